This is an optimization exercise on Yosys and OpenROAD, whose aim is small area and a short achievable clock period, not a production implementation. Where RTL was checked, it was by simulation tests only, not by an equivalence proof against the original. The runs stand in the order in which they began. Some may have run side by side, so a run need not build on the results above it, and the first need not be the original design. The series may have gaps, and a smaller design here may also do less where the tests do not look. No functional check of the RTL was part of run 10. Power figures rest on the tool's default switching activity, not on a simulated workload.

**design/flow/config.mk**
```make
export PLATFORM = sky130hd
export DESIGN_NAME = store_cvt
export DESIGN_NICKNAME = store_cvt
export VERILOG_FILES = /design/flow/design.v
export SDC_FILE = /design/flow/constraint.sdc
export NUM_CORES = 4
export LEC_CHECK = 0
export CAP_MARGIN = 40
export CORE_MARGIN = 2
export CORE_UTILIZATION = 20
export PLACE_DENSITY = 0.3
export SLEW_MARGIN = 40
```
**design/flow/constraint.sdc**
```tcl
create_clock -name core_clock -period 30.0 [get_ports {clk}]
set_input_delay 6.0000 -clock core_clock [delete_from_list [all_inputs] [get_ports {clk}]]
set_output_delay 6.0000 -clock core_clock [all_outputs]
set_load 0.01 [all_outputs]
```
**design/flow/design.v**
```verilog
module sc_fp_round #(
    parameter EW     = 5,         
    parameter MW     = 10,        
    parameter BIAS   = 15,
    parameter MAXENC = 'h7BFF,    
    parameter INFENC = 'h7C00     
) (
    input  wire               sign,
    input  wire               zero,
    input  wire signed [11:0] exp,
    input  wire        [31:0] sig,
    input  wire        [1:0]  mode,      
    input  wire        [15:0] u,         
    input  wire               has_inf,   
    output reg  [EW+MW:0]     enc,
    output reg                is_inf,
    output reg                is_sat,
    output reg                is_flush
);
    localparam signed [11:0] EMIN = 1 - BIAS;
    localparam        [11:0] BIAS_M1 = BIAS - 1;
    reg signed [11:0] e_q;       
    reg        [11:0] d;         
    reg        [6:0]  t;         
    reg        [79:0] wide;
    reg        [31:0] n;
    reg        [15:0] r16;
    reg               sticky;
    reg               up;
    reg        [32:0] n2;
    reg        [11:0] e_field;   
    reg        [MW+12:0] mag;
    always @(*) begin
        e_q = (exp < EMIN) ? EMIN : exp;
        d   = e_q - exp;
        if (d > 48)
            t = 48;
        else if ((31 - MW) + d > 48)
            t = 48;
        else
            t = (31 - MW) + d[6:0];
        wide   = {sig, 48'b0} >> t;
        n      = wide[79:48];
        r16    = wide[47:32];
        sticky = |wide[31:0];
        case (mode)
            2'd2:    up = 1'b0;
            2'd3:    up = (u < r16);
            default: up = r16[15] & ((|r16[14:0]) | sticky | n[0]);
        endcase
        n2  = {1'b0, n} + up;
        e_field = e_q + BIAS_M1;
        mag = ({{(MW+1){1'b0}}, e_field} << MW) + n2;
        enc      = {sign, {(EW+MW){1'b0}}};
        is_inf   = 1'b0;
        is_sat   = 1'b0;
        is_flush = 1'b0;
        if (zero) begin
            enc = {sign, {(EW+MW){1'b0}}};
        end else if (n2 == 0) begin
            is_flush = 1'b1;
        end else if (mag > MAXENC) begin
            if (has_inf && mode != 2'd2) begin
                enc    = {sign, INFENC[EW+MW-1:0]};
                is_inf = 1'b1;
            end else begin
                enc    = {sign, MAXENC[EW+MW-1:0]};
                is_sat = 1'b1;
            end
        end else begin
            enc = {sign, mag[EW+MW-1:0]};
        end
    end
endmodule
module sc_int_round #(
    parameter W = 8
) (
    input  wire               sign,
    input  wire               zero,
    input  wire signed [11:0] exp,
    input  wire        [31:0] sig,
    input  wire        [1:0]  mode,      
    input  wire        [15:0] u,
    output reg  [W-1:0]       val,
    output reg                is_sat,
    output reg                is_flush
);
    localparam [32:0] POS_LIM = (33'd1 << (W - 1)) - 33'd1;
    localparam [32:0] NEG_LIM = (33'd1 << (W - 1));
    reg        big;              
    reg [6:0]  t;
    reg [79:0] wide;
    reg [31:0] n;
    reg [15:0] r16;
    reg        sticky;
    reg        up;
    reg [32:0] n2;
    reg [32:0] neg_n2;
    always @(*) begin
        big = (exp > 12'sd31);
        if (exp < -12'sd17)
            t = 48;
        else if (big)
            t = 0;
        else
            t = 7'd31 - exp[6:0];
        wide   = {sig, 48'b0} >> t;
        n      = wide[79:48];
        r16    = wide[47:32];
        sticky = |wide[31:0];
        case (mode)
            2'd2:    up = 1'b0;
            2'd3:    up = (u < r16);
            default: up = r16[15] & ((|r16[14:0]) | sticky | n[0]);
        endcase
        n2     = {1'b0, n} + up;
        neg_n2 = ~n2 + 33'd1;
        is_sat   = 1'b0;
        is_flush = 1'b0;
        if (zero) begin
            val = {W{1'b0}};
        end else if (big || (sign ? (n2 > NEG_LIM) : (n2 > POS_LIM))) begin
            is_sat = 1'b1;
            val    = sign ? NEG_LIM[W-1:0] : POS_LIM[W-1:0];
        end else begin
            is_flush = (n2 == 0);
            val      = sign ? neg_n2[W-1:0] : n2[W-1:0];
        end
    end
endmodule
module sc_log8 (
    input  wire               sign,
    input  wire               zero,
    input  wire signed [11:0] exp,
    input  wire        [31:0] sig,
    input  wire               rtz,
    output reg  [7:0]         enc,
    output reg                is_sat,
    output reg                is_flush
);
    function [16:0] tab(input [3:0] f);
        case (f)
            4'd0: tab = 17'h08000;
            4'd1: tab = 17'h08B96;
            4'd2: tab = 17'h09838;
            4'd3: tab = 17'h0A5FF;
            4'd4: tab = 17'h0B505;
            4'd5: tab = 17'h0C567;
            4'd6: tab = 17'h0D745;
            4'd7: tab = 17'h0EAC1;
            default: tab = 17'h10000;
        endcase
    endfunction
    reg        [2:0]  f_lo;
    reg signed [11:0] l_lo;
    reg        [32:0] mid;       
    reg               up;
    reg        [6:0]  l;
    integer           k;
    always @(*) begin
        f_lo = 3'd0;
        for (k = 1; k < 8; k = k + 1)
            if ({1'b0, sig} >= {tab(k), 16'b0})
                f_lo = k;
        l_lo = 12'sd64 + (exp <<< 3) + {9'd0, f_lo};
        mid  = {tab({1'b0, f_lo}), 16'b0} + {tab({1'b0, f_lo} + 4'd1), 16'b0};
        if ({sig, 1'b0} > mid)
            up = 1'b1;
        else if ({sig, 1'b0} == mid)
            up = l_lo[0];
        else
            up = 1'b0;
        is_sat = 1'b0;
        if (exp > 12'sd7) begin
            l      = 7'd127;
            is_sat = 1'b1;
        end else if (exp == 12'sd7 && f_lo == 3'd7) begin
            l      = 7'd127;
            is_sat = ({1'b0, sig} > {tab(4'd7), 16'b0});
        end else if (exp >= -12'sd8) begin
            if (rtz)
                l = l_lo[6:0];
            else if (l_lo == 0)
                l = 7'd1;
            else
                l = l_lo[6:0] + {6'd0, up};
        end else if (exp == -12'sd9) begin
            l = (!rtz && {1'b0, sig} > {tab(4'd1), 16'b0}) ? 7'd1 : 7'd0;
        end else begin
            l = 7'd0;
        end
        if (zero) begin
            enc      = {sign, 7'd0};
            is_sat   = 1'b0;
            is_flush = 1'b0;
        end else begin
            enc      = {sign, l};
            is_flush = (l == 7'd0);
        end
    end
endmodule
module store_cvt (
    input  wire        clk,
    input  wire        rst,
    input  wire        start,
    input  wire [3:0]  cfg_fmt,             
    input  wire        cfg_acc_int,         
    input  wire [1:0]  cfg_round,           
    input  wire [1:0]  cfg_round_default,   
    input  wire        cfg_e5m2_inf,
    input  wire [4:0]  cfg_shift,           
    input  wire [31:0] cfg_sr_seed,
    input  wire [7:0]  cfg_bough,           
    input  wire [15:0] cfg_opseq,           
    input  wire        in_valid,
    input  wire [31:0] in_data,
    input  wire [7:0]  in_scale,            
    output reg         out_valid,
    output reg  [31:0] out_data,
    output reg         out_nan,
    output reg         out_inf,
    output reg         out_sat,
    output reg         out_flush
);
    localparam [3:0] F_FP32 = 4'h0, F_FP16 = 4'h1, F_BF16 = 4'h2, F_E4M3 = 4'h3,
                     F_E5M2 = 4'h4, F_E3M2 = 4'h5, F_E2M3 = 4'h6, F_E2M1 = 4'h7,
                     F_LOG8 = 4'h8, F_INT8 = 4'h9, F_INT4 = 4'hA, F_INT32 = 4'hB;
    localparam [1:0] M_RNE = 2'd1, M_RTZ = 2'd2, M_SR = 2'd3;
    reg [3:0]  fmt;
    reg        acc_int;
    reg [1:0]  mode;
    reg        e5m2_inf;
    reg [4:0]  shift;
    reg [31:0] sr_state;
    wire [31:0] seed_mix = cfg_sr_seed
                         ^ ({24'd0, cfg_bough} * 32'h9E37_79B9)
                         ^ ({16'd0, cfg_opseq} * 32'h85EB_CA6B);
    wire [31:0] xs1 = sr_state ^ (sr_state << 13);
    wire [31:0] xs2 = xs1 ^ (xs1 >> 17);
    wire [31:0] xs3 = xs2 ^ (xs2 << 5);
    wire [15:0] u   = xs3[31:16];
    always @(posedge clk) begin
        if (start) begin
            fmt      <= cfg_fmt;
            acc_int  <= cfg_acc_int;
            mode     <= (cfg_round == 2'd0) ? cfg_round_default : cfg_round;
            e5m2_inf <= cfg_e5m2_inf;
            shift    <= cfg_shift;
            sr_state <= (seed_mix == 32'd0) ? 32'd1 : seed_mix;
        end else if (in_valid && mode == M_SR) begin
            sr_state <= xs3;
        end
    end
    wire       f_sign = in_data[31];
    wire [7:0] f_expf = in_data[30:23];
    wire [22:0] f_frac = in_data[22:0];
    wire       f_nan  = (f_expf == 8'hFF) && (f_frac != 0);
    wire       f_inf  = (f_expf == 8'hFF) && (f_frac == 0);
    reg               sign;
    reg        [31:0] raw;
    reg signed [11:0] raw_exp;
    reg        [5:0]  lz;
    reg        [31:0] sig;
    reg signed [11:0] exp;
    reg               zero;
    integer           i;
    always @(*) begin
        if (acc_int) begin
            sign    = in_data[31];
            raw     = in_data[31] ? (~in_data + 32'd1) : in_data;
            raw_exp = (fmt == F_FP32) ? 12'sd31 : 12'sd31 - {7'd0, shift};
        end else begin
            sign    = f_sign;
            raw     = {(f_expf != 8'd0), f_frac, 8'd0};
            raw_exp = (f_expf == 8'd0) ? -12'sd126 : {4'd0, f_expf} - 12'sd127;
        end
        lz = 6'd32;
        for (i = 0; i < 32; i = i + 1)
            if (raw[i])
                lz = 6'd31 - i[5:0];
        zero = (raw == 32'd0);
        sig  = raw << lz[4:0];
        exp  = raw_exp - {6'd0, lz};
    end
    wire signed [11:0] exp_b = exp + 12'sd127 - {4'd0, in_scale};
    wire [15:0] fp16_enc, bf16_enc;
    wire [7:0]  e4m3_enc, e5m2_enc, log8_enc;
    wire [5:0]  e3m2_enc, e2m3_enc;
    wire [3:0]  e2m1_enc;
    wire [31:0] fp32_enc;
    wire [7:0]  int8_val;
    wire [3:0]  int4_val;
    wire [31:0] int32_val;
    wire fp16_inf, fp16_sat, fp16_fl;
    wire bf16_inf, bf16_sat, bf16_fl;
    wire e4m3_inf, e4m3_sat, e4m3_fl;
    wire e5m2_inf_o, e5m2_sat, e5m2_fl;
    wire e3m2_inf, e3m2_sat, e3m2_fl;
    wire e2m3_inf, e2m3_sat, e2m3_fl;
    wire e2m1_inf, e2m1_sat, e2m1_fl;
    wire fp32_inf, fp32_sat, fp32_fl;
    wire log8_sat, log8_fl;
    wire int8_sat, int8_fl, int4_sat, int4_fl, int32_sat, int32_fl;
    sc_fp_round #(.EW(5), .MW(10), .BIAS(15), .MAXENC('h7BFF), .INFENC('h7C00)) u_fp16 (
        .sign(sign), .zero(zero), .exp(exp), .sig(sig), .mode(mode), .u(u), .has_inf(1'b1),
        .enc(fp16_enc), .is_inf(fp16_inf), .is_sat(fp16_sat), .is_flush(fp16_fl));
    sc_fp_round #(.EW(8), .MW(7), .BIAS(127), .MAXENC('h7F7F), .INFENC('h7F80)) u_bf16 (
        .sign(sign), .zero(zero), .exp(exp), .sig(sig), .mode(mode), .u(u), .has_inf(1'b1),
        .enc(bf16_enc), .is_inf(bf16_inf), .is_sat(bf16_sat), .is_flush(bf16_fl));
    sc_fp_round #(.EW(4), .MW(3), .BIAS(7), .MAXENC('h7E), .INFENC('h7E)) u_e4m3 (
        .sign(sign), .zero(zero), .exp(exp), .sig(sig), .mode(mode), .u(u), .has_inf(1'b0),
        .enc(e4m3_enc), .is_inf(e4m3_inf), .is_sat(e4m3_sat), .is_flush(e4m3_fl));
    sc_fp_round #(.EW(5), .MW(2), .BIAS(15), .MAXENC('h7B), .INFENC('h7C)) u_e5m2 (
        .sign(sign), .zero(zero), .exp(exp), .sig(sig), .mode(mode), .u(u), .has_inf(e5m2_inf),
        .enc(e5m2_enc), .is_inf(e5m2_inf_o), .is_sat(e5m2_sat), .is_flush(e5m2_fl));
    sc_fp_round #(.EW(3), .MW(2), .BIAS(3), .MAXENC('h1F), .INFENC('h1F)) u_e3m2 (
        .sign(sign), .zero(zero), .exp(exp_b), .sig(sig), .mode(mode), .u(u), .has_inf(1'b0),
        .enc(e3m2_enc), .is_inf(e3m2_inf), .is_sat(e3m2_sat), .is_flush(e3m2_fl));
    sc_fp_round #(.EW(2), .MW(3), .BIAS(1), .MAXENC('h1F), .INFENC('h1F)) u_e2m3 (
        .sign(sign), .zero(zero), .exp(exp_b), .sig(sig), .mode(mode), .u(u), .has_inf(1'b0),
        .enc(e2m3_enc), .is_inf(e2m3_inf), .is_sat(e2m3_sat), .is_flush(e2m3_fl));
    sc_fp_round #(.EW(2), .MW(1), .BIAS(1), .MAXENC('h7), .INFENC('h7)) u_e2m1 (
        .sign(sign), .zero(zero), .exp(exp_b), .sig(sig), .mode(mode), .u(u), .has_inf(1'b0),
        .enc(e2m1_enc), .is_inf(e2m1_inf), .is_sat(e2m1_sat), .is_flush(e2m1_fl));
    sc_fp_round #(.EW(8), .MW(23), .BIAS(127), .MAXENC('h7F7FFFFF), .INFENC('h7F800000)) u_fp32 (
        .sign(sign), .zero(zero), .exp(exp), .sig(sig), .mode(mode), .u(u), .has_inf(1'b1),
        .enc(fp32_enc), .is_inf(fp32_inf), .is_sat(fp32_sat), .is_flush(fp32_fl));
    sc_log8 u_log8 (
        .sign(sign), .zero(zero), .exp(exp), .sig(sig), .rtz(mode == M_RTZ),
        .enc(log8_enc), .is_sat(log8_sat), .is_flush(log8_fl));
    sc_int_round #(.W(8)) u_int8 (
        .sign(sign), .zero(zero), .exp(exp), .sig(sig), .mode(mode), .u(u),
        .val(int8_val), .is_sat(int8_sat), .is_flush(int8_fl));
    sc_int_round #(.W(4)) u_int4 (
        .sign(sign), .zero(zero), .exp(exp), .sig(sig), .mode(mode), .u(u),
        .val(int4_val), .is_sat(int4_sat), .is_flush(int4_fl));
    sc_int_round #(.W(32)) u_int32 (
        .sign(sign), .zero(zero), .exp(exp), .sig(sig), .mode(mode), .u(u),
        .val(int32_val), .is_sat(int32_sat), .is_flush(int32_fl));
    reg [31:0] res;
    reg        c_nan, c_inf, c_sat, c_flush;
    always @(*) begin
        res     = 32'd0;
        c_nan   = 1'b0;
        c_inf   = 1'b0;
        c_sat   = 1'b0;
        c_flush = 1'b0;
        if (acc_int) begin
            case (fmt)
                F_INT32: res = in_data;
                F_INT8:  begin res = {24'd0, int8_val}; c_sat = int8_sat; c_flush = int8_fl; end
                F_INT4:  begin res = {28'd0, int4_val}; c_sat = int4_sat; c_flush = int4_fl; end
                default: begin res = fp32_enc; c_flush = fp32_fl; end
            endcase
        end else begin
            case (fmt)
                F_FP32: begin
                    res   = in_data;
                    c_nan = f_nan;
                    c_inf = f_inf;
                end
                F_FP16: begin
                    if (f_nan)      begin res = {16'd0, f_sign, 15'h7E00}; c_nan = 1'b1; end
                    else if (f_inf) begin res = {16'd0, f_sign, 15'h7C00}; c_inf = 1'b1; end
                    else begin res = {16'd0, fp16_enc}; c_inf = fp16_inf; c_sat = fp16_sat; c_flush = fp16_fl; end
                end
                F_BF16: begin
                    if (f_nan)      begin res = {16'd0, f_sign, 15'h7FC0}; c_nan = 1'b1; end
                    else if (f_inf) begin res = {16'd0, f_sign, 15'h7F80}; c_inf = 1'b1; end
                    else begin res = {16'd0, bf16_enc}; c_inf = bf16_inf; c_sat = bf16_sat; c_flush = bf16_fl; end
                end
                F_E4M3: begin
                    if (f_nan)      begin res = {24'd0, f_sign, 7'h7F}; c_nan = 1'b1; end
                    else if (f_inf) begin res = {24'd0, f_sign, 7'h7E}; c_sat = 1'b1; end
                    else begin res = {24'd0, e4m3_enc}; c_sat = e4m3_sat; c_flush = e4m3_fl; end
                end
                F_E5M2: begin
                    if (f_nan)      begin res = {24'd0, f_sign, 7'h7F}; c_nan = 1'b1; end
                    else if (f_inf) begin
                        if (e5m2_inf) begin res = {24'd0, f_sign, 7'h7C}; c_inf = 1'b1; end
                        else          begin res = {24'd0, f_sign, 7'h7B}; c_sat = 1'b1; end
                    end
                    else begin res = {24'd0, e5m2_enc}; c_inf = e5m2_inf_o; c_sat = e5m2_sat; c_flush = e5m2_fl; end
                end
                F_E3M2: begin
                    if (f_nan || in_scale == 8'hFF) begin res = 32'd0; c_nan = 1'b1; end
                    else if (f_inf) begin res = {26'd0, f_sign, 5'h1F}; c_sat = 1'b1; end
                    else begin res = {26'd0, e3m2_enc}; c_sat = e3m2_sat; c_flush = e3m2_fl; end
                end
                F_E2M3: begin
                    if (f_nan || in_scale == 8'hFF) begin res = 32'd0; c_nan = 1'b1; end
                    else if (f_inf) begin res = {26'd0, f_sign, 5'h1F}; c_sat = 1'b1; end
                    else begin res = {26'd0, e2m3_enc}; c_sat = e2m3_sat; c_flush = e2m3_fl; end
                end
                F_E2M1: begin
                    if (f_nan || in_scale == 8'hFF) begin res = 32'd0; c_nan = 1'b1; end
                    else if (f_inf) begin res = {28'd0, f_sign, 3'h7}; c_sat = 1'b1; end
                    else begin res = {28'd0, e2m1_enc}; c_sat = e2m1_sat; c_flush = e2m1_fl; end
                end
                F_LOG8: begin
                    if (f_nan)      begin res = 32'd0; c_nan = 1'b1; end
                    else if (f_inf) begin res = {24'd0, f_sign, 7'h7F}; c_sat = 1'b1; end
                    else begin res = {24'd0, log8_enc}; c_sat = log8_sat; c_flush = log8_fl; end
                end
                F_INT8: begin
                    if (f_nan)      begin res = 32'd0; c_nan = 1'b1; end
                    else if (f_inf) begin res = {24'd0, f_sign ? 8'h80 : 8'h7F}; c_sat = 1'b1; end
                    else begin res = {24'd0, int8_val}; c_sat = int8_sat; c_flush = int8_fl; end
                end
                F_INT4: begin
                    if (f_nan)      begin res = 32'd0; c_nan = 1'b1; end
                    else if (f_inf) begin res = {28'd0, f_sign ? 4'h8 : 4'h7}; c_sat = 1'b1; end
                    else begin res = {28'd0, int4_val}; c_sat = int4_sat; c_flush = int4_fl; end
                end
                default: begin  
                    if (f_nan)      begin res = 32'd0; c_nan = 1'b1; end
                    else if (f_inf) begin res = f_sign ? 32'h8000_0000 : 32'h7FFF_FFFF; c_sat = 1'b1; end
                    else begin res = int32_val; c_sat = int32_sat; c_flush = int32_fl; end
                end
            endcase
        end
    end
    always @(posedge clk) begin
        if (rst)
            out_valid <= 1'b0;
        else
            out_valid <= in_valid;
        out_data  <= res;
        out_nan   <= c_nan;
        out_inf   <= c_inf;
        out_sat   <= c_sat;
        out_flush <= c_flush;
    end
endmodule
```
**design/flow/run.sh**
```bash
#!/bin/bash
# synth_recipe.tcl (not shown) runs the flow's synth.tcl, then flattens the netlist and writes it again
# the make line also repeats each setting of config.mk as NAME=value (left out here)
make -C /OpenROAD-flow-scripts/flow DESIGN_CONFIG=/design/flow/config.mk WORK_HOME=/design/flow/orfs CLKGATE_MAP_FILE= SYNTH_SCRIPT=/design/flow/synth_recipe.tcl finish
```
==> results of run 1 <==
## logic make-up after synthesis
| kind of cell | synth area share |
|---|---|
| AOI/OAI and AO/OA | 0.350 |
| xor gates and xnor gates | 0.0649 |
| adders and majority gates | 0.155 |
| buffers and inverters | 0.0654 |
| DFF | 0.0294 |
| muxes | 0.0392 |
| other | 0.0000528 |
| and+or+nand+nor | 0.296 |
## state kept, by name (all words and copies together), names as in the netlist
name,cells
acc_int,1
out_sat,1
fmt,4
out_data,32
e5m2_inf,1
shift,5
out_flush,1
out_inf,1
sr_state,32
out_valid,1
mode,2
out_nan,1
## area by class of cell
| cell class | count | area share |
|---|---|---|
| Antenna cell | 40 | 0.00123 |
| Clock buffer | 11 | 0.00287 |
| Clock inverter | 5 | 0.000678 |
| Inverter | 434 | 0.0201 |
| Multi-Input combinational cell | 9403 | 0.809 |
| Sequential cell | 82 | 0.0258 |
| Tap cell | 4730 | 0.0729 |
| Timing Repair Buffer | 674 | 0.0672 |
## path summary, 6_finish.rpt
kind                              startpoint            to  slack (ns)  cells past startpoint
worst max register to register       acc_int       out_sat        6.97                     83
worst min register to register  sr_state[10]  sr_state[15]        0.77                      2
worst max-delay path             in_data[10]       out_sat        1.14                     83
worst min-delay path            sr_state[10]  sr_state[15]        0.77                      2
## critical path: cells and delay by family
family | cells | cell delay (ns)
multiplexers | 1 | 0.21
AO/OA/AOI/OAI | 36 | 8.48
AND/OR/NAND/NOR | 24 | 8.27
buffers and inverters | 11 | 2.71
XOR/XNOR | 3 | 0.40
adder cells (fa/ha/maj) | 8 | 2.97
## routing by layer
layer	vias to the layer above	share of wire	GRT usage
li1	40400	-	-
met1	48100	0.41	0.424
met2	5911	0.42	0.507
met3	1473	0.086	0.0740
met4	34	0.079	0.222
met5	-	0.00052	0.00174
## cell usage in the layout, fill, tap and decap left out, types with 46 or more instances in the layout
cell type / Yosys / final
nand3_1: 374 / 374
o21bai_1: 51 / 51
xor2_1: 159 / 149
a31oi_1: 174 / 167
nand2b_1: 97 / 95
nor2b_1: 87 / 85
and4_1: 50 / 50
o211ai_1: 183 / 183
a21o_1: 143 / 143
o21ai_0: 590 / 571
and2_1: 114 / 113
xnor2_1: 365 / 352
inv_1: 410 / 407
a32oi_1: 60 / 59
o221ai_1: 60 / 56
a221oi_1: 68 / 64
a2111oi_0: 54 / 46
nand2_1: 1071 / 1064
clkdlybuf4s50_1: 0 / 148
fa_1: 213 / 211
nor2_1: 1102 / 1064
mux2_2: 55 / 55
o21a_1: 110 / 110
a211oi_1: 156 / 140
o31ai_1: 107 / 101
a21oi_1: 741 / 724
or2_2: 58 / 58
nor4_1: 164 / 152
or3_1: 75 / 74
buf_4: 19 / 510
and3_1: 123 / 121
a211o_1: 51 / 50
nor3_1: 496 / 470
ha_1: 540 / 538
o21ai_1: 42 / 49
o22ai_1: 169 / 162
mux2i_1: 168 / 166
a22oi_1: 169 / 169
nand4_1: 252 / 252
## per-stage QoR
stage / util / std cells / instance area, sq um / hold WS [ns] / worst slack, ns
floorplan: - / 10700 / 71100 / 0.581 / 5.64
global placement: 0.227 / 15300 / 80100 / 0.748 / 0.0154
detailed placement: 0.228 / 15300 / 80700 / 0.759 / 0.617
CTS: 0.229 / 15300 / 81000 / 0.776 / 1.04
global route: 0.230 / 15300 / 81100 / 0.848 / 0.221
finish: 0.230 / 15400 / 81200 / 0.773 / 1.14
## what timing repair did
item                                    4_1_cts  5_1_grt
endpoints found under the setup margin        0        6
gates resized for setup                       0        7
hold buffers                                  0        0
setup buffers                                 0        0
hold endpoints to repair                      0        0
## cells in the mapped netlist (all sizes together), types with 171 or more instances
master,count,area [sq um]
fa,213,4260
nand3,377,1900
nor4,178,1260
xnor2,365,3200
nand2,1072,4030
a31oi,176,1110
o211ai,187,1420
clkbuf,544,2040
a21oi,748,3780
nor3,507,2610
o21ai,634,3190
ha,540,6760
nand4,253,1590
inv,424,1590
nor2,1111,4200
buf,198,975
a22oi,171,1290
==> impl_metrics.ini, run 1 <==
[worst_setup_path]
end_kind = register
criticalPathCategory = in2reg
cp_common_cell = a21oi_1
startpoint_type = input port
max_stage_delay_ns = 0.84
crit_arrival_ns = 29.15
cp.required_ns = 30.29
cp_slowest_cell = a311oi_1
cp_max_fo = 26

[sta]
fin_crit_ns = 28.86
max_freq_mhz = 34.6
setup_violations = 0
skew_ns = 0.0244
hold_viol = 0
finalMaxSlewViolations = 0
worst_pin_slew_ns = 1.04
totalNegativeSetupSlack_ns = 0
rsz0062_at_grt = no
maxSlewHeadroom = 0.302
fin_crit_sh = 0.962

[drt]
drc = 0
drtIter0Drc = 12800
wl_per_cell_um = 40.8
routed_wl_um = 627000
vias_per_cell = 6.24
vias = 96000
ant_nets = 0
first_pass_iters = 7

[grt]
gr-usage-all-layers = 0.335
antenna_found_initial = 68
grt_overflow_total = 0
grt_max_degree = 129
grt_pass1_wl_um = 833000
grt_pass1_vias = 90600

[synth]
synthDistinctLibCells = 136
synthFlopType = edfxtp_1
synth-warning-count = 13
ys_seq_area_frac = 0.0294
synth_area_sq_um = 71100
postSynthAreaPerCell_sq_um = 6.67
async_reset_ff_frac = 0
synth-seq-cells = 82
synth_cells = 10700
synth-edff-count = 45

[placed_design]
gp_congestion = 1.06
port_buffers = 151
dp_hpwl_um = 494000

[die]
die_h_um = 600
ioPinCount = 152
fp.coreArea_sq_um = 353000
die_area_sq_um = 360000
die_w_um = 600
start_util = 0.201
rows = 218

[finish]
fill_cells = 40100
area_growth_pct = 14.3
multi_input_area_sq_um = 65700
layout-drive-gt1-share = 0.101
nets = 11500
seqCellArea_sq_um = 2090

[clocking]
clk_pin_slew_ns = 0.09
cts-htree-levels = 3
clock_path_buffers = 2
cts_tree = done
clk_latency_ns = 0.44
clockRootBuffer = clkbuf_16
cts_buffers = 9
clock_sinks = 82

[flow_run]
cap_violations = 0

[run_status]
status = finished clean

[hold_path]
hold_path.class = reg2reg
Power of run 1 is not shown: the default activity estimate is doubtful for this run.
==> run 2: changes to the inputs <==
==> design/flow/design.v (replaced) <==
module sc_seed_mix(input wire [7:0] b, input wire [15:0] o, output wire [31:0] p);
  wire t1 = b[3] ^ ~b[0] ^ 1'b1;
  wire t2 = (b[3] & ~b[0]) | (b[3] & 1'b1) | (~b[0] & 1'b1);
  wire t3 = b[6] ^ ~b[3] ^ ~b[0];
  wire t4 = (b[6] & ~b[3]) | (b[6] & ~b[0]) | (~b[3] & ~b[0]);
  wire t5 = b[7] ^ ~b[4] ^ ~b[1];
  wire t6 = (b[7] & ~b[4]) | (b[7] & ~b[1]) | (~b[4] & ~b[1]);
  wire t7 = ~b[6] ^ ~b[3] ^ b[0];
  wire t8 = (~b[6] & ~b[3]) | (~b[6] & b[0]) | (~b[3] & b[0]);
  wire t9 = ~b[7] ^ ~b[4] ^ b[1];
  wire t10 = (~b[7] & ~b[4]) | (~b[7] & b[1]) | (~b[4] & b[1]);
  wire t11 = ~b[5] ^ b[2] ^ ~b[0];
  wire t12 = (~b[5] & b[2]) | (~b[5] & ~b[0]) | (b[2] & ~b[0]);
  wire t13 = ~b[6] ^ b[3] ^ ~b[1];
  wire t14 = (~b[6] & b[3]) | (~b[6] & ~b[1]) | (b[3] & ~b[1]);
  wire t15 = ~b[7] ^ b[4] ^ ~b[2];
  wire t16 = (~b[7] & b[4]) | (~b[7] & ~b[2]) | (b[4] & ~b[2]);
  wire t17 = b[5] ^ ~b[3] ^ 1'b1;
  wire t18 = (b[5] & ~b[3]) | (b[5] & 1'b1) | (~b[3] & 1'b1);
  wire t19 = b[6] ^ ~b[4] ^ ~b[0];
  wire t20 = (b[6] & ~b[4]) | (b[6] & ~b[0]) | (~b[4] & ~b[0]);
  wire t21 = b[7] ^ ~b[5] ^ ~b[1];
  wire t22 = (b[7] & ~b[5]) | (b[7] & ~b[1]) | (~b[5] & ~b[1]);
  wire t23 = ~b[7] ^ ~b[3] ^ b[0];
  wire t24 = (~b[7] & ~b[3]) | (~b[7] & b[0]) | (~b[3] & b[0]);
  wire t25 = ~b[4] ^ b[1] ^ 1'b1;
  wire t26 = (~b[4] & b[1]) | (~b[4] & 1'b1) | (b[1] & 1'b1);
  wire t27 = ~b[5] ^ b[2] ^ 1'b1;
  wire t28 = (~b[5] & b[2]) | (~b[5] & 1'b1) | (b[2] & 1'b1);
  wire t29 = ~b[6] ^ b[3] ^ ~b[0];
  wire t30 = (~b[6] & b[3]) | (~b[6] & ~b[0]) | (b[3] & ~b[0]);
  wire t31 = ~b[7] ^ b[4] ^ ~b[1];
  wire t32 = (~b[7] & b[4]) | (~b[7] & ~b[1]) | (b[4] & ~b[1]);
  wire t33 = b[5] ^ ~b[2] ^ 1'b1;
  wire t34 = (b[5] & ~b[2]) | (b[5] & 1'b1) | (~b[2] & 1'b1);
  wire t35 = b[6] ^ ~b[3] ^ 1'b1;
  wire t36 = (b[6] & ~b[3]) | (b[6] & 1'b1) | (~b[3] & 1'b1);
  wire t37 = b[7] ^ ~b[4] ^ b[0];
  wire t38 = (b[7] & ~b[4]) | (b[7] & b[0]) | (~b[4] & b[0]);
  wire t39 = ~b[5] ^ b[1] ^ 1'b1;
  wire t40 = (~b[5] & b[1]) | (~b[5] & 1'b1) | (b[1] & 1'b1);
  wire t41 = ~b[6] ^ b[2] ^ b[0];
  wire t42 = t2 ^ b[4] ^ ~b[1];
  wire t43 = (t2 & b[4]) | (t2 & ~b[1]) | (b[4] & ~b[1]);
  wire t44 = t6 ^ ~b[5] ^ ~b[2];
  wire t45 = (t6 & ~b[5]) | (t6 & ~b[2]) | (~b[5] & ~b[2]);
  wire t46 = t22 ^ ~b[6] ^ ~b[2];
  wire t47 = (t22 & ~b[6]) | (t22 & ~b[2]) | (~b[6] & ~b[2]);
  wire t48 = t36 ^ t37 ^ 1'b1;
  wire t49 = (t36 & t37) | (t36 & 1'b1) | (t37 & 1'b1);
  wire t50 = t40 ^ t41 ^ 1'b1;
  wire t51 = t43 ^ b[5] ^ ~b[2];
  wire t52 = (t43 & b[5]) | (t43 & ~b[2]) | (b[5] & ~b[2]);
  wire t53 = t47 ^ ~b[7] ^ ~b[3];
  wire t54 = (t47 & ~b[7]) | (t47 & ~b[3]) | (~b[7] & ~b[3]);
  wire t55 = t49 ^ t38 ^ t39;
  wire t56 = (t49 & t38) | (t49 & t39) | (t38 & t39);
  wire t57 = t52 ^ t3 ^ 1'b1;
  wire t58 = (t52 & t3) | (t52 & 1'b1) | (t3 & 1'b1);
  wire t59 = t54 ^ ~b[4] ^ ~b[0];
  wire t60 = (t54 & ~b[4]) | (t54 & ~b[0]) | (~b[4] & ~b[0]);
  wire t61 = t58 ^ t4 ^ t5;
  wire t62 = (t58 & t4) | (t58 & t5) | (t4 & t5);
  wire t63 = t60 ^ ~b[5] ^ ~b[1];
  wire t64 = (t60 & ~b[5]) | (t60 & ~b[1]) | (~b[5] & ~b[1]);
  wire t65 = t64 ^ ~b[6] ^ ~b[2];
  wire t66 = (t64 & ~b[6]) | (t64 & ~b[2]) | (~b[6] & ~b[2]);
  wire [31:0] ra0 = {t56, t55, t48, t34, t32, t30, t28, t26, t24, t66, t65, t63, t59, t53, t46, t20, t18, t16, t14, t12, t10, t8, t45, t62, t61, t57, t51, t42, t1, b[2], b[1], b[0]};
  wire [31:0] rb0 = {t50, 1'b0, 1'b0, t35, t33, t31, t29, t27, t25, t23, 1'b0, 1'b0, 1'b0, 1'b0, 1'b0, t21, t19, t17, t15, t13, t11, t9, t7, t44, 1'b0, 1'b0, 1'b0, 1'b0, 1'b0, 1'b0, 1'b0, 1'b0};
  wire t67 = ~o[2] ^ ~o[0] ^ 1'b1;
  wire t68 = (~o[2] & ~o[0]) | (~o[2] & 1'b1) | (~o[0] & 1'b1);
  wire t69 = ~o[4] ^ ~o[2] ^ ~o[0];
  wire t70 = (~o[4] & ~o[2]) | (~o[4] & ~o[0]) | (~o[2] & ~o[0]);
  wire t71 = ~o[5] ^ ~o[3] ^ ~o[1];
  wire t72 = (~o[5] & ~o[3]) | (~o[5] & ~o[1]) | (~o[3] & ~o[1]);
  wire t73 = ~o[6] ^ ~o[4] ^ ~o[2];
  wire t74 = (~o[6] & ~o[4]) | (~o[6] & ~o[2]) | (~o[4] & ~o[2]);
  wire t75 = ~o[7] ^ ~o[5] ^ ~o[3];
  wire t76 = (~o[7] & ~o[5]) | (~o[7] & ~o[3]) | (~o[5] & ~o[3]);
  wire t77 = ~o[8] ^ ~o[6] ^ ~o[4];
  wire t78 = (~o[8] & ~o[6]) | (~o[8] & ~o[4]) | (~o[6] & ~o[4]);
  wire t79 = ~o[9] ^ ~o[7] ^ ~o[5];
  wire t80 = (~o[9] & ~o[7]) | (~o[9] & ~o[5]) | (~o[7] & ~o[5]);
  wire t81 = ~o[10] ^ ~o[8] ^ ~o[6];
  wire t82 = (~o[10] & ~o[8]) | (~o[10] & ~o[6]) | (~o[8] & ~o[6]);
  wire t83 = ~o[11] ^ ~o[9] ^ ~o[7];
  wire t84 = (~o[11] & ~o[9]) | (~o[11] & ~o[7]) | (~o[9] & ~o[7]);
  wire t85 = o[4] ^ o[2] ^ o[0];
  wire t86 = (o[4] & o[2]) | (o[4] & o[0]) | (o[2] & o[0]);
  wire t87 = ~o[12] ^ ~o[10] ^ ~o[8];
  wire t88 = (~o[12] & ~o[10]) | (~o[12] & ~o[8]) | (~o[10] & ~o[8]);
  wire t89 = o[5] ^ o[3] ^ o[1];
  wire t90 = (o[5] & o[3]) | (o[5] & o[1]) | (o[3] & o[1]);
  wire t91 = ~o[13] ^ ~o[11] ^ ~o[9];
  wire t92 = (~o[13] & ~o[11]) | (~o[13] & ~o[9]) | (~o[11] & ~o[9]);
  wire t93 = o[6] ^ o[4] ^ o[2];
  wire t94 = (o[6] & o[4]) | (o[6] & o[2]) | (o[4] & o[2]);
  wire t95 = ~o[14] ^ ~o[12] ^ ~o[10];
  wire t96 = (~o[14] & ~o[12]) | (~o[14] & ~o[10]) | (~o[12] & ~o[10]);
  wire t97 = o[7] ^ o[5] ^ o[3];
  wire t98 = (o[7] & o[5]) | (o[7] & o[3]) | (o[5] & o[3]);
  wire t99 = ~o[15] ^ ~o[13] ^ ~o[11];
  wire t100 = (~o[15] & ~o[13]) | (~o[15] & ~o[11]) | (~o[13] & ~o[11]);
  wire t101 = o[8] ^ o[6] ^ o[4];
  wire t102 = (o[8] & o[6]) | (o[8] & o[4]) | (o[6] & o[4]);
  wire t103 = ~o[14] ^ ~o[12] ^ o[9];
  wire t104 = (~o[14] & ~o[12]) | (~o[14] & o[9]) | (~o[12] & o[9]);
  wire t105 = o[7] ^ o[5] ^ ~o[2];
  wire t106 = (o[7] & o[5]) | (o[7] & ~o[2]) | (o[5] & ~o[2]);
  wire t107 = ~o[15] ^ ~o[13] ^ o[10];
  wire t108 = (~o[15] & ~o[13]) | (~o[15] & o[10]) | (~o[13] & o[10]);
  wire t109 = o[8] ^ o[6] ^ ~o[3];
  wire t110 = (o[8] & o[6]) | (o[8] & ~o[3]) | (o[6] & ~o[3]);
  wire t111 = ~o[14] ^ o[11] ^ o[9];
  wire t112 = (~o[14] & o[11]) | (~o[14] & o[9]) | (o[11] & o[9]);
  wire t113 = o[7] ^ ~o[4] ^ ~o[0];
  wire t114 = (o[7] & ~o[4]) | (o[7] & ~o[0]) | (~o[4] & ~o[0]);
  wire t115 = ~o[15] ^ o[12] ^ o[10];
  wire t116 = (~o[15] & o[12]) | (~o[15] & o[10]) | (o[12] & o[10]);
  wire t117 = o[8] ^ ~o[5] ^ ~o[1];
  wire t118 = (o[8] & ~o[5]) | (o[8] & ~o[1]) | (~o[5] & ~o[1]);
  wire t119 = o[13] ^ o[11] ^ o[9];
  wire t120 = (o[13] & o[11]) | (o[13] & o[9]) | (o[11] & o[9]);
  wire t121 = ~o[6] ^ ~o[2] ^ ~o[0];
  wire t122 = (~o[6] & ~o[2]) | (~o[6] & ~o[0]) | (~o[2] & ~o[0]);
  wire t123 = o[14] ^ o[12] ^ o[10];
  wire t124 = (o[14] & o[12]) | (o[14] & o[10]) | (o[12] & o[10]);
  wire t125 = ~o[7] ^ ~o[3] ^ ~o[1];
  wire t126 = (~o[7] & ~o[3]) | (~o[7] & ~o[1]) | (~o[3] & ~o[1]);
  wire t127 = o[15] ^ o[13] ^ o[11];
  wire t128 = (o[15] & o[13]) | (o[15] & o[11]) | (o[13] & o[11]);
  wire t129 = ~o[8] ^ ~o[4] ^ ~o[2];
  wire t130 = (~o[8] & ~o[4]) | (~o[8] & ~o[2]) | (~o[4] & ~o[2]);
  wire t131 = o[14] ^ o[12] ^ ~o[9];
  wire t132 = (o[14] & o[12]) | (o[14] & ~o[9]) | (o[12] & ~o[9]);
  wire t133 = ~o[5] ^ ~o[3] ^ 1'b1;
  wire t134 = (~o[5] & ~o[3]) | (~o[5] & 1'b1) | (~o[3] & 1'b1);
  wire t135 = o[15] ^ o[13] ^ ~o[10];
  wire t136 = (o[15] & o[13]) | (o[15] & ~o[10]) | (o[13] & ~o[10]);
  wire t137 = ~o[6] ^ ~o[4] ^ 1'b1;
  wire t138 = (~o[6] & ~o[4]) | (~o[6] & 1'b1) | (~o[4] & 1'b1);
  wire t139 = o[14] ^ ~o[11] ^ ~o[7];
  wire t140 = (o[14] & ~o[11]) | (o[14] & ~o[7]) | (~o[11] & ~o[7]);
  wire t141 = o[15] ^ ~o[12] ^ ~o[8];
  wire t142 = (o[15] & ~o[12]) | (o[15] & ~o[8]) | (~o[12] & ~o[8]);
  wire t143 = ~o[13] ^ ~o[9] ^ ~o[7];
  wire t144 = (~o[13] & ~o[9]) | (~o[13] & ~o[7]) | (~o[9] & ~o[7]);
  wire t145 = ~o[14] ^ ~o[10] ^ ~o[8];
  wire t146 = (~o[14] & ~o[10]) | (~o[14] & ~o[8]) | (~o[10] & ~o[8]);
  wire t147 = ~o[15] ^ ~o[11] ^ ~o[9];
  wire t148 = (~o[15] & ~o[11]) | (~o[15] & ~o[9]) | (~o[11] & ~o[9]);
  wire t149 = ~o[12] ^ ~o[10] ^ ~o[5];
  wire t150 = (~o[12] & ~o[10]) | (~o[12] & ~o[5]) | (~o[10] & ~o[5]);
  wire t151 = ~o[13] ^ ~o[11] ^ ~o[6];
  wire t152 = o[4] ^ o[0] ^ 1'b1;
  wire t153 = t68 ^ ~o[3] ^ ~o[1];
  wire t154 = (t68 & ~o[3]) | (t68 & ~o[1]) | (~o[3] & ~o[1]);
  wire t155 = t74 ^ t75 ^ o[0];
  wire t156 = (t74 & t75) | (t74 & o[0]) | (t75 & o[0]);
  wire t157 = t76 ^ t77 ^ o[1];
  wire t158 = (t76 & t77) | (t76 & o[1]) | (t77 & o[1]);
  wire t159 = t78 ^ t79 ^ o[2];
  wire t160 = (t78 & t79) | (t78 & o[2]) | (t79 & o[2]);
  wire t161 = t80 ^ t81 ^ o[3];
  wire t162 = (t80 & t81) | (t80 & o[3]) | (t81 & o[3]);
  wire t163 = t82 ^ t83 ^ t85;
  wire t164 = (t82 & t83) | (t82 & t85) | (t83 & t85);
  wire t165 = t84 ^ t86 ^ t87;
  wire t166 = (t84 & t86) | (t84 & t87) | (t86 & t87);
  wire t167 = t88 ^ t90 ^ t91;
  wire t168 = (t88 & t90) | (t88 & t91) | (t90 & t91);
  wire t169 = t92 ^ t94 ^ t95;
  wire t170 = (t92 & t94) | (t92 & t95) | (t94 & t95);
  wire t171 = t97 ^ ~o[0] ^ 1'b1;
  wire t172 = (t97 & ~o[0]) | (t97 & 1'b1) | (~o[0] & 1'b1);
  wire t173 = t96 ^ t98 ^ t99;
  wire t174 = (t96 & t98) | (t96 & t99) | (t98 & t99);
  wire t175 = t100 ^ t102 ^ t103;
  wire t176 = (t100 & t102) | (t100 & t103) | (t102 & t103);
  wire t177 = t104 ^ t106 ^ t107;
  wire t178 = (t104 & t106) | (t104 & t107) | (t106 & t107);
  wire t179 = t108 ^ t110 ^ t111;
  wire t180 = (t108 & t110) | (t108 & t111) | (t110 & t111);
  wire t181 = t112 ^ t114 ^ t115;
  wire t182 = (t112 & t114) | (t112 & t115) | (t114 & t115);
  wire t183 = t116 ^ t118 ^ t119;
  wire t184 = (t116 & t118) | (t116 & t119) | (t118 & t119);
  wire t185 = t120 ^ t122 ^ t123;
  wire t186 = (t120 & t122) | (t120 & t123) | (t122 & t123);
  wire t187 = t124 ^ t126 ^ t127;
  wire t188 = (t124 & t126) | (t124 & t127) | (t126 & t127);
  wire t189 = t128 ^ t130 ^ t131;
  wire t190 = (t128 & t130) | (t128 & t131) | (t130 & t131);
  wire t191 = t132 ^ t134 ^ t135;
  wire t192 = (t132 & t134) | (t132 & t135) | (t134 & t135);
  wire t193 = t136 ^ t138 ^ t139;
  wire t194 = (t136 & t138) | (t136 & t139) | (t138 & t139);
  wire t195 = t140 ^ t141 ^ ~o[6];
  wire t196 = (t140 & t141) | (t140 & ~o[6]) | (t141 & ~o[6]);
  wire t197 = t142 ^ t143 ^ ~o[2];
  wire t198 = (t142 & t143) | (t142 & ~o[2]) | (t143 & ~o[2]);
  wire t199 = t144 ^ t145 ^ ~o[3];
  wire t200 = (t144 & t145) | (t144 & ~o[3]) | (t145 & ~o[3]);
  wire t201 = t146 ^ t147 ^ ~o[4];
  wire t202 = (t146 & t147) | (t146 & ~o[4]) | (t147 & ~o[4]);
  wire t203 = t148 ^ t149 ^ o[3];
  wire t204 = (t148 & t149) | (t148 & o[3]) | (t149 & o[3]);
  wire t205 = t150 ^ t151 ^ t152;
  wire t206 = t154 ^ t69 ^ 1'b1;
  wire t207 = (t154 & t69) | (t154 & 1'b1) | (t69 & 1'b1);
  wire t208 = t158 ^ t159 ^ o[0];
  wire t209 = (t158 & t159) | (t158 & o[0]) | (t159 & o[0]);
  wire t210 = t160 ^ t161 ^ o[1];
  wire t211 = (t160 & t161) | (t160 & o[1]) | (t161 & o[1]);
  wire t212 = t164 ^ t165 ^ t89;
  wire t213 = (t164 & t165) | (t164 & t89) | (t165 & t89);
  wire t214 = t166 ^ t167 ^ t93;
  wire t215 = (t166 & t167) | (t166 & t93) | (t167 & t93);
  wire t216 = t168 ^ t169 ^ t171;
  wire t217 = (t168 & t169) | (t168 & t171) | (t169 & t171);
  wire t218 = t170 ^ t172 ^ t173;
  wire t219 = (t170 & t172) | (t170 & t173) | (t172 & t173);
  wire t220 = t174 ^ t175 ^ t105;
  wire t221 = (t174 & t175) | (t174 & t105) | (t175 & t105);
  wire t222 = t176 ^ t177 ^ t109;
  wire t223 = (t176 & t177) | (t176 & t109) | (t177 & t109);
  wire t224 = t178 ^ t179 ^ t113;
  wire t225 = (t178 & t179) | (t178 & t113) | (t179 & t113);
  wire t226 = t180 ^ t181 ^ t117;
  wire t227 = (t180 & t181) | (t180 & t117) | (t181 & t117);
  wire t228 = t182 ^ t183 ^ t121;
  wire t229 = (t182 & t183) | (t182 & t121) | (t183 & t121);
  wire t230 = t184 ^ t185 ^ t125;
  wire t231 = (t184 & t185) | (t184 & t125) | (t185 & t125);
  wire t232 = t186 ^ t187 ^ t129;
  wire t233 = (t186 & t187) | (t186 & t129) | (t187 & t129);
  wire t234 = t188 ^ t189 ^ t133;
  wire t235 = (t188 & t189) | (t188 & t133) | (t189 & t133);
  wire t236 = t190 ^ t191 ^ t137;
  wire t237 = (t190 & t191) | (t190 & t137) | (t191 & t137);
  wire t238 = t192 ^ t193 ^ ~o[5];
  wire t239 = (t192 & t193) | (t192 & ~o[5]) | (t193 & ~o[5]);
  wire t240 = t194 ^ t195 ^ ~o[1];
  wire t241 = (t194 & t195) | (t194 & ~o[1]) | (t195 & ~o[1]);
  wire t242 = t196 ^ t197 ^ o[0];
  wire t243 = (t196 & t197) | (t196 & o[0]) | (t197 & o[0]);
  wire t244 = t198 ^ t199 ^ o[1];
  wire t245 = (t198 & t199) | (t198 & o[1]) | (t199 & o[1]);
  wire t246 = t200 ^ t201 ^ o[2];
  wire t247 = (t200 & t201) | (t200 & o[2]) | (t201 & o[2]);
  wire t248 = t202 ^ t203 ^ 1'b1;
  wire t249 = (t202 & t203) | (t202 & 1'b1) | (t203 & 1'b1);
  wire t250 = t207 ^ t70 ^ t71;
  wire t251 = (t207 & t70) | (t207 & t71) | (t70 & t71);
  wire t252 = t211 ^ t162 ^ t163;
  wire t253 = (t211 & t162) | (t211 & t163) | (t162 & t163);
  wire t254 = t217 ^ t218 ^ t101;
  wire t255 = (t217 & t218) | (t217 & t101) | (t218 & t101);
  wire t256 = t219 ^ t220 ^ 1'b1;
  wire t257 = (t219 & t220) | (t219 & 1'b1) | (t220 & 1'b1);
  wire t258 = t221 ^ t222 ^ 1'b1;
  wire t259 = (t221 & t222) | (t221 & 1'b1) | (t222 & 1'b1);
  wire t260 = t223 ^ t224 ^ 1'b1;
  wire t261 = (t223 & t224) | (t223 & 1'b1) | (t224 & 1'b1);
  wire t262 = t225 ^ t226 ^ 1'b1;
  wire t263 = (t225 & t226) | (t225 & 1'b1) | (t226 & 1'b1);
  wire t264 = t227 ^ t228 ^ 1'b1;
  wire t265 = (t227 & t228) | (t227 & 1'b1) | (t228 & 1'b1);
  wire t266 = t229 ^ t230 ^ 1'b1;
  wire t267 = (t229 & t230) | (t229 & 1'b1) | (t230 & 1'b1);
  wire t268 = t231 ^ t232 ^ 1'b1;
  wire t269 = (t231 & t232) | (t231 & 1'b1) | (t232 & 1'b1);
  wire t270 = t237 ^ t238 ^ ~o[0];
  wire t271 = (t237 & t238) | (t237 & ~o[0]) | (t238 & ~o[0]);
  wire t272 = t249 ^ t204 ^ t205;
  wire t273 = t251 ^ t72 ^ t73;
  wire t274 = (t251 & t72) | (t251 & t73) | (t72 & t73);
  wire t275 = t269 ^ t233 ^ t234;
  wire t276 = (t269 & t233) | (t269 & t234) | (t233 & t234);
  wire t277 = t271 ^ t239 ^ t240;
  wire t278 = (t271 & t239) | (t271 & t240) | (t239 & t240);
  wire t279 = t276 ^ t235 ^ t236;
  wire t280 = (t276 & t235) | (t276 & t236) | (t235 & t236);
  wire t281 = t278 ^ t241 ^ t242;
  wire t282 = (t278 & t241) | (t278 & t242) | (t241 & t242);
  wire t283 = t282 ^ t243 ^ t244;
  wire t284 = (t282 & t243) | (t282 & t244) | (t243 & t244);
  wire t285 = t284 ^ t245 ^ t246;
  wire t286 = (t284 & t245) | (t284 & t246) | (t245 & t246);
  wire t287 = t286 ^ t247 ^ t248;
  wire t288 = (t286 & t247) | (t286 & t248) | (t247 & t248);
  wire [31:0] ra1 = {t288, t287, t285, t283, t281, t277, t280, t279, t275, t267, t265, t263, t261, t259, t257, t255, t254, t215, t213, t253, t252, t209, t208, t156, t274, t273, t250, t206, t153, t67, ~o[1], ~o[0]};
  wire [31:0] rb1 = {t272, 1'b0, 1'b0, 1'b0, 1'b0, 1'b0, t270, 1'b0, 1'b0, t268, t266, t264, t262, t260, t258, t256, ~o[1], t216, t214, t212, 1'b0, t210, 1'b0, t157, t155, 1'b0, 1'b0, 1'b0, 1'b0, 1'b0, 1'b0, 1'b1};
  assign p = (ra0 + rb0) ^ (ra1 + rb1);
endmodule
module store_cvt (
    input  wire        clk,
    input  wire        rst,
    input  wire        start,
    input  wire [3:0]  cfg_fmt,             
    input  wire        cfg_acc_int,         
    input  wire [1:0]  cfg_round,           
    input  wire [1:0]  cfg_round_default,   
    input  wire        cfg_e5m2_inf,
    input  wire [4:0]  cfg_shift,           
    input  wire [31:0] cfg_sr_seed,
    input  wire [7:0]  cfg_bough,           
    input  wire [15:0] cfg_opseq,           
    input  wire        in_valid,
    input  wire [31:0] in_data,
    input  wire [7:0]  in_scale,            
    output reg         out_valid,
    output reg  [31:0] out_data,
    output reg         out_nan,
    output reg         out_inf,
    output reg         out_sat,
    output reg         out_flush
);
    localparam [1:0] M_RNE = 2'd1, M_RTZ = 2'd2, M_SR = 2'd3;
    reg [3:0] fmt;
    reg       acc;
    reg [1:0] mode;
    reg       e5inf;
    reg [4:0] shift;
    always @(posedge clk) begin
        if (start) begin
            fmt   <= cfg_fmt;
            acc   <= cfg_acc_int;
            mode  <= (cfg_round == 2'd0) ? cfg_round_default : cfg_round;
            e5inf <= cfg_e5m2_inf;
            shift <= cfg_shift;
        end
    end
    wire is_b    = (fmt == 4'h5) || (fmt == 4'h6) || (fmt == 4'h7);
    wire dst_int = (fmt == 4'h9) || (fmt == 4'hA) || (fmt == 4'hB);
    wire k_fl    = !acc && !fmt[3];              
    wire k_log   = !acc && (fmt == 4'h8);        
    wire k_fi    = !acc && dst_int;              
    wire k_ii    = acc && dst_int;               
    wire k_if    = acc && !dst_int;              
    wire cp32    = !acc && (fmt == 4'h0);        
    wire rtz     = (mode == M_RTZ);
    wire sr_mode = (mode == M_SR);
    reg        iv;
    reg [31:0] id;
    reg [7:0]  isc;
    reg        ph1, ph2;
    always @(posedge clk) begin
        iv       <= !rst && in_valid;
        id[31:16] <= in_data[31:16];
        id[15:0] <= start ? cfg_opseq : in_data[15:0];
        isc      <= start ? cfg_bough : in_scale;
        ph1      <= start;
        ph2      <= ph1;
    end
    reg  [31:0] sr;
    wire [31:0] mix;
    sc_seed_mix u_mix (.b(isc), .o(id[15:0]), .p(mix));
    wire [31:0] x0  = {sr[31:1], sr[0] | (sr == 32'd0)};
    wire [31:0] xa  = x0 ^ (x0 << 13);
    wire [31:0] xb  = xa ^ (xa >> 17);
    wire [31:0] xn  = xb ^ (xb << 5);
    reg         mv;
    wire        consume = mv && sr_mode;
    always @(posedge clk) begin
        if (start)
            sr <= cfg_sr_seed;
        else if (ph1)
            sr <= sr ^ mix;
        else if (ph2 || consume)
            sr <= xn;
    end
    wire [15:0] u = sr[31:16];
    wire        s     = id[31];
    wire [7:0]  ef    = id[30:23];
    wire [22:0] fr    = id[22:0];
    wire        hid   = (ef != 8'd0);
    wire        fr_nz = (fr != 23'd0);
    wire        f_max = (ef == 8'hFF);
    wire        f_nan = f_max && fr_nz;
    wire        f_inf = f_max && !fr_nz;
    wire        f_zero = !hid && !fr_nz;
    wire [7:0]  ee    = {ef[7:1], ef[0] | !hid};
    wire [31:0] av = s ? (~id + 32'd1) : id;
    reg  [5:0]  lz;
    integer i;
    always @(*) begin
        lz = 6'd32;
        for (i = 0; i < 32; i = i + 1)
            if (av[i])
                lz = 6'd31 - i[5:0];
    end
    reg  [4:0]         mw;      
    reg  [10:0]        goff;    
    reg  [7:0]         emax;    
    always @(*) begin
        case (fmt[2:0])
            3'd1:    begin mw = 5'd10; goff = 11'h790;   emax = 8'd30;  end
            3'd2:    begin mw = 5'd7;  goff = 11'd0;     emax = 8'd254; end
            3'd3:    begin mw = 5'd3;  goff = 11'h788;   emax = 8'd15;  end
            3'd4:    begin mw = 5'd2;  goff = 11'h790;   emax = 8'd30;  end
            3'd5:    begin mw = 5'd2;  goff = 11'd3;     emax = 8'd7;   end
            3'd6:    begin mw = 5'd3;  goff = 11'd1;     emax = 8'd3;   end
            3'd7:    begin mw = 5'd1;  goff = 11'd1;     emax = 8'd3;   end
            default: begin mw = 5'd23; goff = 11'd0;     emax = 8'd255; end
        endcase
    end
    wire [2:0] lzs = hid ? 3'd0 : fr[22] ? 3'd1 : fr[21] ? 3'd2 : fr[20] ? 3'd3 : 3'd4;
    wire [10:0] g    = {3'b0, ee} + goff - (is_b ? {3'b0, isc} : 11'd0);
    wire [10:0] e_d  = g - {8'b0, lzs};
    wire        nres = !e_d[10] && (e_d != 11'd0);
    wire        a_big = !e_d[10] && (e_d[9:0] > {2'b0, emax});
    wire        a_atmax = (e_d == {3'b0, emax});
    wire [10:0] ta_n = 11'd23 - {6'b0, mw} - {8'b0, lzs};
    wire [10:0] ta_s = 11'd24 - {6'b0, mw} - g;
    wire [10:0] ta   = nres ? ta_n : ta_s;
    reg  [22:0] keep;
    always @(*) begin
        case (lzs)
            3'd0:    keep = 23'h7FFFFF;
            3'd1:    keep = 23'h3FFFFF;
            3'd2:    keep = 23'h1FFFFF;
            default: keep = 23'h0FFFFF;
        endcase
    end
    wire [31:0] wa = nres ? (({1'b0, e_d[7:0], 23'b0} >> lzs) | {9'b0, fr & keep})
                          : {8'b0, hid, fr};
    function [15:0] ltab(input [2:0] f);
        case (f)
            3'd0: ltab = 16'h8000;
            3'd1: ltab = 16'h8B96;
            3'd2: ltab = 16'h9838;
            3'd3: ltab = 16'hA5FF;
            3'd4: ltab = 16'hB505;
            3'd5: ltab = 16'hC567;
            3'd6: ltab = 16'hD745;
            default: ltab = 16'hEAC1;
        endcase
    endfunction
    function [16:0] lmid(input [2:0] f);
        case (f)
            3'd0: lmid = 17'h08000 + 17'h08B96;
            3'd1: lmid = 17'h08B96 + 17'h09838;
            3'd2: lmid = 17'h09838 + 17'h0A5FF;
            3'd3: lmid = 17'h0A5FF + 17'h0B505;
            3'd4: lmid = 17'h0B505 + 17'h0C567;
            3'd5: lmid = 17'h0C567 + 17'h0D745;
            3'd6: lmid = 17'h0D745 + 17'h0EAC1;
            default: lmid = 17'h0EAC1 + 17'h10000;
        endcase
    endfunction
    wire [15:0] q16 = {1'b1, fr[22:8]};
    wire [16:0] q17 = {1'b1, fr[22:7]};
    wire        lo8 = (fr[7:0] != 8'd0);
    wire        lo7 = (fr[6:0] != 7'd0);
    reg  [2:0]  f_lo;
    integer k;
    always @(*) begin
        f_lo = 3'd0;
        for (k = 1; k < 8; k = k + 1)
            if (q16 >= ltab(k))
                f_lo = k;
    end
    wire [16:0] mid   = lmid(f_lo);
    wire        l_gt  = (q17 > mid) || ((q17 == mid) && lo7);
    wire        l_eq  = (q17 == mid) && !lo7;
    wire [3:0]  lhi   = ee[3:0] + 4'd9;        
    wire [6:0]  l_lo  = {lhi, f_lo};
    wire        l_up  = l_gt || (l_eq && l_lo[0]);
    reg  [6:0]  lval;
    reg         lsat;
    always @(*) begin
        lsat = 1'b0;
        if (!hid) begin
            lval = 7'd0;
        end else if (ee > 8'd134) begin
            lval = 7'd127;
            lsat = 1'b1;
        end else if (ee == 8'd134 && f_lo == 3'd7) begin
            lval = 7'd127;
            lsat = (q16 > 16'hEAC1) || ((q16 == 16'hEAC1) && lo8);
        end else if (ee >= 8'd119) begin
            if (rtz)
                lval = l_lo;
            else if (l_lo == 7'd0)
                lval = 7'd1;
            else
                lval = l_lo + {6'd0, l_up};
        end else if (ee == 8'd118) begin
            lval = (!rtz && ((q16 > 16'h8B96) || ((q16 == 16'h8B96) && lo8))) ? 7'd1 : 7'd0;
        end else begin
            lval = 7'd0;
        end
    end
    wire [10:0] tb_ = 11'd150 - {3'b0, ee};
    reg fi_big;
    always @(*) begin
        case (fmt)
            4'h9:    fi_big = (ee >= 8'd135);
            4'hA:    fi_big = (ee >= 8'd131);
            default: fi_big = (ee >= 8'd159) || ((ee == 8'd158) && !(s && !fr_nz));
        endcase
    end
    wire [6:0] lzsh = {1'b0, lz} + {2'b0, shift};
    reg ii_big;
    always @(*) begin
        case (fmt)
            4'h9:    ii_big = (lzsh <= 7'd23);
            4'hA:    ii_big = (lzsh <= 7'd27);
            default: ii_big = 1'b0;
        endcase
    end
    reg  [31:0]        w1;
    reg  [10:0]        t1w;
    reg                big1, atmax1, inf1, nan1, zin1;
    always @(*) begin
        w1     = 32'd0;
        t1w    = 11'd0;
        big1   = 1'b0;
        atmax1 = 1'b0;
        inf1   = f_inf;
        nan1   = f_nan || (is_b && isc == 8'hFF);
        zin1   = f_zero;
        if (k_fl) begin
            w1     = wa;
            t1w    = ta;
            big1   = !cp32 && (f_inf || a_big);
            atmax1 = !cp32 && a_atmax;
        end else if (k_log) begin
            w1     = {2'b0, lval, fr};
            t1w    = 11'd23;
            big1   = f_inf || lsat;
        end else if (k_fi) begin
            w1     = {8'b0, hid, fr};
            t1w    = tb_;
            big1   = f_inf || fi_big;
        end else begin
            w1     = av;
            t1w    = k_ii ? ((fmt == 4'hB) ? 11'd0 : {6'b0, shift}) : (11'd8 - {5'b0, lz});
            big1   = k_ii && ii_big;
            inf1   = 1'b0;
            nan1   = 1'b0;
            zin1   = (id == 32'd0);
        end
    end
    wire [6:0] t1 = (!t1w[10] && t1w > 11'd48) ? 7'd48 : (t1w[10] && t1w < 11'h7E8) ? 7'h68 : t1w[6:0];
    reg [31:0]        w2;
    reg [6:0]         t2;
    reg               s2, big2, atmax2, inf2, nan2, zin2;
    always @(posedge clk) begin
        mv     <= !rst && iv;
        w2     <= w1;
        t2     <= t1;
        s2     <= s;
        big2   <= big1;
        atmax2 <= atmax1;
        inf2   <= inf1;
        nan2   <= nan1;
        zin2   <= zin1;
    end
    wire [6:0]   tt   = t2 + 7'd24;
    wire [103:0] wide = {w2, 72'b0} >> tt;
    wire [31:0]  n    = wide[79:48];
    wire [15:0]  r16  = wide[47:32];
    wire         stk  = (wide[31:0] != 32'd0);
    wire [7:0]   e_if = 8'd150 + {t2[6], t2};
    wire [31:0]  inc_in = (k_if && !zin2) ? {1'b0, e_if, n[22:0]} : n;
    reg up;
    always @(*) begin
        if (k_log)
            up = 1'b0;
        else case (mode)
            M_RNE:   up = r16[15] && ((r16[14:0] != 15'd0) || stk || n[0]);
            M_SR:    up = (u < r16);
            default: up = 1'b0;
        endcase
    end
    wire        isint = k_fi || k_ii;
    wire        neg   = isint && s2;
    wire [31:0] inc   = (inc_in ^ {32{neg}}) + {31'd0, up ^ neg};
    wire        n2z   = (n == 32'd0) && !up;
    reg cf;
    always @(*) begin
        case (fmt)
            4'h1:    cf = inc[10];
            4'h2:    cf = inc[7];
            4'h3:    cf = inc[7] || (inc[2:0] == 3'd7);
            4'h4:    cf = inc[2];
            4'h5:    cf = inc[5];
            4'h6:    cf = inc[5];
            default: cf = inc[3];
        endcase
    end
    wire ovf = big2 || (atmax2 && cf);
    wire has_inf = (fmt == 4'h1) || (fmt == 4'h2) || ((fmt == 4'h4) && e5inf);
    wire inf_res = has_inf && (inf2 || !rtz);
    reg [31:0] maxp, infp, nanp;
    always @(*) begin
        case (fmt)
            4'h1:    begin maxp = {16'd0, s2, 15'h7BFF}; infp = {16'd0, s2, 15'h7C00}; nanp = {16'd0, s2, 15'h7E00}; end
            4'h2:    begin maxp = {16'd0, s2, 15'h7F7F}; infp = {16'd0, s2, 15'h7F80}; nanp = {16'd0, s2, 15'h7FC0}; end
            4'h3:    begin maxp = {24'd0, s2, 7'h7E};    infp = {24'd0, s2, 7'h7E};    nanp = {24'd0, s2, 7'h7F};    end
            4'h4:    begin maxp = {24'd0, s2, 7'h7B};    infp = {24'd0, s2, 7'h7C};    nanp = {24'd0, s2, 7'h7F};    end
            4'h5:    begin maxp = {26'd0, s2, 5'h1F};    infp = maxp;                  nanp = 32'd0;                 end
            4'h6:    begin maxp = {26'd0, s2, 5'h1F};    infp = maxp;                  nanp = 32'd0;                 end
            4'h7:    begin maxp = {28'd0, s2, 3'h7};     infp = maxp;                  nanp = 32'd0;                 end
            4'h8:    begin maxp = {24'd0, s2, 7'h7F};    infp = maxp;                  nanp = 32'd0;                 end
            4'h9:    begin maxp = s2 ? 32'h80 : 32'h7F;  infp = maxp;                  nanp = 32'd0;                 end
            4'hA:    begin maxp = s2 ? 32'h8 : 32'h7;    infp = maxp;                  nanp = 32'd0;                 end
            4'hB:    begin maxp = s2 ? 32'h8000_0000 : 32'h7FFF_FFFF; infp = maxp;     nanp = 32'd0;                 end
            default: begin maxp = 32'd0;                 infp = 32'd0;                 nanp = 32'd0;                 end
        endcase
    end
    reg [31:0] body;
    always @(*) begin
        if (acc)
            case (fmt)
                4'h9:    body = {24'd0, inc[7:0]};
                4'hA:    body = {28'd0, inc[3:0]};
                4'hB:    body = inc;
                default: body = {s2, inc[30:0]};
            endcase
        else
            case (fmt)
                4'h0:    body = {s2, inc[30:0]};
                4'h1, 4'h2: body = {16'd0, s2, inc[14:0]};
                4'h3, 4'h4, 4'h8: body = {24'd0, s2, inc[6:0]};
                4'h5, 4'h6: body = {26'd0, s2, inc[4:0]};
                4'h7:    body = {28'd0, s2, inc[2:0]};
                4'h9:    body = {24'd0, inc[7:0]};
                4'hA:    body = {28'd0, inc[3:0]};
                default: body = inc;
            endcase
    end
    reg satk;
    always @(*) begin
        case (fmt)
            4'h9:    satk = s2 ? (inc[8] && !inc[7]) : (inc[8] || inc[7]);
            4'hA:    satk = s2 ? (inc[4] && !inc[3]) : (inc[4] || inc[3]);
            default: satk = 1'b0;
        endcase
    end
    reg [31:0] res;
    reg        c_nan, c_inf, c_sat, c_flush;
    always @(*) begin
        res     = body;
        c_nan   = 1'b0;
        c_inf   = 1'b0;
        c_sat   = 1'b0;
        c_flush = 1'b0;
        if (cp32) begin
            c_nan = nan2;
            c_inf = inf2;
        end else if (nan2) begin
            res   = nanp;
            c_nan = 1'b1;
        end else if (isint) begin
            if (big2 || satk) begin
                res   = maxp;
                c_sat = 1'b1;
            end else begin
                c_flush = n2z && !zin2;
            end
        end else if (ovf) begin
            if (inf_res) begin
                res   = infp;
                c_inf = 1'b1;
            end else begin
                res   = maxp;
                c_sat = 1'b1;
            end
        end else begin
            c_flush = n2z && !zin2;
        end
    end
    always @(posedge clk) begin
        out_valid <= !rst && mv;
        out_data  <= res;
        out_nan   <= c_nan;
        out_inf   <= c_inf;
        out_sat   <= c_sat;
        out_flush <= c_flush;
    end
endmodule
==> run 2 against run 1 <==
- still clean
- first-iteration DRC count shrank 84%
- register-to-register slack gained 14 ns
- core utilization grew 0.26 points
- die area shrank 64%
- critical path type is now reg2reg
==> impl_metrics.ini, run 2 <==
[run_status]
status = finished clean

[finish]
insertedDiodeCount = 0
fill_cells = 13800
seqCellArea_sq_um = 3880
nets = 3553
multi_input_area_sq_um = 19700
area_growth_pct = 15.8
layout-drive-gt1-share = 0.0892
stdcell_area_sq_um = 29100
layout_common_cells = nor2_1, nand2_1, inv_1
final_cells = 4833
final_common_cell = nor2_1

[sta]
max_freq_mhz = 115
setup_ws_ns = 21.32
skew_ns = 0.0217
hold_viol = 0
worst_pin_slew_ns = 0.928
setup_violations = 0
fin_crit_sh = 0.289
totalNegativeSetupSlack_ns = 0
rsz0062_at_grt = no
maxSlewHeadroom = 0.373
finalMaxSlewViolations = 0
fin_crit_ns = 8.68

[drt]
wl_per_cell_um = 24.9
vias = 24400
m1WireLength_um = 59700
vias_per_cell = 5.04
highest_layer = met4
routed_wl_um = 121000
ant_nets = 0
drc = 0
first_pass_iters = 5
drtIter0Drc = 2061
wl_met3_um = 4970
route.met2.wl_um = 54300

[worst_setup_path]
ff2ff_setup_slack_ns = 21.32
end_kind = register
cp_common_cell = ha_1
startpoint_type = register
cp_slowest_cell = ha_1
crit_arrival_ns = 9.13
cp_max_fo = 53
max_stage_delay_ns = 0.84
criticalPathCategory = reg2reg
cp.required_ns = 30.45

[synth]
async_reset_ff_frac = 0
post-synth-top-count-cell = nor2_1
synth_top_area_frac = 0.100
ys_seq_area_frac = 0.154
yosys-top-cells-count = nor2_1, nand2_1, inv_1
synthFlopType = dfxtp_1
synth-warning-count = 1
synth_area_sq_um = 25100
synth-seq-cells = 171
synth-edff-count = 45
synthTopCellsByArea = dfxtp_1, fa_1, xnor2_1
postSynthAreaPerCell_sq_um = 8.11
yosys.area.top_type = dfxtp_1
synthDistinctLibCells = 113
synth_cells = 3098

[clocking]
cts_setup_buffers = 0
clockRootBuffer = clkbuf_16
cts-htree-levels = 4
cts_tree = done
cts_buffers = 17
clock_sinks = 171
cts_resized = 0
cts_hold_buffers = 0
clock_path_buffers = 2
clk_latency_ns = 0.54
clk_pin_slew_ns = 0.08

[die]
start_util = 0.201
fp.coreArea_sq_um = 125000
die_area_sq_um = 128000
ioPinCount = 152
die_h_um = 358
rows = 130
die_w_um = 358

[power]
totalPowerFinal_w = 0.00329
swShare = 0.560
power_density_nw_per_um2 = 113
leakagePower_nw = 11.0
switchingPower_w = 0.00184
ir_worst_vdd_mv = 0.0625
cellInternalPower_w = 0.00145
combPwrFrac = 0.804
clockPowerShare = 0.070
seq_power_share = 0.126

[flow_run]
cap_violations = 0

[grt]
gr-usage-all-layers = 0.186
grt_overflow_total = 0
grt_pass1_vias = 24100
grt_pass1_wl_um = 175000
grt_max_degree = 70
antenna_found_initial = 1

[placed_design]
place_area_sq_um = 28500
place_inst = 4800
port_buffers = 151
dp_hpwl_um = 97500
place_ws_ns = 21.39
gp_congestion = 0.885

[hold_path]
hold_path.class = reg2reg
==> run 2: changes by cell type in the layout (fill, tap and decap cells not counted), sizes merged, moves of 422 or more <==
| cell | change |
|---|---|
| o21ai | -436 |
| nand2 | -818 |
| buf | -458 |
| nor3 | -422 |
| nor2 | -851 |
| a21oi | -571 |
==> run 2: cell type report <==
| type | instances | area share |
|---|---|---|
| Clock buffer | 18 | 0.0149 |
| Clock inverter | 14 | 0.00426 |
| Inverter | 243 | 0.0314 |
| Multi-Input combinational cell | 2521 | 0.677 |
| Sequential cell | 171 | 0.133 |
| Tap cell | 1650 | 0.0710 |
| Timing Repair Buffer | 216 | 0.0686 |
==> run 2: stage by stage <==
| step | util | hold WS, ns |
|---|---|---|
| 2_1_floorplan | - | 0.329 |
| 3_3_place_gp | 0.227 | 0.447 |
| 3_5_place_dp | 0.228 | 0.441 |
| 4_1_cts | 0.232 | 0.466 |
| 5_1_grt | 0.233 | 0.483 |
| 6_report | 0.233 | 0.461 |
==> run 2: worst paths after layout <==
| kind | start | to | cells past startpoint |
|---|---|---|---|
| setup / recovery | t2[3] | out_data[18] | 28 |
| setup reg to reg | t2[3] | out_data[18] | 28 |
| hold / removal | iv | mv | 1 |
| hold reg to reg | iv | mv | 1 |
==> run 2: cells by family after synthesis <==
group                    synth area share
AO/OA/AOI/OAI                       0.221
XOR/XNOR                            0.103
adder cells (fa/ha/maj)             0.169
buffers and inverters              0.0666
flip-flops                          0.154
multiplexers                       0.0952
other                            0.000149
AND/OR/NAND/NOR                     0.190
==> run 2: per-layer routing <==
layer  track usage  vias to the layer above
met5             0                        -
met4        0.0336                        0
met3        0.0241                       65
met2         0.294                      677
met1         0.270                    12300
li1              -                    11300
==> run 2: power groups by stage <==
stage / clock [W] / sequential, W / combinational (W)
after global placement: 0 / 0.000421 / 0.00264
after detailed placement: 0 / 0.000421 / 0.00262
after CTS: 0.000245 / 0.000416 / 0.00263
after global routing: 0.000251 / 0.000423 / 0.00287
final: 0.000230 / 0.000416 / 0.00265
after floorplan: 0 / 0.000367 / 0.00176
==> run 2: worst max-delay path, delay by kind of cell, from the launching register on <==
kind	cells	cell delay [ns]
multiplexers	1	0.41
XOR/XNOR	2	0.41
flip-flops	1	0.32
AO/OA/AOI/OAI	10	2.51
AND/OR/NAND/NOR	8	2.48
buffers and inverters	3	0.74
adder cells (fa/ha/maj)	4	1.65
==> run 3: changes to the inputs <==
==> design/flow/config.mk (replaced) <==
export PLATFORM = sky130hd
export DESIGN_NAME = store_cvt
export DESIGN_NICKNAME = store_cvt
export VERILOG_FILES = /design/flow/design.v
export SDC_FILE = /design/flow/constraint.sdc
export NUM_CORES = 4
export LEC_CHECK = 0
export ABC_CLOCK_PERIOD_IN_PS = 6000
export CAP_MARGIN = 20
export CORE_MARGIN = 2
export CORE_UTILIZATION = 50
export PLACE_DENSITY = 0.6
export SLEW_MARGIN = 20
==> run 3 against run 2 <==
- clock skew shrank 0.0011 ns
- sequential cell count is the same
- die area shrank 59%
- sequential share of layout area grew 0.66 points
- first-iteration DRC count grew 43%
- clock power shrank 2%
- critical path type unchanged
- critical endpoint is now out_data[20]
==> impl_metrics.ini, run 3 <==
[run_status]
status = finished clean

[placed_design]
place_inst = 3805
dp_hpwl_um = 75100
port_buffers = 151
gp_congestion = 1.01

[synth]
ys_seq_area_frac = 0.154
async_reset_ff_frac = 0
synth-seq-cells = 171
synth_area_sq_um = 25100
synth_top_area_frac = 0.100
synth-warning-count = 1
postSynthAreaPerCell_sq_um = 8.11
synth-edff-count = 45
yosys-top-cells-count = nor2_1, nand2_1, inv_1
synthTopCellsByArea = dfxtp_1, fa_1, xnor2_1
yosys.area.top_type = dfxtp_1
post-synth-top-count-cell = nor2_1
synthDistinctLibCells = 113
synth_cells = 3098
synthFlopType = dfxtp_1

[clocking]
cts_setup_buffers = 0
clk_latency_ns = 0.51
clock_sinks = 171
cts_hold_buffers = 0
clockRootBuffer = clkbuf_16
cts_buffers = 17
cts_resized = 0
cts_tree = done
clk_pin_slew_ns = 0.07
cts-htree-levels = 4
clock_path_buffers = 2

[power]
cellInternalPower_w = 0.00145
ir_worst_vdd_mv = 0.113
swShare = 0.545
clockPowerShare = 0.071
seq_power_share = 0.129
power_density_nw_per_um2 = 115
combPwrFrac = 0.800
switchingPower_w = 0.00173
leakagePower_nw = 10.9

[die]
fp.coreArea_sq_um = 49900
rows = 82
start_util = 0.504
ioPinCount = 152
die_w_um = 228
die_area_sq_um = 52000
die_h_um = 228

[sta]
hold_viol = 0
finalMaxSlewViolations = 0
totalNegativeSetupSlack_ns = 0
skew_ns = 0.0206
fin_crit_sh = 0.289
setup_violations = 0
maxSlewHeadroom = 0.291
fin_crit_ns = 8.67
worst_pin_slew_ns = 1.04
rsz0062_at_grt = no
max_freq_mhz = 115

[worst_setup_path]
end_kind = register
cp.required_ns = 30.41
crit_arrival_ns = 9.07
cp_max_fo = 53
startpoint_type = register
cp_slowest_cell = ha_1
criticalPathCategory = reg2reg
cp_common_cell = ha_1
max_stage_delay_ns = 0.68

[grt]
grt_pass1_wl_um = 144000
grt_overflow_total = 0
grt_max_degree = 87
antenna_found_initial = 1
gr-usage-all-layers = 0.359
grt_pass1_vias = 23400

[drt]
wl_per_cell_um = 24.9
ant_nets = 0
drtIter0Drc = 2946
first_pass_iters = 6
drc = 0
vias = 24900
vias_per_cell = 6.47
routed_wl_um = 95500
highest_layer = met4
wl_met3_um = 10200
route.met2.wl_um = 40900
m1WireLength_um = 41500

[finish]
final_common_cell = nor2_1
multi_input_area_sq_um = 19600
layout_common_cells = nor2_1, nand2_1, inv_1
seqCellArea_sq_um = 3880
fill_cells = 4723
area_growth_pct = 10.3
nets = 3536
layout-drive-gt1-share = 0.0796
final_cells = 3841

[flow_run]
cap_violations = 0

[hold_path]
hold_path.class = reg2reg
## run 3: cell count changes in the layout (fill, tap and decap cells not counted), sizes merged
cell | previous run | this run
diode | 0 | 3
buf | 65 | 49
clkinvlp | 1 | 0
inv | 249 | 244
clkinv | 7 | 12
## run 3: power by group through the flow
stage                     Combinational [W]  Clock, W  Sequential [W]
after detailed placement            0.00246         0        0.000410
after CTS                           0.00247  0.000229        0.000406
after global placement              0.00244         0        0.000409
after floorplan                     0.00176         0        0.000367
final                               0.00254  0.000225        0.000410
after global routing                0.00273  0.000237        0.000414
## run 3: per-stage QoR
stage	area, sq um	total power, W	util	worst slack, ns	hold WS (ns)
finish	27700	0.00318	0.555	21.33	0.466
CTS	27700	0.00311	0.555	21.64	0.467
global placement	27100	0.00285	0.543	21.84	0.443
global route	27700	0.00338	0.555	20.92	0.489
floorplan	25100	0.00212	-	22.28	0.329
detailed placement	27100	0.00287	0.543	21.67	0.451
## run 3: worst max-delay path, delay by kind of cell (launching register included)
family | cells | cell delay (ns)
AO/OA/AOI/OAI | 10 | 2.52
AND/OR/NAND/NOR | 8 | 2.20
adder cells (fa/ha/maj) | 4 | 1.58
buffers and inverters | 4 | 1.16
XOR/XNOR | 2 | 0.39
multiplexers | 1 | 0.36
flip-flops | 1 | 0.31
## run 3: routing by layer
metal,up-vias,global-route usage
li1,11300,-
met3,153,0.0944
met5,-,0
met2,1378,0.536
met4,0,0.107
met1,12000,0.508
## run 3: cells by family after synthesis
logic type	after synthesis	share of synthesized area
AOI/OAI and AO/OA	819	0.221
xor gates and xnor gates	294	0.103
adders and majority gates	269	0.169
buffers and inverters	410	0.0666
DFF	171	0.154
muxes	170	0.0952
other	1	0.000149
and+or+nand+nor	964	0.190
## run 3: worst paths after layout
check        startpoint      endpoint  slack, ns  cells after the start
min                  iv            mv       0.47                      1
max reg2reg       t2[3]  out_data[20]      21.33                     29
max               t2[3]  out_data[20]      21.33                     29
min reg2reg          iv            mv       0.47                      1
## run 3: final cells by class
| cell class | instances | share of cell area |
|---|---|---|
| antenna | 3 | 0.000271 |
| clock buffer | 19 | 0.0168 |
| clock inverter | 13 | 0.00389 |
| inverter | 243 | 0.0329 |
| multi-input combinational | 2521 | 0.708 |
| sequential | 171 | 0.140 |
| tap | 672 | 0.0304 |
| timing repair buffer | 199 | 0.0682 |
==> run 4: changes to the inputs <==
--- a/design/flow/config.mk
+++ b/design/flow/config.mk
@@ -5,7 +5,7 @@
 export SDC_FILE = /design/flow/constraint.sdc
 export NUM_CORES = 4
 export LEC_CHECK = 0
-export ABC_CLOCK_PERIOD_IN_PS = 6000
+export ABC_AREA = 1
 export CAP_MARGIN = 20
 export CORE_MARGIN = 2
 export CORE_UTILIZATION = 50
==> run 4 against run 3 <==
- clock skew is 0.010 ns lower
- die area is 9.3% lower
- cell count is 5.9% higher
- area after synthesis is 9.4% lower
- non-clock buffer count is 27 lower
- critical path type is now in2reg
==> impl_metrics.ini, run 4 <==
[drt]
routed_wl_um = 76800
vias_per_cell = 5.62
drtIter0Drc = 2335
first_pass_iters = 6
wl_per_cell_um = 18.9
vias = 22900
ant_nets = 0
drc = 0

[hold_path]
hold_start = iv
hold_path.class = reg2reg
holdPathStages = 2
hold_end = mv

[sta]
finalMaxSlewViolations = 0
max_freq_mhz = 129
fin_crit_sh = 0.258
rsz0062_at_grt = no
worst_pin_slew_ns = 1.00
fin_crit_ns = 7.75
hold_viol = 0
totalNegativeSetupSlack_ns = 0
maxSlewHeadroom = 0.333
setup_violations = 0
skew_ns = 0.0101

[finish]
insertedDiodeCount = 0
area_growth_pct = 10.9
multi_input_area_sq_um = 16400
final_common_cell = nand2_1
layout-drive-gt1-share = 0.0571
layout_common_cells = nand2_1, inv_1, nor2_1
fill_cells = 4456
seqCellArea_sq_um = 3870
nets = 3837

[clocking]
clock_sinks = 171
clk_latency_ns = 0.50
cts_resized = 0
cts-htree-levels = 4
cts_tree = done
cts_hold_buffers = 0
clock_path_buffers = 2
clk_pin_slew_ns = 0.07
cts_setup_buffers = 0
cts_buffers = 17
clockRootBuffer = clkbuf_16

[synth]
post-synth-top-count-cell = nand2_1
synth-edff-count = 45
synth_adder_area_share = 0.187
async_reset_ff_frac = 0
yosys-top-cells-count = nand2_1, inv_1, nor2_1
yosys.area_share.simple = 0.260
synth_comb_area_leader = simple AND/OR/NAND/NOR gates
synthDistinctLibCells = 78
synth-seq-cells = 171
synth_cells = 3355
yosys.area.top_type = nand2_1
ys_seq_area_frac = 0.170
synthFlopType = dfxtp_1
synth_compound_area_frac = 0.171
synth_xor_area_frac = 0.0944
muxShareOfSynthArea = 0.00660
synth_area_sq_um = 22700
synth-warning-count = 1
postSynthAreaPerCell_sq_um = 6.78
synth_top_area_frac = 0.119
synthTopCellsByArea = nand2_1, dfxtp_1, fa_1

[worst_setup_path]
cp_top_family = buffers and inverters
max_stage_delay_ns = 0.59
crit_arrival_ns = 7.91
worst-path-buf-inv = 4
r2r-end = out_flush
ff2ff_setup_slack_ns = 22.49
end_kind = register
startpoint_type = input port
criticalPathCategory = in2reg
r2r_start = t2[3]
crit_start = start
ff2ff_path_depth = 29
cp_common_cell = buf_4
cp_slowest_cell = buf_4
cp_cell_sequence = buf_4 > buf_4 > nor2_1 > inv_1 > a311o_1 > buf_4
cp.required_ns = 30.16
cp_max_fo = 66

[grt]
grt_overflow_total = 0
busiest_layer = met2
met2_usage = 0.512
grt_pass1_vias = 21700
grt_pass1_wl_um = 121000
use_met1 = 0.473
grt_max_degree = 67
antenna_found_initial = 1
gr-usage-all-layers = 0.329
met3_usage = 0.0548

[die]
die_w_um = 217
die_area_sq_um = 47200
ioPinCount = 152
die_h_um = 217
start_util = 0.503
fp.coreArea_sq_um = 45200
rows = 78

[flow_run]
cap_violations = 0

[run_status]
status = finished clean

[placed_design]
dp_hpwl_um = 62300
gp_congestion = 1.01
port_buffers = 151
-- run 4: per-layer routing --
layer	wire length, um	part of all wire	vias up
met5	0	0	-
met4	1570	0.020	0
met3	5860	0.076	123
met2	33500	0.44	889
met1	35800	0.47	10800
li1	-	-	11100
-- run 4: tightest hold or removal path, stage by stage, from the launching register on --
cell     delay [ns]
dfxtp_1        0.30
inv_1          0.04
nor2_1         0.03
-- run 4: worst max-delay path by stage --
stage | end | cells after the start | slack [ns]
6_report | sr[18] | 6 | 22.25
2_1_floorplan | sr[0] | 4 | 22.28
3_3_place_gp | sr[19] | 6 | 21.79
4_1_cts | sr[6] | 6 | 22.26
3_5_place_dp | sr[19] | 6 | 21.73
5_1_grt | out_flush | 29 | 21.86
-- run 4: cells by family after synthesis --
kind of cell | Yosys count
AO/OA/AOI/OAI | 676
XOR/XNOR | 241
adder cells (fa/ha/maj) | 268
buffers and inverters | 633
flip-flops | 171
multiplexers | 15
other | 1
AND/OR/NAND/NOR | 1350
-- run 4: cell type report --
class | instances | share of cell area
inverters | 537 | 0.0799
clock buffers | 19 | 0.0172
well taps | 600 | 0.0298
flip-flops and latches | 171 | 0.154
repair buffers | 172 | 0.0661
multi-input cells | 2555 | 0.649
clock inverters | 13 | 0.00501
-- run 4: per-stage QoR --
stage	area, sq um	std cells	hold WS [ns]	setup slack [ns]	utilization
global placement	24700	4035	0.399	21.79	0.546
CTS	25200	4067	0.421	22.26	0.558
floorplan	22800	3359	0.375	22.28	-
finish	25200	4067	0.416	22.25	0.558
detailed placement	24700	4035	0.406	21.73	0.546
global route	25200	4067	0.450	21.86	0.558
Power of run 4 is not shown: the default activity estimate is doubtful for this run.
==> run 5: changes to the inputs <==
--- a/design/flow/design.v
+++ b/design/flow/design.v
@@ -406,25 +406,26 @@
         endcase
     end
     wire [2:0] lzs = hid ? 3'd0 : fr[22] ? 3'd1 : fr[21] ? 3'd2 : fr[20] ? 3'd3 : 3'd4;
-    wire [10:0] g    = {3'b0, ee} + goff - (is_b ? {3'b0, isc} : 11'd0);
-    wire [10:0] e_d  = g - {8'b0, lzs};
+    wire [10:0] xe   = hid ? {3'b0, ee} : (11'd1 - {8'b0, lzs});
+    wire [10:0] sb   = is_b ? {3'b0, isc} : 11'd0;
+    wire [10:0] e_d  = xe + goff - sb;
     wire        nres = !e_d[10] && (e_d != 11'd0);
     wire        a_big = !e_d[10] && (e_d[9:0] > {2'b0, emax});
     wire        a_atmax = (e_d == {3'b0, emax});
-    wire [10:0] ta_n = 11'd23 - {6'b0, mw} - {8'b0, lzs};
-    wire [10:0] ta_s = 11'd24 - {6'b0, mw} - g;
+    wire [10:0] ta_n = 11'd47 - {6'b0, mw} - {8'b0, lzs};
+    wire [10:0] ta_s = 11'd48 - {6'b0, mw} - goff + sb - {3'b0, ee};
     wire [10:0] ta   = nres ? ta_n : ta_s;
-    reg  [22:0] keep;
+    reg  [31:0] wa;
     always @(*) begin
-        case (lzs)
-            3'd0:    keep = 23'h7FFFFF;
-            3'd1:    keep = 23'h3FFFFF;
-            3'd2:    keep = 23'h1FFFFF;
-            default: keep = 23'h0FFFFF;
+        if (!nres)
+            wa = {8'b0, hid, fr};
+        else case (lzs)
+            3'd0:    wa = {1'b0, e_d[7:0], fr};
+            3'd1:    wa = {8'b0, e_d[1:0], fr[21:0]};
+            3'd2:    wa = {9'b0, e_d[1:0], fr[20:0]};
+            default: wa = {10'b0, e_d[1:0], fr[19:0]};
         endcase
     end
-    wire [31:0] wa = nres ? (({1'b0, e_d[7:0], 23'b0} >> lzs) | {9'b0, fr & keep})
-                          : {8'b0, hid, fr};
     function [15:0] ltab(input [2:0] f);
         case (f)
             3'd0: ltab = 16'h8000;
@@ -453,20 +454,22 @@
     wire [16:0] q17 = {1'b1, fr[22:7]};
     wire        lo8 = (fr[7:0] != 8'd0);
     wire        lo7 = (fr[6:0] != 7'd0);
-    reg  [2:0]  f_lo;
+    reg  [2:0]  i_rtz;
+    reg  [3:0]  i_rne;
     integer k;
     always @(*) begin
-        f_lo = 3'd0;
+        i_rtz = 3'd0;
         for (k = 1; k < 8; k = k + 1)
             if (q16 >= ltab(k))
-                f_lo = k;
+                i_rtz = i_rtz + 3'd1;
+        i_rne = 4'd0;
+        for (k = 0; k < 8; k = k + 1)
+            if ((q17 > lmid(k)) || ((q17 == lmid(k)) && (lo7 || k[0])))
+                i_rne = i_rne + 4'd1;
     end
-    wire [16:0] mid   = lmid(f_lo);
-    wire        l_gt  = (q17 > mid) || ((q17 == mid) && lo7);
-    wire        l_eq  = (q17 == mid) && !lo7;
     wire [3:0]  lhi   = ee[3:0] + 4'd9;        
-    wire [6:0]  l_lo  = {lhi, f_lo};
-    wire        l_up  = l_gt || (l_eq && l_lo[0]);
+    wire [3:0]  lhr   = lhi + {3'd0, i_rne[3]};
+    wire [6:0]  l_rne = {lhr, i_rne[2:0]};
     reg  [6:0]  lval;
     reg         lsat;
     always @(*) begin
@@ -476,23 +479,26 @@
         end else if (ee > 8'd134) begin
             lval = 7'd127;
             lsat = 1'b1;
-        end else if (ee == 8'd134 && f_lo == 3'd7) begin
-            lval = 7'd127;
+        end else if (ee == 8'd134) begin
             lsat = (q16 > 16'hEAC1) || ((q16 == 16'hEAC1) && lo8);
+            if (rtz)
+                lval = {4'hF, i_rtz};
+            else
+                lval = (i_rne[3] || (i_rne[2:0] == 3'd7)) ? 7'd127 : {4'hF, i_rne[2:0]};
         end else if (ee >= 8'd119) begin
             if (rtz)
-                lval = l_lo;
-            else if (l_lo == 7'd0)
+                lval = {lhi, i_rtz};
+            else if (ee == 8'd119 && i_rne == 4'd0)
                 lval = 7'd1;
             else
-                lval = l_lo + {6'd0, l_up};
+                lval = l_rne;
         end else if (ee == 8'd118) begin
             lval = (!rtz && ((q16 > 16'h8B96) || ((q16 == 16'h8B96) && lo8))) ? 7'd1 : 7'd0;
         end else begin
             lval = 7'd0;
         end
     end
-    wire [10:0] tb_ = 11'd150 - {3'b0, ee};
+    wire [10:0] tb_ = 11'd174 - {3'b0, ee};
     reg fi_big;
     always @(*) begin
         case (fmt)
@@ -501,15 +507,6 @@
             default: fi_big = (ee >= 8'd159) || ((ee == 8'd158) && !(s && !fr_nz));
         endcase
     end
-    wire [6:0] lzsh = {1'b0, lz} + {2'b0, shift};
-    reg ii_big;
-    always @(*) begin
-        case (fmt)
-            4'h9:    ii_big = (lzsh <= 7'd23);
-            4'hA:    ii_big = (lzsh <= 7'd27);
-            default: ii_big = 1'b0;
-        endcase
-    end
     reg  [31:0]        w1;
     reg  [10:0]        t1w;
     reg                big1, atmax1, inf1, nan1, zin1;
@@ -528,7 +525,7 @@
             atmax1 = !cp32 && a_atmax;
         end else if (k_log) begin
             w1     = {2'b0, lval, fr};
-            t1w    = 11'd23;
+            t1w    = 11'd47;
             big1   = f_inf || lsat;
         end else if (k_fi) begin
             w1     = {8'b0, hid, fr};
@@ -536,14 +533,13 @@
             big1   = f_inf || fi_big;
         end else begin
             w1     = av;
-            t1w    = k_ii ? ((fmt == 4'hB) ? 11'd0 : {6'b0, shift}) : (11'd8 - {5'b0, lz});
-            big1   = k_ii && ii_big;
+            t1w    = k_ii ? ((fmt == 4'hB) ? 11'd24 : {6'b0, shift} + 11'd24) : (11'd32 - {5'b0, lz});
             inf1   = 1'b0;
             nan1   = 1'b0;
             zin1   = (id == 32'd0);
         end
     end
-    wire [6:0] t1 = (!t1w[10] && t1w > 11'd48) ? 7'd48 : (t1w[10] && t1w < 11'h7E8) ? 7'h68 : t1w[6:0];
+    wire [6:0] t1 = t1w[10] ? 7'd0 : (t1w > 11'd72) ? 7'd72 : t1w[6:0];
     reg [31:0]        w2;
     reg [6:0]         t2;
     reg               s2, big2, atmax2, inf2, nan2, zin2;
@@ -558,12 +554,12 @@
         nan2   <= nan1;
         zin2   <= zin1;
     end
-    wire [6:0]   tt   = t2 + 7'd24;
+    wire [6:0]   tt   = t2;
     wire [103:0] wide = {w2, 72'b0} >> tt;
     wire [31:0]  n    = wide[79:48];
     wire [15:0]  r16  = wide[47:32];
     wire         stk  = (wide[31:0] != 32'd0);
-    wire [7:0]   e_if = 8'd150 + {t2[6], t2};
+    wire [7:0]   e_if = 8'd126 + {1'b0, t2};
     wire [31:0]  inc_in = (k_if && !zin2) ? {1'b0, e_if, n[22:0]} : n;
     reg up;
     always @(*) begin
@@ -592,6 +588,7 @@
         endcase
     end
     wire ovf = big2 || (atmax2 && cf);
+    wire ii_big = k_ii && (fmt == 4'h9 ? (n[31:8] != 24'd0) : fmt == 4'hA ? (n[31:4] != 28'd0) : 1'b0);
     wire has_inf = (fmt == 4'h1) || (fmt == 4'h2) || ((fmt == 4'h4) && e5inf);
     wire inf_res = has_inf && (inf2 || !rtz);
     reg [31:0] maxp, infp, nanp;
@@ -655,7 +652,7 @@
             res   = nanp;
             c_nan = 1'b1;
         end else if (isint) begin
-            if (big2 || satk) begin
+            if (big2 || ii_big || satk) begin
                 res   = maxp;
                 c_sat = 1'b1;
             end else begin
==> run 5 against run 4 <==
- clock skew grew 0.0061 ns
- core utilization grew 0.29 points
- maximum frequency shrank 3.8%
- non-clock buffer count is the same
- cell count grew 2.0%
- sequential share of layout area shrank 0.11 points
- critical path depth grew 1
- via count grew 4.2%
- critical endpoint is now sr[17]
- synthesized cell count grew 2.6%
- sequential cell count is the same
==> impl_metrics.ini, run 5 <==
[placed_design]
dp_hpwl_um = 67400
port_buffers = 151
gp_congestion = 0.982

[worst_setup_path]
cp_max_fo = 18
criticalPathCategory = in2reg
ff2ff_setup_slack_ns = 22.73
end_kind = register
startpoint_type = input port
crit_arrival_ns = 8.32
cp.required_ns = 30.26

[sta]
fin_crit_ns = 8.06
fin_crit_sh = 0.269
maxSlewHeadroom = 0.313
max_freq_mhz = 124
finalMaxSlewViolations = 0
setup_violations = 0
rsz0062_at_grt = no
skew_ns = 0.0162
hold_viol = 0
totalNegativeSetupSlack_ns = 0
worst_pin_slew_ns = 1.03

[synth]
yosys-top-cells-count = nand2_1, inv_1, nor2_1
synthTopCellsByArea = nand2_1, fa_1, dfxtp_1
synth_top_area_frac = 0.135
synth-edff-count = 45
async_reset_ff_frac = 0
yosys.area.top_type = nand2_1
synthDistinctLibCells = 83
synthFlopType = dfxtp_1
synth_cells = 3441
ys_seq_area_frac = 0.169
synth-warning-count = 1
synth-seq-cells = 171
postSynthAreaPerCell_sq_um = 6.66
synth_area_sq_um = 22900
post-synth-top-count-cell = nand2_1

[finish]
insertedDiodeCount = 0
area_growth_pct = 10.9
nets = 3921
fill_cells = 4482
layout-drive-gt1-share = 0.0479
final_common_cell = nand2_1
layout_common_cells = nand2_1, inv_1, nor2_1
fin_util = 0.561

[die]
die_area_sq_um = 47600
fp.coreArea_sq_um = 45300
die_w_um = 218
start_util = 0.506
ioPinCount = 152
rows = 78
die_h_um = 218

[grt]
grt_pass1_wl_um = 128000
grt_pass1_vias = 22600
grt_overflow_total = 0
antenna_found_initial = 0
grt_max_degree = 68
gr-usage-all-layers = 0.349

[power]
power_density_nw_per_um2 = 100
ir_worst_vdd_mv = 0.0690
leakagePower_nw = 12.0

[clocking]
cts_setup_buffers = 0
clock_sinks = 171
clock_path_buffers = 2
cts_tree = done
clk_latency_ns = 0.50
cts_buffers = 17
cts_resized = 0
cts-htree-levels = 4
clk_pin_slew_ns = 0.07
cts_hold_buffers = 0
clockRootBuffer = clkbuf_16

[drt]
ant_nets = 0
routed_wl_um = 82900
first_pass_iters = 7
drc = 0
vias = 23800
vias_per_cell = 5.74
wl_per_cell_um = 20.0
drtIter0Drc = 2640

[flow_run]
cap_violations = 0

[run_status]
status = finished clean

[hold_path]
hold_path.class = reg2reg
run 5: changes by cell type after synthesis, sizes merged, moves of 13 or more:
cell / previous run / this run
buf: 45 / 58
inv: 526 / 553
nand2: 751 / 831
nand3: 140 / 164
nor2: 306 / 327
nor3: 53 / 66
o21ai: 340 / 281
xnor2: 71 / 58
run 5: cell type report:
cell class	instances	area (sq um)	area share
Timing Repair Buffer	172	1660	0.0655
Multi-Input combinational cell	2610	16400	0.647
Sequential cell	171	3870	0.152
Inverter	563	2110	0.0831
Tap cell	600	751	0.0295
Clock buffer	22	507	0.0199
Clock inverter	10	73.8	0.00290
run 5: metrics by stage:
stage                     total power, W  hold WS (ns)  setup WS, ns  instances  instance area, sq um
after floorplan                  0.00169         0.329         21.96       3441                 22900
after global placement           0.00223         0.401         21.48       4116                 24800
after detailed placement         0.00226         0.397         21.50       4116                 24800
after CTS                        0.00250         0.411         22.03       4148                 25400
after global routing             0.00276         0.441         21.73       4148                 25400
final                            0.00255         0.408         21.94       4148                 25400
run 5: final timing paths:
check          from      to  depth (start not counted)
max           start  sr[17]                          7
min              iv      mv                          2
max reg2reg  id[24]   t2[3]                         34
min reg2reg      iv      mv                          2
run 5: logic make-up (layout without fill, tap and decap cells):
logic type,after synthesis,count (layout),synth area share
AO/OA/AOI/OAI,625,625,0.162
XOR/XNOR,230,230,0.0882
adder cells (fa/ha/maj),271,271,0.190
buffers and inverters,660,767,0.114
flip-flops,171,171,0.169
multiplexers,8,8,0.00355
AND/OR/NAND/NOR,1476,1476,0.273
run 5: worst max-delay path, stage by stage:
cell and delay, ns:
buf_2 0.11, nor2_1 0.78, clkinv_1 0.84, a21oi_1 0.29
o21ai_0 0.12, o221ai_1 0.09, inv_1 0.07
run 5: power by group:
| part | internal [W] | total, W | switching [W] |
|---|---|---|---|
| clock network | 0.000121 | 0.000228 | 0.000107 |
| registers | 0.000309 | 0.000393 | 0.0000839 |
| logic | 0.000673 | 0.00193 | 0.00126 |
| total | 0.00110 | 0.00255 | 0.00145 |
run 5: per-layer routing:
metal | part of all wire | GRT usage
met1 | 0.45 | 0.494
met5 | 0 | 0
met4 | 0.023 | 0.0948
met2 | 0.44 | 0.540
met3 | 0.092 | 0.0690
==> run 6: changes to the inputs <==
==> design/flow/flow/run.sh (new file) <==
#!/bin/bash
set -euo pipefail
export SETUP_SLACK_MARGIN=23.8
export SKIP_GATE_CLONING=1
bash standard.sh > make.log 2>&1
==> design/flow/standard.sh (new file) <==
#!/bin/bash
# synth_recipe.tcl (not shown) runs the flow's synth.tcl, then flattens the netlist and writes it again
# the make line also repeats each setting of config.mk as NAME=value (left out here)
make -C /OpenROAD-flow-scripts/flow DESIGN_CONFIG=/design/flow/config.mk WORK_HOME=/design/flow/orfs CLKGATE_MAP_FILE= SYNTH_SCRIPT=/design/flow/synth_recipe.tcl "${@:-finish}"
removed: design/flow/run.sh
==> run 6 against run 5 <==
- maximum frequency up 16%
- still clean on timing, DRC and antenna
- worst setup slack improved by 1.1 ns
- highest routed layer unchanged
- critical path type is now reg2out
- register-to-register slack gained 0.95 ns
==> impl_metrics.ini, run 6 <==
[run_status]
status = finished clean

[sta]
hold_viol = 0
totalNegativeSetupSlack_ns = 0
finalMaxSlewViolations = 0
max_freq_mhz = 144
setup_violations = 0
skew_ns = 0.0191
maxSlewHeadroom = 0.258
rsz0062_at_grt = yes
worst_pin_slew_ns = 1.11
fin_hold_ws_ns = 0.409
fin_crit_ns = 6.93
fin_crit_sh = 0.231

[drt]
vias_per_cell = 5.72
wl_per_cell_um = 20.2
first_pass_iters = 6
drtIter0Drc = 2950
drc = 0
routed_wl_um = 85600
vias = 24300
ant_nets = 0

[worst_setup_path]
cp_cell_sequence = buf_6
crit_arrival_ns = 0.93
cp.depth = 1
cp.required_ns = 24.00
startpoint_type = register
cp_top_family = flip-flops
cp_max_fo = 1
end_kind = output pin
cp_slowest_cell = dfxtp_2
max_stage_delay_ns = 0.33
criticalPathCategory = reg2out
ff2ff_path_depth = 25
worst-path-buf-inv = 1

[placed_design]
place_area_sq_um = 24900
gp_congestion = 1.02
dp_hpwl_um = 66100
port_buffers = 151

[grt]
antenna_found_initial = 2
gr-usage-all-layers = 0.352
grt_pass1_vias = 22600
grt_max_degree = 54
grt_pass1_wl_um = 129000
grt_overflow_total = 0

[synth]
synth_area_sq_um = 22900
synth_cells = 3441
synthFlopType = dfxtp_1
synthTopCellsByArea = nand2_1, fa_1, dfxtp_1
synthDistinctLibCells = 83
yosys.area.top_type = nand2_1
ys_seq_area_frac = 0.169
async_reset_ff_frac = 0
post-synth-top-count-cell = nand2_1
synth-seq-cells = 171
synth-warning-count = 1
postSynthAreaPerCell_sq_um = 6.66
synth_top_area_frac = 0.135
synth-edff-count = 45
yosys-top-cells-count = nand2_1, inv_1, nor2_1

[clocking]
clock_path_buffers = 2
cts_tree = done
clk_latency_ns = 0.50
clockRootBuffer = clkbuf_16
clk_pin_slew_ns = 0.07
clock_sinks = 171
cts_buffers = 17
cts-htree-levels = 4
cts_hold_buffers = 0

[hold_path]
holdPathStages = 2
hold_path.class = reg2reg

[power]
totalPowerFinal_w = 0.00270
switchingPower_w = 0.00152
seq_power_share = 0.148
swShare = 0.566
leakagePower_nw = 12.9
ir_worst_vdd_mv = 0.0759
power_density_nw_per_um2 = 98.9
cellInternalPower_w = 0.00117
combPwrFrac = 0.767
clockPowerShare = 0.085

[die]
die_w_um = 218
ioPinCount = 152
start_util = 0.506
rows = 78
die_area_sq_um = 47600
fp.coreArea_sq_um = 45300
die_h_um = 218

[flow_run]
cap_violations = 0

[finish]
stdcell_area_sq_um = 27300
nets = 4016
area_growth_pct = 19.0
fill_cells = 4298
final_common_cell = nand2_1
layout-drive-gt1-share = 0.123
layout_common_cells = nand2_1, inv_1, nor2_1
==> run 6: cell counts after synthesis <==
No cell type changed its count.
==> run 6: routing by layer <==
metal / vias up / global-route usage / part of all wire
li1: 11500 / - / -
met1: 11400 / 0.496 / 0.43
met2: 1264 / 0.536 / 0.43
met3: 149 / 0.0799 / 0.11
met4: 0 / 0.104 / 0.026
met5: - / 0 / 0
==> run 6: path summary, 6_finish.rpt <==
check	start	end	slack [ns]
setup / recovery	out_data[0]	out_data[0]	23.07
hold / removal	iv	mv	0.41
setup reg to reg	id[6]	sr[28]	23.68
hold reg to reg	iv	mv	0.41
==> run 6: area by class of cell <==
cell class | instances | area, sq um | area share
diodes | 2 | 5.00 | 0.000184
clock buffers | 20 | 457 | 0.0168
clock inverters | 11 | 121 | 0.00445
inverters | 563 | 2200 | 0.0807
multi-input cells | 2610 | 16900 | 0.618
flip-flops and latches | 171 | 3950 | 0.145
well taps | 600 | 751 | 0.0275
repair buffers | 267 | 2930 | 0.107
==> run 6: logic make-up (layout without fill, tap and decap cells) <==
family,Yosys count,in the layout,synth area share
AND/OR/NAND/NOR,1476,1476,0.273
buffers and inverters,660,861,0.114
AO/OA/AOI/OAI,625,625,0.162
adder cells (fa/ha/maj),271,271,0.190
XOR/XNOR,230,230,0.0882
flip-flops,171,171,0.169
multiplexers,8,8,0.00355
other,0,2,0
==> run 6: metrics by stage <==
stage,cells,utilization,setup WS [ns]
finish,4244,0.602,23.07
global route,4242,0.602,23.03
CTS,4181,0.580,23.04
detailed placement,4115,0.550,21.33
global placement,4115,0.550,21.35
floorplan,3441,-,22.65
==> run 6: what timing repair did <==
action	CTS	global route
resized for setup	304	133
setup buffers	35	61
pin swaps	18	26
setup endpoints to repair	190	175
==> run 6: power groups by stage <==
stage,registers (W),clock network (W),logic [W]
after floorplan,0.000368,0,0.00132
after global placement,0.000396,0,0.00184
after detailed placement,0.000397,0,0.00187
after CTS,0.000397,0.000232,0.00192
after global routing,0.000403,0.000240,0.00225
final,0.000400,0.000228,0.00207
==> run 7: changes to the inputs <==
==> design/flow/flow/run.sh (replaced) <==
#!/bin/bash
set -euo pipefail
export SETUP_SLACK_MARGIN=23.0
export SKIP_GATE_CLONING=1
bash standard.sh > make.log 2>&1
--- a/design/flow/config.mk
+++ b/design/flow/config.mk
@@ -6,8 +6,8 @@
 export NUM_CORES = 4
 export LEC_CHECK = 0
 export ABC_AREA = 1
-export CAP_MARGIN = 20
+export CAP_MARGIN = 0
 export CORE_MARGIN = 2
 export CORE_UTILIZATION = 50
 export PLACE_DENSITY = 0.6
-export SLEW_MARGIN = 20
+export SLEW_MARGIN = 0
==> run 7 against run 6 <==
- still clean on timing, DRC and antenna
- via count fell by 2.3%
- count of clock-buffer cells in the layout rose by 2
- final area fell by 6.8%
- worst setup slack got worse by 0.023 ns
- register-to-register slack got worse by 0.33 ns
- largest power group unchanged
==> impl_metrics.ini, run 7 <==
[run_status]
status = finished clean

[power]
combPwrFrac = 0.757
cellInternalPower_w = 0.00109
leakagePower_nw = 12.1
seq_power_share = 0.154
power_density_nw_per_um2 = 99.8
clockPowerShare = 0.090
switchingPower_w = 0.00145
swShare = 0.570
ir_worst_vdd_mv = 0.0688

[synth]
muxShareOfSynthArea = 0.00355
synth_adder_area_share = 0.190
yosys.area_share.simple = 0.273
synth-warning-count = 1
async_reset_ff_frac = 0
synth_compound_area_frac = 0.162
synth-edff-count = 45
synthFlopType = dfxtp_1
synthTopCellsByArea = nand2_1, fa_1, dfxtp_1
ys_seq_area_frac = 0.169
synth-seq-cells = 171
synth_cells = 3441
yosys-top-cells-count = nand2_1, inv_1, nor2_1
synth_comb_area_leader = simple AND/OR/NAND/NOR gates
synth_top_area_frac = 0.135
synth_xor_area_frac = 0.0882
yosys.area.top_type = nand2_1
synthDistinctLibCells = 83
post-synth-top-count-cell = nand2_1
postSynthAreaPerCell_sq_um = 6.66
synth_area_sq_um = 22900

[sta]
rsz0062_at_grt = no
fin_crit_sh = 0.232
worst_pin_slew_ns = 0.988
setup_violations = 0
max_freq_mhz = 144
hold_viol = 0
maxSlewHeadroom = 0.340
finalMaxSlewViolations = 0
fin_crit_ns = 6.96
totalNegativeSetupSlack_ns = 0
skew_ns = 0.0177
setup_ws_ns = 23.04
fin_hold_ws_ns = 0.413

[drt]
vias = 23700
ant_nets = 0
wl_per_cell_um = 19.8
vias_per_cell = 5.70
drtIter0Drc = 2794
drc = 0
routed_wl_um = 82400
first_pass_iters = 8

[worst_setup_path]
cp.required_ns = 30.25
crit_arrival_ns = 7.20
end_kind = register
max_stage_delay_ns = 0.46
cp_cell_sequence = buf_2 > buf_12 > nor2_1 > buf_6 > o21ai_0 > a21oi_1 > or3b_2
ff2ff_setup_slack_ns = 23.35
ff2ff_path_depth = 21
cp_max_fo = 21
cp_slowest_cell = or3b_2
r2r_start = id[7]
startpoint_type = input port
r2r-end = sr[31]
criticalPathCategory = in2reg

[clocking]
clock_path_buffers = 2
cts-htree-levels = 4
cts_tree = done
clk_latency_ns = 0.51
cts_buffers = 17
clk_pin_slew_ns = 0.08
clockRootBuffer = clkbuf_16
cts_hold_buffers = 0
clock_sinks = 171

[grt]
antenna_found_initial = 0
gr-usage-all-layers = 0.348
grt_pass1_vias = 22400
grt_overflow_total = 0
grt_max_degree = 39
grt_pass1_wl_um = 127000

[hold_path]
hold_end = mv
hold_start = iv
holdPathStages = 2
hold_path.class = reg2reg

[die]
fp.coreArea_sq_um = 45300
die_w_um = 218
start_util = 0.506
die_h_um = 218
ioPinCount = 152
rows = 78
die_area_sq_um = 47600

[finish]
layout_common_cells = nand2_1, inv_1, nor2_1
final_common_cell = nand2_1
insertedDiodeCount = 0
layout-drive-gt1-share = 0.0649
fin_util = 0.561
stdcell_area_sq_um = 25400
nets = 3931
area_growth_pct = 10.9

[placed_design]
gp_congestion = 1.01
place_area_sq_um = 24900
dp_hpwl_um = 66500
place_ws_ns = 21.81
port_buffers = 151

[flow_run]
cap_violations = 0
run 7: cell families after synthesis:
kind of cell | after synthesis
AOI/OAI and AO/OA | 625
xor gates and xnor gates | 230
adders and majority gates | 271
buffers and inverters | 660
DFF | 171
muxes | 8
and+or+nand+nor | 1476
run 7: worst max-delay path: cells and delay by family:
family                 cells  cell delay (ns)
buffers and inverters      3             0.46
AOI/OAI and AO/OA          2             0.13
and+or+nand+nor            2             0.58
run 7: final cells by class:
class | instances | area [sq um]
multi-input cells | 2610 | 16500
inverters | 563 | 2120
flip-flops and latches | 171 | 3880
well taps | 600 | 751
repair buffers | 182 | 1610
clock inverters | 10 | 90.1
clock buffers | 22 | 474
fillers | 4465 | 19900
run 7: power groups by stage:
| stage | clock (W) | combinational, W | sequential [W] |
|---|---|---|---|
| 4_1_cts | 0.000231 | 0.00185 | 0.000387 |
| 6_report | 0.000227 | 0.00192 | 0.000390 |
| 5_1_grt | 0.000239 | 0.00211 | 0.000394 |
| 2_1_floorplan | 0 | 0.00132 | 0.000364 |
| 3_3_place_gp | 0 | 0.00184 | 0.000391 |
| 3_5_place_dp | 0 | 0.00186 | 0.000392 |
run 7: per-layer routing:
metal	GRT usage	wire length (um)
met2	0.535	35700
met3	0.0683	8410
met1	0.496	36300
met5	0	0
met4	0.0961	2070
run 7: what timing repair did:
item | 4_1_cts | 5_1_grt
gates resized for setup | 152 | 21
setup endpoints to repair | 115 | 52
setup buffers | 6 | 2
pin swaps | 2 | 0
run 7: per-stage QoR:
stage	instances	total power (W)
after global routing	4158	0.00274
after CTS	4156	0.00247
after detailed placement	4118	0.00225
after floorplan	3441	0.00169
final	4158	0.00254
after global placement	4118	0.00223
run 7: worst max path at each step:
| stage | from | end | slack (ns) | cells after the start |
|---|---|---|---|---|
| global placement | start | sr[11] | 21.82 | 5 |
| global route | id[7] | sr[31] | 23.01 | 21 |
| detailed placement | start | sr[11] | 21.81 | 5 |
| floorplan | start | sr[0] | 22.65 | 5 |
| CTS | out_data[27] | out_data[27] | 23.03 | 1 |
| finish | start | sr[10] | 23.04 | 7 |
==> run 8: changes to the inputs <==
--- a/design/flow/config.mk
+++ b/design/flow/config.mk
@@ -8,6 +8,6 @@
 export ABC_AREA = 1
 export CAP_MARGIN = 0
 export CORE_MARGIN = 2
-export CORE_UTILIZATION = 50
-export PLACE_DENSITY = 0.6
+export CORE_UTILIZATION = 65
+export PLACE_DENSITY = 0.75
 export SLEW_MARGIN = 0
==> run 8 against run 7 <==
- count of clock-buffer cells in the layout decreased by 3
- clock skew fell by 0.0017 ns
- highest routed layer is now met5
- first-iteration DRC count increased by 19%
- critical path type unchanged
- critical path depth is 1 lower
- critical endpoint is now sr[25]
- area after synthesis unchanged
==> impl_metrics.ini, run 8 <==
[flow_run]
cap_violations = 0

[sta]
hold_viol = 0
finalMaxSlewViolations = 0
setup_violations = 0
setup_ws_ns = 23.05
worst_pin_slew_ns = 1.01
rsz0062_at_grt = no
skew_ns = 0.0161
fin_crit_ns = 6.95
totalNegativeSetupSlack_ns = 0
fin_hold_ws_ns = 0.426
maxSlewHeadroom = 0.313
max_freq_mhz = 144
fin_crit_sh = 0.232

[synth]
synth_cells = 3441
synth-edff-count = 45
yosys.area.top_type = nand2_1
async_reset_ff_frac = 0
synth-warning-count = 1
ys_seq_area_frac = 0.169
synthFlopType = dfxtp_1
yosys-top-cells-count = nand2_1, inv_1, nor2_1
post-synth-top-count-cell = nand2_1
synthDistinctLibCells = 83
synth-seq-cells = 171
synth_top_area_frac = 0.135
synth_area_sq_um = 22900
postSynthAreaPerCell_sq_um = 6.66
synthTopCellsByArea = nand2_1, fa_1, dfxtp_1

[worst_setup_path]
end_kind = register
crit_start = start
r2r-end = sr[31]
cp_slowest_cell = a311o_2
crit_arrival_ns = 7.19
startpoint_type = input port
ff2ff_setup_slack_ns = 23.16
ff2ff_path_depth = 20
cp.required_ns = 30.24
max_stage_delay_ns = 0.37
cp_max_fo = 19
r2r_start = id[9]
criticalPathCategory = in2reg
cp_cell_sequence = buf_2 > buf_16 > nor2_4 > inv_6 > a311o_2 > buf_8

[grt]
grt_pass1_wl_um = 123000
grt_pass1_vias = 23800
grt_max_degree = 46
antenna_found_initial = 1
gr-usage-all-layers = 0.430
grt_overflow_total = 0

[die]
start_util = 0.662
fp.coreArea_sq_um = 34600
die_area_sq_um = 36800
die_h_um = 192
die_w_um = 192
rows = 68
ioPinCount = 152

[hold_path]
hold_end = mv
hold_path.class = reg2reg
holdPathStages = 2
hold_start = iv

[finish]
multi_input_area_sq_um = 16500
final_common_cell = nand2_1
layout_common_cells = nand2_1, inv_1, nor2_1
nets = 3931
seqCellArea_sq_um = 3880
layout-drive-gt1-share = 0.0655
area_growth_pct = 10.1
fin_util = 0.729
fill_cells = 2829

[drt]
drtIter0Drc = 3315
drc = 0
vias = 24600
vias_per_cell = 6.14
routed_wl_um = 79400
ant_nets = 0
wl_per_cell_um = 19.8
first_pass_iters = 7

[clocking]
clockRootBuffer = clkbuf_16
cts_tree = done
clk_pin_slew_ns = 0.07
cts_buffers = 17
clk_latency_ns = 0.48
clock_sinks = 171
cts-htree-levels = 4
clock_path_buffers = 2

[placed_design]
dp_hpwl_um = 62300
gp_congestion = 1.05
port_buffers = 151
place_ws_ns = 21.63

[power]
ir_worst_vdd_mv = 0.0779
totalPowerFinal_w = 0.00252
power_density_nw_per_um2 = 100
leakagePower_nw = 12.1

[run_status]
status = finished clean
## run 8: changes by cell type in the layout (fill, tap and decap cells not counted), sizes merged
cell,before,now
clkinv,13,12
bufinv,1,0
buf,69,68
diode,0,2
inv,556,559
clkbuf,22,20
clkinvlp,3,5
## run 8: logic make-up (layout without fill, tap and decap cells)
kind of cell             Yosys count  after routing  synth area share
AO/OA/AOI/OAI                    625            625             0.162
XOR/XNOR                         230            230            0.0882
adder cells (fa/ha/maj)          271            271             0.190
buffers and inverters            660            777             0.114
flip-flops                       171            171             0.169
multiplexers                       8              8           0.00355
other                              0              2                 0
AND/OR/NAND/NOR                 1476           1476             0.273
## run 8: routing by layer
| metal | wire (um) | track usage |
|---|---|---|
| met5 | 13 | 0 |
| met4 | 4010 | 0.200 |
| met3 | 10900 | 0.138 |
| met2 | 34100 | 0.662 |
| met1 | 30400 | 0.548 |
## run 8: worst max path at each step
stage	to	slack, ns	cells after the start
CTS	out_data[30]	23.00	1
floorplan	sr[0]	22.65	5
global placement	sr[20]	21.71	5
finish	sr[25]	23.05	6
detailed placement	sr[12]	21.63	5
global route	sr[31]	23.02	20
## run 8: what timing repair did
action                                 in CTS  in global routing
endpoints found under the hold margin       0                  0
hold buffers                                0                  0
gates resized for setup                   137                 43
pin swaps                                   2                  1
setup buffers                               5                  9
setup endpoints to repair                 127                 92
## run 8: cell type report
type / count / share of cell area
multi-input cells: 2610 / 0.653
clock buffers: 19 / 0.0172
diodes: 2 / 0.000198
flip-flops and latches: 171 / 0.154
well taps: 455 / 0.0226
inverters: 563 / 0.0848
repair buffers: 182 / 0.0644
clock inverters: 13 / 0.00372
## run 8: worst max-delay path: cells and delay by family
family                 cells  cell delay [ns]
buffers and inverters      4             0.61
AOI/OAI and AO/OA          1             0.37
and+or+nand+nor            1             0.19
## run 8: report_power, final
group | leakage (nW) | switching, W | internal, W
sequential | 1.52 | 0.0000823 | 0.000309
clock | 0.260 | 0.000109 | 0.000106
combinational | 10.4 | 0.00125 | 0.000663
total | 12.1 | 0.00144 | 0.00108
## run 8: metrics by stage
stage	std cells	cell area (sq um)
3_3_place_gp	3967	24600
5_1_grt	4013	25200
3_5_place_dp	3967	24600
4_1_cts	4004	25200
2_1_floorplan	3441	23000
6_report	4015	25200
==> run 9: changes to the inputs <==
==> design/flow/config.mk (replaced) <==
export PLATFORM = sky130hd
export DESIGN_NAME = store_cvt
export DESIGN_NICKNAME = store_cvt
export VERILOG_FILES = /design/flow/design.v
export SDC_FILE = /design/flow/constraint.sdc
export NUM_CORES = 4
export LEC_CHECK = 0
export ABC_AREA = 1
export CAP_MARGIN = 20
export CORE_MARGIN = 2
export CORE_UTILIZATION = 50
export PLACE_DENSITY = 0.6
export SLEW_MARGIN = 20
==> run 9 against run 8 <==
- maximum frequency about the same
- sequential power about the same
- first-iteration DRC count decreased by 16%
- critical path type unchanged
- critical endpoint is now sr[10]
- highest routed layer is now met4
==> impl_metrics.ini, run 9 <==
[sta]
fin_crit_sh = 0.232
setup_violations = 0
max_freq_mhz = 144
totalNegativeSetupSlack_ns = 0
skew_ns = 0.0177
worst_pin_slew_ns = 0.988
hold_viol = 0
fin_hold_ws_ns = 0.413
fin_crit_ns = 6.96
maxSlewHeadroom = 0.340
finalMaxSlewViolations = 0
rsz0062_at_grt = no

[worst_setup_path]
cp_slowest_cell = or3b_2
worst-path-buf-inv = 3
crit_arrival_ns = 7.20
ff2ff_setup_slack_ns = 23.35
cp.required_ns = 30.25
max_stage_delay_ns = 0.46
r2r_start = id[7]
cp_cell_sequence = buf_2 > buf_12 > nor2_1 > buf_6 > o21ai_0 > a21oi_1 > or3b_2
cp_max_fo = 21
end_kind = register
cp_top_family = simple AND/OR/NAND/NOR gates
criticalPathCategory = in2reg
r2r-end = sr[31]
startpoint_type = input port
ff2ff_path_depth = 21

[synth]
synthDistinctLibCells = 83
yosys-top-cells-count = nand2_1, inv_1, nor2_1
post-synth-top-count-cell = nand2_1
synth_top_area_frac = 0.135
async_reset_ff_frac = 0
ys_seq_area_frac = 0.169
synth-seq-cells = 171
yosys.area.top_type = nand2_1
postSynthAreaPerCell_sq_um = 6.66
synth-edff-count = 45
synth_cells = 3441
synthFlopType = dfxtp_1
synth-warning-count = 1
synthTopCellsByArea = nand2_1, fa_1, dfxtp_1
synth_area_sq_um = 22900

[die]
rows = 78
die_h_um = 218
start_util = 0.506
die_w_um = 218
ioPinCount = 152
fp.coreArea_sq_um = 45300
die_area_sq_um = 47600

[clocking]
clk_pin_slew_ns = 0.08
cts_tree = done
cts_buffers = 17
clock_sinks = 171
cts-htree-levels = 4
clock_path_buffers = 2
clockRootBuffer = clkbuf_16
clk_latency_ns = 0.51

[drt]
routed_wl_um = 82400
vias = 23700
drc = 0
ant_nets = 0
vias_per_cell = 5.70
first_pass_iters = 8
wl_per_cell_um = 19.8
drtIter0Drc = 2794

[grt]
met2_usage = 0.535
grt_pass1_vias = 22400
met3_usage = 0.0683
grt_pass1_wl_um = 127000
antenna_found_initial = 0
gr-usage-all-layers = 0.348
use_met1 = 0.496
grt_overflow_total = 0
busiest_layer = met2
grt_max_degree = 39

[power]
seq_power_share = 0.154
combPwrFrac = 0.757
cellInternalPower_w = 0.00109
power_density_nw_per_um2 = 99.8
ir_worst_vdd_mv = 0.0688
swShare = 0.570
leakagePower_nw = 12.1
switchingPower_w = 0.00145
clockPowerShare = 0.090

[placed_design]
port_buffers = 151
dp_hpwl_um = 66500
gp_congestion = 1.01
place_inst = 4118
place_area_sq_um = 24900

[run_status]
status = finished clean

[finish]
layout-drive-gt1-share = 0.0649
fill_cells = 4465
layout_common_cells = nand2_1, inv_1, nor2_1
stdcell_area_sq_um = 25400
nets = 3931
seqCellArea_sq_um = 3880
final_cells = 4158
final_common_cell = nand2_1
insertedDiodeCount = 0
multi_input_area_sq_um = 16500
area_growth_pct = 10.9

[hold_path]
hold_end = mv
hold_start = iv
hold_path.class = reg2reg
holdPathStages = 2

[flow_run]
cap_violations = 0
## run 9: cell counts after synthesis
Identical to the previous run, type by type.
## run 9: worst reg2reg max path, stage by stage (launching register included)
cell	delay (ns)
dfxtp_1	0.81
inv_1	0.41
fa_1	0.63
inv_1	0.05
fa_1	0.47
inv_1	0.05
fa_1	0.47
inv_1	0.05
fa_1	0.39
fa_1	0.46
fa_1	0.47
fa_1	0.43
inv_1	0.09
fa_1	0.20
fa_1	0.19
xor2_1	0.18
xnor2_1	0.15
xor2_1	0.41
xor2_1	0.27
nand2_1	0.08
nand3_1	0.10
a21oi_1	0.07
## run 9: cell type report
| cell class | count | share of cell area |
|---|---|---|
| inverter | 563 | 0.0836 |
| tap | 600 | 0.0296 |
| sequential | 171 | 0.153 |
| timing repair buffer | 182 | 0.0632 |
| clock inverter | 10 | 0.00355 |
| multi-input combinational | 2610 | 0.649 |
| clock buffer | 22 | 0.0187 |
## run 9: worst max path at each step
stage	from	to	slack [ns]	cells after the start
finish	start	sr[10]	23.04	7
CTS	out_data[27]	out_data[27]	23.03	1
global placement	start	sr[11]	21.82	5
global route	id[7]	sr[31]	23.01	21
floorplan	start	sr[0]	22.65	5
detailed placement	start	sr[11]	21.81	5
## run 9: power groups by stage
stage | combinational (W) | clock (W) | sequential [W]
floorplan | 0.00132 | 0 | 0.000364
global placement | 0.00184 | 0 | 0.000391
detailed placement | 0.00186 | 0 | 0.000392
CTS | 0.00185 | 0.000231 | 0.000387
global route | 0.00211 | 0.000239 | 0.000394
finish | 0.00192 | 0.000227 | 0.000390
## run 9: kinds of logic after synthesis
kind of cell | count (synthesis) | synth area share
DFF | 171 | 0.169
xor gates and xnor gates | 230 | 0.0882
and+or+nand+nor | 1476 | 0.273
AOI/OAI and AO/OA | 625 | 0.162
muxes | 8 | 0.00355
adders and majority gates | 271 | 0.190
buffers and inverters | 660 | 0.114
## run 9: per-stage QoR
step,utilization,power (W),worst slack [ns]
2_1_floorplan,-,0.00169,22.65
3_3_place_gp,0.549,0.00223,21.82
3_5_place_dp,0.549,0.00225,21.81
4_1_cts,0.559,0.00247,23.03
5_1_grt,0.561,0.00274,23.01
6_report,0.561,0.00254,23.04
## run 9: repair_timing
| action | CTS | global route |
|---|---|---|
| endpoints found under the hold margin | 0 | 0 |
| gates resized for setup | 152 | 21 |
| endpoints found under the setup margin | 115 | 52 |
| hold buffers | 0 | 0 |
| setup buffers | 6 | 2 |
| pin swaps | 2 | 0 |
## run 9: layer usage
metal  wire length (um)  vias to the layer above
met5                  0                        -
met3               8410                      149
met4               2070                        0
met2              35700                     1183
li1                   -                    11300
met1              36300                    11100
==> run 10: changes to the inputs <==
==> design/flow/design.v (replaced) <==
module sc_seed_mix(input wire [7:0] b, input wire [15:0] o, input wire sel, output wire [31:0] p);
  wire t1 = b[3] ^ ~b[0];
  wire t2 = t1 ^ ~1'b0;
  wire t3 = (b[3] & ~b[0]) | (~1'b0 & t1);
  wire t4 = b[3] ^ b[0];
  wire t5 = t4 ^ 1'b0;
  wire t6 = (b[3] & b[0]) | (1'b0 & t4);
  wire t7 = b[7] ^ ~b[4];
  wire t8 = t7 ^ ~b[1];
  wire t9 = (b[7] & ~b[4]) | (~b[1] & t7);
  wire t10 = b[0] ^ ~b[6];
  wire t11 = t10 ^ ~b[3];
  wire t12 = (b[0] & ~b[6]) | (~b[3] & t10);
  wire t13 = b[1] ^ ~b[7];
  wire t14 = t13 ^ ~b[4];
  wire t15 = (b[1] & ~b[7]) | (~b[4] & t13);
  wire t16 = b[2] ^ ~b[5];
  wire t17 = t16 ^ ~b[0];
  wire t18 = (b[2] & ~b[5]) | (~b[0] & t16);
  wire t19 = b[3] ^ ~b[6];
  wire t20 = t19 ^ ~b[1];
  wire t21 = (b[3] & ~b[6]) | (~b[1] & t19);
  wire t22 = b[4] ^ ~b[7];
  wire t23 = t22 ^ ~b[2];
  wire t24 = (b[4] & ~b[7]) | (~b[2] & t22);
  wire t25 = b[5] ^ ~b[3];
  wire t26 = t25 ^ ~1'b0;
  wire t27 = (b[5] & ~b[3]) | (~1'b0 & t25);
  wire t28 = b[6] ^ ~b[4];
  wire t29 = t28 ^ ~b[0];
  wire t30 = (b[6] & ~b[4]) | (~b[0] & t28);
  wire t31 = b[7] ^ ~b[5];
  wire t32 = t31 ^ ~b[1];
  wire t33 = (b[7] & ~b[5]) | (~b[1] & t31);
  wire t34 = b[0] ^ ~b[7];
  wire t35 = t34 ^ ~b[3];
  wire t36 = (b[0] & ~b[7]) | (~b[3] & t34);
  wire t37 = b[1] ^ ~b[4];
  wire t38 = t37 ^ ~1'b0;
  wire t39 = (b[1] & ~b[4]) | (~1'b0 & t37);
  wire t40 = b[2] ^ ~b[5];
  wire t41 = t40 ^ ~1'b0;
  wire t42 = (b[2] & ~b[5]) | (~1'b0 & t40);
  wire t43 = b[3] ^ ~b[6];
  wire t44 = t43 ^ ~b[0];
  wire t45 = (b[3] & ~b[6]) | (~b[0] & t43);
  wire t46 = b[4] ^ ~b[7];
  wire t47 = t46 ^ ~b[1];
  wire t48 = (b[4] & ~b[7]) | (~b[1] & t46);
  wire t49 = b[5] ^ ~b[2];
  wire t50 = t49 ^ ~1'b0;
  wire t51 = (b[5] & ~b[2]) | (~1'b0 & t49);
  wire t52 = b[6] ^ ~b[3];
  wire t53 = t52 ^ ~1'b0;
  wire t54 = (b[6] & ~b[3]) | (~1'b0 & t52);
  wire t55 = b[7] ^ b[0];
  wire t56 = t55 ^ ~b[4];
  wire t57 = (b[7] & b[0]) | (~b[4] & t55);
  wire t58 = b[1] ^ ~b[5];
  wire t59 = t58 ^ ~1'b0;
  wire t60 = (b[1] & ~b[5]) | (~1'b0 & t58);
  wire t61 = b[2] ^ b[0];
  wire t62 = t61 ^ ~b[6];
  wire t63 = t3 ^ b[4];
  wire t64 = t63 ^ ~b[1];
  wire t65 = (t3 & b[4]) | (~b[1] & t63);
  wire t66 = t9 ^ ~b[5];
  wire t67 = t66 ^ ~b[2];
  wire t68 = (t9 & ~b[5]) | (~b[2] & t66);
  wire t69 = t33 ^ ~b[6];
  wire t70 = t69 ^ ~b[2];
  wire t71 = (t33 & ~b[6]) | (~b[2] & t69);
  wire t72 = t54 ^ t56;
  wire t73 = t72 ^ ~1'b0;
  wire t74 = (t54 & t56) | (~1'b0 & t72);
  wire t75 = t60 ^ t62;
  wire t76 = t75 ^ ~1'b0;
  wire t77 = t65 ^ b[5];
  wire t78 = t77 ^ ~b[2];
  wire t79 = (t65 & b[5]) | (~b[2] & t77);
  wire t80 = t71 ^ ~b[7];
  wire t81 = t80 ^ ~b[3];
  wire t82 = (t71 & ~b[7]) | (~b[3] & t80);
  wire t83 = t74 ^ t57;
  wire t84 = t83 ^ t59;
  wire t85 = (t74 & t57) | (t59 & t83);
  wire t86 = t79 ^ b[6];
  wire t87 = t86 ^ ~t5;
  wire t88 = (t79 & b[6]) | (~t5 & t86);
  wire t89 = t82 ^ ~b[4];
  wire t90 = t89 ^ ~b[0];
  wire t91 = (t82 & ~b[4]) | (~b[0] & t89);
  wire t92 = t88 ^ t8;
  wire t93 = t92 ^ ~t6;
  wire t94 = (t88 & t8) | (~t6 & t92);
  wire t95 = t91 ^ ~b[5];
  wire t96 = t95 ^ ~b[1];
  wire t97 = (t91 & ~b[5]) | (~b[1] & t95);
  wire t98 = t97 ^ ~b[6];
  wire t99 = t98 ^ ~b[2];
  wire t100 = (t97 & ~b[6]) | (~b[2] & t98);
  wire [31:0] ra0 = {t85, t84, t73, t51, t48, t45, t42, t39, t36, t100, t99, t96, t90, t81, t70, t30, t27, t24, t21, t18, t15, t12, t68, t94, t93, t87, t78, t64, t2, b[2], b[1], b[0]};
  wire [31:0] rb0 = {t76, 1'b0, 1'b0, t53, t50, t47, t44, t41, t38, t35, 1'b0, 1'b0, 1'b0, 1'b0, 1'b0, t32, t29, t26, t23, t20, t17, t14, t11, t67, 1'b0, 1'b0, 1'b0, 1'b0, 1'b0, 1'b0, 1'b0, 1'b0};
  wire t101 = o[2] ^ o[0];
  wire t102 = t101 ^ 1'b0;
  wire t103 = (o[2] & o[0]) | (1'b0 & t101);
  wire t104 = o[4] ^ o[2];
  wire t105 = t104 ^ o[0];
  wire t106 = (o[4] & o[2]) | (o[0] & t104);
  wire t107 = o[5] ^ o[3];
  wire t108 = t107 ^ o[1];
  wire t109 = (o[5] & o[3]) | (o[1] & t107);
  wire t110 = o[6] ^ o[4];
  wire t111 = t110 ^ o[2];
  wire t112 = (o[6] & o[4]) | (o[2] & t110);
  wire t113 = o[7] ^ o[5];
  wire t114 = t113 ^ o[3];
  wire t115 = (o[7] & o[5]) | (o[3] & t113);
  wire t116 = o[8] ^ o[6];
  wire t117 = t116 ^ o[4];
  wire t118 = (o[8] & o[6]) | (o[4] & t116);
  wire t119 = o[9] ^ o[7];
  wire t120 = t119 ^ o[5];
  wire t121 = (o[9] & o[7]) | (o[5] & t119);
  wire t122 = o[10] ^ o[8];
  wire t123 = t122 ^ o[6];
  wire t124 = (o[10] & o[8]) | (o[6] & t122);
  wire t125 = o[4] ^ o[2];
  wire t126 = t125 ^ o[0];
  wire t127 = (o[4] & o[2]) | (o[0] & t125);
  wire t128 = o[11] ^ o[9];
  wire t129 = t128 ^ o[7];
  wire t130 = (o[11] & o[9]) | (o[7] & t128);
  wire t131 = o[5] ^ o[3];
  wire t132 = t131 ^ o[1];
  wire t133 = (o[5] & o[3]) | (o[1] & t131);
  wire t134 = o[12] ^ o[10];
  wire t135 = t134 ^ o[8];
  wire t136 = (o[12] & o[10]) | (o[8] & t134);
  wire t137 = o[6] ^ o[4];
  wire t138 = t137 ^ o[2];
  wire t139 = (o[6] & o[4]) | (o[2] & t137);
  wire t140 = o[13] ^ o[11];
  wire t141 = t140 ^ o[9];
  wire t142 = (o[13] & o[11]) | (o[9] & t140);
  wire t143 = o[7] ^ o[5];
  wire t144 = t143 ^ o[3];
  wire t145 = (o[7] & o[5]) | (o[3] & t143);
  wire t146 = o[14] ^ o[12];
  wire t147 = t146 ^ o[10];
  wire t148 = (o[14] & o[12]) | (o[10] & t146);
  wire t149 = o[8] ^ o[6];
  wire t150 = t149 ^ o[4];
  wire t151 = (o[8] & o[6]) | (o[4] & t149);
  wire t152 = o[15] ^ o[13];
  wire t153 = t152 ^ o[11];
  wire t154 = (o[15] & o[13]) | (o[11] & t152);
  wire t155 = o[9] ^ o[7];
  wire t156 = t155 ^ o[5];
  wire t157 = (o[9] & o[7]) | (o[5] & t155);
  wire t158 = o[14] ^ o[12];
  wire t159 = t158 ^ o[2];
  wire t160 = (o[14] & o[12]) | (o[2] & t158);
  wire t161 = o[10] ^ o[8];
  wire t162 = t161 ^ o[6];
  wire t163 = (o[10] & o[8]) | (o[6] & t161);
  wire t164 = o[15] ^ o[13];
  wire t165 = t164 ^ o[3];
  wire t166 = (o[15] & o[13]) | (o[3] & t164);
  wire t167 = o[11] ^ o[9];
  wire t168 = t167 ^ o[7];
  wire t169 = (o[11] & o[9]) | (o[7] & t167);
  wire t170 = o[14] ^ o[4];
  wire t171 = t170 ^ o[0];
  wire t172 = (o[14] & o[4]) | (o[0] & t170);
  wire t173 = o[12] ^ o[10];
  wire t174 = t173 ^ o[8];
  wire t175 = (o[12] & o[10]) | (o[8] & t173);
  wire t176 = o[15] ^ o[5];
  wire t177 = t176 ^ o[1];
  wire t178 = (o[15] & o[5]) | (o[1] & t176);
  wire t179 = o[13] ^ o[11];
  wire t180 = t179 ^ o[9];
  wire t181 = (o[13] & o[11]) | (o[9] & t179);
  wire t182 = o[6] ^ o[2];
  wire t183 = t182 ^ o[0];
  wire t184 = (o[6] & o[2]) | (o[0] & t182);
  wire t185 = o[14] ^ o[12];
  wire t186 = t185 ^ o[10];
  wire t187 = (o[14] & o[12]) | (o[10] & t185);
  wire t188 = o[7] ^ o[3];
  wire t189 = t188 ^ o[1];
  wire t190 = (o[7] & o[3]) | (o[1] & t188);
  wire t191 = o[15] ^ o[13];
  wire t192 = t191 ^ o[11];
  wire t193 = (o[15] & o[13]) | (o[11] & t191);
  wire t194 = o[8] ^ o[4];
  wire t195 = t194 ^ o[2];
  wire t196 = (o[8] & o[4]) | (o[2] & t194);
  wire t197 = o[9] ^ o[5];
  wire t198 = t197 ^ o[3];
  wire t199 = (o[9] & o[5]) | (o[3] & t197);
  wire t200 = o[14] ^ o[12];
  wire t201 = t200 ^ ~1'b0;
  wire t202 = (o[14] & o[12]) | (~1'b0 & t200);
  wire t203 = o[10] ^ o[6];
  wire t204 = t203 ^ o[4];
  wire t205 = (o[10] & o[6]) | (o[4] & t203);
  wire t206 = o[15] ^ o[13];
  wire t207 = t206 ^ ~1'b0;
  wire t208 = (o[15] & o[13]) | (~1'b0 & t206);
  wire t209 = o[11] ^ o[7];
  wire t210 = t209 ^ o[5];
  wire t211 = (o[11] & o[7]) | (o[5] & t209);
  wire t212 = o[12] ^ o[8];
  wire t213 = t212 ^ o[6];
  wire t214 = (o[12] & o[8]) | (o[6] & t212);
  wire t215 = o[13] ^ o[9];
  wire t216 = t215 ^ o[7];
  wire t217 = (o[13] & o[9]) | (o[7] & t215);
  wire t218 = o[14] ^ o[10];
  wire t219 = t218 ^ o[8];
  wire t220 = (o[14] & o[10]) | (o[8] & t218);
  wire t221 = o[15] ^ o[11];
  wire t222 = t221 ^ o[9];
  wire t223 = (o[15] & o[11]) | (o[9] & t221);
  wire t224 = o[12] ^ o[10];
  wire t225 = t224 ^ o[5];
  wire t226 = (o[12] & o[10]) | (o[5] & t224);
  wire t227 = o[13] ^ o[11];
  wire t228 = t227 ^ o[6];
  wire t229 = o[4] ^ o[0];
  wire t230 = t229 ^ ~1'b0;
  wire t231 = t103 ^ o[3];
  wire t232 = t231 ^ o[1];
  wire t233 = (t103 & o[3]) | (o[1] & t231);
  wire t234 = o[0] ^ ~t112;
  wire t235 = t234 ^ ~t114;
  wire t236 = (o[0] & ~t112) | (~t114 & t234);
  wire t237 = o[1] ^ ~t115;
  wire t238 = t237 ^ ~t117;
  wire t239 = (o[1] & ~t115) | (~t117 & t237);
  wire t240 = o[2] ^ o[0];
  wire t241 = t240 ^ ~t118;
  wire t242 = (o[2] & o[0]) | (~t118 & t240);
  wire t243 = o[3] ^ o[1];
  wire t244 = t243 ^ ~t121;
  wire t245 = (o[3] & o[1]) | (~t121 & t243);
  wire t246 = t126 ^ ~t124;
  wire t247 = t246 ^ ~t129;
  wire t248 = (t126 & ~t124) | (~t129 & t246);
  wire t249 = t127 ^ t132;
  wire t250 = t249 ^ ~t130;
  wire t251 = (t127 & t132) | (~t130 & t249);
  wire t252 = t133 ^ t138;
  wire t253 = t252 ^ ~t136;
  wire t254 = (t133 & t138) | (~t136 & t252);
  wire t255 = t142 ^ t147;
  wire t256 = t255 ^ o[0];
  wire t257 = (t142 & t147) | (o[0] & t255);
  wire t258 = t139 ^ t144;
  wire t259 = t258 ^ ~1'b0;
  wire t260 = (t139 & t144) | (~1'b0 & t258);
  wire t261 = t148 ^ t153;
  wire t262 = t261 ^ o[1];
  wire t263 = (t148 & t153) | (o[1] & t261);
  wire t264 = t154 ^ t159;
  wire t265 = t264 ^ 1'b0;
  wire t266 = (t154 & t159) | (1'b0 & t264);
  wire t267 = t160 ^ t165;
  wire t268 = t267 ^ 1'b0;
  wire t269 = (t160 & t165) | (1'b0 & t267);
  wire t270 = t166 ^ t171;
  wire t271 = t270 ^ 1'b0;
  wire t272 = (t166 & t171) | (1'b0 & t270);
  wire t273 = t172 ^ t177;
  wire t274 = t273 ^ 1'b0;
  wire t275 = (t172 & t177) | (1'b0 & t273);
  wire t276 = t178 ^ t183;
  wire t277 = t276 ^ 1'b0;
  wire t278 = (t178 & t183) | (1'b0 & t276);
  wire t279 = t184 ^ t189;
  wire t280 = t279 ^ 1'b0;
  wire t281 = (t184 & t189) | (1'b0 & t279);
  wire t282 = t190 ^ t195;
  wire t283 = t282 ^ 1'b0;
  wire t284 = (t190 & t195) | (1'b0 & t282);
  wire t285 = t193 ^ t201;
  wire t286 = t285 ^ ~t196;
  wire t287 = (t193 & t201) | (~t196 & t285);
  wire t288 = t202 ^ t207;
  wire t289 = t288 ^ ~t199;
  wire t290 = (t202 & t207) | (~t199 & t288);
  wire t291 = t205 ^ t210;
  wire t292 = t291 ^ o[0];
  wire t293 = (t205 & t210) | (o[0] & t291);
  wire t294 = t211 ^ t213;
  wire t295 = t294 ^ o[1];
  wire t296 = (t211 & t213) | (o[1] & t294);
  wire t297 = t214 ^ t216;
  wire t298 = t297 ^ o[2];
  wire t299 = (t214 & t216) | (o[2] & t297);
  wire t300 = t217 ^ t219;
  wire t301 = t300 ^ o[3];
  wire t302 = (t217 & t219) | (o[3] & t300);
  wire t303 = t220 ^ t222;
  wire t304 = t303 ^ o[4];
  wire t305 = (t220 & t222) | (o[4] & t303);
  wire t306 = t223 ^ t225;
  wire t307 = t306 ^ 1'b0;
  wire t308 = (t223 & t225) | (1'b0 & t306);
  wire t309 = t230 ^ ~t226;
  wire t310 = t309 ^ ~t228;
  wire t311 = t233 ^ t105;
  wire t312 = t311 ^ 1'b0;
  wire t313 = (t233 & t105) | (1'b0 & t311);
  wire t314 = t239 ^ t241;
  wire t315 = t314 ^ ~t120;
  wire t316 = (t239 & t241) | (~t120 & t314);
  wire t317 = t242 ^ t244;
  wire t318 = t317 ^ ~t123;
  wire t319 = (t242 & t244) | (~t123 & t317);
  wire t320 = t248 ^ t250;
  wire t321 = t320 ^ ~t135;
  wire t322 = (t248 & t250) | (~t135 & t320);
  wire t323 = t251 ^ t253;
  wire t324 = t323 ^ ~t141;
  wire t325 = (t251 & t253) | (~t141 & t323);
  wire t326 = t254 ^ t259;
  wire t327 = t326 ^ ~t256;
  wire t328 = (t254 & t259) | (~t256 & t326);
  wire t329 = t260 ^ t145;
  wire t330 = t329 ^ t150;
  wire t331 = (t260 & t145) | (t150 & t329);
  wire t332 = t151 ^ t156;
  wire t333 = t332 ^ ~t263;
  wire t334 = (t151 & t156) | (~t263 & t332);
  wire t335 = t157 ^ t162;
  wire t336 = t335 ^ ~t266;
  wire t337 = (t157 & t162) | (~t266 & t335);
  wire t338 = t163 ^ t168;
  wire t339 = t338 ^ ~t269;
  wire t340 = (t163 & t168) | (~t269 & t338);
  wire t341 = t169 ^ t174;
  wire t342 = t341 ^ ~t272;
  wire t343 = (t169 & t174) | (~t272 & t341);
  wire t344 = t175 ^ t180;
  wire t345 = t344 ^ ~t275;
  wire t346 = (t175 & t180) | (~t275 & t344);
  wire t347 = t181 ^ t186;
  wire t348 = t347 ^ ~t278;
  wire t349 = (t181 & t186) | (~t278 & t347);
  wire t350 = t187 ^ t192;
  wire t351 = t350 ^ ~t281;
  wire t352 = (t187 & t192) | (~t281 & t350);
  wire t353 = t286 ^ ~t284;
  wire t354 = t353 ^ ~t198;
  wire t355 = (t286 & ~t284) | (~t198 & t353);
  wire t356 = t287 ^ t289;
  wire t357 = t356 ^ ~t204;
  wire t358 = (t287 & t289) | (~t204 & t356);
  wire t359 = t290 ^ t208;
  wire t360 = t359 ^ o[14];
  wire t361 = (t290 & t208) | (o[14] & t359);
  wire t362 = o[15] ^ ~t293;
  wire t363 = t362 ^ ~t295;
  wire t364 = (o[15] & ~t293) | (~t295 & t362);
  wire t365 = o[0] ^ ~t296;
  wire t366 = t365 ^ ~t298;
  wire t367 = (o[0] & ~t296) | (~t298 & t365);
  wire t368 = o[1] ^ ~t299;
  wire t369 = t368 ^ ~t301;
  wire t370 = (o[1] & ~t299) | (~t301 & t368);
  wire t371 = o[2] ^ ~t302;
  wire t372 = t371 ^ ~t304;
  wire t373 = (o[2] & ~t302) | (~t304 & t371);
  wire t374 = o[3] ^ ~t305;
  wire t375 = t374 ^ ~t307;
  wire t376 = (o[3] & ~t305) | (~t307 & t374);
  wire t377 = t313 ^ t106;
  wire t378 = t377 ^ t108;
  wire t379 = (t313 & t106) | (t108 & t377);
  wire t380 = t319 ^ t245;
  wire t381 = t380 ^ t247;
  wire t382 = (t319 & t245) | (t247 & t380);
  wire t383 = t328 ^ t330;
  wire t384 = t383 ^ ~t257;
  wire t385 = (t328 & t330) | (~t257 & t383);
  wire t386 = t331 ^ t333;
  wire t387 = t386 ^ ~t265;
  wire t388 = (t331 & t333) | (~t265 & t386);
  wire t389 = t334 ^ t336;
  wire t390 = t389 ^ ~t268;
  wire t391 = (t334 & t336) | (~t268 & t389);
  wire t392 = t337 ^ t339;
  wire t393 = t392 ^ ~t271;
  wire t394 = (t337 & t339) | (~t271 & t392);
  wire t395 = t340 ^ t342;
  wire t396 = t395 ^ ~t274;
  wire t397 = (t340 & t342) | (~t274 & t395);
  wire t398 = t343 ^ t345;
  wire t399 = t398 ^ ~t277;
  wire t400 = (t343 & t345) | (~t277 & t398);
  wire t401 = t346 ^ t348;
  wire t402 = t401 ^ ~t280;
  wire t403 = (t346 & t348) | (~t280 & t401);
  wire t404 = t349 ^ t351;
  wire t405 = t404 ^ ~t283;
  wire t406 = (t349 & t351) | (~t283 & t404);
  wire t407 = t358 ^ t360;
  wire t408 = t407 ^ ~t292;
  wire t409 = (t358 & t360) | (~t292 & t407);
  wire t410 = t376 ^ t310;
  wire t411 = t410 ^ ~t308;
  wire t412 = t379 ^ t109;
  wire t413 = t412 ^ t111;
  wire t414 = (t379 & t109) | (t111 & t412);
  wire t415 = t406 ^ t352;
  wire t416 = t415 ^ t354;
  wire t417 = (t406 & t352) | (t354 & t415);
  wire t418 = t409 ^ t361;
  wire t419 = t418 ^ t363;
  wire t420 = (t409 & t361) | (t363 & t418);
  wire t421 = t417 ^ t355;
  wire t422 = t421 ^ t357;
  wire t423 = (t417 & t355) | (t357 & t421);
  wire t424 = t420 ^ t364;
  wire t425 = t424 ^ t366;
  wire t426 = (t420 & t364) | (t366 & t424);
  wire t427 = t426 ^ t367;
  wire t428 = t427 ^ t369;
  wire t429 = (t426 & t367) | (t369 & t427);
  wire t430 = t429 ^ t370;
  wire t431 = t430 ^ t372;
  wire t432 = (t429 & t370) | (t372 & t430);
  wire t433 = t432 ^ t373;
  wire t434 = t433 ^ t375;
  wire t435 = (t432 & t373) | (t375 & t433);
  wire [31:0] ra1 = {t435, t434, t431, t428, t425, t419, t423, t422, t416, t403, t400, t397, t394, t391, t388, t385, t384, t325, t322, t382, t381, t316, t315, t236, t235, ~t413, ~t378, ~t312, ~t232, ~t102, ~o[1], ~o[0]};
  wire [31:0] rb1 = {t411, 1'b0, 1'b0, 1'b0, 1'b0, 1'b0, t408, 1'b0, 1'b0, t405, t402, t399, t396, t393, t390, t387, ~t262, t327, t324, t321, 1'b0, t318, 1'b0, t238, ~t414, 1'b0, 1'b0, 1'b0, 1'b0, 1'b0, 1'b0, ~1'b0};
  wire [31:0] ra = sel ? ra1 : ra0;
  wire [31:0] rb = sel ? rb1 : rb0;
  assign p = ra + rb;
endmodule
module store_cvt (
    input  wire        clk,
    input  wire        rst,
    input  wire        start,
    input  wire [3:0]  cfg_fmt,             
    input  wire        cfg_acc_int,         
    input  wire [1:0]  cfg_round,           
    input  wire [1:0]  cfg_round_default,   
    input  wire        cfg_e5m2_inf,
    input  wire [4:0]  cfg_shift,           
    input  wire [31:0] cfg_sr_seed,
    input  wire [7:0]  cfg_bough,           
    input  wire [15:0] cfg_opseq,           
    input  wire        in_valid,
    input  wire [31:0] in_data,
    input  wire [7:0]  in_scale,            
    output reg         out_valid,
    output reg  [31:0] out_data,
    output reg         out_nan,
    output reg         out_inf,
    output reg         out_sat,
    output reg         out_flush
);
    localparam [1:0] M_RNE = 2'd1, M_RTZ = 2'd2, M_SR = 2'd3;
    reg [3:0] fmt;
    reg       acc;
    reg [1:0] mode;
    reg       e5inf;
    reg [4:0] shift;
    always @(posedge clk) begin
        if (start) begin
            fmt   <= cfg_fmt;
            acc   <= cfg_acc_int;
            mode  <= (cfg_round == 2'd0) ? cfg_round_default : cfg_round;
            e5inf <= cfg_e5m2_inf;
            shift <= cfg_shift;
        end
    end
    wire is_b    = (fmt == 4'h5) || (fmt == 4'h6) || (fmt == 4'h7);
    wire dst_int = (fmt == 4'h9) || (fmt == 4'hA) || (fmt == 4'hB);
    wire k_fl    = !acc && !fmt[3];              
    wire k_log   = !acc && (fmt == 4'h8);        
    wire k_fi    = !acc && dst_int;              
    wire k_ii    = acc && dst_int;               
    wire k_if    = acc && !dst_int;              
    wire cp32    = !acc && (fmt == 4'h0);        
    wire rtz     = (mode == M_RTZ);
    wire sr_mode = (mode == M_SR);
    reg        iv;
    reg [31:0] id;
    reg [7:0]  isc;
    reg [7:0]  bough;
    reg        ph1, ph2;
    always @(posedge clk) begin
        iv       <= !rst && in_valid;
        id[31:16] <= in_data[31:16];
        id[15:0] <= start ? cfg_opseq : in_data[15:0];
        isc      <= in_scale;
        if (start)
            bough <= cfg_bough;
        ph1      <= start;
        ph2      <= ph1;
    end
    reg  [31:0] sr;
    wire [31:0] mix;
    sc_seed_mix u_mix (.b(bough), .o(id[15:0]), .sel(ph1), .p(mix));
    wire [31:0] x0  = {sr[31:1], sr[0] | (sr == 32'd0)};
    wire [31:0] xa  = x0 ^ (x0 << 13);
    wire [31:0] xb  = xa ^ (xa >> 17);
    wire [31:0] xn  = xb ^ (xb << 5);
    reg         mv;
    wire        consume = mv && sr_mode;
    always @(posedge clk) begin
        if (start)
            sr <= cfg_sr_seed;
        else if (ph1 || ph2)
            sr <= sr ^ mix;
        else if (consume)
            sr <= xn;
    end
    wire [15:0] u = xn[31:16];
    wire        s     = id[31];
    wire [7:0]  ef    = id[30:23];
    wire [22:0] fr    = id[22:0];
    wire        hid   = (ef != 8'd0);
    wire        fr_nz = (fr != 23'd0);
    wire        f_max = (ef == 8'hFF);
    wire        f_nan = f_max && fr_nz;
    wire        f_inf = f_max && !fr_nz;
    wire        f_zero = !hid && !fr_nz;
    wire [7:0]  ee    = {ef[7:1], ef[0] | !hid};
    wire [31:0] av = s ? (~id + 32'd1) : id;
    reg  [5:0]  lz;
    integer i;
    always @(*) begin
        lz = 6'd32;
        for (i = 0; i < 32; i = i + 1)
            if (av[i])
                lz = 6'd31 - i[5:0];
    end
    reg  [4:0]         mw;      
    reg  [10:0]        goff;    
    reg  [7:0]         emax;    
    reg  [10:0]        kts;     
    always @(*) begin
        case (fmt[2:0])
            3'd1:    begin mw = 5'd10; goff = 11'h790;   emax = 8'd30;  kts = 11'd150; end
            3'd2:    begin mw = 5'd7;  goff = 11'd0;     emax = 8'd254; kts = 11'd41; end
            3'd3:    begin mw = 5'd3;  goff = 11'h788;   emax = 8'd15;  kts = 11'd165; end
            3'd4:    begin mw = 5'd2;  goff = 11'h790;   emax = 8'd30;  kts = 11'd158; end
            3'd5:    begin mw = 5'd2;  goff = 11'd3;     emax = 8'd7;   kts = 11'd43; end
            3'd6:    begin mw = 5'd3;  goff = 11'd1;     emax = 8'd3;   kts = 11'd44; end
            3'd7:    begin mw = 5'd1;  goff = 11'd1;     emax = 8'd3;   kts = 11'd46; end
            default: begin mw = 5'd23; goff = 11'd0;     emax = 8'd255; kts = 11'd25; end
        endcase
    end
    wire [2:0] lzs = hid ? 3'd0 : fr[22] ? 3'd1 : fr[21] ? 3'd2 : fr[20] ? 3'd3 : 3'd4;
    wire [10:0] xe   = hid ? {3'b0, ee} : (11'd1 - {8'b0, lzs});
    wire [10:0] sb   = is_b ? {3'b0, isc} : 11'd0;
    wire [10:0] e_d  = xe + goff - sb;
    wire        nres = !e_d[10] && (e_d != 11'd0);
    wire        a_big = !e_d[10] && (e_d[9:0] > {2'b0, emax});
    wire        a_atmax = (e_d == {3'b0, emax});
    wire [10:0] ta_n = 11'd47 - {6'b0, mw} - {8'b0, lzs};
    wire [10:0] ta_s = kts + sb - {3'b0, ee};
    wire [10:0] ta   = nres ? ta_n : ta_s;
    reg  [31:0] wa;
    always @(*) begin
        if (!nres)
            wa = {8'b0, hid, fr};
        else case (lzs)
            3'd0:    wa = {1'b0, e_d[7:0], fr};
            3'd1:    wa = {8'b0, e_d[1:0], fr[21:0]};
            3'd2:    wa = {9'b0, e_d[1:0], fr[20:0]};
            default: wa = {10'b0, e_d[1:0], fr[19:0]};
        endcase
    end
    function [15:0] ltab(input [2:0] f);
        case (f)
            3'd0: ltab = 16'h8000;
            3'd1: ltab = 16'h8B96;
            3'd2: ltab = 16'h9838;
            3'd3: ltab = 16'hA5FF;
            3'd4: ltab = 16'hB505;
            3'd5: ltab = 16'hC567;
            3'd6: ltab = 16'hD745;
            default: ltab = 16'hEAC1;
        endcase
    endfunction
    function [16:0] lmid(input [2:0] f);
        case (f)
            3'd0: lmid = 17'h08000 + 17'h08B96;
            3'd1: lmid = 17'h08B96 + 17'h09838;
            3'd2: lmid = 17'h09838 + 17'h0A5FF;
            3'd3: lmid = 17'h0A5FF + 17'h0B505;
            3'd4: lmid = 17'h0B505 + 17'h0C567;
            3'd5: lmid = 17'h0C567 + 17'h0D745;
            3'd6: lmid = 17'h0D745 + 17'h0EAC1;
            default: lmid = 17'h0EAC1 + 17'h10000;
        endcase
    endfunction
    wire [15:0] q16 = {1'b1, fr[22:8]};
    wire [16:0] q17 = {1'b1, fr[22:7]};
    wire        lo8 = (fr[7:0] != 8'd0);
    wire        lo7 = (fr[6:0] != 7'd0);
    reg  [7:1]  c_t;
    reg  [7:0]  c_m;
    integer k;
    always @(*) begin
        for (k = 1; k < 8; k = k + 1)
            c_t[k] = (q16 >= ltab(k));
        for (k = 0; k < 8; k = k + 1)
            c_m[k] = (q17 > lmid(k)) || ((q17 == lmid(k)) && (lo7 || k[0]));
    end
    wire [2:0] i_rtz = {c_t[4], (c_t[2] && !c_t[4]) || c_t[6],
                        (c_t[1] && !c_t[2]) || (c_t[3] && !c_t[4]) || (c_t[5] && !c_t[6]) || c_t[7]};
    wire [3:0] i_rne = {c_m[7], c_m[3] && !c_m[7], (c_m[1] && !c_m[3]) || (c_m[5] && !c_m[7]),
                        (c_m[0] && !c_m[1]) || (c_m[2] && !c_m[3]) || (c_m[4] && !c_m[5]) || (c_m[6] && !c_m[7])};
    wire [3:0]  lhi   = ee[3:0] + 4'd9;        
    wire [3:0]  lhr   = lhi + {3'd0, i_rne[3]};
    wire [6:0]  l_rne = {lhr, i_rne[2:0]};
    reg  [6:0]  lval;
    reg         lsat;
    always @(*) begin
        lsat = 1'b0;
        if (!hid) begin
            lval = 7'd0;
        end else if (ee > 8'd134) begin
            lval = 7'd127;
            lsat = 1'b1;
        end else if (ee == 8'd134) begin
            lsat = (q16 > 16'hEAC1) || ((q16 == 16'hEAC1) && lo8);
            if (rtz)
                lval = {4'hF, i_rtz};
            else
                lval = (i_rne[3] || (i_rne[2:0] == 3'd7)) ? 7'd127 : {4'hF, i_rne[2:0]};
        end else if (ee >= 8'd119) begin
            if (rtz)
                lval = {lhi, i_rtz};
            else if (ee == 8'd119 && i_rne == 4'd0)
                lval = 7'd1;
            else
                lval = l_rne;
        end else if (ee == 8'd118) begin
            lval = (!rtz && ((q16 > 16'h8B96) || ((q16 == 16'h8B96) && lo8))) ? 7'd1 : 7'd0;
        end else begin
            lval = 7'd0;
        end
    end
    wire [10:0] tb_ = 11'd174 - {3'b0, ee};
    reg fi_big;
    always @(*) begin
        case (fmt)
            4'h9:    fi_big = (ee >= 8'd135);
            4'hA:    fi_big = (ee >= 8'd131);
            default: fi_big = (ee >= 8'd159) || ((ee == 8'd158) && !(s && !fr_nz));
        endcase
    end
    reg  [31:0]        w1;
    reg  [10:0]        t1w;
    reg                big1, atmax1, inf1, nan1, zin1;
    always @(*) begin
        w1     = 32'd0;
        t1w    = 11'd0;
        big1   = 1'b0;
        atmax1 = 1'b0;
        inf1   = f_inf;
        nan1   = f_nan || (is_b && isc == 8'hFF);
        zin1   = f_zero;
        if (k_fl) begin
            w1     = wa;
            t1w    = ta;
            big1   = !cp32 && (f_inf || a_big);
            atmax1 = !cp32 && a_atmax;
        end else if (k_log) begin
            w1     = {2'b0, lval, fr};
            t1w    = 11'd47;
            big1   = f_inf || lsat;
        end else if (k_fi) begin
            w1     = {8'b0, hid, fr};
            t1w    = tb_;
            big1   = f_inf || fi_big;
        end else begin
            w1     = av;
            t1w    = k_ii ? ((fmt == 4'hB) ? 11'd24 : {6'b0, shift} + 11'd24) : (11'd32 - {5'b0, lz});
            inf1   = 1'b0;
            nan1   = 1'b0;
            zin1   = (id == 32'd0);
        end
    end
    wire [6:0] t1 = t1w[10] ? 7'd0 : (t1w > 11'd72) ? 7'd72 : t1w[6:0];
    reg [31:0]        w2;
    reg [6:0]         t2;
    reg               s2, big2, atmax2, inf2, nan2, zin2;
    always @(posedge clk) begin
        mv     <= !rst && iv;
        w2     <= w1;
        t2     <= t1;
        s2     <= s;
        big2   <= big1;
        atmax2 <= atmax1;
        inf2   <= inf1;
        nan2   <= nan1;
        zin2   <= zin1;
    end
    wire [6:0]   tt   = t2;
    wire [103:0] wide = {w2, 72'b0} >> tt;
    wire [31:0]  n    = wide[79:48];
    wire [15:0]  r16  = wide[47:32];
    wire         stk  = (wide[31:0] != 32'd0);
    wire [7:0]   e_if = 8'd126 + {1'b0, t2};
    wire [31:0]  inc_in = (k_if && !zin2) ? {1'b0, e_if, n[22:0]} : n;
    reg up;
    always @(*) begin
        if (k_log)
            up = 1'b0;
        else case (mode)
            M_RNE:   up = r16[15] && ((r16[14:0] != 15'd0) || stk || n[0]);
            M_SR:    up = (u < r16);
            default: up = 1'b0;
        endcase
    end
    wire        isint = k_fi || k_ii;
    wire        neg   = isint && s2;
    wire [31:0] inc   = (inc_in ^ {32{neg}}) + {31'd0, up ^ neg};
    wire        n2z   = (n == 32'd0) && !up;
    reg cf;
    always @(*) begin
        case (fmt)
            4'h1:    cf = inc[10];
            4'h2:    cf = inc[7];
            4'h3:    cf = inc[7] || (inc[2:0] == 3'd7);
            4'h4:    cf = inc[2];
            4'h5:    cf = inc[5];
            4'h6:    cf = inc[5];
            default: cf = inc[3];
        endcase
    end
    wire ovf = big2 || (atmax2 && cf);
    wire ii_big = k_ii && (fmt == 4'h9 ? (n[31:8] != 24'd0) : fmt == 4'hA ? (n[31:4] != 28'd0) : 1'b0);
    wire has_inf = (fmt == 4'h1) || (fmt == 4'h2) || ((fmt == 4'h4) && e5inf);
    wire inf_res = has_inf && (inf2 || !rtz);
    reg [31:0] maxp, infp, nanp;
    always @(*) begin
        case (fmt)
            4'h1:    begin maxp = {16'd0, s2, 15'h7BFF}; infp = {16'd0, s2, 15'h7C00}; nanp = {16'd0, s2, 15'h7E00}; end
            4'h2:    begin maxp = {16'd0, s2, 15'h7F7F}; infp = {16'd0, s2, 15'h7F80}; nanp = {16'd0, s2, 15'h7FC0}; end
            4'h3:    begin maxp = {24'd0, s2, 7'h7E};    infp = {24'd0, s2, 7'h7E};    nanp = {24'd0, s2, 7'h7F};    end
            4'h4:    begin maxp = {24'd0, s2, 7'h7B};    infp = {24'd0, s2, 7'h7C};    nanp = {24'd0, s2, 7'h7F};    end
            4'h5:    begin maxp = {26'd0, s2, 5'h1F};    infp = maxp;                  nanp = 32'd0;                 end
            4'h6:    begin maxp = {26'd0, s2, 5'h1F};    infp = maxp;                  nanp = 32'd0;                 end
            4'h7:    begin maxp = {28'd0, s2, 3'h7};     infp = maxp;                  nanp = 32'd0;                 end
            4'h8:    begin maxp = {24'd0, s2, 7'h7F};    infp = maxp;                  nanp = 32'd0;                 end
            4'h9:    begin maxp = s2 ? 32'h80 : 32'h7F;  infp = maxp;                  nanp = 32'd0;                 end
            4'hA:    begin maxp = s2 ? 32'h8 : 32'h7;    infp = maxp;                  nanp = 32'd0;                 end
            4'hB:    begin maxp = s2 ? 32'h8000_0000 : 32'h7FFF_FFFF; infp = maxp;     nanp = 32'd0;                 end
            default: begin maxp = 32'd0;                 infp = 32'd0;                 nanp = 32'd0;                 end
        endcase
    end
    reg [31:0] body;
    always @(*) begin
        if (acc)
            case (fmt)
                4'h9:    body = {24'd0, inc[7:0]};
                4'hA:    body = {28'd0, inc[3:0]};
                4'hB:    body = inc;
                default: body = {s2, inc[30:0]};
            endcase
        else
            case (fmt)
                4'h0:    body = {s2, inc[30:0]};
                4'h1, 4'h2: body = {16'd0, s2, inc[14:0]};
                4'h3, 4'h4, 4'h8: body = {24'd0, s2, inc[6:0]};
                4'h5, 4'h6: body = {26'd0, s2, inc[4:0]};
                4'h7:    body = {28'd0, s2, inc[2:0]};
                4'h9:    body = {24'd0, inc[7:0]};
                4'hA:    body = {28'd0, inc[3:0]};
                default: body = inc;
            endcase
    end
    reg satk;
    always @(*) begin
        case (fmt)
            4'h9:    satk = s2 ? (inc[8] && !inc[7]) : (inc[8] || inc[7]);
            4'hA:    satk = s2 ? (inc[4] && !inc[3]) : (inc[4] || inc[3]);
            default: satk = 1'b0;
        endcase
    end
    reg [31:0] res;
    reg        c_nan, c_inf, c_sat, c_flush;
    always @(*) begin
        res     = body;
        c_nan   = 1'b0;
        c_inf   = 1'b0;
        c_sat   = 1'b0;
        c_flush = 1'b0;
        if (cp32) begin
            c_nan = nan2;
            c_inf = inf2;
        end else if (nan2) begin
            res   = nanp;
            c_nan = 1'b1;
        end else if (isint) begin
            if (big2 || ii_big || satk) begin
                res   = maxp;
                c_sat = 1'b1;
            end else begin
                c_flush = n2z && !zin2;
            end
        end else if (ovf) begin
            if (inf_res) begin
                res   = infp;
                c_inf = 1'b1;
            end else begin
                res   = maxp;
                c_sat = 1'b1;
            end
        end else begin
            c_flush = n2z && !zin2;
        end
    end
    always @(posedge clk) begin
        out_valid <= !rst && mv;
        out_data  <= res;
        out_nan   <= c_nan;
        out_inf   <= c_inf;
        out_sat   <= c_sat;
        out_flush <= c_flush;
    end
endmodule
==> run 10 against run 9 <==
- final area fell by 4.6%
- critical path depth decreased by 6
- critical path type is now reg2out
- register-to-register slack better by 0.05 ns
- wire length fell by 9.5%
- synthesized cell count down 6.4%
==> impl_metrics.ini, run 10 <==
[synth]
synthDistinctLibCells = 82
synthTopCellsByArea = nand2_1, dfxtp_1, fa_1
synth_top_area_frac = 0.131
yosys.area.top_type = nand2_1
ys_seq_area_frac = 0.190
synth_area_sq_um = 21700
synth_cells = 3221
synth-seq-cells = 179
yosys-top-cells-count = nand2_1, inv_1, nor2_1
post-synth-top-count-cell = nand2_1
synth-edff-count = 53
synth-warning-count = 1
synthFlopType = dfxtp_1
postSynthAreaPerCell_sq_um = 6.73
async_reset_ff_frac = 0

[die]
rows = 76
start_util = 0.505
die_h_um = 212
die_area_sq_um = 45000
ioPinCount = 152
fp.coreArea_sq_um = 42900
die_w_um = 212

[grt]
antenna_found_initial = 1
gr-usage-all-layers = 0.334
grt_pass1_wl_um = 116000
grt_pass1_vias = 21000
grt_max_degree = 68
grt_overflow_total = 0

[run_status]
status = finished clean

[clocking]
clock_sinks = 179
cts_hold_buffers = 0
clockRootBuffer = clkbuf_16
cts_tree = done
clock_path_buffers = 2
cts_buffers = 17
clk_latency_ns = 0.51
cts-htree-levels = 4
clk_pin_slew_ns = 0.07

[finish]
insertedDiodeCount = 0
layout_common_cells = nand2_1, inv_1, nor2_1
stdcell_area_sq_um = 24200
layout-drive-gt1-share = 0.0763
final_common_cell = nand2_1
area_growth_pct = 11.8
nets = 3656

[worst_setup_path]
criticalPathCategory = reg2out
cp_cell_sequence = buf_2
startpoint_type = register
cp_max_fo = 1
max_stage_delay_ns = 0.31
cp_slowest_cell = dfxtp_1
end_kind = output pin
cp.required_ns = 24.00
cp_top_family = flip-flops
worst-path-buf-inv = 1
crit_arrival_ns = 0.94

[power]
power_density_nw_per_um2 = 87.1
ir_worst_vdd_mv = 0.0403
leakagePower_nw = 11.2

[sta]
skew_ns = 0.0129
totalNegativeSetupSlack_ns = 0
rsz0062_at_grt = no
fin_crit_ns = 6.94
worst_pin_slew_ns = 1.14
setup_violations = 0
maxSlewHeadroom = 0.240
fin_crit_sh = 0.231
finalMaxSlewViolations = 0
max_freq_mhz = 144
hold_viol = 0

[placed_design]
gp_congestion = 0.969
place_area_sq_um = 23600
port_buffers = 151
dp_hpwl_um = 60000

[hold_path]
hold_path.class = reg2reg

[drt]
wl_per_cell_um = 19.1
vias = 22300
vias_per_cell = 5.70
routed_wl_um = 74600
ant_nets = 0
first_pass_iters = 6
drc = 0
drtIter0Drc = 2513

[flow_run]
cap_violations = 0
-- run 10: cell count changes in the layout (fill, tap and decap cells not counted), sizes merged, moves of 7 or more --
cell,before,now
inv,556,473
nand2,831,768
xor2,172,120
ha,143,107
o21ai,281,311
nand3,164,148
o2111ai,11,2
edfxtp,45,53
fa,128,120
nor2,327,319
o211ai,36,29
or2,19,26
xnor2,58,51
-- run 10: cells by family after synthesis --
| group | after synthesis | synth area share |
|---|---|---|
| XOR/XNOR | 171 | 0.0710 |
| AO/OA/AOI/OAI | 649 | 0.180 |
| multiplexers | 10 | 0.00462 |
| flip-flops | 179 | 0.190 |
| AND/OR/NAND/NOR | 1394 | 0.275 |
| buffers and inverters | 591 | 0.107 |
| adder cells (fa/ha/maj) | 227 | 0.173 |
-- run 10: final timing paths --
| check | start | end | slack, ns | depth (start not counted) |
|---|---|---|---|---|
| setup / recovery | out_data[14] | out_data[14] | 23.06 | 1 |
| hold / removal | iv | mv | 0.42 | 2 |
| setup reg to reg | id[12] | sr[31] | 23.40 | 16 |
| hold reg to reg | iv | mv | 0.42 | 2 |
-- run 10: layout make-up --
| cell class | count | area, sq um |
|---|---|---|
| clock buffers | 18 | 439 |
| flip-flops and latches | 179 | 4120 |
| multi-input cells | 2451 | 15300 |
| well taps | 585 | 732 |
| clock inverters | 14 | 175 |
| repair buffers | 186 | 1640 |
| inverters | 479 | 1830 |
| fillers | 4253 | 18700 |
-- run 10: worst min-delay path, stage by stage, from the launching register on --
cell and delay, ns:
dfxtp_1 0.30, inv_1 0.05, nor2_1 0.03
-- run 10: stage by stage --
step / power (W) / hold WS (ns) / util / setup WS, ns / cells
floorplan: 0.00141 / 0.329 / - / 22.96 / 3221
global placement: 0.00182 / 0.398 / 0.550 / 21.84 / 3865
detailed placement: 0.00184 / 0.410 / 0.550 / 21.79 / 3865
CTS: 0.00207 / 0.421 / 0.562 / 23.03 / 3903
global route: 0.00229 / 0.451 / 0.565 / 23.00 / 3912
finish: 0.00211 / 0.416 / 0.565 / 23.06 / 3912
-- run 10: report_power, final --
part | leakage [nW] | internal, W | switching, W
combinational | 9.33 | 0.000527 | 0.000969
clock | 0.299 | 0.000115 | 0.000120
sequential | 1.60 | 0.000317 | 0.0000606
total | 11.2 | 0.000959 | 0.00115
-- run 10: layer usage --
layer	up-vias	GRT usage	part of all wire
met1	10400	0.478	0.45
met2	1036	0.514	0.44
met5	-	0	0
met3	121	0.0626	0.093
met4	0	0.0884	0.022
li1	10700	-	-
-- run 10: repair_timing --
item                                    CTS  global route
endpoints found under the setup margin  118            81
setup buffers                             6             9
gates resized for setup                 156            30
pin swaps                                 1             1
==> run 11: changes to the inputs <==
--- a/design/flow/design.v
+++ b/design/flow/design.v
@@ -744,44 +744,29 @@
     wire ii_big = k_ii && (fmt == 4'h9 ? (n[31:8] != 24'd0) : fmt == 4'hA ? (n[31:4] != 28'd0) : 1'b0);
     wire has_inf = (fmt == 4'h1) || (fmt == 4'h2) || ((fmt == 4'h4) && e5inf);
     wire inf_res = has_inf && (inf2 || !rtz);
-    reg [31:0] maxp, infp, nanp;
+    reg [31:0] vmask, smask, nanm, infm, maxm;
+    reg        nan_sgn;
     always @(*) begin
-        case (fmt)
-            4'h1:    begin maxp = {16'd0, s2, 15'h7BFF}; infp = {16'd0, s2, 15'h7C00}; nanp = {16'd0, s2, 15'h7E00}; end
-            4'h2:    begin maxp = {16'd0, s2, 15'h7F7F}; infp = {16'd0, s2, 15'h7F80}; nanp = {16'd0, s2, 15'h7FC0}; end
-            4'h3:    begin maxp = {24'd0, s2, 7'h7E};    infp = {24'd0, s2, 7'h7E};    nanp = {24'd0, s2, 7'h7F};    end
-            4'h4:    begin maxp = {24'd0, s2, 7'h7B};    infp = {24'd0, s2, 7'h7C};    nanp = {24'd0, s2, 7'h7F};    end
-            4'h5:    begin maxp = {26'd0, s2, 5'h1F};    infp = maxp;                  nanp = 32'd0;                 end
-            4'h6:    begin maxp = {26'd0, s2, 5'h1F};    infp = maxp;                  nanp = 32'd0;                 end
-            4'h7:    begin maxp = {28'd0, s2, 3'h7};     infp = maxp;                  nanp = 32'd0;                 end
-            4'h8:    begin maxp = {24'd0, s2, 7'h7F};    infp = maxp;                  nanp = 32'd0;                 end
-            4'h9:    begin maxp = s2 ? 32'h80 : 32'h7F;  infp = maxp;                  nanp = 32'd0;                 end
-            4'hA:    begin maxp = s2 ? 32'h8 : 32'h7;    infp = maxp;                  nanp = 32'd0;                 end
-            4'hB:    begin maxp = s2 ? 32'h8000_0000 : 32'h7FFF_FFFF; infp = maxp;     nanp = 32'd0;                 end
-            default: begin maxp = 32'd0;                 infp = 32'd0;                 nanp = 32'd0;                 end
+        vmask = 32'h7FFF_FFFF; smask = 32'h8000_0000;
+        nanm = 32'd0; infm = 32'd0; maxm = 32'd0; nan_sgn = 1'b0;
+        casez ({acc, fmt})
+            5'b?_1001: begin vmask = 32'hFF;        smask = 32'd0; end
+            5'b?_1010: begin vmask = 32'hF;         smask = 32'd0; end
+            5'b?_1011: begin vmask = 32'hFFFF_FFFF; smask = 32'd0; end
+            5'b0_0001: begin vmask = 32'h7FFF; smask = 32'h8000; nanm = 32'h7E00; infm = 32'h7C00; maxm = 32'h7BFF; nan_sgn = 1'b1; end
+            5'b0_0010: begin vmask = 32'h7FFF; smask = 32'h8000; nanm = 32'h7FC0; infm = 32'h7F80; maxm = 32'h7F7F; nan_sgn = 1'b1; end
+            5'b0_0011: begin vmask = 32'h7F;   smask = 32'h80;   nanm = 32'h7F;   infm = 32'h7E;   maxm = 32'h7E;   nan_sgn = 1'b1; end
+            5'b0_0100: begin vmask = 32'h7F;   smask = 32'h80;   nanm = 32'h7F;   infm = 32'h7C;   maxm = 32'h7B;   nan_sgn = 1'b1; end
+            5'b0_0101,
+            5'b0_0110: begin vmask = 32'h1F;   smask = 32'h20;   infm = 32'h1F;   maxm = 32'h1F; end
+            5'b0_0111: begin vmask = 32'h7;    smask = 32'h8;    infm = 32'h7;    maxm = 32'h7;  end
+            5'b0_1000: begin vmask = 32'h7F;   smask = 32'h80;   infm = 32'h7F;   maxm = 32'h7F; end
+            default:   ;
         endcase
     end
-    reg [31:0] body;
-    always @(*) begin
-        if (acc)
-            case (fmt)
-                4'h9:    body = {24'd0, inc[7:0]};
-                4'hA:    body = {28'd0, inc[3:0]};
-                4'hB:    body = inc;
-                default: body = {s2, inc[30:0]};
-            endcase
-        else
-            case (fmt)
-                4'h0:    body = {s2, inc[30:0]};
-                4'h1, 4'h2: body = {16'd0, s2, inc[14:0]};
-                4'h3, 4'h4, 4'h8: body = {24'd0, s2, inc[6:0]};
-                4'h5, 4'h6: body = {26'd0, s2, inc[4:0]};
-                4'h7:    body = {28'd0, s2, inc[2:0]};
-                4'h9:    body = {24'd0, inc[7:0]};
-                4'hA:    body = {28'd0, inc[3:0]};
-                default: body = inc;
-            endcase
-    end
+    wire [31:0] sgn  = smask & {32{s2}};
+    wire [31:0] body = (inc & vmask) | sgn;
+    wire [31:0] lim  = s2 ? (vmask & ~(vmask >> 1)) : (vmask >> 1);    
     reg satk;
     always @(*) begin
         case (fmt)
@@ -802,23 +787,19 @@
             c_nan = nan2;
             c_inf = inf2;
         end else if (nan2) begin
-            res   = nanp;
+            res   = nanm | (nan_sgn ? sgn : 32'd0);
             c_nan = 1'b1;
         end else if (isint) begin
             if (big2 || ii_big || satk) begin
-                res   = maxp;
+                res   = lim;
                 c_sat = 1'b1;
             end else begin
                 c_flush = n2z && !zin2;
             end
         end else if (ovf) begin
-            if (inf_res) begin
-                res   = infp;
-                c_inf = 1'b1;
-            end else begin
-                res   = maxp;
-                c_sat = 1'b1;
-            end
+            res   = (inf_res ? infm : maxm) | sgn;
+            c_inf = inf_res;
+            c_sat = !inf_res;
         end else begin
             c_flush = n2z && !zin2;
         end
==> design/flow/flow/run.sh (replaced) <==
#!/bin/bash
set -euo pipefail
export SETUP_SLACK_MARGIN=23.0
export SKIP_GATE_CLONING=1
export BUFFER_PORTS_ARGS="-buffer_cell sky130_fd_sc_hd__buf_1"
bash standard.sh > make.log 2>&1
==> run 11 against run 10 <==
- sequential share of layout area increased by 1.0 points
- area after synthesis decreased by 2.9%
- sequential power about the same
- cell count decreased by 3.7%
- power decreased by 2.2%
- via count decreased by 3.8%
- combinational power decreased by 3%
- maximum frequency decreased by 0.46%
- critical path depth increased by 6
- sequential cell count unchanged
- count of clock-buffer cells in the layout increased by 4
- clock skew about the same
==> impl_metrics.ini, run 11 <==
[finish]
fill_cells = 4258
layout_common_cells = nand2_1, inv_1, nor2_1
final_cells = 3769
nets = 3559
final_common_cell = nand2_1
layout-drive-gt1-share = 0.0579
stdcell_area_sq_um = 22800
area_growth_pct = 8.53

[worst_setup_path]
r2r-end = sr[31]
startpoint_type = input port
cp.required_ns = 30.25
ff2ff_path_depth = 17
end_kind = register
r2r_start = id[15]
crit_arrival_ns = 7.23
ff2ff_setup_slack_ns = 23.41
criticalPathCategory = in2reg
cp_max_fo = 68

[synth]
synthDistinctLibCells = 76
postSynthAreaPerCell_sq_um = 6.76
synth-warning-count = 1
yosys.area.top_type = nand2_1
synthFlopType = dfxtp_1
synth-seq-cells = 179
synth_cells = 3110
synth_top_area_frac = 0.133
synth_area_sq_um = 21000
synthTopCellsByArea = nand2_1, dfxtp_1, fa_1
async_reset_ff_frac = 0
ys_seq_area_frac = 0.196
synth-edff-count = 53
post-synth-top-count-cell = nand2_1
yosys-top-cells-count = nand2_1, inv_1, nor2_1

[run_status]
status = finished clean

[clocking]
cts_tree = done
clock_path_buffers = 2
cts_buffers = 17
clockRootBuffer = clkbuf_16
clk_latency_ns = 0.49
clock_sinks = 179
cts-htree-levels = 4
clk_pin_slew_ns = 0.07

[sta]
setup_ws_ns = 23.02
totalNegativeSetupSlack_ns = 0
max_freq_mhz = 143
fin_hold_ws_ns = 0.416
setup_violations = 0
rsz0062_at_grt = no
worst_pin_slew_ns = 0.894
fin_crit_ns = 6.98
finalMaxSlewViolations = 0
hold_viol = 0
maxSlewHeadroom = 0.396
fin_crit_sh = 0.233
skew_ns = 0.0124

[die]
die_w_um = 209
die_h_um = 209
rows = 75
die_area_sq_um = 43700
ioPinCount = 152
fp.coreArea_sq_um = 41800
start_util = 0.504

[hold_path]
hold_path.class = reg2reg
holdPathStages = 2
hold_start = iv
hold_end = mv

[placed_design]
dp_hpwl_um = 57900
gp_congestion = 0.988
place_ws_ns = 21.22
place_inst = 3721
place_area_sq_um = 22000
port_buffers = 151

[power]
leakagePower_nw = 10.5
power_density_nw_per_um2 = 90.4
ir_worst_vdd_mv = 0.0418

[drt]
ant_nets = 0
drtIter0Drc = 2051
routed_wl_um = 71600
wl_per_cell_um = 19.0
vias = 21400
vias_per_cell = 5.69
drc = 0
first_pass_iters = 6

[grt]
grt_pass1_vias = 20200
gr-usage-all-layers = 0.329
grt_overflow_total = 0
antenna_found_initial = 2
grt_pass1_wl_um = 112000
grt_max_degree = 69

[flow_run]
cap_violations = 0
==> run 11: changes by cell type after synthesis, sizes merged, moves of 5 or more <==
cell and delta:
or2 +5, nand2 -19, a31oi +6, a22oi +7
o21ai -23, o22ai +10, clkbuf -10, nor3 -19
a21oi -20, o211ai +9, nor2 -23, inv -18
nand3 -7
==> run 11: area by class of cell <==
| type | instances | area, sq um | area share |
|---|---|---|---|
| flip-flops and latches | 179 | 4120 | 0.180 |
| clock inverters | 9 | 90.1 | 0.00395 |
| multi-input cells | 2369 | 14800 | 0.647 |
| repair buffers | 192 | 903 | 0.0396 |
| diodes | 1 | 2.50 | 0.000110 |
| clock buffers | 22 | 518 | 0.0227 |
| well taps | 539 | 674 | 0.0295 |
| inverters | 458 | 1750 | 0.0765 |
==> run 11: routing by layer <==
metal,routed length [um],part of all wire,up-vias,GRT usage
met5,13,0.00018,-,0
met4,1540,0.022,2,0.0958
met3,5850,0.082,111,0.0666
met2,31100,0.43,917,0.505
met1,33000,0.46,9997,0.469
li1,-,-,10400,-
==> run 11: repair_timing <==
action                                 in CTS  in global routing
endpoints found under the hold margin       0                  0
resized for setup                           8                 23
hold buffers                                0                  0
setup endpoints to repair                  79                 54
pin swaps                                   1                  4
gates cloned                                0                  0
setup buffers                               4                 12
==> run 11: cell families after synthesis <==
logic type | after synthesis | synth area share
AND/OR/NAND/NOR | 1328 | 0.265
AO/OA/AOI/OAI | 631 | 0.179
buffers and inverters | 562 | 0.105
adder cells (fa/ha/maj) | 227 | 0.178
flip-flops | 179 | 0.196
XOR/XNOR | 173 | 0.0731
multiplexers | 10 | 0.00476
==> run 11: per-stage QoR <==
stage / power (W) / util
after detailed placement: 0.00179 / 0.527
final: 0.00206 / 0.547
after floorplan: 0.00138 / -
after CTS: 0.00203 / 0.543
after global placement: 0.00177 / 0.527
after global routing: 0.00225 / 0.547
==> run 11: power by group <==
part           switching (W)  internal, W  total (W)
combinational       0.000950     0.000505    0.00145
clock               0.000102     0.000131   0.000233
sequential         0.0000604     0.000316   0.000376
==> run 11: worst max-delay path: stages <==
cell and delay, ns:
buf_2 0.10, buf_12 0.30, nor2_4 0.14, buf_4 0.17
o21ai_0 0.08, a21oi_1 0.07, a211o_1 0.28
==> run 11: worst max path at each step <==
stage	from	end	slack, ns	cells past startpoint
final	start	sr[7]	23.02	7
after global routing	id[28]	t2[1]	22.97	33
after CTS	out_data[3]	out_data[3]	23.00	1
after detailed placement	start	sr[30]	21.22	5
after global placement	start	sr[30]	21.37	5
after floorplan	start	sr[0]	22.94	3
==> run 12: changes to the inputs <==
==> design/flow/design.v (replaced) <==
module sc_seed_mix(input wire [7:0] b, input wire [15:0] o, input wire sel, output wire [31:0] p);
  wire t1 = sel ? ~o[0] : b[0];
  wire t2 = sel;
  wire t3 = sel ? ~o[1] : b[1];
  wire t4 = sel ? ~o[2] : b[2];
  wire t5 = sel & ~o[0];
  wire t6 = sel;
  wire t7 = sel ? ~o[3] : b[3];
  wire t8 = sel ? ~o[1] : ~b[0];
  wire t9 = ~sel;
  wire t10 = sel ? ~o[4] : b[4];
  wire t11 = sel ? ~o[2] : ~b[1];
  wire t12 = sel & ~o[0];
  wire t13 = sel;
  wire t14 = sel ? ~o[5] : b[5];
  wire t15 = sel ? ~o[3] : ~b[2];
  wire t16 = sel & ~o[1];
  wire t17 = sel ? ~o[6] : b[6];
  wire t18 = sel ? ~o[4] : ~b[3];
  wire t19 = sel ? ~o[2] : ~b[0];
  wire t20 = ~sel;
  wire t21 = sel ? ~o[7] : b[7];
  wire t22 = sel ? ~o[5] : ~b[4];
  wire t23 = sel ? ~o[3] : ~b[1];
  wire t24 = sel & o[0];
  wire t25 = sel ? ~o[8] : ~b[5];
  wire t26 = sel ? ~o[6] : ~b[2];
  wire t27 = sel & ~o[4];
  wire t28 = sel & o[1];
  wire t29 = sel ? ~o[9] : ~b[6];
  wire t30 = sel ? ~o[7] : ~b[3];
  wire t31 = sel ? ~o[5] : b[0];
  wire t32 = sel & o[2];
  wire t33 = sel & o[0];
  wire t34 = sel ? ~o[10] : ~b[7];
  wire t35 = sel ? ~o[8] : ~b[4];
  wire t36 = sel ? ~o[6] : b[1];
  wire t37 = sel & o[3];
  wire t38 = sel & o[1];
  wire t39 = sel ? ~o[11] : ~b[5];
  wire t40 = sel ? ~o[9] : b[2];
  wire t41 = sel ? ~o[7] : ~b[0];
  wire t42 = sel & o[4];
  wire t43 = sel & o[2];
  wire t44 = sel & o[0];
  wire t45 = sel ? ~o[12] : ~b[6];
  wire t46 = sel ? ~o[10] : b[3];
  wire t47 = sel ? ~o[8] : ~b[1];
  wire t48 = sel & o[5];
  wire t49 = sel & o[3];
  wire t50 = sel & o[1];
  wire t51 = sel ? ~o[13] : ~b[7];
  wire t52 = sel ? ~o[11] : b[4];
  wire t53 = sel ? ~o[9] : ~b[2];
  wire t54 = sel & o[6];
  wire t55 = sel & o[4];
  wire t56 = sel & o[2];
  wire t57 = sel ? ~o[14] : b[5];
  wire t58 = sel ? ~o[12] : ~b[3];
  wire t59 = sel ? ~o[10] : 1'b1;
  wire t60 = sel & o[7];
  wire t61 = sel & o[5];
  wire t62 = sel & o[3];
  wire t63 = sel & ~o[0];
  wire t64 = sel;
  wire t65 = sel ? ~o[15] : b[6];
  wire t66 = sel ? ~o[13] : ~b[4];
  wire t67 = sel ? ~o[11] : ~b[0];
  wire t68 = sel & o[8];
  wire t69 = sel & o[6];
  wire t70 = sel & o[4];
  wire t71 = sel & ~o[1];
  wire t72 = sel ? ~o[14] : b[7];
  wire t73 = sel ? ~o[12] : ~b[5];
  wire t74 = sel ? o[9] : ~b[1];
  wire t75 = sel & o[7];
  wire t76 = sel & o[5];
  wire t77 = sel & ~o[2];
  wire t78 = sel;
  wire t79 = sel ? ~o[15] : ~b[6];
  wire t80 = sel ? ~o[13] : ~b[2];
  wire t81 = sel & o[10];
  wire t82 = sel & o[8];
  wire t83 = sel & o[6];
  wire t84 = sel & ~o[3];
  wire t85 = sel;
  wire t86 = sel ? ~o[14] : ~b[7];
  wire t87 = sel ? o[11] : ~b[3];
  wire t88 = sel & o[9];
  wire t89 = sel & o[7];
  wire t90 = sel & ~o[4];
  wire t91 = sel & ~o[0];
  wire t92 = sel;
  wire t93 = sel ? ~o[15] : ~b[4];
  wire t94 = sel ? o[12] : ~b[0];
  wire t95 = sel & o[10];
  wire t96 = sel & o[8];
  wire t97 = sel & ~o[5];
  wire t98 = sel & ~o[1];
  wire t99 = sel;
  wire t100 = sel ? o[13] : ~b[5];
  wire t101 = sel ? o[11] : ~b[1];
  wire t102 = sel & o[9];
  wire t103 = sel & ~o[6];
  wire t104 = sel & ~o[2];
  wire t105 = sel & ~o[0];
  wire t106 = sel;
  wire t107 = sel ? o[14] : ~b[6];
  wire t108 = sel ? o[12] : ~b[2];
  wire t109 = sel & o[10];
  wire t110 = sel & ~o[7];
  wire t111 = sel & ~o[3];
  wire t112 = sel & ~o[1];
  wire t113 = sel;
  wire t114 = sel ? o[15] : ~b[7];
  wire t115 = sel ? o[13] : ~b[3];
  wire t116 = sel ? o[11] : b[0];
  wire t117 = sel & ~o[8];
  wire t118 = sel & ~o[4];
  wire t119 = sel & ~o[2];
  wire t120 = sel;
  wire t121 = sel ? o[14] : ~b[4];
  wire t122 = sel ? o[12] : b[1];
  wire t123 = sel ? ~o[9] : 1'b1;
  wire t124 = sel & ~o[5];
  wire t125 = sel & ~o[3];
  wire t126 = sel;
  wire t127 = sel ? o[15] : ~b[5];
  wire t128 = sel ? o[13] : b[2];
  wire t129 = sel ? ~o[10] : 1'b1;
  wire t130 = sel & ~o[6];
  wire t131 = sel & ~o[4];
  wire t132 = sel;
  wire t133 = sel ? o[14] : ~b[6];
  wire t134 = sel ? ~o[11] : b[3];
  wire t135 = sel ? ~o[7] : ~b[0];
  wire t136 = sel & ~o[5];
  wire t137 = sel & ~o[0];
  wire t138 = sel ? o[15] : ~b[7];
  wire t139 = sel ? ~o[12] : b[4];
  wire t140 = sel ? ~o[8] : ~b[1];
  wire t141 = sel & ~o[6];
  wire t142 = sel & ~o[1];
  wire t143 = sel ? ~o[13] : b[5];
  wire t144 = sel ? ~o[9] : ~b[2];
  wire t145 = sel ? ~o[7] : 1'b1;
  wire t146 = sel & ~o[2];
  wire t147 = sel & o[0];
  wire t148 = sel ? ~o[14] : b[6];
  wire t149 = sel ? ~o[10] : ~b[3];
  wire t150 = sel ? ~o[8] : 1'b1;
  wire t151 = sel & ~o[3];
  wire t152 = sel & o[1];
  wire t153 = sel ? ~o[15] : b[7];
  wire t154 = sel ? ~o[11] : ~b[4];
  wire t155 = sel ? ~o[9] : b[0];
  wire t156 = sel ? ~o[4] : 1'b1;
  wire t157 = sel & o[2];
  wire t158 = sel ? ~o[12] : ~b[5];
  wire t159 = sel ? ~o[10] : b[1];
  wire t160 = sel ? ~o[5] : 1'b1;
  wire t161 = sel & o[3];
  wire t162 = sel;
  wire t163 = sel ? ~o[13] : ~b[6];
  wire t164 = sel ? ~o[11] : b[2];
  wire t165 = sel ? ~o[6] : b[0];
  wire t166 = sel ? o[4] : 1'b1;
  wire t167 = sel & o[0];
  wire t168 = sel;
  wire t169 = t4 ^ t5;
  wire t170 = t169 ^ t6;
  wire t171 = (t4 & t5) | (t6 & t169);
  wire t172 = t7 ^ t8;
  wire t173 = t172 ^ t9;
  wire t174 = (t7 & t8) | (t9 & t172);
  wire t175 = t10 ^ t11;
  wire t176 = t175 ^ t12;
  wire t177 = (t10 & t11) | (t12 & t175);
  wire t178 = t14 ^ t15;
  wire t179 = t178 ^ t16;
  wire t180 = (t14 & t15) | (t16 & t178);
  wire t181 = t17 ^ t18;
  wire t182 = t181 ^ t19;
  wire t183 = (t17 & t18) | (t19 & t181);
  wire t184 = t21 ^ t22;
  wire t185 = t184 ^ t23;
  wire t186 = (t21 & t22) | (t23 & t184);
  wire t187 = t25 ^ t26;
  wire t188 = t187 ^ t27;
  wire t189 = (t25 & t26) | (t27 & t187);
  wire t190 = t29 ^ t30;
  wire t191 = t190 ^ t31;
  wire t192 = (t29 & t30) | (t31 & t190);
  wire t193 = t34 ^ t35;
  wire t194 = t193 ^ t36;
  wire t195 = (t34 & t35) | (t36 & t193);
  wire t196 = t39 ^ t40;
  wire t197 = t196 ^ t41;
  wire t198 = (t39 & t40) | (t41 & t196);
  wire t199 = t42 ^ t43;
  wire t200 = t199 ^ t44;
  wire t201 = (t42 & t43) | (t44 & t199);
  wire t202 = t45 ^ t46;
  wire t203 = t202 ^ t47;
  wire t204 = (t45 & t46) | (t47 & t202);
  wire t205 = t48 ^ t49;
  wire t206 = t205 ^ t50;
  wire t207 = (t48 & t49) | (t50 & t205);
  wire t208 = t51 ^ t52;
  wire t209 = t208 ^ t53;
  wire t210 = (t51 & t52) | (t53 & t208);
  wire t211 = t54 ^ t55;
  wire t212 = t211 ^ t56;
  wire t213 = (t54 & t55) | (t56 & t211);
  wire t214 = t57 ^ t58;
  wire t215 = t214 ^ t59;
  wire t216 = (t57 & t58) | (t59 & t214);
  wire t217 = t60 ^ t61;
  wire t218 = t217 ^ t62;
  wire t219 = (t60 & t61) | (t62 & t217);
  wire t220 = t65 ^ t66;
  wire t221 = t220 ^ t67;
  wire t222 = (t65 & t66) | (t67 & t220);
  wire t223 = t68 ^ t69;
  wire t224 = t223 ^ t70;
  wire t225 = (t68 & t69) | (t70 & t223);
  wire t226 = t72 ^ t73;
  wire t227 = t226 ^ t74;
  wire t228 = (t72 & t73) | (t74 & t226);
  wire t229 = t75 ^ t76;
  wire t230 = t229 ^ t77;
  wire t231 = (t75 & t76) | (t77 & t229);
  wire t232 = t79 ^ t80;
  wire t233 = t232 ^ t81;
  wire t234 = (t79 & t80) | (t81 & t232);
  wire t235 = t82 ^ t83;
  wire t236 = t235 ^ t84;
  wire t237 = (t82 & t83) | (t84 & t235);
  wire t238 = t86 ^ t87;
  wire t239 = t238 ^ t88;
  wire t240 = (t86 & t87) | (t88 & t238);
  wire t241 = t89 ^ t90;
  wire t242 = t241 ^ t91;
  wire t243 = (t89 & t90) | (t91 & t241);
  wire t244 = t93 ^ t94;
  wire t245 = t244 ^ t95;
  wire t246 = (t93 & t94) | (t95 & t244);
  wire t247 = t96 ^ t97;
  wire t248 = t247 ^ t98;
  wire t249 = (t96 & t97) | (t98 & t247);
  wire t250 = t100 ^ t101;
  wire t251 = t250 ^ t102;
  wire t252 = (t100 & t101) | (t102 & t250);
  wire t253 = t103 ^ t104;
  wire t254 = t253 ^ t105;
  wire t255 = (t103 & t104) | (t105 & t253);
  wire t256 = t107 ^ t108;
  wire t257 = t256 ^ t109;
  wire t258 = (t107 & t108) | (t109 & t256);
  wire t259 = t110 ^ t111;
  wire t260 = t259 ^ t112;
  wire t261 = (t110 & t111) | (t112 & t259);
  wire t262 = t114 ^ t115;
  wire t263 = t262 ^ t116;
  wire t264 = (t114 & t115) | (t116 & t262);
  wire t265 = t117 ^ t118;
  wire t266 = t265 ^ t119;
  wire t267 = (t117 & t118) | (t119 & t265);
  wire t268 = t121 ^ t122;
  wire t269 = t268 ^ t123;
  wire t270 = (t121 & t122) | (t123 & t268);
  wire t271 = t124 ^ t125;
  wire t272 = t271 ^ t126;
  wire t273 = (t124 & t125) | (t126 & t271);
  wire t274 = t127 ^ t128;
  wire t275 = t274 ^ t129;
  wire t276 = (t127 & t128) | (t129 & t274);
  wire t277 = t130 ^ t131;
  wire t278 = t277 ^ t132;
  wire t279 = (t130 & t131) | (t132 & t277);
  wire t280 = t133 ^ t134;
  wire t281 = t280 ^ t135;
  wire t282 = (t133 & t134) | (t135 & t280);
  wire t283 = t138 ^ t139;
  wire t284 = t283 ^ t140;
  wire t285 = (t138 & t139) | (t140 & t283);
  wire t286 = t143 ^ t144;
  wire t287 = t286 ^ t145;
  wire t288 = (t143 & t144) | (t145 & t286);
  wire t289 = t148 ^ t149;
  wire t290 = t289 ^ t150;
  wire t291 = (t148 & t149) | (t150 & t289);
  wire t292 = t153 ^ t154;
  wire t293 = t292 ^ t155;
  wire t294 = (t153 & t154) | (t155 & t292);
  wire t295 = t158 ^ t159;
  wire t296 = t295 ^ t160;
  wire t297 = (t158 & t159) | (t160 & t295);
  wire t298 = t163 ^ t164;
  wire t299 = t298 ^ t165;
  wire t300 = t166 ^ t167;
  wire t301 = t300 ^ t168;
  wire t302 = t174 ^ t176;
  wire t303 = t302 ^ t13;
  wire t304 = (t174 & t176) | (t13 & t302);
  wire t305 = t180 ^ t182;
  wire t306 = t305 ^ t20;
  wire t307 = (t180 & t182) | (t20 & t305);
  wire t308 = t183 ^ t185;
  wire t309 = t308 ^ t24;
  wire t310 = (t183 & t185) | (t24 & t308);
  wire t311 = t186 ^ t188;
  wire t312 = t311 ^ t28;
  wire t313 = (t186 & t188) | (t28 & t311);
  wire t314 = t189 ^ t191;
  wire t315 = t314 ^ t32;
  wire t316 = (t189 & t191) | (t32 & t314);
  wire t317 = t192 ^ t194;
  wire t318 = t317 ^ t37;
  wire t319 = (t192 & t194) | (t37 & t317);
  wire t320 = t195 ^ t197;
  wire t321 = t320 ^ t200;
  wire t322 = (t195 & t197) | (t200 & t320);
  wire t323 = t198 ^ t201;
  wire t324 = t323 ^ t203;
  wire t325 = (t198 & t201) | (t203 & t323);
  wire t326 = t204 ^ t207;
  wire t327 = t326 ^ t209;
  wire t328 = (t204 & t207) | (t209 & t326);
  wire t329 = t210 ^ t213;
  wire t330 = t329 ^ t215;
  wire t331 = (t210 & t213) | (t215 & t329);
  wire t332 = t218 ^ t63;
  wire t333 = t332 ^ t64;
  wire t334 = (t218 & t63) | (t64 & t332);
  wire t335 = t216 ^ t219;
  wire t336 = t335 ^ t221;
  wire t337 = (t216 & t219) | (t221 & t335);
  wire t338 = t222 ^ t225;
  wire t339 = t338 ^ t227;
  wire t340 = (t222 & t225) | (t227 & t338);
  wire t341 = t228 ^ t231;
  wire t342 = t341 ^ t233;
  wire t343 = (t228 & t231) | (t233 & t341);
  wire t344 = t234 ^ t237;
  wire t345 = t344 ^ t239;
  wire t346 = (t234 & t237) | (t239 & t344);
  wire t347 = t240 ^ t243;
  wire t348 = t347 ^ t245;
  wire t349 = (t240 & t243) | (t245 & t347);
  wire t350 = t246 ^ t249;
  wire t351 = t350 ^ t251;
  wire t352 = (t246 & t249) | (t251 & t350);
  wire t353 = t252 ^ t255;
  wire t354 = t353 ^ t257;
  wire t355 = (t252 & t255) | (t257 & t353);
  wire t356 = t258 ^ t261;
  wire t357 = t356 ^ t263;
  wire t358 = (t258 & t261) | (t263 & t356);
  wire t359 = t264 ^ t267;
  wire t360 = t359 ^ t269;
  wire t361 = (t264 & t267) | (t269 & t359);
  wire t362 = t270 ^ t273;
  wire t363 = t362 ^ t275;
  wire t364 = (t270 & t273) | (t275 & t362);
  wire t365 = t276 ^ t279;
  wire t366 = t365 ^ t281;
  wire t367 = (t276 & t279) | (t281 & t365);
  wire t368 = t282 ^ t284;
  wire t369 = t368 ^ t141;
  wire t370 = (t282 & t284) | (t141 & t368);
  wire t371 = t285 ^ t287;
  wire t372 = t371 ^ t146;
  wire t373 = (t285 & t287) | (t146 & t371);
  wire t374 = t288 ^ t290;
  wire t375 = t374 ^ t151;
  wire t376 = (t288 & t290) | (t151 & t374);
  wire t377 = t291 ^ t293;
  wire t378 = t377 ^ t156;
  wire t379 = (t291 & t293) | (t156 & t377);
  wire t380 = t294 ^ t296;
  wire t381 = t380 ^ t161;
  wire t382 = (t294 & t296) | (t161 & t380);
  wire t383 = t297 ^ t299;
  wire t384 = t383 ^ t301;
  wire t385 = t304 ^ t177;
  wire t386 = t385 ^ t179;
  wire t387 = (t304 & t177) | (t179 & t385);
  wire t388 = t313 ^ t315;
  wire t389 = t388 ^ t33;
  wire t390 = (t313 & t315) | (t33 & t388);
  wire t391 = t316 ^ t318;
  wire t392 = t391 ^ t38;
  wire t393 = (t316 & t318) | (t38 & t391);
  wire t394 = t322 ^ t324;
  wire t395 = t394 ^ t206;
  wire t396 = (t322 & t324) | (t206 & t394);
  wire t397 = t325 ^ t327;
  wire t398 = t397 ^ t212;
  wire t399 = (t325 & t327) | (t212 & t397);
  wire t400 = t328 ^ t330;
  wire t401 = t400 ^ t333;
  wire t402 = (t328 & t330) | (t333 & t400);
  wire t403 = t331 ^ t334;
  wire t404 = t403 ^ t336;
  wire t405 = (t331 & t334) | (t336 & t403);
  wire t406 = t337 ^ t339;
  wire t407 = t406 ^ t230;
  wire t408 = (t337 & t339) | (t230 & t406);
  wire t409 = t340 ^ t342;
  wire t410 = t409 ^ t236;
  wire t411 = (t340 & t342) | (t236 & t409);
  wire t412 = t343 ^ t345;
  wire t413 = t412 ^ t242;
  wire t414 = (t343 & t345) | (t242 & t412);
  wire t415 = t346 ^ t348;
  wire t416 = t415 ^ t248;
  wire t417 = (t346 & t348) | (t248 & t415);
  wire t418 = t349 ^ t351;
  wire t419 = t418 ^ t254;
  wire t420 = (t349 & t351) | (t254 & t418);
  wire t421 = t352 ^ t354;
  wire t422 = t421 ^ t260;
  wire t423 = (t352 & t354) | (t260 & t421);
  wire t424 = t355 ^ t357;
  wire t425 = t424 ^ t266;
  wire t426 = (t355 & t357) | (t266 & t424);
  wire t427 = t358 ^ t360;
  wire t428 = t427 ^ t272;
  wire t429 = (t358 & t360) | (t272 & t427);
  wire t430 = t361 ^ t363;
  wire t431 = t430 ^ t278;
  wire t432 = (t361 & t363) | (t278 & t430);
  wire t433 = t364 ^ t366;
  wire t434 = t433 ^ t136;
  wire t435 = (t364 & t366) | (t136 & t433);
  wire t436 = t367 ^ t369;
  wire t437 = t436 ^ t142;
  wire t438 = (t367 & t369) | (t142 & t436);
  wire t439 = t370 ^ t372;
  wire t440 = t439 ^ t147;
  wire t441 = (t370 & t372) | (t147 & t439);
  wire t442 = t373 ^ t375;
  wire t443 = t442 ^ t152;
  wire t444 = (t373 & t375) | (t152 & t442);
  wire t445 = t376 ^ t378;
  wire t446 = t445 ^ t157;
  wire t447 = (t376 & t378) | (t157 & t445);
  wire t448 = t379 ^ t381;
  wire t449 = t448 ^ t162;
  wire t450 = (t379 & t381) | (t162 & t448);
  wire t451 = t393 ^ t319;
  wire t452 = t451 ^ t321;
  wire t453 = (t393 & t319) | (t321 & t451);
  wire t454 = t402 ^ t404;
  wire t455 = t454 ^ t224;
  wire t456 = (t402 & t404) | (t224 & t454);
  wire t457 = t405 ^ t407;
  wire t458 = t457 ^ t78;
  wire t459 = (t405 & t407) | (t78 & t457);
  wire t460 = t408 ^ t410;
  wire t461 = t460 ^ t85;
  wire t462 = (t408 & t410) | (t85 & t460);
  wire t463 = t411 ^ t413;
  wire t464 = t463 ^ t92;
  wire t465 = (t411 & t413) | (t92 & t463);
  wire t466 = t414 ^ t416;
  wire t467 = t466 ^ t99;
  wire t468 = (t414 & t416) | (t99 & t466);
  wire t469 = t417 ^ t419;
  wire t470 = t469 ^ t106;
  wire t471 = (t417 & t419) | (t106 & t469);
  wire t472 = t420 ^ t422;
  wire t473 = t472 ^ t113;
  wire t474 = (t420 & t422) | (t113 & t472);
  wire t475 = t423 ^ t425;
  wire t476 = t475 ^ t120;
  wire t477 = (t423 & t425) | (t120 & t475);
  wire t478 = t432 ^ t434;
  wire t479 = t478 ^ t137;
  wire t480 = (t432 & t434) | (t137 & t478);
  wire t481 = t450 ^ t382;
  wire t482 = t481 ^ t384;
  wire t483 = t477 ^ t426;
  wire t484 = t483 ^ t428;
  wire t485 = (t477 & t426) | (t428 & t483);
  wire t486 = t480 ^ t435;
  wire t487 = t486 ^ t437;
  wire t488 = (t480 & t435) | (t437 & t486);
  wire t489 = t485 ^ t429;
  wire t490 = t489 ^ t431;
  wire t491 = (t485 & t429) | (t431 & t489);
  wire t492 = t488 ^ t438;
  wire t493 = t492 ^ t440;
  wire t494 = (t488 & t438) | (t440 & t492);
  wire t495 = t494 ^ t441;
  wire t496 = t495 ^ t443;
  wire t497 = (t494 & t441) | (t443 & t495);
  wire t498 = t497 ^ t444;
  wire t499 = t498 ^ t446;
  wire t500 = (t497 & t444) | (t446 & t498);
  wire t501 = t500 ^ t447;
  wire t502 = t501 ^ t449;
  wire t503 = (t500 & t447) | (t449 & t501);
  wire [31:0] ra = {t503, t502, t499, t496, t493, t487, t491, t490, t484, t474, t471, t468, t465, t462, t459, t456, t455, t399, t396, t453, t452, t390, t389, t310, t307, t387, t386, t303, t171, t170, t3, t1};
  wire [31:0] rb = {t482, 1'b0, 1'b0, 1'b0, 1'b0, 1'b0, t479, 1'b0, 1'b0, t476, t473, t470, t467, t464, t461, t458, t71, t401, t398, t395, 1'b0, t392, 1'b0, t312, t309, t306, 1'b0, 1'b0, t173, 1'b0, 1'b0, t2};
  assign p = ra + rb;
endmodule
module store_cvt (
    input  wire        clk,
    input  wire        rst,
    input  wire        start,
    input  wire [3:0]  cfg_fmt,             
    input  wire        cfg_acc_int,         
    input  wire [1:0]  cfg_round,           
    input  wire [1:0]  cfg_round_default,   
    input  wire        cfg_e5m2_inf,
    input  wire [4:0]  cfg_shift,           
    input  wire [31:0] cfg_sr_seed,
    input  wire [7:0]  cfg_bough,           
    input  wire [15:0] cfg_opseq,           
    input  wire        in_valid,
    input  wire [31:0] in_data,
    input  wire [7:0]  in_scale,            
    output reg         out_valid,
    output reg  [31:0] out_data,
    output reg         out_nan,
    output reg         out_inf,
    output reg         out_sat,
    output reg         out_flush
);
    localparam [1:0] M_RNE = 2'd1, M_RTZ = 2'd2, M_SR = 2'd3;
    reg [3:0] fmt;
    reg       acc;
    reg [1:0] mode;
    reg       e5inf;
    reg [4:0] shift;
    always @(posedge clk) begin
        if (start) begin
            fmt   <= cfg_fmt;
            acc   <= cfg_acc_int;
            mode  <= (cfg_round == 2'd0) ? cfg_round_default : cfg_round;
            e5inf <= cfg_e5m2_inf;
            shift <= cfg_shift;
        end
    end
    wire is_b    = (fmt == 4'h5) || (fmt == 4'h6) || (fmt == 4'h7);
    wire dst_int = (fmt == 4'h9) || (fmt == 4'hA) || (fmt == 4'hB);
    wire k_fl    = !acc && !fmt[3];              
    wire k_log   = !acc && (fmt == 4'h8);        
    wire k_fi    = !acc && dst_int;              
    wire k_ii    = acc && dst_int;               
    wire k_if    = acc && !dst_int;              
    wire cp32    = !acc && (fmt == 4'h0);        
    wire rtz     = (mode == M_RTZ);
    wire sr_mode = (mode == M_SR);
    reg        iv;
    reg [31:0] id;
    reg [7:0]  isc;
    reg [7:0]  bough;
    reg        ph1, ph2;
    always @(posedge clk) begin
        iv       <= !rst && in_valid;
        id[31:16] <= in_data[31:16];
        id[15:0] <= start ? cfg_opseq : in_data[15:0];
        isc      <= in_scale;
        if (start)
            bough <= cfg_bough;
        ph1      <= start;
        ph2      <= ph1;
    end
    reg  [31:0] sr;
    wire [31:0] mix;
    sc_seed_mix u_mix (.b(bough), .o(id[15:0]), .sel(ph1), .p(mix));
    wire [31:0] x0  = {sr[31:1], sr[0] | (sr == 32'd0)};
    wire [31:0] xa  = x0 ^ (x0 << 13);
    wire [31:0] xb  = xa ^ (xa >> 17);
    wire [31:0] xn  = xb ^ (xb << 5);
    reg         mv;
    wire        consume = mv && sr_mode;
    always @(posedge clk) begin
        if (start)
            sr <= cfg_sr_seed;
        else if (ph1 || ph2)
            sr <= sr ^ mix;
        else if (consume)
            sr <= xn;
    end
    wire [15:0] u = xn[31:16];
    wire        s     = id[31];
    wire [7:0]  ef    = id[30:23];
    wire [22:0] fr    = id[22:0];
    wire        hid   = (ef != 8'd0);
    wire        fr_nz = (fr != 23'd0);
    wire        f_max = (ef == 8'hFF);
    wire        f_nan = f_max && fr_nz;
    wire        f_inf = f_max && !fr_nz;
    wire        f_zero = !hid && !fr_nz;
    wire [7:0]  ee    = {ef[7:1], ef[0] | !hid};
    wire [31:0] av = s ? (~id + 32'd1) : id;
    reg  [5:0]  lz;
    integer i;
    always @(*) begin
        lz = 6'd32;
        for (i = 0; i < 32; i = i + 1)
            if (av[i])
                lz = 6'd31 - i[5:0];
    end
    reg  [4:0]         mw;      
    reg  [10:0]        goff;    
    reg  [7:0]         emax;    
    reg  [10:0]        kts;     
    always @(*) begin
        case (fmt[2:0])
            3'd1:    begin mw = 5'd10; goff = 11'h790;   emax = 8'd30;  kts = 11'd150; end
            3'd2:    begin mw = 5'd7;  goff = 11'd0;     emax = 8'd254; kts = 11'd41; end
            3'd3:    begin mw = 5'd3;  goff = 11'h788;   emax = 8'd15;  kts = 11'd165; end
            3'd4:    begin mw = 5'd2;  goff = 11'h790;   emax = 8'd30;  kts = 11'd158; end
            3'd5:    begin mw = 5'd2;  goff = 11'd3;     emax = 8'd7;   kts = 11'd43; end
            3'd6:    begin mw = 5'd3;  goff = 11'd1;     emax = 8'd3;   kts = 11'd44; end
            3'd7:    begin mw = 5'd1;  goff = 11'd1;     emax = 8'd3;   kts = 11'd46; end
            default: begin mw = 5'd23; goff = 11'd0;     emax = 8'd255; kts = 11'd25; end
        endcase
    end
    wire [2:0] lzs = hid ? 3'd0 : fr[22] ? 3'd1 : fr[21] ? 3'd2 : fr[20] ? 3'd3 : 3'd4;
    wire [10:0] xe   = hid ? {3'b0, ee} : (11'd1 - {8'b0, lzs});
    wire [10:0] sb   = is_b ? {3'b0, isc} : 11'd0;
    wire [10:0] e_d  = xe + goff - sb;
    wire        nres = !e_d[10] && (e_d != 11'd0);
    wire        a_big = !e_d[10] && (e_d[9:0] > {2'b0, emax});
    wire        a_atmax = (e_d == {3'b0, emax});
    wire [10:0] ta_n = 11'd47 - {6'b0, mw} - {8'b0, lzs};
    wire [10:0] ta_s = kts + sb - {3'b0, ee};
    wire [10:0] ta   = nres ? ta_n : ta_s;
    reg  [31:0] wa;
    always @(*) begin
        if (!nres)
            wa = {8'b0, hid, fr};
        else case (lzs)
            3'd0:    wa = {1'b0, e_d[7:0], fr};
            3'd1:    wa = {8'b0, e_d[1:0], fr[21:0]};
            3'd2:    wa = {9'b0, e_d[1:0], fr[20:0]};
            default: wa = {10'b0, e_d[1:0], fr[19:0]};
        endcase
    end
    function [15:0] ltab(input [2:0] f);
        case (f)
            3'd0: ltab = 16'h8000;
            3'd1: ltab = 16'h8B96;
            3'd2: ltab = 16'h9838;
            3'd3: ltab = 16'hA5FF;
            3'd4: ltab = 16'hB505;
            3'd5: ltab = 16'hC567;
            3'd6: ltab = 16'hD745;
            default: ltab = 16'hEAC1;
        endcase
    endfunction
    function [16:0] lmid(input [2:0] f);
        case (f)
            3'd0: lmid = 17'h08000 + 17'h08B96;
            3'd1: lmid = 17'h08B96 + 17'h09838;
            3'd2: lmid = 17'h09838 + 17'h0A5FF;
            3'd3: lmid = 17'h0A5FF + 17'h0B505;
            3'd4: lmid = 17'h0B505 + 17'h0C567;
            3'd5: lmid = 17'h0C567 + 17'h0D745;
            3'd6: lmid = 17'h0D745 + 17'h0EAC1;
            default: lmid = 17'h0EAC1 + 17'h10000;
        endcase
    endfunction
    wire [15:0] q16 = {1'b1, fr[22:8]};
    wire [16:0] q17 = {1'b1, fr[22:7]};
    wire        lo8 = (fr[7:0] != 8'd0);
    wire        lo7 = (fr[6:0] != 7'd0);
    reg  [7:1]  c_t;
    reg  [7:0]  c_m;
    integer k;
    always @(*) begin
        for (k = 1; k < 8; k = k + 1)
            c_t[k] = (q16 >= ltab(k));
        for (k = 0; k < 8; k = k + 1)
            c_m[k] = (q17 > lmid(k)) || ((q17 == lmid(k)) && (lo7 || k[0]));
    end
    wire [2:0] i_rtz = {c_t[4], (c_t[2] && !c_t[4]) || c_t[6],
                        (c_t[1] && !c_t[2]) || (c_t[3] && !c_t[4]) || (c_t[5] && !c_t[6]) || c_t[7]};
    wire [3:0] i_rne = {c_m[7], c_m[3] && !c_m[7], (c_m[1] && !c_m[3]) || (c_m[5] && !c_m[7]),
                        (c_m[0] && !c_m[1]) || (c_m[2] && !c_m[3]) || (c_m[4] && !c_m[5]) || (c_m[6] && !c_m[7])};
    wire [3:0]  lhi   = ee[3:0] + 4'd9;        
    wire [3:0]  lhr   = lhi + {3'd0, i_rne[3]};
    wire [6:0]  l_rne = {lhr, i_rne[2:0]};
    reg  [6:0]  lval;
    reg         lsat;
    always @(*) begin
        lsat = 1'b0;
        if (!hid) begin
            lval = 7'd0;
        end else if (ee > 8'd134) begin
            lval = 7'd127;
            lsat = 1'b1;
        end else if (ee == 8'd134) begin
            lsat = (q16 > 16'hEAC1) || ((q16 == 16'hEAC1) && lo8);
            if (rtz)
                lval = {4'hF, i_rtz};
            else
                lval = (i_rne[3] || (i_rne[2:0] == 3'd7)) ? 7'd127 : {4'hF, i_rne[2:0]};
        end else if (ee >= 8'd119) begin
            if (rtz)
                lval = {lhi, i_rtz};
            else if (ee == 8'd119 && i_rne == 4'd0)
                lval = 7'd1;
            else
                lval = l_rne;
        end else if (ee == 8'd118) begin
            lval = (!rtz && ((q16 > 16'h8B96) || ((q16 == 16'h8B96) && lo8))) ? 7'd1 : 7'd0;
        end else begin
            lval = 7'd0;
        end
    end
    wire [10:0] tb_ = 11'd174 - {3'b0, ee};
    reg fi_big;
    always @(*) begin
        case (fmt)
            4'h9:    fi_big = (ee >= 8'd135);
            4'hA:    fi_big = (ee >= 8'd131);
            default: fi_big = (ee >= 8'd159) || ((ee == 8'd158) && !(s && !fr_nz));
        endcase
    end
    reg  [31:0]        w1;
    reg  [10:0]        t1w;
    reg                big1, atmax1, inf1, nan1, zin1;
    always @(*) begin
        w1     = 32'd0;
        t1w    = 11'd0;
        big1   = 1'b0;
        atmax1 = 1'b0;
        inf1   = f_inf;
        nan1   = f_nan || (is_b && isc == 8'hFF);
        zin1   = f_zero;
        if (k_fl) begin
            w1     = wa;
            t1w    = ta;
            big1   = !cp32 && (f_inf || a_big);
            atmax1 = !cp32 && a_atmax;
        end else if (k_log) begin
            w1     = {2'b0, lval, fr};
            t1w    = 11'd47;
            big1   = f_inf || lsat;
        end else if (k_fi) begin
            w1     = {8'b0, hid, fr};
            t1w    = tb_;
            big1   = f_inf || fi_big;
        end else begin
            w1     = av;
            t1w    = k_ii ? ((fmt == 4'hB) ? 11'd24 : {6'b0, shift} + 11'd24) : (11'd32 - {5'b0, lz});
            inf1   = 1'b0;
            nan1   = 1'b0;
            zin1   = (id == 32'd0);
        end
    end
    wire [6:0] t1 = t1w[10] ? 7'd0 : (t1w > 11'd72) ? 7'd72 : t1w[6:0];
    reg [31:0]        w2;
    reg [6:0]         t2;
    reg               s2, big2, atmax2, inf2, nan2, zin2;
    always @(posedge clk) begin
        mv     <= !rst && iv;
        w2     <= w1;
        t2     <= t1;
        s2     <= s;
        big2   <= big1;
        atmax2 <= atmax1;
        inf2   <= inf1;
        nan2   <= nan1;
        zin2   <= zin1;
    end
    wire [6:0]   tt   = t2;
    wire [103:0] wide = {w2, 72'b0} >> tt;
    wire [31:0]  n    = wide[79:48];
    wire [15:0]  r16  = wide[47:32];
    wire         stk  = (wide[31:0] != 32'd0);
    wire [7:0]   e_if = 8'd126 + {1'b0, t2};
    wire [31:0]  inc_in = (k_if && !zin2) ? {1'b0, e_if, n[22:0]} : n;
    reg up;
    always @(*) begin
        if (k_log)
            up = 1'b0;
        else case (mode)
            M_RNE:   up = r16[15] && ((r16[14:0] != 15'd0) || stk || n[0]);
            M_SR:    up = (u < r16);
            default: up = 1'b0;
        endcase
    end
    wire        isint = k_fi || k_ii;
    wire        neg   = isint && s2;
    wire [31:0] inc   = (inc_in ^ {32{neg}}) + {31'd0, up ^ neg};
    wire        n2z   = (n == 32'd0) && !up;
    reg cf;
    always @(*) begin
        case (fmt)
            4'h1:    cf = inc[10];
            4'h2:    cf = inc[7];
            4'h3:    cf = inc[7] || (inc[2:0] == 3'd7);
            4'h4:    cf = inc[2];
            4'h5:    cf = inc[5];
            4'h6:    cf = inc[5];
            default: cf = inc[3];
        endcase
    end
    wire ovf = big2 || (atmax2 && cf);
    wire ii_big = k_ii && (fmt == 4'h9 ? (n[31:8] != 24'd0) : fmt == 4'hA ? (n[31:4] != 28'd0) : 1'b0);
    wire has_inf = (fmt == 4'h1) || (fmt == 4'h2) || ((fmt == 4'h4) && e5inf);
    wire inf_res = has_inf && (inf2 || !rtz);
    reg [31:0] vmask, smask, nanm, infm, maxm;
    reg        nan_sgn;
    always @(*) begin
        vmask = 32'h7FFF_FFFF; smask = 32'h8000_0000;
        nanm = 32'd0; infm = 32'd0; maxm = 32'd0; nan_sgn = 1'b0;
        casez ({acc, fmt})
            5'b?_1001: begin vmask = 32'hFF;        smask = 32'd0; end
            5'b?_1010: begin vmask = 32'hF;         smask = 32'd0; end
            5'b?_1011: begin vmask = 32'hFFFF_FFFF; smask = 32'd0; end
            5'b0_0001: begin vmask = 32'h7FFF; smask = 32'h8000; nanm = 32'h7E00; infm = 32'h7C00; maxm = 32'h7BFF; nan_sgn = 1'b1; end
            5'b0_0010: begin vmask = 32'h7FFF; smask = 32'h8000; nanm = 32'h7FC0; infm = 32'h7F80; maxm = 32'h7F7F; nan_sgn = 1'b1; end
            5'b0_0011: begin vmask = 32'h7F;   smask = 32'h80;   nanm = 32'h7F;   infm = 32'h7E;   maxm = 32'h7E;   nan_sgn = 1'b1; end
            5'b0_0100: begin vmask = 32'h7F;   smask = 32'h80;   nanm = 32'h7F;   infm = 32'h7C;   maxm = 32'h7B;   nan_sgn = 1'b1; end
            5'b0_0101,
            5'b0_0110: begin vmask = 32'h1F;   smask = 32'h20;   infm = 32'h1F;   maxm = 32'h1F; end
            5'b0_0111: begin vmask = 32'h7;    smask = 32'h8;    infm = 32'h7;    maxm = 32'h7;  end
            5'b0_1000: begin vmask = 32'h7F;   smask = 32'h80;   infm = 32'h7F;   maxm = 32'h7F; end
            default:   ;
        endcase
    end
    wire [31:0] sgn  = smask & {32{s2}};
    wire [31:0] body = (inc & vmask) | sgn;
    wire [31:0] lim  = s2 ? (vmask & ~(vmask >> 1)) : (vmask >> 1);    
    reg satk;
    always @(*) begin
        case (fmt)
            4'h9:    satk = s2 ? (inc[8] && !inc[7]) : (inc[8] || inc[7]);
            4'hA:    satk = s2 ? (inc[4] && !inc[3]) : (inc[4] || inc[3]);
            default: satk = 1'b0;
        endcase
    end
    reg [31:0] res;
    reg        c_nan, c_inf, c_sat, c_flush;
    always @(*) begin
        res     = body;
        c_nan   = 1'b0;
        c_inf   = 1'b0;
        c_sat   = 1'b0;
        c_flush = 1'b0;
        if (cp32) begin
            c_nan = nan2;
            c_inf = inf2;
        end else if (nan2) begin
            res   = nanm | (nan_sgn ? sgn : 32'd0);
            c_nan = 1'b1;
        end else if (isint) begin
            if (big2 || ii_big || satk) begin
                res   = lim;
                c_sat = 1'b1;
            end else begin
                c_flush = n2z && !zin2;
            end
        end else if (ovf) begin
            res   = (inf_res ? infm : maxm) | sgn;
            c_inf = inf_res;
            c_sat = !inf_res;
        end else begin
            c_flush = n2z && !zin2;
        end
    end
    always @(posedge clk) begin
        out_valid <= !rst && mv;
        out_data  <= res;
        out_nan   <= c_nan;
        out_inf   <= c_inf;
        out_sat   <= c_sat;
        out_flush <= c_flush;
    end
endmodule
==> run 12 against run 11 <==
- sequential share of layout area rose by 0.37 points
- sequential power is essentially flat
- clock power up 3%
- worst setup slack better by 0.016 ns
- global-route usage grew 0.55 points
- hold slack worse by 0.046 ns
- core utilization grew 0.11 points
- largest power group unchanged
==> impl_metrics.ini, run 12 <==
[sta]
max_freq_mhz = 144
totalNegativeSetupSlack_ns = 0
worst_pin_slew_ns = 0.997
skew_ns = 0.0235
hold_viol = 0
rsz0062_at_grt = no
fin_crit_sh = 0.232
finalMaxSlewViolations = 0
setup_violations = 0
maxSlewHeadroom = 0.335
fin_crit_ns = 6.96

[synth]
synth-seq-cells = 179
yosys-top-cells-count = nand2_1, inv_1, nor2_1
synth_area_sq_um = 20700
synth_compound_area_frac = 0.163
async_reset_ff_frac = 0
synth_top_area_frac = 0.143
synth-edff-count = 53
post-synth-top-count-cell = nand2_1
synth_comb_area_leader = simple AND/OR/NAND/NOR gates
synthDistinctLibCells = 70
synthTopCellsByArea = nand2_1, dfxtp_1, fa_1
yosys.area_share.simple = 0.298
synth_cells = 3143
synth-warning-count = 1
synth_adder_area_share = 0.165
postSynthAreaPerCell_sq_um = 6.58
synth_xor_area_frac = 0.0647
synthFlopType = dfxtp_1
muxShareOfSynthArea = 0.00387
ys_seq_area_frac = 0.199
yosys.area.top_type = nand2_1

[worst_setup_path]
ff2ff_path_depth = 23
cp.depth = 1
cp.required_ns = 24.00
end_kind = output pin
startpoint_type = register
worst-path-buf-inv = 1
max_stage_delay_ns = 0.31
criticalPathCategory = reg2out
cp_cell_sequence = buf_1
cp_top_family = flip-flops
cp_max_fo = 1
crit_arrival_ns = 0.96
cp_slowest_cell = dfxtp_1

[clocking]
clk_pin_slew_ns = 0.08
cts_buffers = 17
clockRootBuffer = clkbuf_16
cts-htree-levels = 4
cts_hold_buffers = 0
clock_sinks = 179
clk_latency_ns = 0.50
cts_tree = done
clock_path_buffers = 2

[power]
leakagePower_nw = 10.6
power_density_nw_per_um2 = 101
totalPowerFinal_w = 0.00225
cellInternalPower_w = 0.00102
ir_worst_vdd_mv = 0.0547
combPwrFrac = 0.726
switchingPower_w = 0.00124
seq_power_share = 0.168
clockPowerShare = 0.106
swShare = 0.549

[hold_path]
hold_path.class = reg2reg
holdPathStages = 0

[run_status]
status = finished clean

[finish]
area_growth_pct = 8.16
multi_input_area_sq_um = 14400
final_common_cell = nand2_1
seqCellArea_sq_um = 4120
layout-drive-gt1-share = 0.0478
insertedDiodeCount = 0
fill_cells = 4186
layout_common_cells = nand2_1, inv_1, nor2_1
nets = 3547

[flow_run]
cap_violations = 0

[placed_design]
gp_congestion = 0.983
dp_hpwl_um = 58200
port_buffers = 151

[drt]
wl_per_cell_um = 19.2
vias_per_cell = 5.74
ant_nets = 0
drc = 0
drtIter0Drc = 2594
vias = 21700
first_pass_iters = 5
routed_wl_um = 72500

[grt]
grt_overflow_total = 0
grt_pass1_wl_um = 114000
grt_max_degree = 56
grt_pass1_vias = 20400
antenna_found_initial = 0
gr-usage-all-layers = 0.335

[die]
ioPinCount = 152
fp.coreArea_sq_um = 40800
die_w_um = 207
rows = 74
start_util = 0.506
die_h_um = 207
die_area_sq_um = 43000
## run 12: changes by cell type after synthesis, moves of 15 or more
cell,before,now
nor3_1,39,54
ha_1,107,78
nor2_1,282,308
a21oi_1,137,107
nand2_1,743,790
nand3_1,140,182
xnor2_1,52,31
## run 12: logic make-up (layout without fill, tap and decap cells)
kind of cell,after synthesis,after routing
flip-flops,179,179
AND/OR/NAND/NOR,1460,1460
adder cells (fa/ha/maj),200,200
XOR/XNOR,152,152
multiplexers,8,8
AO/OA/AOI/OAI,576,576
buffers and inverters,568,670
## run 12: what timing repair did
item | in CTS | in global routing
resized for setup | 6 | 24
setup endpoints to repair | 81 | 51
setup buffers | 4 | 1
## run 12: metal layers
layer	part of all wire	routed length, um	global-route usage	vias up
li1	-	-	-	10400
met1	0.46	33300	0.495	10100
met2	0.42	30800	0.499	1072
met3	0.098	7090	0.0697	115
met4	0.019	1350	0.0788	0
met5	0	0	0	-
## run 12: worst paths after layout
| kind | start | to | slack, ns |
|---|---|---|---|
| setup / recovery | out_data[12] | out_data[12] | 23.04 |
| hold / removal | nan2 | out_nan | 0.37 |
| setup reg to reg | id[11] | sr[31] | 23.30 |
| hold reg to reg | nan2 | out_nan | 0.37 |
## run 12: cell type report
cell class	instances	area share
clock buffers	18	0.0201
clock inverters	14	0.00750
inverters	461	0.0784
multi-input cells	2396	0.643
flip-flops and latches	179	0.184
well taps	532	0.0298
repair buffers	177	0.0369
## run 12: worst register-to-register path, cell delays in order (launching register included)
cell and delay (ns):
dfxtp_1 0.41, inv_1 0.39, nand2_1 0.27, nand2_1 0.18, inv_1 0.07, fa_1 0.47
fa_1 0.51, inv_1 0.05, fa_1 0.46, fa_1 0.45, fa_1 0.52, fa_1 0.47
fa_1 0.47, fa_1 0.42, inv_1 0.09, fa_1 0.19, xnor2_1 0.13, xnor2_1 0.15
xor2_1 0.19, xor2_1 0.11, a21oi_1 0.18, o21ai_0 0.10, o21ai_0 0.08, o21ai_0 0.09
## run 12: per-stage QoR
| stage | instance area, sq um | setup WS [ns] | hold WS, ns | cells | util |
|---|---|---|---|---|---|
| CTS | 22300 | 23.01 | 0.373 | 3775 | 0.546 |
| finish | 22400 | 23.04 | 0.371 | 3777 | 0.548 |
| global route | 22400 | 23.00 | 0.380 | 3777 | 0.548 |
| floorplan | 20700 | 23.01 | 0.351 | 3143 | - |
| detailed placement | 21600 | 21.65 | 0.363 | 3739 | 0.529 |
| global placement | 21600 | 21.76 | 0.361 | 3739 | 0.529 |
## run 12: power by group through the flow
stage	Clock [W]	Sequential [W]	Combinational (W)
CTS	0.000242	0.000376	0.00159
finish	0.000239	0.000379	0.00164
floorplan	0	0.000365	0.00116
global route	0.000250	0.000384	0.00182
detailed placement	0	0.000381	0.00158
global placement	0	0.000381	0.00155
==> run 13: changes to the inputs <==
--- a/design/flow/config.mk
+++ b/design/flow/config.mk
@@ -9,5 +9,6 @@
 export CAP_MARGIN = 20
 export CORE_MARGIN = 2
 export CORE_UTILIZATION = 50
+export GPL_TIMING_DRIVEN = 1
 export PLACE_DENSITY = 0.6
 export SLEW_MARGIN = 20
==> run 13 against run 12 <==
- clock skew stayed put
- worst setup slack stayed put
- hold slack stayed put
- count of clock-buffer cells in the layout stayed put
- critical endpoint unchanged
- sequential share of layout area stayed put
- clock power hardly changed
- via count stayed put
- global-route usage stayed put
- first-iteration DRC count stayed put
- sequential power hardly changed
- still clean
- synthesized cell count stayed put
==> impl_metrics.ini, run 13 <==
[sta]
max_freq_mhz = 144
rsz0062_at_grt = no
finalMaxSlewViolations = 0
fin_crit_sh = 0.232
totalNegativeSetupSlack_ns = 0
hold_viol = 0
maxSlewHeadroom = 0.335
skew_ns = 0.0235
fin_hold_ws_ns = 0.371
setup_violations = 0
worst_pin_slew_ns = 0.997
fin_crit_ns = 6.96

[die]
ioPinCount = 152
start_util = 0.506
die_h_um = 207
die_w_um = 207
die_area_sq_um = 43000
fp.coreArea_sq_um = 40800
rows = 74

[finish]
insertedDiodeCount = 0
layout-drive-gt1-share = 0.0478
layout_common_cells = nand2_1, inv_1, nor2_1
area_growth_pct = 8.16
nets = 3547
final_common_cell = nand2_1

[grt]
antenna_found_initial = 0
grt_max_degree = 56
gr-usage-all-layers = 0.335
grt_pass1_vias = 20400
grt_overflow_total = 0
grt_pass1_wl_um = 114000

[worst_setup_path]
startpoint_type = register
cp_max_fo = 1
cp_slowest_cell = dfxtp_1
worst-path-buf-inv = 1
cp_cell_sequence = buf_1
crit_arrival_ns = 0.96
end_kind = output pin
criticalPathCategory = reg2out
cp.required_ns = 24.00
max_stage_delay_ns = 0.31
cp_top_family = flip-flops

[clocking]
cts_tree = done
cts_buffers = 17
clock_path_buffers = 2
clk_pin_slew_ns = 0.08
clock_sinks = 179
cts-htree-levels = 4
clockRootBuffer = clkbuf_16
clk_latency_ns = 0.50

[synth]
synth-edff-count = 53
synthFlopType = dfxtp_1
async_reset_ff_frac = 0
synth_cells = 3143
postSynthAreaPerCell_sq_um = 6.58
post-synth-top-count-cell = nand2_1
synth-seq-cells = 179
yosys-top-cells-count = nand2_1, inv_1, nor2_1
synth_top_area_frac = 0.143
yosys.area.top_type = nand2_1
synth-warning-count = 1
synth_area_sq_um = 20700
synthDistinctLibCells = 70
synthTopCellsByArea = nand2_1, dfxtp_1, fa_1
ys_seq_area_frac = 0.199

[placed_design]
dp_hpwl_um = 58200
gp_congestion = 0.983
port_buffers = 151

[hold_path]
hold_path.class = reg2reg

[drt]
vias = 21700
drtIter0Drc = 2594
ant_nets = 0
vias_per_cell = 5.74
drc = 0
routed_wl_um = 72500
first_pass_iters = 5
wl_per_cell_um = 19.2

[power]
ir_worst_vdd_mv = 0.0547
leakagePower_nw = 10.6
power_density_nw_per_um2 = 101

[run_status]
status = finished clean

[flow_run]
cap_violations = 0
==> run 13: cell counts in the layout (fill, tap and decap cells not counted) <==
No cell type changed its count.
==> run 13: stage by stage <==
stage	utilization	cells	power (W)	cell area (sq um)	setup slack, ns
floorplan	-	3143	0.00153	20700	23.01
global placement	0.529	3739	0.00193	21600	21.76
detailed placement	0.529	3739	0.00196	21600	21.65
CTS	0.546	3775	0.00221	22300	23.01
global route	0.548	3777	0.00246	22400	23.00
finish	0.548	3777	0.00225	22400	23.04
==> run 13: timing repair <==
item,in CTS,in global routing
setup endpoints to repair,81,51
gates resized for setup,6,24
hold buffers,0,0
setup buffers,4,1
==> run 13: power by group <==
part | internal [W] | switching, W | total, W
logic | 0.000578 | 0.00106 | 0.00164
registers | 0.000319 | 0.0000602 | 0.000379
clock network | 0.000118 | 0.000121 | 0.000239
total | 0.00102 | 0.00124 | 0.00225
==> run 13: cell type report <==
class                   count  area (sq um)
fillers                  4186         18500
multi-input cells        2396         14400
flip-flops and latches    179          4120
inverters                 461          1750
repair buffers            177           826
well taps                 532           666
clock buffers              18           450
clock inverters            14           168
==> run 13: kinds of logic after synthesis <==
logic type	after synthesis	share of synthesized area
xor gates and xnor gates	152	0.0647
AOI/OAI and AO/OA	576	0.163
DFF	179	0.199
muxes	8	0.00387
buffers and inverters	568	0.106
and+or+nand+nor	1460	0.298
adders and majority gates	200	0.165
==> run 13: per-layer routing <==
| layer | up-vias | track usage | wire [um] |
|---|---|---|---|
| met3 | 115 | 0.0697 | 7090 |
| met2 | 1072 | 0.499 | 30800 |
| met1 | 10100 | 0.495 | 33300 |
| met4 | 0 | 0.0788 | 1350 |
| li1 | 10400 | - | - |
| met5 | - | 0 | 0 |
==> run 13: worst paths after layout <==
check	startpoint	to	slack, ns	cells past startpoint
setup / recovery	out_data[12]	out_data[12]	23.04	1
hold reg to reg	nan2	out_nan	0.37	0
setup reg to reg	id[11]	sr[31]	23.30	23
hold / removal	nan2	out_nan	0.37	0
==> run 14: changes to the inputs <==
--- a/design/flow/config.mk
+++ b/design/flow/config.mk
@@ -8,7 +8,6 @@
 export ABC_AREA = 1
 export CAP_MARGIN = 20
 export CORE_MARGIN = 2
-export CORE_UTILIZATION = 50
-export GPL_TIMING_DRIVEN = 1
-export PLACE_DENSITY = 0.6
+export CORE_UTILIZATION = 60
+export PLACE_DENSITY = 0.75
 export SLEW_MARGIN = 20
==> run 14 against run 13 <==
- synthesized cell count did not move
- via count rose by 3.5%
- wire length is 1.7% lower
- largest cell class unchanged
- non-clock buffer count is 1 higher
- sequential power is 3% higher
- register-to-register slack better by 0.11 ns
- area after synthesis unchanged
==> impl_metrics.ini, run 14 <==
[sta]
fin_crit_sh = 0.232
rsz0062_at_grt = yes
finalMaxSlewViolations = 0
setup_violations = 0
hold_viol = 0
fin_crit_ns = 6.97
max_freq_mhz = 144
fin_hold_ws_ns = 0.397
totalNegativeSetupSlack_ns = 0
worst_pin_slew_ns = 0.969
skew_ns = 0.0131
maxSlewHeadroom = 0.350

[finish]
layout_common_cells = nand2_1, inv_1, nor2_1
layout-drive-gt1-share = 0.0493
area_growth_pct = 7.77
nets = 3548
insertedDiodeCount = 0
fill_cells = 3031
final_common_cell = nand2_1

[synth]
synth-seq-cells = 179
synthDistinctLibCells = 70
synthTopCellsByArea = nand2_1, dfxtp_1, fa_1
synthFlopType = dfxtp_1
post-synth-top-count-cell = nand2_1
ys_seq_area_frac = 0.199
synth-edff-count = 53
synth_top_area_frac = 0.143
yosys-top-cells-count = nand2_1, inv_1, nor2_1
synth_area_sq_um = 20700
yosys.area.top_type = nand2_1
synth_cells = 3143
synth-warning-count = 1
postSynthAreaPerCell_sq_um = 6.58
async_reset_ff_frac = 0

[drt]
first_pass_iters = 9
wl_per_cell_um = 19.3
drtIter0Drc = 3209
vias_per_cell = 6.07
routed_wl_um = 71300
vias = 22400
drc = 0
ant_nets = 0

[clocking]
cts-htree-levels = 4
clk_latency_ns = 0.48
clock_sinks = 179
clockRootBuffer = clkbuf_16
clock_path_buffers = 2
cts_buffers = 17
clk_pin_slew_ns = 0.08
cts_tree = done
cts_hold_buffers = 0

[placed_design]
gp_congestion = 1.04
port_buffers = 151
dp_hpwl_um = 56100

[worst_setup_path]
cp.required_ns = 24.00
cp_max_fo = 1
end_kind = output pin
cp_top_family = flip-flops
worst-path-buf-inv = 1
criticalPathCategory = reg2out
cp_cell_sequence = buf_1
startpoint_type = register
crit_arrival_ns = 0.97
max_stage_delay_ns = 0.32
cp_slowest_cell = dfxtp_1

[die]
rows = 67
fp.coreArea_sq_um = 33700
die_h_um = 190
die_w_um = 190
die_area_sq_um = 36000
start_util = 0.614
ioPinCount = 152

[grt]
grt_max_degree = 56
grt_pass1_wl_um = 112000
antenna_found_initial = 1
grt_pass1_vias = 21000
gr-usage-all-layers = 0.396
grt_overflow_total = 0

[power]
ir_worst_vdd_mv = 0.0787
leakagePower_nw = 10.6
power_density_nw_per_um2 = 101

[hold_path]
hold_path.class = reg2reg

[run_status]
status = finished clean

[flow_run]
cap_violations = 0
## run 14: area by class of cell
class / instances / area [sq um] / area share
inverter: 461 / 1760 / 0.0792
multi-input combinational: 2396 / 14400 / 0.646
timing repair buffer: 178 / 832 / 0.0373
clock buffer: 18 / 450 / 0.0202
clock inverter: 14 / 155 / 0.00696
sequential: 179 / 4120 / 0.185
tap: 448 / 561 / 0.0252
## run 14: final timing paths
path                                   start  depth (start not counted)  slack, ns      endpoint
worst max-delay path            out_data[23]                          1      23.03  out_data[23]
worst min-delay path                    nan2                          0       0.40       out_nan
worst max register to register         id[7]                         23      23.41        sr[31]
worst min register to register          nan2                          0       0.40       out_nan
## run 14: logic make-up (layout without fill, tap and decap cells)
| group | Yosys count | count (layout) | synth area share |
|---|---|---|---|
| xor+xnor | 152 | 152 | 0.0647 |
| fa+ha+maj | 200 | 200 | 0.165 |
| mux | 8 | 8 | 0.00387 |
| compound gates | 576 | 576 | 0.163 |
| buf+inv | 568 | 671 | 0.106 |
| flops | 179 | 179 | 0.199 |
| simple gates | 1460 | 1460 | 0.298 |
## run 14: per-layer routing
layer	part of all wire	vias up	wire, um	global-route usage
met1	0.42	10300	29700	0.561
li1	-	10400	-	-
met5	0.00018	-	13	0
met3	0.13	210	9320	0.0935
met2	0.43	1559	30500	0.606
met4	0.026	2	1830	0.109
## run 14: power by group
part           leakage [nW]  switching (W)  internal, W
sequential             1.59      0.0000694     0.000320
combinational          8.67        0.00105     0.000578
clock                 0.297       0.000122     0.000117
total                  10.6        0.00125      0.00101
## run 14: what timing repair did
action / 4_1_cts / 5_1_grt
setup buffers: 5 / 5
endpoints found under the setup margin: 67 / 92
gates resized for setup: 7 / 25
## run 14: per-stage QoR
step           std cells   util  total power [W]  area (sq um)  setup WS, ns
6_report            3694  0.661          0.00226         22300         23.03
4_1_cts             3689  0.658          0.00219         22200         23.02
2_1_floorplan       3143      -          0.00153         20700         23.01
5_1_grt             3694  0.661          0.00245         22300         22.98
3_3_place_gp        3652  0.637          0.00189         21500         22.03
3_5_place_dp        3652  0.637          0.00194         21500         21.94

-- port drivers added, routing unchanged --
In the flow no input, the clock included, has a driving cell. The finished layouts below were timed again as built, in two steps. Step 1, drivers: a clkbuf_16 drives clk and a buf_2 each remaining input, both assumed. Step 2 also shifts input and output timing later by t, the mid clock arrival at the registers, as if the neighbouring blocks saw the same clock. Three values: ideal, step 1, step 2; two values: the first two.
run | t (ns) | setup slack, ns | cell pins on the clock port's net
run 1 | 0.521 | 1.140 / 1.207 / 0.686 | 1
run 2 | 0.602 | 21.323 / 21.323 / 21.323 | 1
run 3 | 0.559 | 21.333 / 21.333 / 21.333 | 1
run 4 | 0.553 | 22.245 / 22.278 / 21.725 | 1
run 5 | 0.554 | 21.941 / 21.976 / 21.422 | 1
run 6 | 0.550 | 23.067 / 23.012 / 22.529 | 1
run 7 | 0.558 | 23.044 / 22.991 / 22.523 | 1
run 8 | 0.524 | 23.049 / 23.012 / 22.507 | 1
run 9 | 0.558 | 23.044 / 22.991 / 22.523 | 1
run 10 | 0.559 | 23.055 / 22.994 / 22.494 | 1
run 11 | 0.548 | 23.023 / 22.981 / 22.515 | 1
run 12 | 0.548 | 23.039 / 22.980 / 22.543 | 1
run 13 | 0.548 | 23.039 / 22.980 / 22.543 | 1
run 14 | 0.535 | 23.033 / 22.974 / 22.603 | 1
After both steps setup and hold are still met in every run listed. The setup slack of run 10, which loses most, moves by -0.061 ns with the drivers and by -0.561 ns with both steps.
